Context: an optimization exercise on an open-source flow, tuned for small area, a short achievable clock period and few clock cycles per item. The choices shown serve that exercise and are no tape-out recipe.
Only simulation tests tie the RTL to the original design; equivalence was not proved.
Runs are listed by start time; runs that overlapped did not see each other's results, and the first one shown may already differ from the original design.
Some runs may be left out. An edit can pass the tests and still lose a function that they never use.
The flow treats the clock pin as an ideal source, which a real chip does not have.
Power is estimated from default activity; no workload was simulated.

===== design.v =====
module peat_enc (
    input  wire        clk,
    input  wire        rst,
    input  wire        in_valid,
    output wire        in_ready,
    input  wire [15:0] in_v,         
    input  wire [15:0] in_up,        
    input  wire        in_last,      
    input  wire [4:0]  cfg_b,        
    input  wire [1:0]  cfg_n,        
    input  wire        cfg_bayer,
    input  wire        cfg_restart,
    output reg         rec_valid,
    output reg  [15:0] rec_x,
    output wire        out_valid,
    input  wire        out_ready,
    output wire [7:0]  out_data,
    output wire        out_last
);
    localparam S_COLLECT = 2'd0;
    localparam S_DECIDE  = 2'd1;
    localparam S_EMIT    = 2'd2;
    reg [1:0] state;
    reg        line_first;
    reg [4:0]  b_q;
    reg [1:0]  n_q;
    reg        bayer_q;
    reg        restart_q;
    wire        accept = in_valid && in_ready;
    wire [4:0]  b_cur       = line_first ? cfg_b       : b_q;
    wire [1:0]  n_cur       = line_first ? cfg_n       : n_q;
    wire        bayer_cur   = line_first ? cfg_bayer   : bayer_q;
    wire        restart_cur = line_first ? cfg_restart : restart_q;
    reg [1:0]  xpos;           
    reg [15:0] rec1, rec2;     
    reg [15:0] raw1, raw2;     
    reg [15:0] up1, up2;       
    reg [16:0] m_mem   [0:63];
    reg [15:0] x_mem   [0:63];
    reg [15:0] rec_mem [0:63];
    reg [6:0]  cnt;            
    reg        seg_last;       
    reg [11:0] cost [0:13];
    reg        all_zero;
    reg [3:0]  k_sel;
    wire [15:0] half  = 16'd1 << (b_cur - 5'd1);
    wire [16:0] top   = (17'd1 << b_cur) - 17'd1;
    wire [15:0] x_in  = in_v >> (5'd16 - b_cur);
    wire        d2    = bayer_cur;
    wire        x_lt_d = d2 ? (xpos < 2'd2) : (xpos < 2'd1);
    wire [15:0] rec_d = d2 ? rec2 : rec1;
    wire [15:0] up_d  = d2 ? up2  : up1;
    reg [15:0] pa, pb, pc;
    always @(*) begin
        if (restart_cur) begin
            if (x_lt_d) begin
                pa = half; pb = half; pc = half;
            end else begin
                pa = rec_d; pb = rec_d; pc = rec_d;
            end
        end else if (x_lt_d) begin
            pa = in_up; pb = in_up; pc = in_up;
        end else begin
            pa = rec_d; pb = in_up; pc = up_d;
        end
    end
    wire [15:0] mx = (pa > pb) ? pa : pb;
    wire [15:0] mn = (pa > pb) ? pb : pa;
    reg  [16:0] pred;
    always @(*) begin
        if (pc >= mx)      pred = {1'b0, mn};
        else if (pc <= mn) pred = {1'b0, mx};
        else               pred = {1'b0, pa} + {1'b0, pb} - {1'b0, pc};
    end
    wire signed [17:0] err    = $signed({2'b00, x_in}) - $signed({1'b0, pred});
    wire        [17:0] abs_e  = err[17] ? -err : err;
    wire        [3:0]  step   = {1'b0, n_cur, 1'b1};           
    wire        [17:0] qmag   = (abs_e + n_cur) / step;
    wire signed [17:0] q      = err[17] ? -$signed(qmag) : $signed(qmag);
    wire signed [21:0] recon  = $signed({5'd0, pred}) + q * $signed({1'b0, step});
    wire        [15:0] x_rec  = recon[21] ? 16'd0 :
                                (recon > $signed({5'd0, top})) ? top[15:0] : recon[15:0];
    wire               q_neg  = err[17] && (qmag != 18'd0);
    wire        [16:0] m_val  = q_neg ? (qmag[16:0] << 1) - 17'd1 : (qmag[16:0] << 1);
    reg [11:0] best_cost;
    reg [3:0]  best_k;
    wire [11:0] raw_cost = cnt * b_q;
    integer i;
    always @(*) begin
        best_cost = cost[0];
        best_k    = 4'd0;
        for (i = 1; i < 14; i = i + 1) begin
            if (cost[i] < best_cost) begin
                best_cost = cost[i];
                best_k    = i[3:0];
            end
        end
        if (all_zero) begin
            best_cost = 12'd0;
            best_k    = 4'd14;
        end
        if (raw_cost < best_cost) begin
            best_cost = raw_cost;
            best_k    = 4'd15;
        end
    end
    reg        hdr_done;       
    reg [6:0]  eidx;           
    reg [63:0] acc;            
    reg [6:0]  fill;
    wire [16:0] e_m   = m_mem[eidx[5:0]];
    wire [15:0] e_x   = x_mem[eidx[5:0]];
    wire [15:0] e_rec = rec_mem[eidx[5:0]];
    wire [16:0] e_u   = e_m >> k_sel;
    reg [40:0] code;
    reg [5:0]  code_len;
    always @(*) begin
        code     = 41'd0;
        code_len = 6'd0;
        if (!hdr_done) begin
            code     = {37'd0, k_sel};
            code_len = 6'd4;
        end else if (k_sel == 4'd15) begin
            code     = {25'd0, e_x};
            code_len = {1'b0, b_q};
        end else if (k_sel == 4'd14) begin
            code     = 41'd0;
            code_len = 6'd0;
        end else if (e_u < 17'd24) begin
            code     = ((((41'd1 << e_u) - 41'd1) << 1) << k_sel) | (e_m & ((17'd1 << k_sel) - 17'd1));
            code_len = e_u[5:0] + 6'd1 + {2'b0, k_sel};
        end else begin
            code     = (41'hFF_FFFF << (b_q + 5'd1)) | e_m;
            code_len = 6'd25 + {1'b0, b_q};
        end
    end
    wire        codes_left = !hdr_done || (eidx < cnt);
    wire        out_fire   = out_valid && out_ready;
    wire [6:0]  fill_after = out_fire ? fill - 7'd8 : fill;
    wire        code_fire  = (state == S_EMIT) && codes_left &&
                             (fill_after + code_len <= 7'd64);
    wire [63:0] acc_after  = out_fire ? (acc << 8) : acc;
    wire [63:0] code_aligned = ({23'd0, code} << (7'd64 - fill_after - code_len));
    assign out_valid = ((fill > 7'd8) ||
                        ((fill == 7'd8) && !((state == S_EMIT) && seg_last && codes_left))) ||
                       ((state == S_EMIT) && !codes_left && seg_last && (fill != 7'd0));
    assign out_data  = acc[63:56];
    assign out_last  = (state == S_EMIT) && !codes_left && seg_last && (fill <= 7'd8);
    assign in_ready  = (state == S_COLLECT);
    always @(posedge clk) begin
        if (rst) begin
            state      <= S_COLLECT;
            line_first <= 1'b1;
            b_q        <= 5'd8;
            n_q        <= 2'd0;
            bayer_q    <= 1'b0;
            restart_q  <= 1'b1;
            xpos       <= 2'd0;
            rec1       <= 16'd0;
            rec2       <= 16'd0;
            raw1       <= 16'd0;
            raw2       <= 16'd0;
            up1        <= 16'd0;
            up2        <= 16'd0;
            cnt        <= 7'd0;
            seg_last   <= 1'b0;
            all_zero   <= 1'b1;
            k_sel      <= 4'd0;
            hdr_done   <= 1'b0;
            eidx       <= 7'd0;
            acc        <= 64'd0;
            fill       <= 7'd0;
            rec_valid  <= 1'b0;
            rec_x      <= 16'd0;
            for (i = 0; i < 14; i = i + 1)
                cost[i] <= 12'd0;
        end else begin
            rec_valid <= 1'b0;
            case (state)
                S_COLLECT: begin
                    if (accept) begin
                        if (line_first) begin
                            b_q       <= cfg_b;
                            n_q       <= cfg_n;
                            bayer_q   <= cfg_bayer;
                            restart_q <= cfg_restart;
                        end
                        line_first   <= in_last;
                        xpos         <= in_last ? 2'd0 : (xpos == 2'd2 ? 2'd2 : xpos + 2'd1);
                        rec1         <= x_rec;
                        rec2         <= rec1;
                        raw1         <= x_in;
                        raw2         <= raw1;
                        up1          <= in_up;
                        up2          <= up1;
                        m_mem[cnt[5:0]]   <= m_val;
                        x_mem[cnt[5:0]]   <= x_in;
                        rec_mem[cnt[5:0]] <= x_rec;
                        cnt          <= cnt + 7'd1;
                        all_zero     <= all_zero && (m_val == 17'd0);
                        for (i = 0; i < 14; i = i + 1) begin
                            if ((m_val >> i) < 17'd24)
                                cost[i] <= cost[i] + (m_val >> i) + 12'd1 + i;
                            else
                                cost[i] <= cost[i] + 12'd25 + b_cur;
                        end
                        if (in_last || cnt == 7'd63) begin
                            seg_last <= in_last;
                            state    <= S_DECIDE;
                        end
                    end
                end
                S_DECIDE: begin
                    k_sel    <= best_k;
                    hdr_done <= 1'b0;
                    eidx     <= 7'd0;
                    if (best_k == 4'd15) begin
                        rec1 <= raw1;
                        rec2 <= raw2;
                    end
                    state <= S_EMIT;
                end
                S_EMIT: begin
                    if (code_fire) begin
                        if (!hdr_done) begin
                            hdr_done <= 1'b1;
                        end else begin
                            eidx      <= eidx + 7'd1;
                            rec_valid <= 1'b1;
                            rec_x     <= (k_sel == 4'd15) ? e_x : e_rec;
                        end
                    end
                    if (!codes_left && (!seg_last || fill == 7'd0 ||
                                        (out_fire && fill <= 7'd8))) begin
                        cnt      <= 7'd0;
                        all_zero <= 1'b1;
                        for (i = 0; i < 14; i = i + 1)
                            cost[i] <= 12'd0;
                        state    <= S_COLLECT;
                    end
                end
                default: state <= S_COLLECT;
            endcase
            if (out_fire || code_fire) begin
                acc  <= acc_after | (code_fire ? code_aligned : 64'd0);
                fill <= fill_after + (code_fire ? {1'b0, code_len} : 7'd0);
            end
            if (out_fire && out_last) begin
                acc  <= 64'd0;
                fill <= 7'd0;
            end
        end
    end
endmodule

===== constraint.sdc =====
create_clock -name core_clock -period 55.0 [get_ports {clk}]
set_input_delay 11.0000 -clock core_clock [delete_from_list [all_inputs] [get_ports {clk}]]
set_output_delay 11.0000 -clock core_clock [all_outputs]
set_load 0.01 [all_outputs]

===== run.sh =====
#!/bin/bash
# synth_recipe.tcl (not shown) runs the flow's synth.tcl, then flattens the netlist and writes it again
# the make line also repeats each setting of config.mk as NAME=value (left out here)
make -C /OpenROAD-flow-scripts/flow DESIGN_CONFIG=/design/flow/config.mk WORK_HOME=/design/flow/orfs CLKGATE_MAP_FILE= SYNTH_SCRIPT=/design/flow/synth_recipe.tcl finish

===== config.mk =====
export PLATFORM = sky130hd
export DESIGN_NAME = peat_enc
export DESIGN_NICKNAME = peat_enc
export VERILOG_FILES = /design/flow/design.v
export SDC_FILE = /design/flow/constraint.sdc
export NUM_CORES = 4
export LEC_CHECK = 0
export CAP_MARGIN = 20
export CORE_MARGIN = 2
export CORE_UTILIZATION = 40
export SLEW_MARGIN = 20

==> summary.txt, run 1 <==
Placement
  • Gp weighted congestion: between 0.9 and 1
  • Dpl cells: roughly 18k
  • DP HPWL: between 300000 and 400000 µm
  • IO Port Bufs: 73

Yosys
  • Flops & latches, synth: about 3.5k
  • Top cell type's share of synthesized area: around 53%
  • Largest family of logic cells by synthesized area: multiplexers
  • Simple-gate area share of the yosys netlist: just over 7%
  • Yosys warning count: 2
  • Post-synthesis cell count: 12.6k
  • Post-synth EDFFs: 3136
  • Adder-Cell Fraction of Synth Area: 6.60%
  • Syn_nets: 13.5k
  • Yosys top cell by area: edfxtp_1
  • Ys async rst share: 0%
  • Post-synthesis xor/xnor area fraction: approximately 1.9%
  • Mux cell area share after synthesis: between 10% and 20%
  • Area contributors post-synth: edfxtp_1 53%, mux4_2 13%, ha_1 5.5%
  • Cell Area, Synth: around 180000 µm²
  • Main flop type after synthesis: edfxtp_1
  • Post-synthesis compound-gate area fraction: 8.23%
  • Sequential area share after synthesis: 57.7%
  • Syn Area/Cell: around 14 µm²
  • Unique masters post-synth: 133

Hold path
  • Worst hold path class: reg -> reg

Global routing
  • Antenna violations before repair: 30
  • First-pass GRT wire length: between 700000 and 800000 µm
  • Largest net degree at the start of global routing: between 100 and 150
  • Grt total ovfl: 0
  • GRT met3 Usage: under 10%
  • Grt met2 use: between 30% and 40%
  • Met1 GRT Util: 34.3%
  • GRT Total Usage: 24.1%
  • Global route hottest layer: met2
  • Vias in the first global route: approximately 110k

STA
  • Worst Tran Pin Value: 1.29 ns
  • Clock skew: around 0.13 ns
  • Fmax: 18.9 MHz
  • Post-route minimum period: between 50 and 60 ns
  • Hold Vio Cnt, Final: 0
  • Fin crit share: 96.0%
  • # setup viols final: 0
  • Slew Limit Fails: 0
  • Worst slew margin: 13.9%

Drt
  • Via count: ~110k
  • Initial DRC Count: ~14k
  • Drt pass-1 iters: 8
  • Wirelength per Cell: 28.8 µm
  • Vias/cell: 5.95
  • Final ANT Viol Nets: 0
  • Detailed Route WL: approximately 550000 µm
  • Post-route DRC: 0

Clocking
  • Clk slew on worst S/H paths: 0.06 ns
  • Root buf cell: clkbuf_16
  • Clock sink count: between 3k and 4k
  • H-tree levels: 5
  • Clock Latency Late Sink: just over 1 ns
  • Cts bufs inserted: roughly 370
  • Post-cts hold buffer count: 0
  • CTS Buffer Depth: 4
  • CTS tree: built

Floorplanning
  • Floorplan core area: between 400000 and 500000 µm²
  • Row Count: around 240
  • Chip Height: between 600 and 700 µm
  • Die outline width: about 670 µm
  • I/O pins: 74
  • Die Area: roughly 450000 µm²
  • Initial Util: between 40 and 50%

Critical path
  • CP endpoint kind: flop
  • CP most frequent cell: ha_1
  • WP buf/inv: 19
  • Max incr delay on CP: around 0.51 ns
  • CP Class: in -> reg
  • CP arrival: 53.48 ns
  • Crit path max-delay family: compound AO/OA/AOI/OAI gates
  • Worst Path Required: approximately 56 ns
  • Worst Setup Start Kind: input pin
  • Crit Path Max Fanout: 16
  • Slowest-stage cell, CP: fa_1

Final layout
  • Final #Nets: approximately 14k
  • Non-Filler Instances: ~19k
  • Most common cell after layout, fill and taps aside: edfxtp_1
  • Share of cells above drive strength 1: just over 20%
  • Most frequent cells in the layout: 3136 x edfxtp_1, 1009 x mux4_2, 907 x nand2_1
  • Layout area overhead: 13.9%

Status
  • Status: no timing/DRC/antenna violations

Job
  • Max-Cap Viols: 0
-- flip-flops by register name (all words and copies together), names as in the netlist, 2 cells and up, named ones only --
| name | cells |
|---|---|
| rec_x | 16 |
| fill | 7 |
| rec2 | 16 |
| rec1 | 16 |
| up1 | 16 |
| raw2 | 16 |
| eidx | 7 |
| x_mem | 1024 |
| xpos | 2 |
| cost | 168 |
| k_sel | 4 |
| m_mem | 1088 |
| raw1 | 16 |
| state | 2 |
| up2 | 16 |
| n_q | 2 |
| cnt | 7 |
| rec_mem | 1024 |
| acc | 64 |
| b_q | 5 |
-- area by class of cell --
cell class	count	area, µm²
multi-input combinational	7730	72000
clock inverter	195	1520
timing repair buffer	689	6010
inverter	705	2650
clock buffer	472	9850
fill	38774	239000
tap	5904	7390
sequential	3529	102000
antenna	3	7.51
-- cell usage after synthesis (79+ instances only) --
master / count
edfxtp_1: 3136
mux4_2: 1009
nand2_1: 918
nor2_1: 812
ha_1: 771
a21oi_1: 716
inv_1: 695
clkbuf_1: 425
o21ai_0: 421
dfxtp_1: 393
mux2i_1: 336
xnor2_1: 231
a21o_1: 186
nor3_1: 168
nand3_1: 148
buf_1: 145
xor2_1: 137
nor2b_1: 127
a31oi_1: 112
mux2_2: 107
nand2b_1: 102
fa_1: 99
o211ai_1: 83
o21ai_1: 79
-- kinds of logic (layout without fill, tap and decap cells) --
kind of cell,after synthesis,count (layout)
compound gates,2290,2296
xor+xnor,372,372
mux,1465,1465
simple gates,2720,2723
flops,3529,3529
fa+ha+maj,874,874
other cells,0,3
buf+inv,1338,2061
-- per-stage QoR --
| step | hold slack [ns] | setup TNS (ns) | util [%] | setup WS, ns | area (µm²) |
|---|---|---|---|---|---|
| 6_report | 0.454 | 0 | 45.7 | 2.22 | 201000 |
| 5_1_grt | 0.472 | -21.77 | 45.7 | -0.104 | 201000 |
| 4_1_cts | 0.456 | 0 | 45.4 | 0.189 | 200000 |
| 3_5_place_dp | 0.448 | -335.70 | 42.8 | -0.571 | 189000 |
| 3_3_place_gp | 0.441 | 0 | 42.7 | 0.400 | 188000 |
| 2_1_floorplan | 0.432 | 0 | - | 0.0100 | 178000 |
-- path summary, 6_finish.rpt --
| kind | from | endpoint | slack, ns | cells past startpoint |
|---|---|---|---|---|
| worst min register to register | up2[14] | up2[14] | 0.45 | 2 |
| worst max-delay path | cfg_b[1] | rec_mem[61][10] | 2.22 | 215 |
| worst min-delay path | up2[14] | up2[14] | 0.45 | 2 |
| worst max register to register | line_first | rec_mem[61][10] | 11.74 | 214 |
-- worst min-delay path, cell delays in order, from the launching register on --
cell	delay, ns
dfxtp_1	0.30
nand2_1	0.05
a21oi_1	0.05
-- routing by layer --
metal | share of wire, % | vias up
li1 | - | 49451
met1 | 41 | 58897
met2 | 46 | 5260
met3 | 9.8 | 832
met4 | 3.1 | 14
met5 | 0.022 | -
-- timing repair --
item | in CTS | in global routing
setup buffers | 0 | 59
setup endpoints to repair | 0 | 1117
gates resized for setup | 0 | 156
Testbench counts, summed over its fixed seeds: cycles 196,670, samples 95,644.
Power of run 1 is left out: the tool's default activity adds up to more than one toggle a clock period on the data nets, which glitch-free logic cannot reach.
==> inputs of run 2 (changes only) <==
==> design.v (replaced) <==
module peat_enc (
    input  wire        clk,
    input  wire        rst,
    input  wire        in_valid,
    output wire        in_ready,
    input  wire [15:0] in_v,
    input  wire [15:0] in_up,
    input  wire        in_last,
    input  wire [4:0]  cfg_b,
    input  wire [1:0]  cfg_n,
    input  wire        cfg_bayer,
    input  wire        cfg_restart,
    output wire        rec_valid,
    output wire [15:0] rec_x,
    output wire        out_valid,
    input  wire        out_ready,
    output wire [7:0]  out_data,
    output wire        out_last
);
    localparam NR = 65;            
    localparam W  = 64;            
    localparam TH = W - 45;        
    integer i;
    reg rst_q;
    always @(posedge clk) rst_q <= rst;
    reg        in_ready_q;
    reg        iv_v;
    reg [15:0] iv_raw, iv_up;
    reg        iv_last;
    reg [4:0]  iv_b;
    reg [1:0]  iv_n;
    reg        iv_bay, iv_rs;
    reg [1:0]  xpos;
    reg [15:0] rec1, rec2, raw1, raw2, up1, up2;
    reg [5:0]  cnt;
    reg        pend_raw;
    reg [2:0]  open_segs;
    reg        p2_v;
    reg [15:0] p2_x;
    reg [17:0] p2_w;
    reg [2:0]  p2_t;
    reg        p2_e, p2_ll;
    reg [4:0]  p2_b;
    reg [1:0]  p2_n;
    reg [11:0] cost [0:13];
    reg [10:0] rawc;
    reg        allz;
    reg        cost_clr;
    reg        seg_done;
    reg [4:0]  d_b;
    reg [1:0]  d_n;
    reg        d_ll;
    reg [NR:1] r_v;
    reg [15:0] r_x  [1:NR];
    reg [17:0] r_pk [1:NR];
    reg        r_e  [1:NR];
    reg [3:0]  dq_k  [0:3];
    reg [4:0]  dq_b  [0:3];
    reg [1:0]  dq_n  [0:3];
    reg        dq_ll [0:3];
    reg [1:0]  wp, rp;
    reg [2:0]  dcount;
    reg [W-1:0] acc;
    reg [6:0]  fill;
    reg        efirst;
    reg        le_pend;
    reg [3:0]  le_bytes;
    reg        out_valid_q, out_last_q;
    reg        rec_valid_q;
    reg [15:0] rec_x_q;
    assign in_ready  = in_ready_q;
    assign rec_valid = rec_valid_q;
    assign rec_x     = rec_x_q;
    assign out_valid = out_valid_q;
    assign out_last  = out_last_q;
    assign out_data  = acc[W-1:W-8];
    wire [4:0]  B = iv_b;
    wire [1:0]  N = iv_n;
    wire [15:0] x = iv_raw >> (5'd16 - B);
    wire [15:0] half = 16'd1 << (B - 5'd1);
    wire [16:0] top17 = (17'd1 << B) - 17'd1;
    wire [15:0] top = top17[15:0];
    wire        ltd = iv_bay ? (xpos != 2'd2) : (xpos == 2'd0);
    wire [15:0] ra = iv_bay ? rec2 : rec1;
    wire [15:0] ud = iv_bay ? up2 : up1;
    wire        a_gt_b = ra > iv_up;
    wire [15:0] mx = a_gt_b ? ra : iv_up;
    wire [15:0] mn = a_gt_b ? iv_up : ra;
    wire [16:0] abc = {1'b0, ra} + {1'b0, iv_up} - {1'b0, ud};
    reg  [15:0] P;
    always @(*) begin
        if (iv_rs)          P = ltd ? half : ra;
        else if (ltd)       P = iv_up;
        else if (ud >= mx)  P = mn;
        else if (ud <= mn)  P = mx;
        else                P = abc[15:0];
    end
    wire [17:0] xn = {2'b00, x} + {16'd0, N};
    wire [17:0] dd = xn - {2'b00, P};
    wire [4:0] s3 = dd[1:0] + dd[3:2] + dd[5:4] + dd[7:6] + dd[9:8] + dd[11:10] +
                    dd[13:12] + dd[15:14] + dd[17:16];
    wire [5:0] s3c = s3 + (dd[17] ? 6'd2 : 6'd0);
    wire [2:0] m3 = s3c % 6'd3;
    wire [6:0] s5 = dd[3:0] + dd[7:4] + dd[11:8] + dd[15:12] + dd[17:16] + dd[17];
    wire [2:0] m5 = s5 % 7'd5;
    wire [5:0] s7 = dd[2:0] + dd[5:3] + dd[8:6] + dd[11:9] + dd[14:12] + dd[17:15];
    wire [5:0] s7c = s7 + (dd[17] ? 6'd6 : 6'd0);
    wire [2:0] m7 = s7c % 6'd7;
    wire [2:0] rem = (N == 2'd0) ? 3'd0 : (N == 2'd1) ? m3 : (N == 2'd2) ? m5 : m7;
    wire [17:0] xu = xn - {15'd0, rem};           
    wire [15:0] xr = xu[17] ? 16'd0 : (xu[16:0] > {1'b0, top}) ? top : xu[15:0];
    wire [15:0] tdiff = x - xr;
    wire [2:0]  tt = tdiff[2:0];                   
    wire [17:0] ww = dd - {15'd0, rem};           
    wire seg_end_here = iv_last || (cnt == 6'd63);
    wire [17:0] y1 = (p2_n == 2'd1) ? p2_w + (p2_w << 2) : p2_w - (p2_w << 2);
    wire [17:0] y2 = y1 + (y1 << 4);
    wire [17:0] y3 = y2 + (y2 << 8);
    wire [17:0] y4 = y3 + (y3 << 16);
    wire [17:0] z1 = p2_w + (p2_w << 3);
    wire [17:0] z2 = z1 + (z1 << 6);
    wire [17:0] z3 = z2 + (z2 << 12);
    wire [17:0] qq = (p2_n == 2'd0) ? p2_w : (p2_n == 2'd1) ? -y4 :
                     (p2_n == 2'd2) ? y4 : -z3;
    wire [16:0] mm = qq[17] ? {~qq[15:0], 1'b1} : {qq[15:0], 1'b0};
    wire [17:0] pk = (p2_n == 2'd0) ? {1'b0, mm} :
                     (p2_n == 2'd1) ? {p2_t[1:0], mm[15:0]} : {p2_t, mm[14:0]};
    reg [6*14-1:0] addend;
    always @(*) begin
        for (i = 0; i < 14; i = i + 1) begin
            if ((mm >> i) < 17'd24)
                addend[6*i +: 6] = (mm >> i) + 6'd1 + i;
            else
                addend[6*i +: 6] = 6'd25 + p2_b;
        end
    end
    reg [11:0] best_cost;
    reg [3:0]  best_k;
    always @(*) begin
        best_cost = cost[0];
        best_k    = 4'd0;
        for (i = 1; i < 14; i = i + 1) begin
            if (cost[i] < best_cost) begin
                best_cost = cost[i];
                best_k    = i;
            end
        end
        if (allz) begin
            best_cost = 12'd0;
            best_k    = 4'd14;
        end
        if ({1'b0, rawc} < best_cost) begin
            best_cost = {1'b0, rawc};
            best_k    = 4'd15;
        end
    end
    wire        hv  = r_v[NR];
    wire [15:0] hx  = r_x[NR];
    wire [17:0] hpk = r_pk[NR];
    wire        he  = r_e[NR];
    wire [3:0]  K   = dq_k[rp];
    wire [4:0]  HB  = dq_b[rp];
    wire [1:0]  HN  = dq_n[rp];
    wire        HLL = dq_ll[rp];
    wire [16:0] hm = (HN == 2'd0) ? hpk[16:0] :
                     (HN == 2'd1) ? {1'b0, hpk[15:0]} : {2'b00, hpk[14:0]};
    wire [2:0]  ht = (HN == 2'd0) ? 3'd0 :
                     (HN == 2'd1) ? {hpk[17], hpk[17:16]} : hpk[17:15];
    wire [16:0] hu = hm >> K;
    wire        esc = hu >= 17'd24;
    reg [44:0] code;
    reg [5:0]  len;
    reg [40:0] code_c;
    reg [5:0]  len_c;
    always @(*) begin
        if (K == 4'd15) begin
            code_c = {25'd0, hx};
            len_c  = {1'b0, HB};
        end else if (K == 4'd14) begin
            code_c = 41'd0;
            len_c  = 6'd0;
        end else if (esc) begin
            code_c = (41'hFF_FFFF << (HB + 5'd1)) | {24'd0, hm};
            len_c  = 6'd25 + HB;
        end else begin
            code_c = ((((41'd1 << hu[4:0]) - 41'd1) << 1) << K) |
                     {24'd0, hm & ((17'd1 << K) - 17'd1)};
            len_c  = hu[5:0] + 6'd1 + K;
        end
        if (efirst) begin
            code = {4'd0, code_c} | ({41'd0, K} << len_c);
            len  = len_c + 6'd4;
        end else begin
            code = {4'd0, code_c};
            len  = len_c;
        end
    end
    wire [15:0] hrec = (K == 4'd15) ? hx : hx - {{13{ht[2]}}, ht};
    wire fire     = out_valid_q && out_ready;
    wire room     = fill <= TH;
    wire ll_block = le_pend && he && HLL;
    wire consume  = hv && (dcount != 3'd0) && room && !ll_block;
    reg [NR:0] en;                 
    always @(*) begin
        en[NR] = consume;
        for (i = NR - 1; i >= 1; i = i - 1)
            en[i] = !r_v[i+1] || en[i+1];
        en[0] = !r_v[1] || en[1];
    end
    wire s1_ok = !pend_raw && !((cnt == 6'd0) && (open_segs == 3'd4));
    wire p2_free = !p2_v || en[0];
    wire take = iv_v && s1_ok && p2_free;
    wire mv = en[0] && p2_v;       
    wire push = seg_done;
    wire pop = consume && he;
    wire line_end = consume && he && HLL;
    wire [6:0]  tot   = fill + (consume ? {1'b0, len} : 7'd0);
    wire [6:0]  tot_r = line_end ? ((tot + 7'd7) & 7'h78) : tot;
    wire [6:0]  shamt = 7'd64 - fill - {1'b0, len};
    wire [W-1:0] cs   = consume ? ({19'd0, code} << shamt) : {W{1'b0}};
    wire [W-1:0] acc0 = acc | cs;
    wire        le_pend_f0 = line_end ? 1'b1 : le_pend;
    wire        le_pend_f1 = line_end ? 1'b1 : (le_pend && (le_bytes != 4'd1));
    wire [3:0]  le_bytes_f0 = line_end ? tot_r[6:3] : le_bytes;
    wire [3:0]  le_bytes_f1 = line_end ? tot_r[6:3] - 4'd1 : le_bytes - 4'd1;
    wire [6:0]  fill_f1 = tot_r - 7'd8;
    reg [NR:1] rv_n;
    reg        holes_n;
    always @(*) begin
        rv_n[1] = en[0] ? p2_v : (en[1] ? 1'b0 : r_v[1]);
        for (i = 2; i <= NR; i = i + 1)
            rv_n[i] = en[i-1] ? r_v[i-1] : (en[i] ? 1'b0 : r_v[i]);
        holes_n = 1'b0;
        for (i = 1; i <= NR; i = i + 1)
            holes_n = holes_n || !rv_n[i];
    end
    wire       he_n = en[NR-1] ? r_e[NR-1] : r_e[NR];
    wire [2:0] dcount_n = dcount + (push ? 3'd1 : 3'd0) - (pop ? 3'd1 : 3'd0);
    wire       p2_v_n = take ? 1'b1 : (en[0] ? 1'b0 : p2_v);
    wire [5:0] cnt_n = take ? (seg_end_here ? 6'd0 : cnt + 6'd1) : cnt;
    wire       pend_raw_n = (take && seg_end_here && !iv_last && (N != 2'd0)) ? 1'b1 :
                            (seg_done && !d_ll) ? 1'b0 : pend_raw;
    wire [2:0] open_segs_n = open_segs + ((take && cnt == 6'd0) ? 3'd1 : 3'd0) -
                             (pop ? 3'd1 : 3'd0);
    wire       base_n = !pend_raw_n && !((cnt_n == 6'd0) && (open_segs_n == 3'd4));
    wire       cons_pre = rv_n[NR] && (dcount_n != 3'd0);
    wire       cons_f0 = cons_pre && (tot_r <= TH) && !(le_pend_f0 && he_n);
    wire       cons_f1 = cons_pre && (fill_f1 <= TH) && !(le_pend_f1 && he_n);
    wire       tk_f0 = base_n && (!p2_v_n || holes_n || cons_f0);
    wire       tk_f1 = base_n && (!p2_v_n || holes_n || cons_f1);
    wire       iv_hold = iv_v && !take;
    wire       tk_n = fire ? tk_f1 : tk_f0;
    wire       ready_n = in_ready_q ? (!in_valid || tk_n) : (!iv_hold || tk_n);
    always @(posedge clk) begin
        if (in_ready_q) begin
            iv_raw  <= in_v;
            iv_up   <= in_up;
            iv_last <= in_last;
            iv_b    <= cfg_b;
            iv_n    <= cfg_n;
            iv_bay  <= cfg_bayer;
            iv_rs   <= cfg_restart;
        end
        if (take) begin
            xpos <= iv_last ? 2'd0 : ((xpos == 2'd2) ? 2'd2 : xpos + 2'd1);
            rec1 <= xr;
            rec2 <= rec1;
            raw1 <= x;
            raw2 <= raw1;
            up1  <= iv_up;
            up2  <= up1;
            p2_x <= x;
            p2_w <= ww;
            p2_t <= tt;
            p2_e <= seg_end_here;
            p2_ll <= iv_last;
            p2_b <= B;
            p2_n <= N;
        end else if (seg_done && !d_ll && pend_raw && best_k == 4'd15) begin
            rec1 <= raw1;
            rec2 <= raw2;
        end
        for (i = 0; i < 14; i = i + 1)
            cost[i] <= (cost_clr ? 12'd0 : cost[i]) + (mv ? {6'd0, addend[6*i +: 6]} : 12'd0);
        rawc <= (cost_clr ? 11'd0 : rawc) + (mv ? {6'd0, p2_b} : 11'd0);
        allz <= (cost_clr ? 1'b1 : allz) && !(mv && mm != 17'd0);
        if (mv && p2_e) begin
            d_b  <= p2_b;
            d_n  <= p2_n;
            d_ll <= p2_ll;
        end
        if (en[0]) begin
            r_x[1]  <= p2_x;
            r_pk[1] <= pk;
            r_e[1]  <= p2_e;
        end
        for (i = 2; i <= NR; i = i + 1) begin
            if (en[i-1]) begin
                r_x[i]  <= r_x[i-1];
                r_pk[i] <= r_pk[i-1];
                r_e[i]  <= r_e[i-1];
            end
        end
        if (push) begin
            dq_k[wp]  <= best_k;
            dq_b[wp]  <= d_b;
            dq_n[wp]  <= d_n;
            dq_ll[wp] <= d_ll;
        end
        acc <= fire ? {acc0[W-9:0], 8'd0} : acc0;
        rec_x_q <= hrec;
        if (rst_q) begin
            iv_v      <= 1'b0;
            xpos      <= 2'd0;
            cnt       <= 6'd0;
            pend_raw  <= 1'b0;
            open_segs <= 3'd0;
            p2_v      <= 1'b0;
            cost_clr  <= 1'b1;
            seg_done  <= 1'b0;
            for (i = 1; i <= NR; i = i + 1)
                r_v[i] <= 1'b0;
            wp        <= 2'd0;
            rp        <= 2'd0;
            dcount    <= 3'd0;
            fill      <= 7'd0;
            acc       <= {W{1'b0}};
            efirst    <= 1'b1;
            le_pend   <= 1'b0;
            le_bytes  <= 4'd0;
            out_last_q <= 1'b0;
        end else begin
            iv_v      <= in_ready_q ? in_valid : iv_hold;
            cnt       <= cnt_n;
            pend_raw  <= pend_raw_n;
            open_segs <= open_segs_n;
            p2_v      <= p2_v_n;
            cost_clr  <= mv && p2_e;
            seg_done  <= mv && p2_e;
            for (i = 1; i <= NR; i = i + 1)
                r_v[i] <= rv_n[i];
            if (push) wp <= wp + 2'd1;
            if (pop)  rp <= rp + 2'd1;
            dcount    <= dcount_n;
            fill      <= fire ? fill_f1 : tot_r;
            if (consume) efirst <= he;
            le_pend   <= fire ? le_pend_f1 : le_pend_f0;
            le_bytes  <= fire ? le_bytes_f1 : le_bytes_f0;
            out_last_q <= fire ? (le_pend_f1 && le_bytes_f1 == 4'd1)
                               : (le_pend_f0 && le_bytes_f0 == 4'd1);
        end
        if (rst || rst_q) begin
            in_ready_q  <= 1'b0;
            out_valid_q <= 1'b0;
            rec_valid_q <= 1'b0;
        end else begin
            in_ready_q  <= ready_n;
            out_valid_q <= fire ? (le_pend_f1 || fill_f1 >= 7'd9)
                                : (le_pend_f0 || tot_r >= 7'd9);
            rec_valid_q <= consume;
        end
    end
endmodule
==> run 2 against run 1 <==
Register-to-register slack improved by 7.3 ns. Count of clock-buffer cells in the layout fell by 97. Design area shrank 30%. Final cell count decreased by 29%. Global-route usage shrank 5.7 points. Routed wire length is 46% lower. Clock skew is 0.068 ns lower. Synthesized cell count is 27% lower. Via count is 36% lower. Maximum frequency increased by 47%. Largest cell class unchanged.
==> summary.txt, run 2 <==
Yosys
  • Yosys top cell by area: edfxtp_1 (unchanged)
  • Sequential area share after synthesis: 65.7% (was 57.7%)
  • Area contributors post-synth: edfxtp_1 60%, dfxtp_1 5.9%, ha_1 5.6% (was edfxtp_1 53%, mux4_2 13%, ha_1 5.5%)
  • Post-synth EDFFs: 2498 (was 3136)
  • Cell Area, Synth: 125000 µm² (was 177000 µm²)
  • Post-synthesis cell count: 9147 (was 12.6k)
  • Most common library cells after synthesis: 2498 x edfxtp_1, 689 x nor2_1, 564 x ha_1 (was 3136 x edfxtp_1, 1009 x mux4_2, 918 x nand2_1)
  • Top cell type's share of synthesized area: 59.8% (was 53.2%)
  • Flops & latches, synth: 2867 (was 3529)
  • Syn_nets: 9837 (was 13.5k)
  • Syn Area/Cell: 13.7 µm² (was 14.1 µm²)
  • Yosys warning count: 5 (was 2)
  • Most frequent cell after synthesis: edfxtp_1 (unchanged)
  • Ys async rst share: 0% (unchanged)
  • Main flop type after synthesis: edfxtp_1 (unchanged)
  • Unique masters post-synth: 123 (was 133)

Clocking
  • Root buf cell: clkbuf_16 (unchanged)
  • Post_cts resized: 0 (unchanged)
  • Clock Latency Late Sink: 0.90 ns (was 1.03 ns)
  • Cts bufs inserted: 297 (was 366)
  • Clock sink count: 2867 (was 3529)
  • Setup Buffers After CTS: 0 (unchanged)
  • H-tree levels: 5 (unchanged)
  • CTS tree: built (unchanged)
  • Post-cts hold buffer count: 0 (unchanged)
  • Clk slew on worst S/H paths: 0.06 ns (about the same)
  • CTS Buffer Depth: 4 (unchanged)

Critical path
  • Worst R2R Start: cost[0][5] (was line_first)
  • CP arrival: 36.51 ns (was 53.48 ns)
  • CP endpoint kind: flop (unchanged)
  • Worst Setup Start Kind: flop (was input pin)
  • Worst Path Required: 55.56 ns (was 55.69 ns)
  • Flop2flop setup slack: 19.05 ns (was 11.74 ns)
  • Crit Path Max Fanout: 25 (was 16)
  • CP Class: reg -> reg (was in -> reg)
  • RR Endpoint: rec2[9] (was rec_mem[61][10])
  • Slowest-stage cell, CP: a2111oi_0 (was fa_1)
  • CP most frequent cell: a21o_1 (was ha_1)
  • Worst r2r path cells: 167 (was 214)
  • Max incr delay on CP: 0.76 ns (was 0.51 ns)

Drt
  • Drt pass-1 iters: 8 (unchanged)
  • Via count: 73.7k (was 114k)
  • Vias/cell: 5.36 (was 5.95)
  • Wirelength per Cell: 21.6 µm (was 28.8 µm)
  • Final ANT Viol Nets: 0 (unchanged)
  • Initial DRC Count: 6213 (was 14.3k)
  • Detailed Route WL: 297000 µm (was 554000 µm)
  • Post-route DRC: 0 (unchanged)

Floorplanning
  • Die Area: 318000 µm² (was 448000 µm²)
  • Die outline width: 564 µm (was 669 µm)
  • I/O pins: 74 (unchanged)
  • Initial Util: 40.2% (was 40.1%)
  • Row Count: 205 (was 244)
  • Floorplan core area: 312000 µm² (was 441000 µm²)
  • Chip Height: 564 µm (was 669 µm)

Final layout
  • Final #Nets: 10.1k (was 13.9k)
  • Most common cell after layout, fill and taps aside: edfxtp_1 (unchanged)
  • Share of the core filled with cells: 45.3% (was 45.7%)
  • Layout area overhead: 12.7% (was 13.9%)
  • Max reg flops: 1170 (was 1088)
  • Most frequent cells in the layout: 2498 x edfxtp_1, 685 x nor2_1, 564 x ha_1 (was 3136 x edfxtp_1, 1009 x mux4_2, 907 x nand2_1)
  • Share of cells above drive strength 1: 9.16% (was 20.3%)

STA
  • Final setup TNS: 0 ns (unchanged)
  • Worst slew margin: 19.3% (was 13.9%)
  • Hold Vio Cnt, Final: 0 (unchanged)
  • RSZ-0062 raised after global routing: no
  • Slew Limit Fails: 0 (unchanged)
  • Fin crit share: 65.4% (was 96.0%)
  • Post-route minimum period: 35.95 ns (was 52.78 ns)
  • # setup viols final: 0 (unchanged)
  • Clock skew: 0.0618 ns (was 0.129 ns)
  • Fmax: 27.8 MHz (was 18.9 MHz)
  • Worst Tran Pin Value: 1.21 ns (was 1.29 ns)

Global routing
  • Grt total ovfl: 0 (unchanged)
  • GRT Total Usage: 18.3% (was 24.1%)
  • Largest net degree at the start of global routing: 74 (was 110)
  • Antenna violations before repair: 5 (was 30)
  • Vias in the first global route: 74.1k (was 108k)
  • First-pass GRT wire length: 452000 µm (was 785000 µm)

Hold path
  • Hold Crit Depth: 0 (was 2)
  • Worst hold path class: reg -> reg (unchanged)
  • Hold_sp: r_pk[21][3] (was up2[14])
  • Hold endpoint: r_pk[22][3] (was up2[14])

Placement
  • DP HPWL: 212000 µm (was 352000 µm)
  • Gp weighted congestion: 0.922 (was 0.928)
  • IO Port Bufs: 73 (unchanged)

Job
  • Max-Cap Viols: 0 (unchanged)

Status
  • Status: no timing/DRC/antenna violations (unchanged)
run 2: changes by cell type in the layout (fill, tap and decap cells not counted), sizes merged, moves of 51 or more:
cell	previous run	this run
inv	721	551
a211oi	68	119
mux2i	337	274
xnor2	233	322
o21ai	503	334
a31oi	113	47
a21oi	725	514
ha	771	564
nor2	817	692
nand2	921	536
clkbuf	475	375
buf	614	167
edfxtp	3136	2498
mux4	1009	46
run 2: cell type report:
class / instances / area [µm²]
diodes: 4 / 10.0
clock buffers: 375 / 8020
clock inverters: 152 / 1790
fillers: 27675 / 171000
inverters: 542 / 2040
multi-input cells: 5425 / 39800
flip-flops and latches: 2867 / 82400
well taps: 4140 / 5180
repair buffers: 240 / 2030
run 2: worst max-delay path, delay by kind of cell (launching register included):
family	cells	cell delay (ns)
AOI/OAI and AO/OA	105	21.63
adders and majority gates	14	4.32
and+or+nand+nor	24	3.34
muxes	10	3.24
buffers and inverters	14	2.72
DFF	1	0.33
run 2: worst max path at each step:
stage | start | end | slack, ns | depth (start not counted)
2_1_floorplan | cost[0][7] | rec1[0] | 21.34 | 164
5_1_grt | cost[0][5] | rec1[9] | 15.97 | 167
4_1_cts | cost[0][5] | rec1[10] | 18.30 | 166
6_report | cost[0][5] | rec2[9] | 19.05 | 167
3_3_place_gp | cost[0][5] | rec1[10] | 18.37 | 166
3_5_place_dp | cost[0][5] | rec2[10] | 18.42 | 166
run 2: per-layer routing:
metal / up-vias / global-route usage (%) / share of wire [%]
met3: 554 / 2.55 / 4.8
met5: - / 0 / 0.0044
met4: 2 / 5.88 / 3.3
met2: 1980 / 31.5 / 49
li1: 34698 / - / -
met1: 36496 / 23.9 / 43
run 2: cell families after synthesis:
group / after synthesis / share of synthesized area, %
DFF: 2867 / 65.7
and+or+nand+nor: 2075 / 7.81
AOI/OAI and AO/OA: 1845 / 9.84
buffers and inverters: 855 / 2.66
adders and majority gates: 655 / 7.00
xor gates and xnor gates: 428 / 3.01
muxes: 422 / 3.95
run 2: stage by stage:
step	cells	hold WS (ns)	setup slack [ns]	instance area, µm²
floorplan	9147	0.400	21.34	125000
global placement	13211	0.400	18.37	131000
detailed placement	13212	0.405	18.42	131000
CTS	13739	0.392	18.30	141000
global route	13742	0.388	15.97	141000
finish	13745	0.389	19.05	141000
Testbench counts for the RTL of run 2, summed over its fixed seeds: cycles 98,054, samples 95,644.
Power of run 2 is left out for the same reason.
==> inputs of run 3 (changes only) <==
--- a/design.v
+++ b/design.v
@@ -17,7 +17,7 @@
     output wire [7:0]  out_data,
     output wire        out_last
 );
-    localparam NR = 65;            
+    localparam NR = 66;            
     localparam W  = 64;            
     localparam TH = W - 45;        
     integer i;
@@ -25,24 +25,26 @@
     always @(posedge clk) rst_q <= rst;
     reg        in_ready_q;
     reg        iv_v;
-    reg [15:0] iv_raw, iv_up;
+    reg [15:0] iv_x, iv_up;
     reg        iv_last;
     reg [4:0]  iv_b;
     reg [1:0]  iv_n;
     reg        iv_bay, iv_rs;
     reg [1:0]  xpos;
     reg [15:0] rec1, rec2, raw1, raw2, up1, up2;
+    reg [2:0]  am1, am2, xm1, xm2, um1, um2;    
     reg [5:0]  cnt;
     reg        pend_raw;
     reg [2:0]  open_segs;
     reg        p2_v;
     reg [15:0] p2_x;
-    reg [17:0] p2_w;
+    reg [17:0] p2_d;
+    reg [2:0]  p2_r;
     reg [2:0]  p2_t;
     reg        p2_e, p2_ll;
     reg [4:0]  p2_b;
     reg [1:0]  p2_n;
-    reg [11:0] cost [0:13];
+    reg [12*14-1:0] costv;
     reg [10:0] rawc;
     reg        allz;
     reg        cost_clr;
@@ -51,6 +53,9 @@
     reg [1:0]  d_n;
     reg        d_ll;
     reg [NR:1] r_v;
+    reg [4:0]  r1_b;
+    reg [1:0]  r1_n;
+    reg        r1_ll;
     reg [15:0] r_x  [1:NR];
     reg [17:0] r_pk [1:NR];
     reg        r_e  [1:NR];
@@ -76,83 +81,108 @@
     assign out_data  = acc[W-1:W-8];
     wire [4:0]  B = iv_b;
     wire [1:0]  N = iv_n;
-    wire [15:0] x = iv_raw >> (5'd16 - B);
+    wire [15:0] x = iv_x;
     wire [15:0] half = 16'd1 << (B - 5'd1);
     wire [16:0] top17 = (17'd1 << B) - 17'd1;
     wire [15:0] top = top17[15:0];
     wire        ltd = iv_bay ? (xpos != 2'd2) : (xpos == 2'd0);
     wire [15:0] ra = iv_bay ? rec2 : rec1;
     wire [15:0] ud = iv_bay ? up2 : up1;
+    wire [17:0] xn    = {2'b00, x} + {16'd0, N};
+    wire [17:0] dv_a   = xn - {2'b00, ra};
+    wire [17:0] dv_b   = xn - {2'b00, iv_up};
+    wire [17:0] dv_abc = xn - {2'b00, iv_up} + {2'b00, ud} - {2'b00, ra};
+    wire [17:0] dv_h   = xn - {2'b00, half};
     wire        a_gt_b = ra > iv_up;
-    wire [15:0] mx = a_gt_b ? ra : iv_up;
-    wire [15:0] mn = a_gt_b ? iv_up : ra;
-    wire [16:0] abc = {1'b0, ra} + {1'b0, iv_up} - {1'b0, ud};
-    reg  [15:0] P;
+    wire        c_ge_mx = (ud >= ra) && (ud >= iv_up);
+    wire        c_le_mn = (ud <= ra) && (ud <= iv_up);
+    reg  [17:0] dd;
     always @(*) begin
-        if (iv_rs)          P = ltd ? half : ra;
-        else if (ltd)       P = iv_up;
-        else if (ud >= mx)  P = mn;
-        else if (ud <= mn)  P = mx;
-        else                P = abc[15:0];
+        if (iv_rs)          dd = ltd ? dv_h : dv_a;
+        else if (ltd)       dd = dv_b;
+        else if (c_ge_mx)   dd = a_gt_b ? dv_b : dv_a;       
+        else if (c_le_mn)   dd = a_gt_b ? dv_a : dv_b;       
+        else                dd = dv_abc;                    
     end
-    wire [17:0] xn = {2'b00, x} + {16'd0, N};
-    wire [17:0] dd = xn - {2'b00, P};
-    wire [4:0] s3 = dd[1:0] + dd[3:2] + dd[5:4] + dd[7:6] + dd[9:8] + dd[11:10] +
-                    dd[13:12] + dd[15:14] + dd[17:16];
-    wire [5:0] s3c = s3 + (dd[17] ? 6'd2 : 6'd0);
-    wire [2:0] m3 = s3c % 6'd3;
-    wire [6:0] s5 = dd[3:0] + dd[7:4] + dd[11:8] + dd[15:12] + dd[17:16] + dd[17];
-    wire [2:0] m5 = s5 % 7'd5;
-    wire [5:0] s7 = dd[2:0] + dd[5:3] + dd[8:6] + dd[11:9] + dd[14:12] + dd[17:15];
-    wire [5:0] s7c = s7 + (dd[17] ? 6'd6 : 6'd0);
-    wire [2:0] m7 = s7c % 6'd7;
-    wire [2:0] rem = (N == 2'd0) ? 3'd0 : (N == 2'd1) ? m3 : (N == 2'd2) ? m5 : m7;
-    wire [17:0] xu = xn - {15'd0, rem};           
-    wire [15:0] xr = xu[17] ? 16'd0 : (xu[16:0] > {1'b0, top}) ? top : xu[15:0];
-    wire [15:0] tdiff = x - xr;
-    wire [2:0]  tt = tdiff[2:0];                   
-    wire [17:0] ww = dd - {15'd0, rem};           
+    wire [2:0]  sv   = {N, 1'b1};
+    wire [2:0]  xmod, bmod, tmod, hmod;
+    modn u_mx (.v(x),     .n(N), .r(xmod));
+    modn u_mb (.v(iv_up), .n(N), .r(bmod));
+    modn u_mt (.v(top),   .n(N), .r(tmod));
+    modn u_mh (.v(half),  .n(N), .r(hmod));
+    wire [2:0]  amod = iv_bay ? am2 : am1;
+    wire [2:0]  cmod = iv_bay ? um2 : um1;
+    wire [3:0]  xns  = {1'b0, xmod} + {2'b00, N};
+    wire [2:0]  xnm  = (xns >= {1'b0, sv}) ? xns[2:0] - sv : xns[2:0];
+    wire [3:0]  abs_ = {1'b0, amod} + {1'b0, bmod};
+    wire [3:0]  abd  = (abs_ >= {1'b0, cmod}) ? abs_ - {1'b0, cmod} : abs_ + {1'b0, sv} - {1'b0, cmod};
+    wire [2:0]  abm  = (abd >= {1'b0, sv}) ? abd[2:0] - sv : abd[2:0];
+    reg  [2:0]  pmod;
+    always @(*) begin
+        if (iv_rs)          pmod = ltd ? hmod : amod;
+        else if (ltd)       pmod = bmod;
+        else if (c_ge_mx)   pmod = a_gt_b ? bmod : amod;
+        else if (c_le_mn)   pmod = a_gt_b ? amod : bmod;
+        else                pmod = abm;
+    end
+    wire [2:0]  rem  = (xnm >= pmod) ? xnm - pmod : xnm + sv - pmod;
+    wire [14:0] xh   = xn[17:3];
+    wire [14:0] xhm1 = xh - 15'd1;
+    wire        brw  = xn[2:0] < rem;
+    wire [2:0]  xl   = xn[2:0] - rem;
+    wire [15:0] xu   = brw ? {xhm1[12:0], xl} : {xh[12:0], xl};
+    wire [15:0] gap  = top - x;
+    wire signed [3:0] nmr = $signed({2'b00, N}) - $signed({1'b0, rem});
+    wire        clo  = (xh == 15'd0) && brw;
+    wire        chi  = (gap[15:2] == 14'd0) && (nmr > $signed({2'b00, gap[1:0]}));
+    wire [15:0] xr   = clo ? 16'd0 : chi ? top : xu;
+    wire [2:0]  tt   = clo ? x[2:0] : chi ? (3'd0 - gap[2:0]) : (rem - {1'b0, N});
+    wire [2:0]  xrm  = clo ? 3'd0 : chi ? tmod : pmod;
     wire seg_end_here = iv_last || (cnt == 6'd63);
-    wire [17:0] y1 = (p2_n == 2'd1) ? p2_w + (p2_w << 2) : p2_w - (p2_w << 2);
-    wire [17:0] y2 = y1 + (y1 << 4);
-    wire [17:0] y3 = y2 + (y2 << 8);
-    wire [17:0] y4 = y3 + (y3 << 16);
-    wire [17:0] z1 = p2_w + (p2_w << 3);
-    wire [17:0] z2 = z1 + (z1 << 6);
-    wire [17:0] z3 = z2 + (z2 << 12);
-    wire [17:0] qq = (p2_n == 2'd0) ? p2_w : (p2_n == 2'd1) ? -y4 :
-                     (p2_n == 2'd2) ? y4 : -z3;
-    wire [16:0] mm = qq[17] ? {~qq[15:0], 1'b1} : {qq[15:0], 1'b0};
+    wire [11:0] rawc12 = {1'b0, rawc};
+    wire [17:0] ww = p2_d - {15'd0, p2_r};
+    wire [15:0] wn = {13'd0, p2_r} - p2_d[15:0];
+    wire [15:0] ws = (p2_n == 2'd2) ? ww[15:0] : wn;
+    wire [15:0] y1 = (p2_n == 2'd1) ? ws + (ws << 2) : ws - (ws << 2);
+    wire [15:0] y2 = y1 + (y1 << 4);
+    wire [15:0] y3 = y2 + (y2 << 8);
+    wire [15:0] z1 = ws + (ws << 3);
+    wire [15:0] z2 = z1 + (z1 << 6);
+    wire [15:0] z3 = z2 + (z2 << 12);
+    wire [15:0] qq = (p2_n == 2'd0) ? ww[15:0] : (p2_n == 2'd3) ? z3 : y3;
+    wire [16:0] mm = ww[17] ? {~qq, 1'b1} : {qq, 1'b0};
     wire [17:0] pk = (p2_n == 2'd0) ? {1'b0, mm} :
                      (p2_n == 2'd1) ? {p2_t[1:0], mm[15:0]} : {p2_t, mm[14:0]};
+    wire [17:0] pk1 = r_pk[1];
+    wire [16:0] m1  = (r1_n == 2'd0) ? pk1[16:0] :
+                      (r1_n == 2'd1) ? {1'b0, pk1[15:0]} : {2'b00, pk1[14:0]};
     reg [6*14-1:0] addend;
     always @(*) begin
         for (i = 0; i < 14; i = i + 1) begin
-            if ((mm >> i) < 17'd24)
-                addend[6*i +: 6] = (mm >> i) + 6'd1 + i;
+            if ((m1 >> i) < 17'd24)
+                addend[6*i +: 6] = (m1 >> i) + 6'd1 + i;
             else
-                addend[6*i +: 6] = 6'd25 + p2_b;
+                addend[6*i +: 6] = 6'd25 + r1_b;
         end
     end
-    reg [11:0] best_cost;
+    reg [15:0] alive;
+    reg        anyz;
     reg [3:0]  best_k;
+    integer    b;
     always @(*) begin
-        best_cost = cost[0];
-        best_k    = 4'd0;
-        for (i = 1; i < 14; i = i + 1) begin
-            if (cost[i] < best_cost) begin
-                best_cost = cost[i];
-                best_k    = i;
-            end
-        end
-        if (allz) begin
-            best_cost = 12'd0;
-            best_k    = 4'd14;
-        end
-        if ({1'b0, rawc} < best_cost) begin
-            best_cost = {1'b0, rawc};
-            best_k    = 4'd15;
-        end
+        alive = 16'hBFFF;
+        for (b = 11; b >= 0; b = b - 1) begin
+            anyz = alive[15] && !rawc12[b];
+            for (i = 0; i < 14; i = i + 1)
+                anyz = anyz || (alive[i] && !costv[12*i + b]);
+            for (i = 0; i < 14; i = i + 1)
+                if (anyz && costv[12*i + b]) alive[i] = 1'b0;
+            if (anyz && rawc12[b]) alive[15] = 1'b0;
+        end
+        best_k = 4'd15;
+        for (i = 13; i >= 0; i = i - 1)
+            if (alive[i]) best_k = i;
+        if (allz) best_k = 4'd14;
     end
     wire        hv  = r_v[NR];
     wire [15:0] hx  = r_x[NR];
@@ -168,56 +198,68 @@
                      (HN == 2'd1) ? {hpk[17], hpk[17:16]} : hpk[17:15];
     wire [16:0] hu = hm >> K;
     wire        esc = hu >= 17'd24;
-    reg [44:0] code;
-    reg [5:0]  len;
-    reg [40:0] code_c;
-    reg [5:0]  len_c;
+    reg [4:0]  nones;
+    reg        zb;
+    reg [4:0]  tl;
+    reg [16:0] tv;
     always @(*) begin
         if (K == 4'd15) begin
-            code_c = {25'd0, hx};
-            len_c  = {1'b0, HB};
+            nones = 5'd0;  zb = 1'b0; tl = HB;         tv = {1'b0, hx};
         end else if (K == 4'd14) begin
-            code_c = 41'd0;
-            len_c  = 6'd0;
+            nones = 5'd0;  zb = 1'b0; tl = 5'd0;       tv = 17'd0;
         end else if (esc) begin
-            code_c = (41'hFF_FFFF << (HB + 5'd1)) | {24'd0, hm};
-            len_c  = 6'd25 + HB;
+            nones = 5'd24; zb = 1'b0; tl = HB + 5'd1;  tv = hm;
         end else begin
-            code_c = ((((41'd1 << hu[4:0]) - 41'd1) << 1) << K) |
-                     {24'd0, hm & ((17'd1 << K) - 17'd1)};
-            len_c  = hu[5:0] + 6'd1 + K;
-        end
-        if (efirst) begin
-            code = {4'd0, code_c} | ({41'd0, K} << len_c);
-            len  = len_c + 6'd4;
-        end else begin
-            code = {4'd0, code_c};
-            len  = len_c;
+            nones = hu[4:0]; zb = 1'b1; tl = {1'b0, K}; tv = hm & ((17'd1 << K) - 17'd1);
         end
     end
+    wire [2:0]  hl  = efirst ? 3'd4 : 3'd0;
+    wire [5:0]  len = {3'd0, hl} + {1'b0, nones} + {5'd0, zb} + {1'b0, tl};
+    wire [6:0]  p0  = fill + {4'd0, hl};
+    wire [6:0]  o0  = 7'd64 - p0;                  
+    wire [6:0]  o1  = o0 - {2'd0, nones};
+    wire [64:0] mk0 = {65{1'b1}} << o0;
+    wire [64:0] mk1 = {65{1'b1}} << o1;
+    wire [W-1:0] ones = mk1[63:0] & ~mk0[63:0];
     wire [15:0] hrec = (K == 4'd15) ? hx : hx - {{13{ht[2]}}, ht};
     wire fire     = out_valid_q && out_ready;
     wire room     = fill <= TH;
     wire ll_block = le_pend && he && HLL;
     wire consume  = hv && (dcount != 3'd0) && room && !ll_block;
-    reg [NR:0] en;                 
+    reg [NR:0] en;
+    reg [8:0]  bh, bs;
+    reg        wi;
+    integer    j, g;
     always @(*) begin
+        for (g = 0; g < 9; g = g + 1) begin
+            bh[g] = 1'b0;
+            for (j = 8 * g + 1; j <= 8 * g + 8; j = j + 1)
+                if (j <= NR) bh[g] = bh[g] || !r_v[j];
+        end
+        bs[8] = 1'b0;
+        for (g = 7; g >= 0; g = g - 1)
+            bs[g] = bs[g+1] || bh[g+1];
         en[NR] = consume;
-        for (i = NR - 1; i >= 1; i = i - 1)
-            en[i] = !r_v[i+1] || en[i+1];
-        en[0] = !r_v[1] || en[1];
+        for (i = 0; i < NR; i = i + 1) begin
+            wi = 1'b0;
+            for (j = i + 1; j <= 8 * (i / 8) + 8; j = j + 1)
+                if (j <= NR) wi = wi || !r_v[j];
+            en[i] = consume || wi || bs[i / 8];
+        end
     end
     wire s1_ok = !pend_raw && !((cnt == 6'd0) && (open_segs == 3'd4));
     wire p2_free = !p2_v || en[0];
     wire take = iv_v && s1_ok && p2_free;
-    wire mv = en[0] && p2_v;       
+    wire mv = en[1] && r_v[1];     
     wire push = seg_done;
     wire pop = consume && he;
     wire line_end = consume && he && HLL;
     wire [6:0]  tot   = fill + (consume ? {1'b0, len} : 7'd0);
     wire [6:0]  tot_r = line_end ? ((tot + 7'd7) & 7'h78) : tot;
     wire [6:0]  shamt = 7'd64 - fill - {1'b0, len};
-    wire [W-1:0] cs   = consume ? ({19'd0, code} << shamt) : {W{1'b0}};
+    wire [W-1:0] tsh  = {47'd0, tv} << shamt;
+    wire [W-1:0] hsh  = efirst ? ({60'd0, K} << (7'd60 - fill)) : {W{1'b0}};
+    wire [W-1:0] cs   = consume ? (ones | tsh | hsh) : {W{1'b0}};
     wire [W-1:0] acc0 = acc | cs;
     wire        le_pend_f0 = line_end ? 1'b1 : le_pend;
     wire        le_pend_f1 = line_end ? 1'b1 : (le_pend && (le_bytes != 4'd1));
@@ -249,11 +291,11 @@
     wire       tk_f0 = base_n && (!p2_v_n || holes_n || cons_f0);
     wire       tk_f1 = base_n && (!p2_v_n || holes_n || cons_f1);
     wire       iv_hold = iv_v && !take;
-    wire       tk_n = fire ? tk_f1 : tk_f0;
+    wire       tk_n = tk_f0;
     wire       ready_n = in_ready_q ? (!in_valid || tk_n) : (!iv_hold || tk_n);
     always @(posedge clk) begin
         if (in_ready_q) begin
-            iv_raw  <= in_v;
+            iv_x  <= in_v >> (5'd16 - cfg_b);
             iv_up   <= in_up;
             iv_last <= in_last;
             iv_b    <= cfg_b;
@@ -269,8 +311,15 @@
             raw2 <= raw1;
             up1  <= iv_up;
             up2  <= up1;
+            am1  <= xrm;
+            am2  <= am1;
+            xm1  <= xmod;
+            xm2  <= xm1;
+            um1  <= bmod;
+            um2  <= um1;
             p2_x <= x;
-            p2_w <= ww;
+            p2_d <= dd;
+            p2_r <= rem;
             p2_t <= tt;
             p2_e <= seg_end_here;
             p2_ll <= iv_last;
@@ -279,20 +328,26 @@
         end else if (seg_done && !d_ll && pend_raw && best_k == 4'd15) begin
             rec1 <= raw1;
             rec2 <= raw2;
+            am1  <= xm1;
+            am2  <= xm2;
         end
         for (i = 0; i < 14; i = i + 1)
-            cost[i] <= (cost_clr ? 12'd0 : cost[i]) + (mv ? {6'd0, addend[6*i +: 6]} : 12'd0);
-        rawc <= (cost_clr ? 11'd0 : rawc) + (mv ? {6'd0, p2_b} : 11'd0);
-        allz <= (cost_clr ? 1'b1 : allz) && !(mv && mm != 17'd0);
-        if (mv && p2_e) begin
-            d_b  <= p2_b;
-            d_n  <= p2_n;
-            d_ll <= p2_ll;
+            costv[12*i +: 12] <= (cost_clr ? 12'd0 : costv[12*i +: 12]) +
+                                 (mv ? {6'd0, addend[6*i +: 6]} : 12'd0);
+        rawc <= (cost_clr ? 11'd0 : rawc) + (mv ? {6'd0, r1_b} : 11'd0);
+        allz <= (cost_clr ? 1'b1 : allz) && !(mv && m1 != 17'd0);
+        if (mv && r_e[1]) begin
+            d_b  <= r1_b;
+            d_n  <= r1_n;
+            d_ll <= r1_ll;
         end
         if (en[0]) begin
             r_x[1]  <= p2_x;
             r_pk[1] <= pk;
             r_e[1]  <= p2_e;
+            r1_b    <= p2_b;
+            r1_n    <= p2_n;
+            r1_ll   <= p2_ll;
         end
         for (i = 2; i <= NR; i = i + 1) begin
             if (en[i-1]) begin
@@ -335,8 +390,8 @@
             pend_raw  <= pend_raw_n;
             open_segs <= open_segs_n;
             p2_v      <= p2_v_n;
-            cost_clr  <= mv && p2_e;
-            seg_done  <= mv && p2_e;
+            cost_clr  <= mv && r_e[1];
+            seg_done  <= mv && r_e[1];
             for (i = 1; i <= NR; i = i + 1)
                 r_v[i] <= rv_n[i];
             if (push) wp <= wp + 2'd1;
@@ -361,3 +416,17 @@
         end
     end
 endmodule
+module modn (
+    input  wire [15:0] v,
+    input  wire [1:0]  n,
+    output wire [2:0]  r
+);
+    wire [4:0] s3 = v[1:0] + v[3:2] + v[5:4] + v[7:6] + v[9:8] + v[11:10] +
+                    v[13:12] + v[15:14];
+    wire [2:0] m3 = s3 % 5'd3;
+    wire [5:0] s5 = v[3:0] + v[7:4] + v[11:8] + v[15:12];
+    wire [2:0] m5 = s5 % 6'd5;
+    wire [5:0] s7 = v[2:0] + v[5:3] + v[8:6] + v[11:9] + v[14:12] + v[15];
+    wire [2:0] m7 = s7 % 6'd7;
+    assign r = (n == 2'd0) ? 3'd0 : (n == 2'd1) ? m3 : (n == 2'd2) ? m5 : m7;
+endmodule
==> run 3 against run 2 <==
Routed wire length increased by 3.3%. Final cell count increased by 1.4%. Sequential share of layout area increased by 0.40 points. Count of clock-buffer cells in the layout increased by 11. Area after synthesis increased by 1.8%. Design area increased by 1.7%. Critical path depth decreased by 98. Critical endpoint is now rec1[0]. Via count increased by 1.5%. Worst setup slack improved by 19 ns. Register-to-register slack improved by 19 ns. Global-route usage increased by 0.33 points. Non-clock buffer count decreased by 16.
==> summary.txt, run 3 <==
Global routing
  • Grt total ovfl: 0 (unchanged)
  • Largest net degree at the start of global routing: 97 (was 74)
  • First-pass GRT wire length: 467000 µm (was 452000 µm)
  • GRT Total Usage: 18.7% (was 18.3%)
  • Antenna violations before repair: 6 (was 5)
  • Vias in the first global route: 75.4k (was 74.1k)

Drt
  • Detailed Route WL: 307000 µm (was 297000 µm)
  • Final ANT Viol Nets: 0 (unchanged)
  • Initial DRC Count: 6025 (was 6213)
  • Vias/cell: 5.37 (was 5.36)
  • Post-route DRC: 0 (unchanged)
  • Via count: 74.8k (was 73.7k)
  • Wirelength per Cell: 22.0 µm (was 21.6 µm)
  • Drt pass-1 iters: 7 (was 8)

Clocking
  • Cts bufs inserted: 304 (was 297)
  • H-tree levels: 5 (unchanged)
  • Post-cts hold buffer count: 0 (unchanged)
  • CTS Buffer Depth: 4 (unchanged)
  • Clock sink count: 2932 (was 2867)
  • Clk slew on worst S/H paths: 0.06 ns (about the same)
  • Post_cts resized: 0 (unchanged)
  • Setup Buffers After CTS: 0 (unchanged)
  • CTS tree: built (unchanged)
  • Clock Latency Late Sink: 0.90 ns (about the same)
  • Root buf cell: clkbuf_16 (unchanged)

Pwr
  • Peak VDD IR: ~0.11 mV
  • Pwr dens: 51.0 nW/µm²
  • Lkg Pwr: between 50 and 60 nW

Status
  • Status: no timing/DRC/antenna violations (unchanged)

Placement
  • DP HPWL: 219000 µm (was 212000 µm)
  • Dpl cells: 13.4k (was 13.2k)
  • IO Port Bufs: 73 (unchanged)
  • Gp weighted congestion: 0.904 (was 0.922)

Yosys
  • Syn Area/Cell: 13.8 µm² (was 13.7 µm²)
  • Cell Area, Synth: 128000 µm² (was 125000 µm²)
  • Main flop type after synthesis: edfxtp_1 (unchanged)
  • Post-synthesis cell count: 9275 (was 9147)
  • Simple-gate area share of the yosys netlist: 7.46% (was 7.81%)
  • Top cell type's share of synthesized area: 60.3% (was 59.8%)
  • Yosys top cell by area: edfxtp_1 (unchanged)
  • Area contributors post-synth: edfxtp_1 60%, dfxtp_1 5.8%, ha_1 5.4% (was edfxtp_1 60%, dfxtp_1 5.9%, ha_1 5.6%)
  • Ys async rst share: 0% (unchanged)
  • Post-synthesis compound-gate area fraction: 10.1% (was 9.84%)
  • Mux cell area share after synthesis: 2.19% (was 3.95%)
  • Syn_nets: 10.0k (was 9837)
  • Most frequent cell after synthesis: edfxtp_1 (unchanged)
  • Largest family of logic cells by synthesized area: compound AO/OA/AOI/OAI gates (unchanged)
  • Flops & latches, synth: 2932 (was 2867)
  • Sequential area share after synthesis: 66.1% (was 65.7%)
  • Post-synth EDFFs: 2562 (was 2498)
  • Adder-Cell Fraction of Synth Area: 8.01% (was 7.00%)
  • Post-synthesis xor/xnor area fraction: 3.49% (was 3.01%)
  • Unique masters post-synth: 112 (was 123)
  • Most common library cells after synthesis: 2562 x edfxtp_1, 715 x nor2_1, 607 x a21oi_1 (was 2498 x edfxtp_1, 689 x nor2_1, 564 x ha_1)
  • Yosys warning count: 4 (was 5)

Floorplanning
  • Chip Height: 569 µm (was 564 µm)
  • I/O pins: 74 (unchanged)
  • Floorplan core area: 318000 µm² (was 312000 µm²)
  • Die outline width: 569 µm (was 564 µm)
  • Die Area: 324000 µm² (was 318000 µm²)
  • Initial Util: 40.2% (about the same)
  • Row Count: 207 (was 205)

STA
  • Fin Hold WS: 0.365 ns (was 0.389 ns)
  • Worst slew margin: 21.6% (was 19.3%)
  • RSZ-0062 raised after global routing: no (unchanged)
  • Fin crit share: 31.5% (was 65.4%)
  • Post-route minimum period: 17.32 ns (was 35.95 ns)
  • Slew Limit Fails: 0 (unchanged)
  • Fmax: 57.7 MHz (was 27.8 MHz)
  • # setup viols final: 0 (unchanged)
  • Hold Vio Cnt, Final: 0 (unchanged)
  • Final setup TNS: 0 ns (unchanged)
  • Worst Tran Pin Value: 1.17 ns (was 1.21 ns)
  • Clock skew: 0.0724 ns (was 0.0618 ns)

Final layout
  • Share of cells above drive strength 1: 7.84% (was 9.16%)
  • Most frequent cells in the layout: 2562 x edfxtp_1, 714 x nor2_1, 605 x a21oi_1 (was 2498 x edfxtp_1, 685 x nor2_1, 564 x ha_1)
  • Most common cell after layout, fill and taps aside: edfxtp_1 (unchanged)
  • Max reg flops: 1188 (was 1170)
  • Non-Filler Instances: 13.9k (was 13.7k)
  • Final #Nets: 10.3k (was 10.1k)
  • Layout area overhead: 12.5% (was 12.7%)

Critical path
  • Worst Path Required: 55.71 ns (was 55.56 ns)
  • CP most frequent cell: ha_1 (was a21o_1)
  • Crit Path Max Fanout: 27 (was 25)
  • CP endpoint kind: flop (unchanged)
  • Max incr delay on CP: 0.56 ns (was 0.76 ns)
  • Slowest-stage cell, CP: fa_1 (was a2111oi_0)
  • Worst r2r path cells: 69 (was 167)
  • CP Class: reg -> reg (unchanged)
  • Worst Setup Start Kind: flop (unchanged)
  • Stages on worst setup path: 69 (was 167)
  • Crit path max-delay family: adder cells (was compound AO/OA/AOI/OAI gates)
  • WP buf/inv: 8 (was 14)
  • CP arrival: 18.04 ns (was 36.51 ns)

Hold path
  • Worst hold path class: reg -> reg (unchanged)
  • Hold Crit Depth: 0 (unchanged)

Job
  • Max-Cap Viols: 0 (unchanged)
==> run 3: changes by cell type after synthesis, sizes merged, moves of 41 or more <==
cell,delta
mux2i,-111
fa,+84
mux2,-41
a21oi,+94
xor2,+65
edfxtp,+64
a211oi,+61
==> run 3: area by class of cell <==
cell class / count / area, µm²
diodes: 5 / 12.5
well taps: 4180 / 5230
fillers: 27791 / 174000
flip-flops and latches: 2932 / 84300
repair buffers: 224 / 1870
clock inverters: 171 / 1820
inverters: 573 / 2160
multi-input cells: 5471 / 40000
clock buffers: 386 / 8140
==> run 3: logic make-up after synthesis <==
kind of cell / count (synthesis)
DFF: 2932
adders and majority gates: 720
muxes: 245
buffers and inverters: 872
and+or+nand+nor: 2030
AOI/OAI and AO/OA: 1967
xor gates and xnor gates: 509
==> run 3: where the power goes <==
part	switching, mW	internal [mW]	leakage [nW]
Combinational	1.35	0.937	20.3
Clock	0.861	1.17	4.83
Sequential	0.141	2.86	31.0
Total	2.35	4.97	56.1
==> run 3: worst paths after layout <==
| path | startpoint | to | slack [ns] |
|---|---|---|---|
| worst min-delay path | r_x[2][7] | r_x[3][7] | 0.36 |
| worst max register to register | iv_up[0] | rec1[0] | 37.68 |
| worst min register to register | r_x[2][7] | r_x[3][7] | 0.36 |
| worst max-delay path | iv_up[0] | rec1[0] | 37.68 |
==> run 3: layer usage <==
metal	wire, µm	vias up	track usage [%]	share of wire (%)
li1	-	34901	-	-
met1	138000	37545	25.6	45
met2	145000	1899	30.7	47
met3	14400	494	2.49	4.7
met4	10000	0	6.16	3.3
met5	0	-	0	0
==> run 3: worst register-to-register path: cells and delay by family, from the launching register on <==
family / cells / cell delay [ns]
adder cells (fa/ha/maj): 18 / 6.70
buffers and inverters: 8 / 0.99
flip-flops: 1 / 0.54
AND/OR/NAND/NOR: 15 / 2.57
XOR/XNOR: 3 / 0.57
AO/OA/AOI/OAI: 21 / 4.61
multiplexers: 4 / 1.15
==> run 3: through the flow <==
| step | worst slack (ns) | area [µm²] | util, % | power [mW] |
|---|---|---|---|---|
| 3_3_place_gp | 37.63 | 134000 | 42.0 | 5.30 |
| 4_1_cts | 37.45 | 144000 | 45.2 | 7.40 |
| 6_report | 37.68 | 144000 | 45.2 | 7.32 |
| 2_1_floorplan | 39.79 | 128000 | - | 4.67 |
| 3_5_place_dp | 37.54 | 134000 | 42.0 | 5.32 |
| 5_1_grt | 36.13 | 144000 | 45.2 | 7.80 |
Testbench counts for the RTL of run 3, summed over its fixed seeds: cycles 99,021, samples 95,644.
==> inputs of run 4 (changes only) <==
--- a/design.v
+++ b/design.v
@@ -30,6 +30,13 @@
     reg [4:0]  iv_b;
     reg [1:0]  iv_n;
     reg        iv_bay, iv_rs;
+    reg        s0_v;
+    reg [15:0] s0_x, s0_up;
+    reg        s0_last;
+    reg [4:0]  s0_b;
+    reg [1:0]  s0_n;
+    reg        s0_bay, s0_rs;
+    reg [2:0]  s0_xm, s0_bm;
     reg [1:0]  xpos;
     reg [15:0] rec1, rec2, raw1, raw2, up1, up2;
     reg [2:0]  am1, am2, xm1, xm2, um1, um2;    
@@ -79,26 +86,32 @@
     assign out_valid = out_valid_q;
     assign out_last  = out_last_q;
     assign out_data  = acc[W-1:W-8];
-    wire [4:0]  B = iv_b;
-    wire [1:0]  N = iv_n;
-    wire [15:0] x = iv_x;
-    wire [15:0] half = 16'd1 << (B - 5'd1);
-    wire [16:0] top17 = (17'd1 << B) - 17'd1;
-    wire [15:0] top = top17[15:0];
-    wire        ltd = iv_bay ? (xpos != 2'd2) : (xpos == 2'd0);
-    wire [15:0] ra = iv_bay ? rec2 : rec1;
-    wire [15:0] ud = iv_bay ? up2 : up1;
-    wire [17:0] xn    = {2'b00, x} + {16'd0, N};
-    wire [17:0] dv_a   = xn - {2'b00, ra};
-    wire [17:0] dv_b   = xn - {2'b00, iv_up};
-    wire [17:0] dv_abc = xn - {2'b00, iv_up} + {2'b00, ud} - {2'b00, ra};
-    wire [17:0] dv_h   = xn - {2'b00, half};
-    wire        a_gt_b = ra > iv_up;
-    wire        c_ge_mx = (ud >= ra) && (ud >= iv_up);
-    wire        c_le_mn = (ud <= ra) && (ud <= iv_up);
+    wire [2:0]  ivxm, ivbm;
+    modn u_mx (.v(iv_x),  .n(iv_n), .r(ivxm));
+    modn u_mb (.v(iv_up), .n(iv_n), .r(ivbm));
+    wire [4:0]  B = s0_b;
+    wire [1:0]  N = s0_n;
+    wire [15:0] x = s0_x;
+    reg  [15:0] half, top;
+    always @(*) begin
+        for (i = 0; i < 16; i = i + 1) begin
+            top[i]  = (B > i);
+            half[i] = (B == i + 1);
+        end
+    end
+    wire        ltd = s0_bay ? (xpos != 2'd2) : (xpos == 2'd0);
+    wire [15:0] ra = s0_bay ? rec2 : rec1;
+    wire [15:0] ud = s0_bay ? up2 : up1;
+    wire [17:0] dv_a   = {2'b00, x} + {16'd0, N} - {2'b00, ra};
+    wire [17:0] dv_b   = {2'b00, x} + {16'd0, N} - {2'b00, s0_up};
+    wire [17:0] dv_abc = {2'b00, x} + {16'd0, N} - {2'b00, s0_up} + {2'b00, ud} - {2'b00, ra};
+    wire [17:0] dv_h   = {2'b00, x} + {16'd0, N} - {2'b00, half};
+    wire        a_gt_b = ra > s0_up;
+    wire        c_ge_mx = (ud >= ra) && (ud >= s0_up);
+    wire        c_le_mn = (ud <= ra) && (ud <= s0_up);
     reg  [17:0] dd;
     always @(*) begin
-        if (iv_rs)          dd = ltd ? dv_h : dv_a;
+        if (s0_rs)          dd = ltd ? dv_h : dv_a;
         else if (ltd)       dd = dv_b;
         else if (c_ge_mx)   dd = a_gt_b ? dv_b : dv_a;       
         else if (c_le_mn)   dd = a_gt_b ? dv_a : dv_b;       
@@ -106,39 +119,88 @@
     end
     wire [2:0]  sv   = {N, 1'b1};
     wire [2:0]  xmod, bmod, tmod, hmod;
-    modn u_mx (.v(x),     .n(N), .r(xmod));
-    modn u_mb (.v(iv_up), .n(N), .r(bmod));
-    modn u_mt (.v(top),   .n(N), .r(tmod));
-    modn u_mh (.v(half),  .n(N), .r(hmod));
-    wire [2:0]  amod = iv_bay ? am2 : am1;
-    wire [2:0]  cmod = iv_bay ? um2 : um1;
-    wire [3:0]  xns  = {1'b0, xmod} + {2'b00, N};
-    wire [2:0]  xnm  = (xns >= {1'b0, sv}) ? xns[2:0] - sv : xns[2:0];
-    wire [3:0]  abs_ = {1'b0, amod} + {1'b0, bmod};
-    wire [3:0]  abd  = (abs_ >= {1'b0, cmod}) ? abs_ - {1'b0, cmod} : abs_ + {1'b0, sv} - {1'b0, cmod};
-    wire [2:0]  abm  = (abd >= {1'b0, sv}) ? abd[2:0] - sv : abd[2:0];
-    reg  [2:0]  pmod;
+    assign xmod = s0_xm;
+    assign bmod = s0_bm;
+    wire [1:0]  bm3 = (B == 5'd9 || B == 5'd12 || B == 5'd15) ? 2'd0 :
+                      (B == 5'd10 || B == 5'd13 || B == 5'd16) ? 2'd1 : 2'd2;
+    reg  [2:0]  tm, hm_;
+    always @(*) begin
+        case (N)
+            2'd1: begin tm = B[0] ? 3'd1 : 3'd0; hm_ = B[0] ? 3'd1 : 3'd2; end
+            2'd2: begin
+                tm  = (B[1:0] == 2'd0) ? 3'd0 : (B[1:0] == 2'd1) ? 3'd1 : (B[1:0] == 2'd2) ? 3'd3 : 3'd2;
+                hm_ = (B[1:0] == 2'd0) ? 3'd3 : (B[1:0] == 2'd1) ? 3'd1 : (B[1:0] == 2'd2) ? 3'd2 : 3'd4;
+            end
+            2'd3: begin
+                tm  = (bm3 == 2'd0) ? 3'd0 : (bm3 == 2'd1) ? 3'd1 : 3'd3;
+                hm_ = (bm3 == 2'd0) ? 3'd4 : (bm3 == 2'd1) ? 3'd1 : 3'd2;
+            end
+            default: begin tm = 3'd0; hm_ = 3'd0; end
+        endcase
+    end
+    assign tmod = tm;
+    assign hmod = hm_;
+    wire [2:0]  amod = s0_bay ? am2 : am1;
+    wire [2:0]  cmod = s0_bay ? um2 : um1;
+    function [2:0] msub;
+        input [2:0] p, q, s;
+        reg [3:0] d, e;
+        begin
+            d = {1'b0, p} - {1'b0, q};
+            e = {1'b0, p} + {1'b0, s} - {1'b0, q};
+            msub = d[3] ? e[2:0] : d[2:0];
+        end
+    endfunction
+    function [2:0] madd;
+        input [2:0] p, q, s;
+        reg [3:0] d, e;
+        begin
+            d = {1'b0, p} + {1'b0, q};
+            e = {1'b0, p} + {1'b0, q} - {1'b0, s};
+            madd = e[3] ? d[2:0] : e[2:0];
+        end
+    endfunction
+    wire [2:0]  xnm  = madd(xmod, {1'b0, N}, sv);           
+    wire [2:0]  bcm  = msub(bmod, cmod, sv);                
+    wire [2:0]  abm  = madd(amod, bcm, sv);                 
+    wire [2:0]  r_h  = msub(xnm, hmod, sv);
+    wire [2:0]  r_b  = msub(xnm, bmod, sv);
+    wire [2:0]  r_a  = msub(xnm, amod, sv);
+    wire [2:0]  xnc  = msub(xnm, bcm, sv);
+    wire [2:0]  r_c  = msub(xnc, amod, sv);
+    reg  [2:0]  pmod, rem;
+    always @(*) begin
+        if (s0_rs)          begin pmod = ltd ? hmod : amod; rem = ltd ? r_h : r_a; end
+        else if (ltd)       begin pmod = bmod; rem = r_b; end
+        else if (c_ge_mx)   begin pmod = a_gt_b ? bmod : amod; rem = a_gt_b ? r_b : r_a; end
+        else if (c_le_mn)   begin pmod = a_gt_b ? amod : bmod; rem = a_gt_b ? r_a : r_b; end
+        else                begin pmod = abm; rem = r_c; end
+    end
+    wire signed [3:0] dl  = $signed({2'b00, N}) - $signed({1'b0, rem});
+    wire [3:0]  xln = {2'b00, x[1:0]} + {2'b00, N};
+    wire signed [4:0] lo2 = $signed({1'b0, xln}) - $signed({2'b00, rem});
+    wire [13:0] xh   = x[15:2];
+    reg  [13:0] xhp, xhm;
+    reg         allo, allz_;
     always @(*) begin
-        if (iv_rs)          pmod = ltd ? hmod : amod;
-        else if (ltd)       pmod = bmod;
-        else if (c_ge_mx)   pmod = a_gt_b ? bmod : amod;
-        else if (c_le_mn)   pmod = a_gt_b ? amod : bmod;
-        else                pmod = abm;
+        allo = 1'b1;
+        allz_ = 1'b1;
+        for (i = 0; i < 14; i = i + 1) begin
+            xhp[i] = xh[i] ^ allo;
+            xhm[i] = xh[i] ^ allz_;
+            allo  = allo && xh[i];
+            allz_ = allz_ && !xh[i];
+        end
     end
-    wire [2:0]  rem  = (xnm >= pmod) ? xnm - pmod : xnm + sv - pmod;
-    wire [14:0] xh   = xn[17:3];
-    wire [14:0] xhm1 = xh - 15'd1;
-    wire        brw  = xn[2:0] < rem;
-    wire [2:0]  xl   = xn[2:0] - rem;
-    wire [15:0] xu   = brw ? {xhm1[12:0], xl} : {xh[12:0], xl};
-    wire [15:0] gap  = top - x;
-    wire signed [3:0] nmr = $signed({2'b00, N}) - $signed({1'b0, rem});
-    wire        clo  = (xh == 15'd0) && brw;
-    wire        chi  = (gap[15:2] == 14'd0) && (nmr > $signed({2'b00, gap[1:0]}));
+    wire [15:0] xu   = lo2[4] ? {xhm, lo2[1:0]} : lo2[2] ? {xhp, lo2[1:0]} : {xh, lo2[1:0]};
+    wire [15:0] gap  = top & ~x;
+    wire        clo  = (xh == 14'd0) && lo2[4];
+    wire signed [3:0] ngp = $signed({2'b00, N}) - $signed({2'b00, gap[1:0]});
+    wire        chi  = (gap[15:2] == 14'd0) && ($signed({1'b0, rem}) < ngp);
     wire [15:0] xr   = clo ? 16'd0 : chi ? top : xu;
     wire [2:0]  tt   = clo ? x[2:0] : chi ? (3'd0 - gap[2:0]) : (rem - {1'b0, N});
     wire [2:0]  xrm  = clo ? 3'd0 : chi ? tmod : pmod;
-    wire seg_end_here = iv_last || (cnt == 6'd63);
+    wire seg_end_here = s0_last || (cnt == 6'd63);
     wire [11:0] rawc12 = {1'b0, rawc};
     wire [17:0] ww = p2_d - {15'd0, p2_r};
     wire [15:0] wn = {13'd0, p2_r} - p2_d[15:0];
@@ -225,31 +287,14 @@
     wire fire     = out_valid_q && out_ready;
     wire room     = fill <= TH;
     wire ll_block = le_pend && he && HLL;
-    wire consume  = hv && (dcount != 3'd0) && room && !ll_block;
-    reg [NR:0] en;
-    reg [8:0]  bh, bs;
-    reg        wi;
-    integer    j, g;
-    always @(*) begin
-        for (g = 0; g < 9; g = g + 1) begin
-            bh[g] = 1'b0;
-            for (j = 8 * g + 1; j <= 8 * g + 8; j = j + 1)
-                if (j <= NR) bh[g] = bh[g] || !r_v[j];
-        end
-        bs[8] = 1'b0;
-        for (g = 7; g >= 0; g = g - 1)
-            bs[g] = bs[g+1] || bh[g+1];
-        en[NR] = consume;
-        for (i = 0; i < NR; i = i + 1) begin
-            wi = 1'b0;
-            for (j = i + 1; j <= 8 * (i / 8) + 8; j = j + 1)
-                if (j <= NR) wi = wi || !r_v[j];
-            en[i] = consume || wi || bs[i / 8];
-        end
-    end
+    wire consume  = cons_q;
+    reg          cons_q;
+    reg [NR-1:0] hole_q;
+    wire [NR:0]  en = {cons_q, {NR{cons_q}} | hole_q};
     wire s1_ok = !pend_raw && !((cnt == 6'd0) && (open_segs == 3'd4));
     wire p2_free = !p2_v || en[0];
-    wire take = iv_v && s1_ok && p2_free;
+    wire take = s0_v && s1_ok && p2_free;
+    wire mv0  = iv_v && (!s0_v || take);
     wire mv = en[1] && r_v[1];     
     wire push = seg_done;
     wire pop = consume && he;
@@ -268,34 +313,43 @@
     wire [6:0]  fill_f1 = tot_r - 7'd8;
     reg [NR:1] rv_n;
     reg        holes_n;
-    always @(*) begin
+    always @(*) begin : rvn
         rv_n[1] = en[0] ? p2_v : (en[1] ? 1'b0 : r_v[1]);
         for (i = 2; i <= NR; i = i + 1)
             rv_n[i] = en[i-1] ? r_v[i-1] : (en[i] ? 1'b0 : r_v[i]);
-        holes_n = 1'b0;
-        for (i = 1; i <= NR; i = i + 1)
-            holes_n = holes_n || !rv_n[i];
+    end
+    reg [NR-1:0] hole_n;
+    always @(*) begin
+        hole_n[NR-1] = !rv_n[NR];
+        for (i = NR - 2; i >= 0; i = i - 1)
+            hole_n[i] = hole_n[i+1] || !rv_n[i+1];
+        holes_n = hole_n[0];
     end
     wire       he_n = en[NR-1] ? r_e[NR-1] : r_e[NR];
     wire [2:0] dcount_n = dcount + (push ? 3'd1 : 3'd0) - (pop ? 3'd1 : 3'd0);
     wire       p2_v_n = take ? 1'b1 : (en[0] ? 1'b0 : p2_v);
     wire [5:0] cnt_n = take ? (seg_end_here ? 6'd0 : cnt + 6'd1) : cnt;
-    wire       pend_raw_n = (take && seg_end_here && !iv_last && (N != 2'd0)) ? 1'b1 :
+    wire       pend_raw_n = (take && seg_end_here && !s0_last && (N != 2'd0)) ? 1'b1 :
                             (seg_done && !d_ll) ? 1'b0 : pend_raw;
     wire [2:0] open_segs_n = open_segs + ((take && cnt == 6'd0) ? 3'd1 : 3'd0) -
                              (pop ? 3'd1 : 3'd0);
     wire       base_n = !pend_raw_n && !((cnt_n == 6'd0) && (open_segs_n == 3'd4));
     wire       cons_pre = rv_n[NR] && (dcount_n != 3'd0);
+    wire [1:0] rp_n = rp + (pop ? 2'd1 : 2'd0);
+    wire       hll_n = (push && (dcount_n == 3'd1)) ? d_ll : dq_ll[rp_n];
+    wire       cx_f0 = cons_pre && (tot_r <= TH) && !(le_pend_f0 && he_n && hll_n);
+    wire       cx_f1 = cons_pre && (fill_f1 <= TH) && !(le_pend_f1 && he_n && hll_n);
     wire       cons_f0 = cons_pre && (tot_r <= TH) && !(le_pend_f0 && he_n);
     wire       cons_f1 = cons_pre && (fill_f1 <= TH) && !(le_pend_f1 && he_n);
-    wire       tk_f0 = base_n && (!p2_v_n || holes_n || cons_f0);
+    wire       tk_f0 = s0_v_n && base_n && (!p2_v_n || holes_n || cons_f0);
     wire       tk_f1 = base_n && (!p2_v_n || holes_n || cons_f1);
-    wire       iv_hold = iv_v && !take;
+    wire       iv_hold = iv_v && !mv0;
+    wire       s0_v_n  = mv0 ? 1'b1 : (take ? 1'b0 : s0_v);
     wire       tk_n = tk_f0;
-    wire       ready_n = in_ready_q ? (!in_valid || tk_n) : (!iv_hold || tk_n);
+    wire       ready_n = in_ready_q ? (!in_valid || !s0_v_n || tk_n) : (!iv_hold || !s0_v_n || tk_n);
     always @(posedge clk) begin
         if (in_ready_q) begin
-            iv_x  <= in_v >> (5'd16 - cfg_b);
+            iv_x    <= cfg_b[4] ? in_v : ((in_v >> 1) >> ~cfg_b[2:0]);
             iv_up   <= in_up;
             iv_last <= in_last;
             iv_b    <= cfg_b;
@@ -303,13 +357,24 @@
             iv_bay  <= cfg_bayer;
             iv_rs   <= cfg_restart;
         end
+        if (mv0) begin
+            s0_x    <= iv_x;
+            s0_up   <= iv_up;
+            s0_last <= iv_last;
+            s0_b    <= iv_b;
+            s0_n    <= iv_n;
+            s0_bay  <= iv_bay;
+            s0_rs   <= iv_rs;
+            s0_xm   <= ivxm;
+            s0_bm   <= ivbm;
+        end
         if (take) begin
-            xpos <= iv_last ? 2'd0 : ((xpos == 2'd2) ? 2'd2 : xpos + 2'd1);
+            xpos <= s0_last ? 2'd0 : ((xpos == 2'd2) ? 2'd2 : xpos + 2'd1);
             rec1 <= xr;
             rec2 <= rec1;
             raw1 <= x;
             raw2 <= raw1;
-            up1  <= iv_up;
+            up1  <= s0_up;
             up2  <= up1;
             am1  <= xrm;
             am2  <= am1;
@@ -322,7 +387,7 @@
             p2_r <= rem;
             p2_t <= tt;
             p2_e <= seg_end_here;
-            p2_ll <= iv_last;
+            p2_ll <= s0_last;
             p2_b <= B;
             p2_n <= N;
         end else if (seg_done && !d_ll && pend_raw && best_k == 4'd15) begin
@@ -366,6 +431,7 @@
         rec_x_q <= hrec;
         if (rst_q) begin
             iv_v      <= 1'b0;
+            s0_v      <= 1'b0;
             xpos      <= 2'd0;
             cnt       <= 6'd0;
             pend_raw  <= 1'b0;
@@ -384,8 +450,13 @@
             le_pend   <= 1'b0;
             le_bytes  <= 4'd0;
             out_last_q <= 1'b0;
+            cons_q    <= 1'b0;
+            hole_q    <= {NR{1'b1}};
         end else begin
+            cons_q    <= fire ? cx_f1 : cx_f0;
+            hole_q    <= hole_n;
             iv_v      <= in_ready_q ? in_valid : iv_hold;
+            s0_v      <= s0_v_n;
             cnt       <= cnt_n;
             pend_raw  <= pend_raw_n;
             open_segs <= open_segs_n;
==> run 4 against run 3 <==
Still clean. Flip-flop and latch count increased by 116. Area after synthesis increased by 0.97%. Register-to-register slack improved by 3.5 ns. Synthesized cell count decreased by 0.56%. Critical path type unchanged. Largest cell class unchanged. Largest power group unchanged.
==> summary.txt, run 4 <==
Status
  • Status: no timing/DRC/antenna violations (unchanged)

Placement
  • IO Port Bufs: 73 (unchanged)
  • Gp weighted congestion: 0.915 (was 0.904)
  • DP HPWL: 217000 µm (was 219000 µm)

Critical path
  • Crit Path Max Fanout: 43 (was 27)
  • CP Class: reg -> reg (unchanged)
  • Worst Path Required: 55.49 ns (was 55.71 ns)
  • Worst Setup Start Kind: flop (unchanged)
  • CP endpoint kind: flop (unchanged)
  • Worst R2R Start: costv[154] (was iv_up[0])
  • Slowest-stage cell, CP: o2111ai_2 (was fa_1)
  • WP buf/inv: 2 (was 8)
  • CP startpoint: costv[154] (was iv_up[0])
  • Crit path max-delay family: compound AO/OA/AOI/OAI gates (was adder cells)
  • Max incr delay on CP: 0.79 ns (was 0.56 ns)
  • CP arrival: 14.36 ns (was 18.04 ns)

Clocking
  • CTS tree: built (unchanged)
  • Post-cts hold buffer count: 0 (unchanged)
  • Post_cts resized: 0 (unchanged)
  • Setup Buffers After CTS: 0 (unchanged)
  • Clock sink count: 3048 (was 2932)
  • Clk slew on worst S/H paths: 0.06 ns (about the same)
  • Clock Latency Late Sink: 0.92 ns (was 0.90 ns)
  • H-tree levels: 5 (unchanged)
  • Root buf cell: clkbuf_16 (unchanged)
  • CTS Buffer Depth: 4 (unchanged)
  • Cts bufs inserted: 312 (was 304)

Drt
  • Initial DRC Count: 5361 (was 6025)
  • Met3 WL post-DR: 14300 µm (was 14400 µm)
  • Wirelength per Cell: 21.8 µm (was 22.0 µm)
  • Drt pass-1 iters: 8 (was 7)
  • Detailed Route WL: 304000 µm (was 307000 µm)
  • Via count: 74.0k (was 74.8k)
  • Vias/cell: 5.31 (was 5.37)
  • Post-route DRC: 0 (unchanged)
  • Met2 routed WL: 141000 µm (was 145000 µm)
  • Routed length on met1: 139000 µm (was 138000 µm)
  • Final ANT Viol Nets: 0 (unchanged)
  • Top layer in use: met4 (unchanged)

Final layout
  • Most common cell after layout, fill and taps aside: edfxtp_1 (unchanged)
  • Share of the core filled with cells: 45.1% (was 45.2%)
  • FILL cells: 28.2k (was 27.8k)
  • Share of cells above drive strength 1: 8.19% (was 7.84%)
  • Layout area overhead: 12.3% (was 12.5%)
  • Final #Nets: 10.0k (was 10.3k)
  • Max reg flops: 1188 (unchanged)
  • Most frequent cells in the layout: 2610 x edfxtp_1, 652 x nor2_1, 573 x a21oi_1 (was 2562 x edfxtp_1, 714 x nor2_1, 605 x a21oi_1)

Global routing
  • Largest net degree at the start of global routing: 92 (was 97)
  • First-pass GRT wire length: 459000 µm (was 467000 µm)
  • Vias in the first global route: 74.6k (was 75.4k)
  • GRT Total Usage: 18.3% (was 18.7%)
  • Antenna violations before repair: 7 (was 6)
  • Grt total ovfl: 0 (unchanged)

Yosys
  • Post-synth EDFFs: 2610 (was 2562)
  • Yosys warning count: 4 (unchanged)
  • Area contributors post-synth: edfxtp_1 61%, dfxtp_1 6.8%, ha_1 4.9% (was edfxtp_1 60%, dfxtp_1 5.8%, ha_1 5.4%)
  • Top cell type's share of synthesized area: 60.8% (was 60.3%)
  • Flops & latches, synth: 3048 (was 2932)
  • Syn_nets: 9898 (was 10.0k)
  • Ys async rst share: 0% (unchanged)
  • Sequential area share after synthesis: 67.6% (was 66.1%)
  • Yosys top cell by area: edfxtp_1 (unchanged)
  • Syn Area/Cell: 14.0 µm² (was 13.8 µm²)
  • Most frequent cell after synthesis: edfxtp_1 (unchanged)
  • Unique masters post-synth: 109 (was 112)
  • Cell Area, Synth: 129000 µm² (was 128000 µm²)
  • Post-synthesis cell count: 9223 (was 9275)
  • Most common library cells after synthesis: 2610 x edfxtp_1, 654 x nor2_1, 576 x a21oi_1 (was 2562 x edfxtp_1, 715 x nor2_1, 607 x a21oi_1)
  • Main flop type after synthesis: edfxtp_1 (unchanged)

Pwr
  • Pwr dens: 40.8 nW/µm² (was 51.0 nW/µm²)
  • Comb pwr share: 15.1% (was 31.2%)
  • Sw frac: 25.6% (was 32.1%)
  • Int Power: 4.40 mW (was 4.97 mW)
  • Net Sw Power: 1.51 mW (was 2.35 mW)
  • Clock Power Share: 35.7% (was 27.8%)
  • Peak VDD IR: 0.0387 mV (was 0.111 mV)
  • Lkg Pwr: 53.2 nW (was 56.1 nW)
  • Total power: 5.91 mW (was 7.32 mW)
  • Part of the power in registers: 49.2% (was 41.0%)

STA
  • Hold Vio Cnt, Final: 0 (unchanged)
  • RSZ-0062 raised after global routing: no (unchanged)
  • Fin crit share: 25.2% (was 31.5%)
  • # setup viols final: 0 (unchanged)
  • Clock skew: 0.0667 ns (was 0.0724 ns)
  • Final setup TNS: 0 ns (unchanged)
  • Post-route minimum period: 13.87 ns (was 17.32 ns)
  • Fmax: 72.1 MHz (was 57.7 MHz)
  • Worst slew margin: 20.8% (was 21.6%)
  • Worst Tran Pin Value: 1.18 ns (was 1.17 ns)
  • Slew Limit Fails: 0 (unchanged)

Floorplanning
  • Floorplan core area: 321000 µm² (was 318000 µm²)
  • Initial Util: 40.2% (about the same)
  • Chip Height: 572 µm (was 569 µm)
  • Die Area: 327000 µm² (was 324000 µm²)
  • I/O pins: 74 (unchanged)
  • Die outline width: 572 µm (was 569 µm)
  • Row Count: 208 (was 207)

Job
  • Max-Cap Viols: 0 (unchanged)

Hold path
  • Worst hold path class: reg -> reg (unchanged)
  • Hold_sp: r_pk[13][10] (was r_x[2][7])
run 4: cell count changes after synthesis, moves of 30 or more:
cell / change
a21oi_1: -31
dfxtp_1: +68
edfxtp_1: +48
fa_1: -42
ha_1: -41
inv_1: -112
nor2_1: -61
nor3_1: -30
nor3b_1: +60
or2_2: +94
or3_1: +47
run 4: kinds of logic (layout without fill, tap and decap cells):
group / count (synthesis) / in the layout / share of synthesized area [%]
AOI/OAI and AO/OA: 1939 / 1939 / 10.1
xor gates and xnor gates: 482 / 482 / 3.28
adders and majority gates: 629 / 629 / 6.82
buffers and inverters: 796 / 1188 / 2.42
DFF: 3048 / 3048 / 67.6
muxes: 196 / 196 / 1.69
other: 0 / 12 / 0
and+or+nand+nor: 2133 / 2133 / 8.14
run 4: metrics by stage:
step                      cell area, µm²  setup WS [ns]  std cells  hold WS, ns
final                             145000          41.13      13932        0.374
after detailed placement          134000          41.41      13349        0.405
after floorplan                   129000          42.26       9223        0.400
after global placement            134000          41.43      13349        0.400
after global routing              145000          40.34      13926        0.378
after CTS                         145000          41.29      13918        0.370
run 4: power groups by stage:
stage | Sequential, mW | Clock [mW] | Combinational (mW)
2_1_floorplan | 2.89 | 0 | 0.680
3_3_place_gp | 2.95 | 0 | 0.853
3_5_place_dp | 2.95 | 0 | 0.883
4_1_cts | 2.91 | 2.18 | 0.889
5_1_grt | 2.93 | 2.26 | 0.999
6_report | 2.91 | 2.11 | 0.893
run 4: cell type report:
class,count,area (µm²),share of cell area [%]
sequential,3048,87200,60.2
multi-input combinational,5379,38700,26.8
clock buffer,395,8350,5.77
tap,4305,5390,3.72
clock inverter,174,1970,1.36
inverter,464,1750,1.21
timing repair buffer,155,1350,0.930
antenna,12,30.0,0.0208
run 4: final timing paths:
| kind | end | slack, ns | cells after the start |
|---|---|---|---|
| setup / recovery | rec2[3] | 41.13 | 31 |
| hold / removal | r_pk[14][10] | 0.37 | 0 |
| setup reg to reg | rec2[3] | 41.13 | 31 |
| hold reg to reg | r_pk[14][10] | 0.37 | 0 |
run 4: layer usage:
layer	GRT usage (%)	vias to the layer above
met5	0	-
met4	5.88	0
met3	2.48	466
met2	29.7	1818
met1	25.3	37042
li1	-	34708
Testbench counts for the RTL of run 4, summed over its fixed seeds: cycles 99,021, samples 95,644.
==> inputs of run 5 (changes only) <==
--- a/config.mk
+++ b/config.mk
@@ -7,5 +7,5 @@
 export LEC_CHECK = 0
 export CAP_MARGIN = 20
 export CORE_MARGIN = 2
-export CORE_UTILIZATION = 40
+export CORE_UTILIZATION = 60
 export SLEW_MARGIN = 20
==> run 5 against run 4 <==
Still clean. Worst hold slack improved by 0.014 ns. Clock skew rose by 0.031 ns. Total power rose by 2.3%. First-iteration DRC count up 81%. Register-to-register slack lost 0.28 ns. Critical path depth unchanged. Routed wire length rose by 20%.
==> summary.txt, run 5 <==
Yosys
  • Syn Area/Cell: 14.0 µm² (unchanged)
  • Top cell type's share of synthesized area: 60.8% (unchanged)
  • Syn_nets: 9898 (unchanged)
  • Unique masters post-synth: 109 (unchanged)
  • Ys async rst share: 0% (unchanged)
  • Yosys warning count: 4 (unchanged)
  • Cell Area, Synth: 129000 µm² (unchanged)
  • Most frequent cell after synthesis: edfxtp_1 (unchanged)
  • Main flop type after synthesis: edfxtp_1 (unchanged)
  • Most common library cells after synthesis: 2610 x edfxtp_1, 654 x nor2_1, 576 x a21oi_1 (unchanged)
  • Area contributors post-synth: edfxtp_1 61%, dfxtp_1 6.8%, ha_1 4.9% (unchanged)
  • Yosys top cell by area: edfxtp_1 (unchanged)
  • Flops & latches, synth: 3048 (unchanged)
  • Post-synthesis cell count: 9223 (unchanged)
  • Sequential area share after synthesis: 67.6% (unchanged)
  • Post-synth EDFFs: 2610 (unchanged)

Clocking
  • CTS tree: built (unchanged)
  • H-tree levels: 5 (unchanged)
  • Clock sink count: 3048 (unchanged)
  • Clock Latency Late Sink: 0.96 ns (was 0.92 ns)
  • Post_cts resized: 0 (unchanged)
  • Clk slew on worst S/H paths: 0.07 ns (was 0.06 ns)
  • Post-cts hold buffer count: 0 (unchanged)
  • Root buf cell: clkbuf_16 (unchanged)
  • Setup Buffers After CTS: 0 (unchanged)
  • CTS Buffer Depth: 4 (unchanged)
  • Cts bufs inserted: 311 (was 312)

Final layout
  • Non-Filler Instances: 12.5k (was 13.9k)
  • Layout area overhead: 10.9% (was 12.3%)
  • Max reg flops: 1188 (unchanged)
  • FILL cells: 14.4k (was 28.2k)
  • Most frequent cells in the layout: 2610 x edfxtp_1, 652 x nor2_1, 574 x a21oi_1 (was 2610 x edfxtp_1, 652 x nor2_1, 573 x a21oi_1)
  • Final #Nets: 10.1k (was 10.0k)
  • Most common cell after layout, fill and taps aside: edfxtp_1 (unchanged)
  • Share of cells above drive strength 1: 8.56% (was 8.19%)

Critical path
  • Worst Setup Start Kind: flop (unchanged)
  • Max incr delay on CP: 0.79 ns (about the same)
  • CP endpoint kind: flop (unchanged)
  • CP arrival: 14.67 ns (was 14.36 ns)
  • Slowest-stage cell, CP: o2111ai_2 (unchanged)
  • CP Class: reg -> reg (unchanged)
  • Crit Path Max Fanout: 43 (unchanged)
  • Worst Path Required: 55.52 ns (was 55.49 ns)

Pwr
  • Pwr dens: 42.3 nW/µm² (was 40.8 nW/µm²)
  • Peak VDD IR: 0.0609 mV (was 0.0387 mV)
  • Lkg Pwr: 53.3 nW (was 53.2 nW)

STA
  • Fin crit share: 25.7% (was 25.2%)
  • Final setup TNS: 0 ns (unchanged)
  • # setup viols final: 0 (unchanged)
  • RSZ-0062 raised after global routing: no (unchanged)
  • Worst slew margin: 20.7% (was 20.8%)
  • Fmax: 70.7 MHz (was 72.1 MHz)
  • Worst Tran Pin Value: 1.19 ns (was 1.18 ns)
  • Post-route minimum period: 14.15 ns (was 13.87 ns)
  • Slew Limit Fails: 0 (unchanged)
  • Clock skew: 0.0980 ns (was 0.0667 ns)
  • Hold Vio Cnt, Final: 0 (unchanged)

Placement
  • IO Port Bufs: 73 (unchanged)
  • Dpl cells: 11.9k (was 13.3k)
  • DP HPWL: 221000 µm (was 217000 µm)
  • Gp weighted congestion: 0.966 (was 0.915)

Status
  • Status: no timing/DRC/antenna violations (unchanged)

Drt
  • Initial DRC Count: 9677 (was 5361)
  • Wirelength per Cell: 29.2 µm (was 21.8 µm)
  • Vias/cell: 6.40 (was 5.31)
  • Via count: 79.8k (was 74.0k)
  • Post-route DRC: 0 (unchanged)
  • Drt pass-1 iters: 11 (was 8)
  • Final ANT Viol Nets: 0 (unchanged)
  • Detailed Route WL: 364000 µm (was 304000 µm)

Floorplanning
  • Die Area: 219000 µm² (was 327000 µm²)
  • Floorplan core area: 214000 µm² (was 321000 µm²)
  • I/O pins: 74 (unchanged)
  • Chip Height: 467 µm (was 572 µm)
  • Row Count: 170 (was 208)
  • Initial Util: 60.2% (was 40.2%)
  • Die outline width: 467 µm (was 572 µm)

Hold path
  • Worst hold path class: reg -> reg (unchanged)

Global routing
  • GRT Total Usage: 33.0% (was 18.3%)
  • Largest net degree at the start of global routing: 79 (was 92)
  • First-pass GRT wire length: 534000 µm (was 459000 µm)
  • Vias in the first global route: 80.3k (was 74.6k)
  • Grt total ovfl: 0 (unchanged)
  • Antenna violations before repair: 10 (was 7)

Job
  • Max-Cap Viols: 0 (unchanged)
run 5: cell counts after synthesis:
No cell type changed its count.
run 5: through the flow:
step                      hold WS, ns  power [mW]  worst slack [ns]  cell area [µm²]  util [%]
after floorplan                 0.400        3.57             42.26           129000         -
after global placement          0.400        3.78             41.44           133000      62.0
after detailed placement        0.405        3.84             41.29           133000      62.0
after CTS                       0.380        6.06             41.22           143000      66.8
after global routing            0.387        6.27             40.34           143000      66.8
final                           0.388        6.05             40.85           143000      66.8
run 5: where the power goes:
part,total [mW],switching (mW),internal (mW),leakage [nW]
registers,2.95,0.147,2.81,29.1
clock network,2.20,0.947,1.25,4.94
logic,0.898,0.533,0.364,19.4
run 5: routing by layer:
metal	share of wire, %	track usage (%)	vias up
li1	-	-	34661
met1	37	41.8	39371
met2	49	55.7	4527
met3	7.7	5.35	1243
met4	5.9	16.1	8
met5	0.014	0	-
run 5: final timing paths:
kind	from	end	slack, ns	cells after the start
setup / recovery	costv[119]	am1[1]	40.85	31
hold / removal	r_x[16][5]	r_x[17][5]	0.39	0
setup reg to reg	costv[119]	am1[1]	40.85	31
hold reg to reg	r_x[16][5]	r_x[17][5]	0.39	0
run 5: cells by family (layout without fill, tap and decap cells):
group / after synthesis / in the layout / synth area share, %
compound gates: 1939 / 1939 / 10.1
other cells: 0 / 6 / 0
simple gates: 2133 / 2133 / 8.14
buf+inv: 796 / 1193 / 2.42
flops: 3048 / 3048 / 67.6
mux: 196 / 196 / 1.69
xor+xnor: 482 / 482 / 3.28
fa+ha+maj: 629 / 629 / 6.82
run 5: layout make-up:
cell class	count	area [µm²]	share of cell area, %
inverter	464	1740	1.22
antenna	6	15.0	0.0105
tap	2838	3550	2.48
clock inverter	156	1800	1.26
multi-input combinational	5379	38700	27.1
timing repair buffer	189	1630	1.14
sequential	3048	87200	61.0
clock buffer	384	8310	5.81
run 5: worst max-delay path, delay by kind of cell (launching register included):
kind / cells / cell delay (ns)
AO/OA/AOI/OAI: 15 / 6.31
buffers and inverters: 2 / 0.86
flip-flops: 1 / 0.38
AND/OR/NAND/NOR: 14 / 6.08
==> inputs of run 6 (changes only) <==
--- a/design.v
+++ b/design.v
@@ -18,7 +18,7 @@
     output wire        out_last
 );
     localparam NR = 66;            
-    localparam W  = 64;            
+    localparam W  = 72;            
     localparam TH = W - 45;        
     integer i;
     reg rst_q;
@@ -42,6 +42,7 @@
     reg [2:0]  am1, am2, xm1, xm2, um1, um2;    
     reg [5:0]  cnt;
     reg        pend_raw;
+    reg        fix_q, clr_q;                
     reg [2:0]  open_segs;
     reg        p2_v;
     reg [15:0] p2_x;
@@ -86,8 +87,9 @@
     assign out_valid = out_valid_q;
     assign out_last  = out_last_q;
     assign out_data  = acc[W-1:W-8];
+    wire [15:0] ivx = iv_b[4] ? iv_x : ((iv_x >> 1) >> ~iv_b[2:0]);
     wire [2:0]  ivxm, ivbm;
-    modn u_mx (.v(iv_x),  .n(iv_n), .r(ivxm));
+    modn u_mx (.v(ivx),   .n(iv_n), .r(ivxm));
     modn u_mb (.v(iv_up), .n(iv_n), .r(ivbm));
     wire [4:0]  B = s0_b;
     wire [1:0]  N = s0_n;
@@ -278,13 +280,14 @@
     wire [2:0]  hl  = efirst ? 3'd4 : 3'd0;
     wire [5:0]  len = {3'd0, hl} + {1'b0, nones} + {5'd0, zb} + {1'b0, tl};
     wire [6:0]  p0  = fill + {4'd0, hl};
-    wire [6:0]  o0  = 7'd64 - p0;                  
+    wire [6:0]  o0  = W - p0;                      
     wire [6:0]  o1  = o0 - {2'd0, nones};
-    wire [64:0] mk0 = {65{1'b1}} << o0;
-    wire [64:0] mk1 = {65{1'b1}} << o1;
-    wire [W-1:0] ones = mk1[63:0] & ~mk0[63:0];
+    wire [W:0]  mk0 = {(W+1){1'b1}} << o0;
+    wire [W:0]  mk1 = {(W+1){1'b1}} << o1;
+    wire [W-1:0] ones = mk1[W-1:0] & ~mk0[W-1:0];
     wire [15:0] hrec = (K == 4'd15) ? hx : hx - {{13{ht[2]}}, ht};
-    wire fire     = out_valid_q && out_ready;
+    wire ov_int   = le_pend || (fill >= 7'd9);       
+    wire fire     = ov_int && out_ready;
     wire room     = fill <= TH;
     wire ll_block = le_pend && he && HLL;
     wire consume  = cons_q;
@@ -301,9 +304,9 @@
     wire line_end = consume && he && HLL;
     wire [6:0]  tot   = fill + (consume ? {1'b0, len} : 7'd0);
     wire [6:0]  tot_r = line_end ? ((tot + 7'd7) & 7'h78) : tot;
-    wire [6:0]  shamt = 7'd64 - fill - {1'b0, len};
-    wire [W-1:0] tsh  = {47'd0, tv} << shamt;
-    wire [W-1:0] hsh  = efirst ? ({60'd0, K} << (7'd60 - fill)) : {W{1'b0}};
+    wire [6:0]  shamt = W - fill - {1'b0, len};
+    wire [W-1:0] tsh  = {{(W-17){1'b0}}, tv} << shamt;
+    wire [W-1:0] hsh  = efirst ? ({{(W-4){1'b0}}, K} << (W - 4 - fill)) : {W{1'b0}};
     wire [W-1:0] cs   = consume ? (ones | tsh | hsh) : {W{1'b0}};
     wire [W-1:0] acc0 = acc | cs;
     wire        le_pend_f0 = line_end ? 1'b1 : le_pend;
@@ -329,8 +332,12 @@
     wire [2:0] dcount_n = dcount + (push ? 3'd1 : 3'd0) - (pop ? 3'd1 : 3'd0);
     wire       p2_v_n = take ? 1'b1 : (en[0] ? 1'b0 : p2_v);
     wire [5:0] cnt_n = take ? (seg_end_here ? 6'd0 : cnt + 6'd1) : cnt;
-    wire       pend_raw_n = (take && seg_end_here && !s0_last && (N != 2'd0)) ? 1'b1 :
-                            (seg_done && !d_ll) ? 1'b0 : pend_raw;
+    wire [11:0] rthr = {1'b0, B, 6'd0} - 12'd123;
+    wire       no_raw = (costv[12*0 +: 12] <= rthr) || (costv[12*2 +: 12] <= rthr) ||
+                        (costv[12*4 +: 12] <= rthr) || (costv[12*6 +: 12] <= rthr) ||
+                        (costv[12*9 +: 12] <= rthr);
+    wire       pend_raw_n = (take && seg_end_here && !s0_last && (N != 2'd0) && !no_raw) ? 1'b1 :
+                            clr_q ? 1'b0 : pend_raw;
     wire [2:0] open_segs_n = open_segs + ((take && cnt == 6'd0) ? 3'd1 : 3'd0) -
                              (pop ? 3'd1 : 3'd0);
     wire       base_n = !pend_raw_n && !((cnt_n == 6'd0) && (open_segs_n == 3'd4));
@@ -348,8 +355,8 @@
     wire       tk_n = tk_f0;
     wire       ready_n = in_ready_q ? (!in_valid || !s0_v_n || tk_n) : (!iv_hold || !s0_v_n || tk_n);
     always @(posedge clk) begin
-        if (in_ready_q) begin
-            iv_x    <= cfg_b[4] ? in_v : ((in_v >> 1) >> ~cfg_b[2:0]);
+        if (!iv_v || mv0) begin
+            iv_x    <= in_v;
             iv_up   <= in_up;
             iv_last <= in_last;
             iv_b    <= cfg_b;
@@ -358,7 +365,7 @@
             iv_rs   <= cfg_restart;
         end
         if (mv0) begin
-            s0_x    <= iv_x;
+            s0_x    <= ivx;
             s0_up   <= iv_up;
             s0_last <= iv_last;
             s0_b    <= iv_b;
@@ -390,7 +397,7 @@
             p2_ll <= s0_last;
             p2_b <= B;
             p2_n <= N;
-        end else if (seg_done && !d_ll && pend_raw && best_k == 4'd15) begin
+        end else if (fix_q) begin
             rec1 <= raw1;
             rec2 <= raw2;
             am1  <= xm1;
@@ -435,6 +442,8 @@
             xpos      <= 2'd0;
             cnt       <= 6'd0;
             pend_raw  <= 1'b0;
+            fix_q     <= 1'b0;
+            clr_q     <= 1'b0;
             open_segs <= 3'd0;
             p2_v      <= 1'b0;
             cost_clr  <= 1'b1;
@@ -459,6 +468,8 @@
             s0_v      <= s0_v_n;
             cnt       <= cnt_n;
             pend_raw  <= pend_raw_n;
+            fix_q     <= seg_done && !d_ll && pend_raw && (best_k == 4'd15);
+            clr_q     <= seg_done && !d_ll;
             open_segs <= open_segs_n;
             p2_v      <= p2_v_n;
             cost_clr  <= mv && r_e[1];
--- a/config.mk
+++ b/config.mk
@@ -7,5 +7,5 @@
 export LEC_CHECK = 0
 export CAP_MARGIN = 20
 export CORE_MARGIN = 2
-export CORE_UTILIZATION = 60
+export CORE_UTILIZATION = 40
 export SLEW_MARGIN = 20
==> run 6 against run 5 <==
Via count fell by 4.2%. Sequential share of layout area down 1.2 points. Final cell count up 13%. Die area is 52% higher. Global-route usage fell by 14 points. Worst setup slack better by 1.3 ns. Still clean. Clock power down 8%. Critical endpoint is now in_ready. Sequential power about the same. Clock skew is 0.047 ns lower. Maximum frequency up 10%. Combinational power up 95%. Non-clock buffer count fell by 6.
==> summary.txt, run 6 <==
STA
  • Worst slew margin: 20.3% (was 20.7%)
  • Slew Limit Fails: 0 (unchanged)
  • RSZ-0062 raised after global routing: no (unchanged)
  • Final setup TNS: 0 ns (unchanged)
  • # setup viols final: 0 (unchanged)
  • Worst Tran Pin Value: 1.19 ns (about the same)
  • Fin crit share: 23.4% (was 25.7%)
  • Clock skew: 0.0507 ns (was 0.0980 ns)
  • Hold Vio Cnt, Final: 0 (unchanged)
  • Post-route minimum period: 12.86 ns (was 14.15 ns)
  • Fmax: 77.8 MHz (was 70.7 MHz)

Global routing
  • Largest net degree at the start of global routing: 85 (was 79)
  • GRT Total Usage: 18.9% (was 33.0%)
  • Grt total ovfl: 0 (unchanged)
  • First-pass GRT wire length: 481000 µm (was 534000 µm)
  • Vias in the first global route: 76.8k (was 80.3k)
  • Antenna violations before repair: 5 (was 10)

Critical path
  • Slowest-stage cell, CP: clkdlybuf4s50_1 (was o2111ai_2)
  • CP startpoint: in_ready_q (was costv[119])
  • Worst Path Required: 44.00 ns (was 55.52 ns)
  • Worst r2r path cells: 31 (unchanged)
  • CP Class: reg -> out (was reg -> reg)
  • RR Endpoint: dq_k[0][1] (was am1[1])
  • Worst Setup Start Kind: flop (unchanged)
  • Worst R2R Start: costv[83] (was costv[119])
  • Max incr delay on CP: 0.59 ns (was 0.79 ns)
  • Flop2flop setup slack: 42.78 ns (was 40.85 ns)
  • Crit path max-delay family: buffers and inverters (was compound AO/OA/AOI/OAI gates)
  • Crit Path Max Fanout: 5 (was 43)
  • CP endpoint kind: output port (was flop)
  • CP arrival: 1.86 ns (was 14.67 ns)
  • WP buf/inv: 1 (was 2)
  • Worst path cell trace: clkdlybuf4s50_1

Drt
  • Final ANT Viol Nets: 0 (unchanged)
  • Drt pass-1 iters: 6 (was 11)
  • Via count: 76.5k (was 79.8k)
  • Wirelength per Cell: 22.7 µm (was 29.2 µm)
  • Vias/cell: 5.42 (was 6.40)
  • Initial DRC Count: 6205 (was 9677)
  • Post-route DRC: 0 (unchanged)
  • Detailed Route WL: 321000 µm (was 364000 µm)

Final layout
  • Most frequent cells in the layout: 2610 x edfxtp_1, 597 x a21oi_1, 592 x nor2_1 (was 2610 x edfxtp_1, 652 x nor2_1, 574 x a21oi_1)
  • Layout area overhead: 11.8% (was 10.9%)
  • Most common cell after layout, fill and taps aside: edfxtp_1 (unchanged)
  • Share of cells above drive strength 1: 7.88% (was 8.56%)
  • Final #Nets: 10.3k (was 10.1k)
  • FILL cells: 28.7k (was 14.4k)
  • Max reg flops: 1188 (unchanged)
  • Share of the core filled with cells: 45.0% (was 66.8%)

Floorplanning
  • Die outline width: 576 µm (was 467 µm)
  • I/O pins: 74 (unchanged)
  • Row Count: 209 (was 170)
  • Initial Util: 40.3% (was 60.2%)
  • Die Area: 331000 µm² (was 219000 µm²)
  • Chip Height: 576 µm (was 467 µm)
  • Floorplan core area: 325000 µm² (was 214000 µm²)

Clocking
  • Post_cts resized: 0 (unchanged)
  • Clock Latency Late Sink: 0.92 ns (was 0.96 ns)
  • Clock sink count: 3058 (was 3048)
  • CTS tree: built (unchanged)
  • Cts bufs inserted: 309 (was 311)
  • Post-cts hold buffer count: 0 (unchanged)
  • Root buf cell: clkbuf_16 (unchanged)
  • Setup Buffers After CTS: 0 (unchanged)
  • Clk slew on worst S/H paths: 0.06 ns (was 0.07 ns)
  • H-tree levels: 5 (unchanged)
  • CTS Buffer Depth: 4 (unchanged)

Yosys
  • Top cell type's share of synthesized area: 59.9% (was 60.8%)
  • Most frequent cell after synthesis: edfxtp_1 (unchanged)
  • Syn Area/Cell: 13.9 µm² (was 14.0 µm²)
  • Flops & latches, synth: 3058 (was 3048)
  • Unique masters post-synth: 112 (was 109)
  • Cell Area, Synth: 131000 µm² (was 129000 µm²)
  • Sequential area share after synthesis: 66.8% (was 67.6%)
  • Yosys warning count: 4 (unchanged)
  • Main flop type after synthesis: edfxtp_1 (unchanged)
  • Yosys top cell by area: edfxtp_1 (unchanged)
  • Syn_nets: 10.1k (was 9898)
  • Area contributors post-synth: edfxtp_1 60%, dfxtp_1 6.9%, ha_1 5.2% (was edfxtp_1 61%, dfxtp_1 6.8%, ha_1 4.9%)
  • Most common library cells after synthesis: 2610 x edfxtp_1, 601 x a21oi_1, 593 x nor2_1 (was 2610 x edfxtp_1, 654 x nor2_1, 576 x a21oi_1)
  • Post-synth EDFFs: 2610 (unchanged)
  • Post-synthesis cell count: 9406 (was 9223)
  • Ys async rst share: 0% (unchanged)

Hold path
  • Hold endpoint: r_x[31][2] (was r_x[17][5])
  • Hold_sp: r_x[30][2] (was r_x[16][5])
  • Hold Crit Depth: 0 (unchanged)
  • Worst hold path class: reg -> reg (unchanged)

Placement
  • IO Port Bufs: 73 (unchanged)
  • DP HPWL: 228000 µm (was 221000 µm)
  • Gp weighted congestion: 0.921 (was 0.966)

Pwr
  • Pwr dens: 46.0 nW/µm² (was 42.3 nW/µm²)
  • Lkg Pwr: 56.7 nW (was 53.3 nW)
  • Peak VDD IR: 0.0432 mV (was 0.0609 mV)

Status
  • Status: no timing/DRC/antenna violations (unchanged)

Job
  • Max-Cap Viols: 0 (unchanged)
-- run 6: cell types whose count changed after synthesis, moves of 17 or more --
| cell | before | now |
|---|---|---|
| ha_1 | 507 | 547 |
| nor2_1 | 654 | 593 |
| a32oi_1 | 6 | 23 |
| or3_1 | 95 | 116 |
| a21oi_1 | 576 | 601 |
| nand2_1 | 500 | 453 |
| nand4_1 | 38 | 56 |
| buf_1 | 21 | 42 |
| nor3_1 | 100 | 122 |
| o21ai_0 | 290 | 322 |
| o221ai_1 | 53 | 98 |
| xor2_1 | 147 | 127 |
| mux2i_1 | 136 | 159 |
-- run 6: logic make-up (layout without fill, tap and decap cells) --
kind of cell    Yosys count  count (layout)  share of synthesized area, %
compound gates         2079            2079                          10.6
other cells               0               8                             0
xor+xnor                477             477                          3.20
buf+inv                 821            1205                          2.46
fa+ha+maj               670             670                          7.11
mux                     208             208                          1.77
flops                  3058            3058                          66.8
simple gates           2093            2093                          8.04
-- run 6: where the power goes --
part	switching (mW)	leakage [nW]	total (mW)	internal (mW)
clock	0.871	4.76	2.02	1.15
sequential	0.115	32.0	2.96	2.84
combinational	1.11	19.9	1.75	0.636
-- run 6: worst max path at each step --
stage / end / slack (ns) / depth (start not counted)
4_1_cts: in_ready / 42.08 / 1
6_report: in_ready / 42.14 / 1
5_1_grt: in_ready / 42.05 / 1
3_5_place_dp: cons_q / 42.09 / 5
2_1_floorplan: le_bytes[1] / 42.93 / 6
3_3_place_gp: le_bytes[1] / 42.07 / 6
-- run 6: layer usage --
layer	vias up	share of wire, %	GRT usage (%)
met4	0	4.0	7.39
met2	2050	47	31.4
met1	38251	44	25.4
met3	611	4.5	2.30
li1	35581	-	-
met5	-	0	0
-- run 6: final cells by class --
class                           instances  area, µm²  area share [%]
Antenna cell                            8       20.0          0.0137
Clock buffer                          379       8200            5.61
Clock inverter                        165       1540            1.06
Inverter                              478       1800            1.23
Multi-Input combinational cell       5527      40300            27.6
Sequential cell                      3058      87400            59.8
Tap cell                             4325       5410            3.70
Timing Repair Buffer                  183       1560            1.06
-- run 6: through the flow --
stage               instances  setup WS, ns  total power [mW]  hold WS [ns]  cell area (µm²)
finish                  14123         42.14              6.72         0.374           146000
floorplan                9406         42.93              4.16         0.400           131000
global route            14120         42.05              7.06         0.371           146000
detailed placement      13571         42.09              4.71         0.405           136000
CTS                     14115         42.08              6.76         0.365           146000
global placement        13571         42.07              4.67         0.400           136000
Testbench counts for the RTL of run 6, summed over its fixed seeds: cycles 97,202, samples 95,644.
==> inputs of run 7 (changes only) <==
==> flow/run.sh (new file) <==
#!/bin/bash
# The standard ORFS layout (standard.sh), with one extra step after CTS:
# flow/post_cts.tcl, a setup repair that works on every path longer than
# 12 ns. The clock, its period and the constraints stay the design's.
# All tool output goes to logs in this folder (ORFS's own step logs are
# under orfs/logs).
set -euo pipefail
cd "$(dirname "$0")/.."
export POST_CTS_TCL="$PWD/flow/post_cts.tcl"
bash standard.sh > flow_standard.log 2>&1
==> flow/post_cts.tcl (new file) <==
# Runs inside ORFS's cts.tcl after its own repair, before 4_1_cts.odb is
# written. The margin makes repair_timing treat paths longer than
# 55 - 43 = 12 ns as failing, so it resizes and swaps cells on them.
puts "post_cts: setup repair with a 43 ns margin"
report_worst_slack -max
repair_timing -setup -setup_margin 43 -repair_tns 0 -skip_last_gasp -verbose
detailed_placement
check_placement -verbose
report_worst_slack -max
==> standard.sh (new file) <==
#!/bin/bash
# synth_recipe.tcl (not shown) runs the flow's synth.tcl, then flattens the netlist and writes it again
# the make line also repeats each setting of config.mk as NAME=value (left out here)
make -C /OpenROAD-flow-scripts/flow DESIGN_CONFIG=/design/flow/config.mk WORK_HOME=/design/flow/orfs CLKGATE_MAP_FILE= SYNTH_SCRIPT=/design/flow/synth_recipe.tcl "${@:-finish}"
removed: run.sh
==> run 7 against run 6 <==
Global-route usage hardly changed. First-iteration DRC count is 1.8% lower. Area after synthesis stayed put. Largest cell class unchanged.
==> summary.txt, run 7 <==
Critical path
  • Worst r2r path cells: 31 (unchanged)
  • Flop2flop setup slack: 42.79 ns (was 42.78 ns)
  • Worst R2R Start: costv[83] (unchanged)
  • Slowest-stage cell, CP: dfxtp_1 (was clkdlybuf4s50_1)
  • CP startpoint: rec_x_q[3] (was in_ready_q)
  • Crit path max-delay family: flip-flops (was buffers and inverters)
  • Worst path cell trace: dlymetal6s2s_1 (was clkdlybuf4s50_1)
  • Worst Setup Start Kind: flop (unchanged)
  • Max incr delay on CP: 0.29 ns (was 0.59 ns)
  • Worst Path Required: 44.00 ns (about the same)
  • CP arrival: 1.34 ns (was 1.86 ns)
  • Stages on worst setup path: 1 (unchanged)
  • Crit Path Max Fanout: 1 (was 5)
  • CP endpoint kind: output port (unchanged)
  • RR Endpoint: dq_k[0][3] (was dq_k[0][1])
  • WP buf/inv: 1 (unchanged)
  • CP Class: reg -> out (unchanged)
  • Crit path to: rec_x[3] (was in_ready)

Yosys
  • Syn_nets: 10.1k (unchanged)
  • Area contributors post-synth: edfxtp_1 60%, dfxtp_1 6.9%, ha_1 5.2% (unchanged)
  • Main flop type after synthesis: edfxtp_1 (unchanged)
  • Ys async rst share: 0% (unchanged)
  • Largest family of logic cells by synthesized area: compound AO/OA/AOI/OAI gates (unchanged)
  • Flops & latches, synth: 3058 (unchanged)
  • Post-synthesis xor/xnor area fraction: 3.20% (unchanged)
  • Yosys warning count: 4 (unchanged)
  • Cell Area, Synth: 131000 µm² (unchanged)
  • Most frequent cell after synthesis: edfxtp_1 (unchanged)
  • Yosys top cell by area: edfxtp_1 (unchanged)
  • Mux cell area share after synthesis: 1.77% (unchanged)
  • Unique masters post-synth: 112 (unchanged)
  • Post-synthesis compound-gate area fraction: 10.6% (unchanged)
  • Post-synth EDFFs: 2610 (unchanged)
  • Syn Area/Cell: 13.9 µm² (unchanged)
  • Top cell type's share of synthesized area: 59.9% (unchanged)
  • Most common library cells after synthesis: 2610 x edfxtp_1, 601 x a21oi_1, 593 x nor2_1 (unchanged)
  • Sequential area share after synthesis: 66.8% (unchanged)
  • Post-synthesis cell count: 9406 (unchanged)
  • Adder-Cell Fraction of Synth Area: 7.11% (unchanged)
  • Simple-gate area share of the yosys netlist: 8.04% (unchanged)

Placement
  • IO Port Bufs: 73 (unchanged)
  • Gp weighted congestion: 0.921 (unchanged)
  • DP HPWL: 228000 µm (unchanged)
  • Dpl ws: 42.09 ns (unchanged)
  • Dpl cell area: 136000 µm² (unchanged)

STA
  • Fin crit share: 22.4% (was 23.4%)
  • RSZ-0062 raised after global routing: no (unchanged)
  • Clock skew: 0.0481 ns (was 0.0507 ns)
  • Worst Tran Pin Value: 1.17 ns (was 1.19 ns)
  • # setup viols final: 0 (unchanged)
  • Final setup TNS: 0 ns (unchanged)
  • Post-route minimum period: 12.34 ns (was 12.86 ns)
  • Slew Limit Fails: 0 (unchanged)
  • Worst slew margin: 20.9% (was 20.3%)
  • Fmax: 81.1 MHz (was 77.8 MHz)
  • Hold Vio Cnt, Final: 0 (unchanged)
  • Setup ws final: 42.66 ns (was 42.14 ns)

Final layout
  • Share of cells above drive strength 1: 8.29% (was 7.88%)
  • Share of the core filled with cells: 45.0% (about the same)
  • Finished layout cell area: 146000 µm² (about the same)
  • Final #Nets: 10.3k (about the same)
  • Layout area overhead: 11.8% (about the same)
  • Max reg flops: 1188 (unchanged)
  • Most common cell after layout, fill and taps aside: edfxtp_1 (unchanged)
  • Most frequent cells in the layout: 2610 x edfxtp_1, 597 x a21oi_1, 592 x nor2_1 (unchanged)

Global routing
  • GRT Total Usage: 18.9% (about the same)
  • First-pass GRT wire length: 481000 µm (about the same)
  • Largest net degree at the start of global routing: 85 (unchanged)
  • Antenna violations before repair: 5 (unchanged)
  • Grt total ovfl: 0 (unchanged)
  • Vias in the first global route: 76.8k (about the same)

Drt
  • Vias/cell: 5.42 (about the same)
  • Drt pass-1 iters: 8 (was 6)
  • Final ANT Viol Nets: 0 (unchanged)
  • Post-route DRC: 0 (unchanged)
  • Via count: 76.5k (about the same)
  • Initial DRC Count: 6092 (was 6205)
  • Wirelength per Cell: 22.7 µm (about the same)
  • Detailed Route WL: 321000 µm (about the same)

Clocking
  • Clk slew on worst S/H paths: 0.06 ns (about the same)
  • Clock sink count: 3058 (unchanged)
  • Clock Latency Late Sink: 0.91 ns (was 0.92 ns)
  • CTS tree: built (unchanged)

Pwr
  • Lkg Pwr: 56.8 nW (was 56.7 nW)
  • Pwr dens: 46.0 nW/µm² (about the same)
  • Peak VDD IR: 0.0434 mV (was 0.0432 mV)

Job
  • Max-Cap Viols: 0 (unchanged)

Floorplanning
  • Chip Height: 576 µm (unchanged)
  • Die outline width: 576 µm (unchanged)
  • Row Count: 209 (unchanged)
  • Floorplan core area: 325000 µm² (unchanged)
  • Die Area: 331000 µm² (unchanged)
  • I/O pins: 74 (unchanged)
  • Initial Util: 40.3% (unchanged)

Hold path
  • Worst hold path class: reg -> reg (unchanged)
  • Hold Crit Depth: 0 (unchanged)

Status
  • Status: no timing/DRC/antenna violations (unchanged)
==> run 7: final cells by class <==
| cell class | count | area, µm² |
|---|---|---|
| diodes | 8 | 20.0 |
| clock buffers | 379 | 8200 |
| clock inverters | 165 | 1540 |
| fillers | 28663 | 179000 |
| inverters | 478 | 1800 |
| multi-input cells | 5527 | 40300 |
| flip-flops and latches | 3058 | 87400 |
| well taps | 4325 | 5410 |
| repair buffers | 188 | 1520 |
==> run 7: power by group <==
group          switching (mW)  internal, mW  leakage (nW)
Sequential              0.115          2.84          32.0
Clock                   0.870          1.15          4.76
Combinational            1.11         0.637          20.0
==> run 7: layer usage <==
layer | part of all wire (%) | wire (µm) | up-vias | global-route usage, %
li1 | - | - | 35596 | -
met1 | 44 | 141000 | 38248 | 25.4
met2 | 47 | 153000 | 2065 | 31.4
met3 | 4.6 | 14900 | 614 | 2.33
met4 | 4.0 | 12700 | 0 | 7.34
met5 | 0 | 0 | - | 0
==> run 7: worst min-delay path by stage <==
stage / startpoint / to / slack [ns]
after floorplan: r1_ll / d_ll / 0.40
after global placement: r_x[54][8] / r_x[55][8] / 0.40
after detailed placement: r_e[27] / r_e[28] / 0.40
after global routing: r_pk[25][17] / r_pk[26][17] / 0.37
final: r_x[30][2] / r_x[31][2] / 0.38
==> run 7: logic make-up after synthesis <==
logic type / Yosys count
mux: 208
compound gates: 2079
buf+inv: 821
simple gates: 2093
xor+xnor: 477
flops: 3058
fa+ha+maj: 670
==> run 7: metrics by stage <==
step	hold WS, ns	total power [mW]	instances
6_report	0.375	6.72	14128
5_1_grt	0.371	7.07	14125
3_5_place_dp	0.405	4.71	13571
2_1_floorplan	0.400	4.16	9406
3_3_place_gp	0.400	4.67	13571
==> inputs of run 8 (changes only) <==
==> run.sh (new file) <==
#!/bin/bash
# synth_recipe.tcl (not shown) runs the flow's synth.tcl, then flattens the netlist and writes it again
# the make line also repeats each setting of config.mk as NAME=value (left out here)
make -C /OpenROAD-flow-scripts/flow DESIGN_CONFIG=/design/flow/config.mk WORK_HOME=/design/flow/orfs CLKGATE_MAP_FILE= SYNTH_SCRIPT=/design/flow/synth_recipe.tcl finish
--- a/config.mk
+++ b/config.mk
@@ -8,4 +8,6 @@
 export CAP_MARGIN = 20
 export CORE_MARGIN = 2
 export CORE_UTILIZATION = 40
+export CTS_CLUSTER_DIAMETER = 100
+export CTS_CLUSTER_SIZE = 25
 export SLEW_MARGIN = 20
removed: flow/run.sh
removed: flow/post_cts.tcl
removed: standard.sh
==> run 8 against run 7 <==
Via count down 1.4%. Count of clock-buffer cells in the layout down 175. Flip-flop and latch count unchanged. Critical path type unchanged. Still clean on timing, DRC and antenna.
==> summary.txt, run 8 <==
Drt
  • Wirelength per Cell: 22.9 µm (was 22.7 µm)
  • Routed length on met1: 140000 µm (was 141000 µm)
  • Vias/cell: 5.46 (was 5.42)
  • Detailed Route WL: 317000 µm (was 321000 µm)
  • Top layer in use: met4 (unchanged)
  • Met2 routed WL: 151000 µm (was 153000 µm)
  • Drt pass-1 iters: 6 (was 8)
  • Initial DRC Count: 6194 (was 6092)
  • Met3 WL post-DR: 14300 µm (was 14900 µm)
  • Via count: 75.4k (was 76.5k)
  • Post-route DRC: 0 (unchanged)
  • Final ANT Viol Nets: 0 (unchanged)

Yosys
  • Yosys top cell by area: edfxtp_1 (unchanged)
  • Area contributors post-synth: edfxtp_1 60%, dfxtp_1 6.9%, ha_1 5.2% (unchanged)
  • Syn Area/Cell: 13.9 µm² (unchanged)
  • Unique masters post-synth: 112 (unchanged)
  • Post-synthesis cell count: 9406 (unchanged)
  • Ys async rst share: 0% (unchanged)
  • Cell Area, Synth: 131000 µm² (unchanged)
  • Yosys warning count: 4 (unchanged)
  • Syn_nets: 10.1k (unchanged)
  • Most common library cells after synthesis: 2610 x edfxtp_1, 601 x a21oi_1, 593 x nor2_1 (unchanged)
  • Most frequent cell after synthesis: edfxtp_1 (unchanged)
  • Top cell type's share of synthesized area: 59.9% (unchanged)
  • Flops & latches, synth: 3058 (unchanged)
  • Post-synth EDFFs: 2610 (unchanged)
  • Main flop type after synthesis: edfxtp_1 (unchanged)
  • Sequential area share after synthesis: 66.8% (unchanged)

Clocking
  • H-tree levels: 4
  • Cts bufs inserted: roughly 160
  • Clock Latency Late Sink: 0.89 ns (was 0.91 ns)
  • CTS tree: built (unchanged)
  • Root buf cell: clkbuf_16
  • Clock sink count: 3058 (unchanged)
  • Clk slew on worst S/H paths: 0.09 ns (was 0.06 ns)
  • Post-cts hold buffer count: 0
  • Setup Buffers After CTS: 0
  • Post_cts resized: 0
  • CTS Buffer Depth: 4

STA
  • Worst Tran Pin Value: 1.20 ns (was 1.17 ns)
  • # setup viols final: 0 (unchanged)
  • Post-route minimum period: 12.83 ns (was 12.34 ns)
  • Clock skew: 0.0753 ns (was 0.0481 ns)
  • Hold Vio Cnt, Final: 0 (unchanged)
  • Fin Hold WS: 0.371 ns (was 0.375 ns)
  • Worst slew margin: 19.2% (was 20.9%)
  • Fmax: 77.9 MHz (was 81.1 MHz)
  • Final setup TNS: 0 ns (unchanged)
  • Setup ws final: 42.17 ns (was 42.66 ns)
  • RSZ-0062 raised after global routing: no (unchanged)
  • Slew Limit Fails: 0 (unchanged)
  • Fin crit share: 23.3% (was 22.4%)

Critical path
  • CP endpoint kind: output port (unchanged)
  • Slowest-stage cell, CP: clkdlybuf4s50_1 (was dfxtp_1)
  • WP buf/inv: 1 (unchanged)
  • CP arrival: 1.83 ns (was 1.34 ns)
  • Worst Setup Start Kind: flop (unchanged)
  • Max incr delay on CP: 0.59 ns (was 0.29 ns)
  • CP Class: reg -> out (unchanged)
  • Worst Path Required: 44.00 ns (about the same)
  • Crit Path Max Fanout: 5 (was 1)
  • Crit path max-delay family: buffers and inverters (was flip-flops)
  • Worst path cell trace: clkdlybuf4s50_1 (was dlymetal6s2s_1)

Placement
  • Gp weighted congestion: 0.921 (unchanged)
  • DP HPWL: 228000 µm (unchanged)
  • Dpl ws: 42.09 ns (unchanged)
  • IO Port Bufs: 73 (unchanged)
  • Dpl cells: 13.6k (unchanged)

Floorplanning
  • I/O pins: 74 (unchanged)
  • Initial Util: 40.3% (unchanged)
  • Die Area: 331000 µm² (unchanged)
  • Floorplan core area: 325000 µm² (unchanged)
  • Row Count: 209 (unchanged)
  • Chip Height: 576 µm (unchanged)
  • Die outline width: 576 µm (unchanged)

Final layout
  • Most frequent cells in the layout: 2610 x edfxtp_1, 597 x a21oi_1, 592 x nor2_1 (unchanged)
  • Most common cell after layout, fill and taps aside: edfxtp_1 (unchanged)
  • Share of cells above drive strength 1: 5.76% (was 8.29%)
  • Layout area overhead: 8.15% (was 11.8%)
  • Max reg flops: 1188 (unchanged)
  • Non-Filler Instances: 13.8k (was 14.1k)
  • Area occupied by multi-input gates: 40300 µm² (unchanged)
  • Final #Nets: 10.1k (was 10.3k)
  • Register area: 87400 µm² (about the same)
  • FILL cells: 29.1k (was 28.7k)

Global routing
  • First-pass GRT wire length: 474000 µm (was 481000 µm)
  • Grt total ovfl: 0 (unchanged)
  • Largest net degree at the start of global routing: 85 (unchanged)
  • Antenna violations before repair: 4 (was 5)
  • Vias in the first global route: 75.1k (was 76.8k)
  • GRT Total Usage: 18.7% (was 18.9%)

Pwr
  • Total power: 6.02 mW (was 6.72 mW)
  • Peak VDD IR: 0.0437 mV (was 0.0434 mV)
  • Lkg Pwr: 54.3 nW (was 56.8 nW)
  • Pwr dens: 42.6 nW/µm² (was 46.0 nW/µm²)

Job
  • Max-Cap Viols: 0 (unchanged)

Status
  • Status: no timing/DRC/antenna violations (unchanged)

Hold path
  • Worst hold path class: reg -> reg (unchanged)
-- run 8: report_power, final --
part           switching [mW]  total [mW]  internal [mW]
Sequential              0.114        2.95           2.84
Combinational            1.11        1.75          0.636
Clock                   0.742        1.32          0.582
-- run 8: area by class of cell --
class,count,share of cell area [%]
clock inverters,41,0.504
multi-input cells,5527,28.5
flip-flops and latches,3058,61.8
repair buffers,183,1.10
diodes,6,0.0106
clock buffers,204,3.02
well taps,4325,3.83
inverters,478,1.27
-- run 8: logic make-up after synthesis --
kind of cell               Yosys count  share of synthesized area, %
adders and majority gates          670                          7.11
DFF                               3058                          66.8
and+or+nand+nor                   2093                          8.04
buffers and inverters              821                          2.46
muxes                              208                          1.77
AOI/OAI and AO/OA                 2079                          10.6
xor gates and xnor gates           477                          3.20
-- run 8: layer usage --
layer	vias up	global-route usage, %
li1	35124	-
met1	37844	25.3
met2	1971	31.3
met3	479	2.12
met4	0	6.25
met5	-	0
-- run 8: stage by stage --
stage | cell area [µm²] | utilization [%]
after floorplan | 131000 | -
after global placement | 136000 | 42.0
after detailed placement | 136000 | 42.0
after CTS | 141000 | 43.5
after global routing | 141000 | 43.5
final | 141000 | 43.5
-- run 8: final timing paths --
kind	to	cells past startpoint	start	slack, ns
setup / recovery	in_ready	1	in_ready_q	42.17
hold / removal	r_pk[26][10]	0	r_pk[25][10]	0.37
setup reg to reg	dq_k[1][3]	31	costv[83]	42.87
hold reg to reg	r_pk[26][10]	0	r_pk[25][10]	0.37
==> inputs of run 9 (changes only) <==
--- a/design.v
+++ b/design.v
@@ -207,13 +207,12 @@
     wire [17:0] ww = p2_d - {15'd0, p2_r};
     wire [15:0] wn = {13'd0, p2_r} - p2_d[15:0];
     wire [15:0] ws = (p2_n == 2'd2) ? ww[15:0] : wn;
-    wire [15:0] y1 = (p2_n == 2'd1) ? ws + (ws << 2) : ws - (ws << 2);
-    wire [15:0] y2 = y1 + (y1 << 4);
-    wire [15:0] y3 = y2 + (y2 << 8);
-    wire [15:0] z1 = ws + (ws << 3);
-    wire [15:0] z2 = z1 + (z1 << 6);
-    wire [15:0] z3 = z2 + (z2 << 12);
-    wire [15:0] qq = (p2_n == 2'd0) ? ww[15:0] : (p2_n == 2'd3) ? z3 : y3;
+    wire        n3 = (p2_n == 2'd3);
+    wire [15:0] t1 = n3 ? (ws << 3) : (ws << 2);
+    wire [15:0] y1 = (p2_n == 2'd2) ? ws - t1 : ws + t1;
+    wire [15:0] y2 = y1 + (n3 ? (y1 << 6) : (y1 << 4));
+    wire [15:0] y3 = y2 + (n3 ? (y2 << 12) : (y2 << 8));
+    wire [15:0] qq = (p2_n == 2'd0) ? ww[15:0] : y3;
     wire [16:0] mm = ww[17] ? {~qq, 1'b1} : {qq, 1'b0};
     wire [17:0] pk = (p2_n == 2'd0) ? {1'b0, mm} :
                      (p2_n == 2'd1) ? {p2_t[1:0], mm[15:0]} : {p2_t, mm[14:0]};
@@ -291,9 +290,19 @@
     wire room     = fill <= TH;
     wire ll_block = le_pend && he && HLL;
     wire consume  = cons_q;
+    localparam NG = (NR + 3) / 4;
     reg          cons_q;
-    reg [NR-1:0] hole_q;
-    wire [NR:0]  en = {cons_q, {NR{cons_q}} | hole_q};
+    reg [NG-1:0] hg_q;
+    reg [NR:0]   en;
+    integer      j;
+    always @(*) begin
+        en[NR] = cons_q;
+        for (i = 0; i < NR; i = i + 1) begin
+            en[i] = cons_q || hg_q[i / 4];
+            for (j = i + 1; j <= 4 * (i / 4) + 4; j = j + 1)
+                if (j <= NR) en[i] = en[i] || !r_v[j];
+        end
+    end
     wire s1_ok = !pend_raw && !((cnt == 6'd0) && (open_segs == 3'd4));
     wire p2_free = !p2_v || en[0];
     wire take = s0_v && s1_ok && p2_free;
@@ -321,12 +330,14 @@
         for (i = 2; i <= NR; i = i + 1)
             rv_n[i] = en[i-1] ? r_v[i-1] : (en[i] ? 1'b0 : r_v[i]);
     end
-    reg [NR-1:0] hole_n;
+    reg [NG-1:0] hg_n;
     always @(*) begin
-        hole_n[NR-1] = !rv_n[NR];
-        for (i = NR - 2; i >= 0; i = i - 1)
-            hole_n[i] = hole_n[i+1] || !rv_n[i+1];
-        holes_n = hole_n[0];
+        for (i = 0; i < NG; i = i + 1) begin
+            hg_n[i] = 1'b0;
+            for (j = 4 * i + 5; j <= NR; j = j + 1)
+                hg_n[i] = hg_n[i] || !rv_n[j];
+        end
+        holes_n = hg_n[0] || !rv_n[1] || !rv_n[2] || !rv_n[3] || !rv_n[4];
     end
     wire       he_n = en[NR-1] ? r_e[NR-1] : r_e[NR];
     wire [2:0] dcount_n = dcount + (push ? 3'd1 : 3'd0) - (pop ? 3'd1 : 3'd0);
@@ -460,10 +471,10 @@
             le_bytes  <= 4'd0;
             out_last_q <= 1'b0;
             cons_q    <= 1'b0;
-            hole_q    <= {NR{1'b1}};
+            hg_q      <= {NG{1'b1}};
         end else begin
             cons_q    <= fire ? cx_f1 : cx_f0;
-            hole_q    <= hole_n;
+            hg_q      <= hg_n;
             iv_v      <= in_ready_q ? in_valid : iv_hold;
             s0_v      <= s0_v_n;
             cnt       <= cnt_n;
==> flow/run.sh (new file) <==
#!/bin/bash
# The standard ORFS layout (standard.sh) with two changes:
#  - CTS clusters up to 25 sinks within 100 um and adds no dummy loads
#    (CTS_ARGS replaces ORFS's default clock_tree_synthesis arguments);
#  - flow/post_cts.tcl, run after CTS, repairs setup on every path longer
#    than 12 ns by resizing and swapping cells.
# The clock, its period and the constraints stay the design's. All tool
# output goes to logs in this folder (ORFS's own step logs are under
# orfs/logs).
set -euo pipefail
cd "$(dirname "$0")/.."
export CTS_ARGS="-sink_clustering_enable -repair_clock_nets -sink_clustering_size 25 -sink_clustering_max_diameter 100 -dont_use_dummy_load"
export POST_CTS_TCL="$PWD/flow/post_cts.tcl"
bash standard.sh > flow_standard.log 2>&1
==> flow/post_cts.tcl (new file) <==
# Runs inside ORFS's cts.tcl after its own repair, before 4_1_cts.odb is
# written. The margin makes repair_timing treat paths longer than
# 55 - 43 = 12 ns as failing, so it resizes and swaps cells on them.
puts "post_cts: setup repair with a 43 ns margin"
report_worst_slack -max
repair_timing -setup -setup_margin 43 -repair_tns 100 -skip_last_gasp -verbose
detailed_placement
check_placement -verbose
report_worst_slack -max
==> standard.sh (new file) <==
#!/bin/bash
# synth_recipe.tcl (not shown) runs the flow's synth.tcl, then flattens the netlist and writes it again
# the make line also repeats each setting of config.mk as NAME=value (left out here)
make -C /OpenROAD-flow-scripts/flow DESIGN_CONFIG=/design/flow/config.mk WORK_HOME=/design/flow/orfs CLKGATE_MAP_FILE= SYNTH_SCRIPT=/design/flow/synth_recipe.tcl "${@:-finish}"
--- a/config.mk
+++ b/config.mk
@@ -8,6 +8,4 @@
 export CAP_MARGIN = 20
 export CORE_MARGIN = 2
 export CORE_UTILIZATION = 40
-export CTS_CLUSTER_DIAMETER = 100
-export CTS_CLUSTER_SIZE = 25
 export SLEW_MARGIN = 20
removed: run.sh
==> run 9 against run 8 <==
Via count about the same. Area after synthesis down 1.6%. Global-route usage up 1.4 points. Maximum frequency up 4.0%. Critical path type unchanged. Highest routed layer is now met5.
==> summary.txt, run 9 <==
Drt
  • Final ANT Viol Nets: 0 (unchanged)
  • Vias/cell: 5.50 (was 5.46)
  • Post-route DRC: 0 (unchanged)
  • Detailed Route WL: 333000 µm (was 317000 µm)
  • Initial DRC Count: 6392 (was 6194)
  • Drt pass-1 iters: 7 (was 6)
  • Wirelength per Cell: 24.3 µm (was 22.9 µm)
  • Via count: 75.4k (about the same)

Job
  • Max-Cap Viols: 0 (unchanged)

Critical path
  • CP arrival: 1.34 ns (was 1.83 ns)
  • Crit path max-delay family: flip-flops (was buffers and inverters)
  • CP endpoint kind: output port (unchanged)
  • Slowest-stage cell, CP: dfxtp_4 (was clkdlybuf4s50_1)
  • Stages on worst setup path: 1 (unchanged)
  • CP Class: reg -> out (unchanged)
  • Max incr delay on CP: 0.37 ns (was 0.59 ns)
  • Worst Setup Start Kind: flop (unchanged)
  • Crit Path Max Fanout: 4 (was 5)
  • WP buf/inv: 1 (unchanged)
  • Worst r2r path cells: 31 (unchanged)
  • Worst path cell trace: buf_6 (was clkdlybuf4s50_1)
  • Worst Path Required: 44.00 ns (about the same)

Floorplanning
  • I/O pins: 74 (unchanged)
  • Die Area: 326000 µm² (was 331000 µm²)
  • Initial Util: 40.1% (was 40.3%)
  • Chip Height: 571 µm (was 576 µm)
  • Floorplan core area: 321000 µm² (was 325000 µm²)
  • Die outline width: 571 µm (was 576 µm)
  • Row Count: 208 (was 209)

Yosys
  • Post-synthesis cell count: 9322 (was 9406)
  • Area contributors post-synth: edfxtp_1 61%, dfxtp_1 6.2%, ha_1 5.1% (was edfxtp_1 60%, dfxtp_1 6.9%, ha_1 5.2%)
  • Flops & latches, synth: 3009 (was 3058)
  • Cell Area, Synth: 129000 µm² (was 131000 µm²)
  • Most frequent cell after synthesis: edfxtp_1 (unchanged)
  • Adder-Cell Fraction of Synth Area: 6.99% (was 7.11%)
  • Syn Area/Cell: 13.8 µm² (was 13.9 µm²)
  • Mux cell area share after synthesis: 1.83% (was 1.77%)
  • Syn_nets: 10.0k (was 10.1k)
  • Unique masters post-synth: 98 (was 112)
  • Largest family of logic cells by synthesized area: compound AO/OA/AOI/OAI gates (unchanged)
  • Post-synth EDFFs: 2610 (unchanged)
  • Yosys warning count: 4 (unchanged)
  • Top cell type's share of synthesized area: 60.9% (was 59.9%)
  • Most common library cells after synthesis: 2610 x edfxtp_1, 626 x nor2_1, 582 x a21oi_1 (was 2610 x edfxtp_1, 601 x a21oi_1, 593 x nor2_1)
  • Main flop type after synthesis: edfxtp_1 (unchanged)
  • Post-synthesis xor/xnor area fraction: 3.15% (was 3.20%)
  • Simple-gate area share of the yosys netlist: 7.84% (was 8.04%)
  • Yosys top cell by area: edfxtp_1 (unchanged)
  • Post-synthesis compound-gate area fraction: 10.6% (about the same)
  • Sequential area share after synthesis: 67.1% (was 66.8%)
  • Ys async rst share: 0% (unchanged)

Global routing
  • Global route hottest layer: met2 (unchanged)
  • Met1 GRT Util: 28.8% (was 25.3%)
  • Vias in the first global route: 75.1k (about the same)
  • Grt met2 use: 32.6% (was 31.3%)
  • GRT Total Usage: 20.1% (was 18.7%)
  • GRT met3 Usage: 2.32% (was 2.12%)
  • Grt total ovfl: 0 (unchanged)
  • Largest net degree at the start of global routing: 87 (was 85)
  • Antenna violations before repair: 14 (was 4)
  • First-pass GRT wire length: 492000 µm (was 474000 µm)

STA
  • Worst slew margin: 15.9% (was 19.2%)
  • # setup viols final: 0 (unchanged)
  • Fmax: 81.0 MHz (was 77.9 MHz)
  • Fin crit share: 22.4% (was 23.3%)
  • Slew Limit Fails: 0 (unchanged)
  • Hold Vio Cnt, Final: 0 (unchanged)
  • RSZ-0062 raised after global routing: no (unchanged)
  • Post-route minimum period: 12.34 ns (was 12.83 ns)
  • Final setup TNS: 0 ns (unchanged)
  • Worst Tran Pin Value: 1.26 ns (was 1.20 ns)
  • Fin Hold WS: 0.372 ns (was 0.371 ns)
  • Clock skew: 0.125 ns (was 0.0753 ns)

Placement
  • IO Port Bufs: 73 (unchanged)
  • DP HPWL: 246000 µm (was 228000 µm)
  • Gp weighted congestion: 0.938 (was 0.921)

Pwr
  • Pwr dens: 44.4 nW/µm² (was 42.6 nW/µm²)
  • Peak VDD IR: 0.0430 mV (was 0.0437 mV)
  • Lkg Pwr: 53.2 nW (was 54.3 nW)
  • Total power: 6.17 mW (was 6.02 mW)

Clocking
  • CTS tree: built (unchanged)
  • Clk slew on worst S/H paths: 0.09 ns (about the same)
  • Clock sink count: 3009 (was 3058)
  • Clock Latency Late Sink: 0.86 ns (was 0.89 ns)

Final layout
  • Share of the core filled with cells: 43.3% (was 43.5%)
  • Most common cell after layout, fill and taps aside: edfxtp_1 (unchanged)
  • Share of cells above drive strength 1: 5.78% (was 5.76%)
  • Max reg flops: 1188 (unchanged)
  • Final #Nets: 10.1k (about the same)
  • Most frequent cells in the layout: 2610 x edfxtp_1, 624 x nor2_1, 578 x a21oi_1 (was 2610 x edfxtp_1, 597 x a21oi_1, 592 x nor2_1)
  • Layout area overhead: 7.99% (was 8.15%)

Hold path
  • Hold Crit Depth: 0 (unchanged)
  • Worst hold path class: reg -> reg (unchanged)

Status
  • Status: no timing/DRC/antenna violations (unchanged)
## run 9: kinds of logic (layout without fill, tap and decap cells)
kind of cell               Yosys count  in the layout
AOI/OAI and AO/OA                 2056           2056
adders and majority gates          649            649
xor gates and xnor gates           463            463
muxes                              212            212
DFF                               3009           3009
and+or+nand+nor                   2110           2110
other                                0              9
buffers and inverters              823            897
## run 9: path summary, 6_finish.rpt
kind | from | endpoint | slack [ns]
worst max-delay path | in_ready_q | in_ready | 42.66
worst min-delay path | r_x[14][13] | r_x[15][13] | 0.37
worst max register to register | costv[34] | dq_k[3][3] | 42.67
worst min register to register | r_x[14][13] | r_x[15][13] | 0.37
## run 9: final cells by class
type	instances	area, µm²
Sequential cell	3009	86400
Tap cell	4305	5390
Timing Repair Buffer	263	2150
Fill cell	28931	182000
Multi-Input combinational cell	5490	39300
Antenna cell	9	22.5
Clock buffer	154	3850
Inverter	480	1800
## run 9: where the power goes
group          internal, mW  total (mW)  switching, mW
clock network         0.501        1.15          0.652
logic                 0.711        2.09           1.38
registers              2.82        2.92          0.104
total                  4.03        6.17           2.13
## run 9: per-stage QoR
step	instances	cell area (µm²)	setup WS, ns
after floorplan	9322	129000	42.95
after global placement	13540	135000	41.19
after detailed placement	13540	135000	41.27
after global routing	13706	139000	42.22
final	13710	139000	42.66
## run 9: layer usage
layer	vias to the layer above	share of wire (%)
met5	-	0.0039
met4	2	2.4
met3	423	5.2
met2	2036	46
met1	38181	46
li1	34787	-
Testbench counts for the RTL of run 9, summed over its fixed seeds: cycles 97,202, samples 95,644.
==> inputs of run 10 (changes only) <==
--- a/flow/run.sh
+++ b/flow/run.sh
@@ -3,7 +3,7 @@
 #  - CTS clusters up to 25 sinks within 100 um and adds no dummy loads
 #    (CTS_ARGS replaces ORFS's default clock_tree_synthesis arguments);
 #  - flow/post_cts.tcl, run after CTS, repairs setup on every path longer
-#    than 12 ns by resizing and swapping cells.
+#    than 11 ns by resizing and swapping cells.
 # The clock, its period and the constraints stay the design's. All tool
 # output goes to logs in this folder (ORFS's own step logs are under
 # orfs/logs).
==> flow/post_cts.tcl (replaced) <==
# Runs inside ORFS's cts.tcl after its own repair, before 4_1_cts.odb is
# written. The margin makes repair_timing treat paths longer than
# 55 - 44 = 11 ns as failing, so it resizes and swaps cells on them.
puts "post_cts: setup repair with a 44 ns margin"
report_worst_slack -max
repair_timing -setup -setup_margin 44 -repair_tns 100 -skip_last_gasp -verbose
detailed_placement
check_placement -verbose
report_worst_slack -max
==> run 10 against run 9 <==
Design area is 0.78% higher. Critical path depth is the same. Count of clock-buffer cells in the layout unchanged. Worst setup slack improved by 0.0025 ns. Still clean. Maximum frequency barely moved.
==> summary.txt, run 10 <==
Pwr
  • Lkg Pwr: 53.6 nW (was 53.2 nW)
  • Pwr dens: 44.8 nW/µm² (was 44.4 nW/µm²)
  • Peak VDD IR: 0.0418 mV (was 0.0430 mV)

Floorplanning
  • Die Area: 326000 µm² (unchanged)
  • Row Count: 208 (unchanged)
  • Die outline width: 571 µm (unchanged)
  • I/O pins: 74 (unchanged)
  • Initial Util: 40.1% (unchanged)
  • Floorplan core area: 321000 µm² (unchanged)
  • Chip Height: 571 µm (unchanged)

Clocking
  • CTS tree: built (unchanged)
  • Clock sink count: 3009 (unchanged)
  • Clock Latency Late Sink: 0.86 ns (about the same)
  • Clk slew on worst S/H paths: 0.09 ns (about the same)

Global routing
  • GRT Total Usage: 20.3% (was 20.1%)
  • Antenna violations before repair: 17 (was 14)
  • Largest net degree at the start of global routing: 87 (unchanged)
  • Vias in the first global route: 75.7k (was 75.1k)
  • First-pass GRT wire length: 498000 µm (was 492000 µm)
  • Grt total ovfl: 0 (unchanged)

Drt
  • Wirelength per Cell: 24.6 µm (was 24.3 µm)
  • Detailed Route WL: 338000 µm (was 333000 µm)
  • Drt pass-1 iters: 6 (was 7)
  • Via count: 75.9k (was 75.4k)
  • Final ANT Viol Nets: 0 (unchanged)
  • Initial DRC Count: 6905 (was 6392)
  • Post-route DRC: 0 (unchanged)
  • Vias/cell: 5.52 (was 5.50)

Critical path
  • Worst Path Required: 44.00 ns (about the same)
  • WP buf/inv: 1 (unchanged)
  • Slowest-stage cell, CP: dfxtp_4 (unchanged)
  • CP arrival: 1.34 ns (about the same)
  • Worst Setup Start Kind: flop (unchanged)
  • Crit path max-delay family: flip-flops (unchanged)
  • Flop2flop setup slack: 43.88 ns (was 42.67 ns)
  • Crit Path Max Fanout: 4 (unchanged)
  • Worst path cell trace: buf_6 (unchanged)
  • CP Class: reg -> out (unchanged)
  • Max incr delay on CP: 0.37 ns (about the same)
  • CP endpoint kind: output port (unchanged)

STA
  • Post-route minimum period: 12.34 ns (about the same)
  • Final setup TNS: 0 ns (unchanged)
  • Setup ws final: 42.66 ns (about the same)
  • Clock skew: 0.125 ns (about the same)
  • Worst slew margin: 15.7% (was 15.9%)
  • Fin Hold WS: 0.371 ns (was 0.372 ns)
  • Worst Tran Pin Value: 1.26 ns (about the same)
  • # setup viols final: 0 (unchanged)
  • Slew Limit Fails: 0 (unchanged)
  • Hold Vio Cnt, Final: 0 (unchanged)
  • Fmax: 81.0 MHz (about the same)
  • Fin crit share: 22.4% (about the same)
  • RSZ-0062 raised after global routing: no (unchanged)

Yosys
  • Syn Area/Cell: 13.8 µm² (unchanged)
  • Post-synthesis cell count: 9322 (unchanged)
  • Top cell type's share of synthesized area: 60.9% (unchanged)
  • Post-synth EDFFs: 2610 (unchanged)
  • Unique masters post-synth: 98 (unchanged)
  • Ys async rst share: 0% (unchanged)
  • Most frequent cell after synthesis: edfxtp_1 (unchanged)
  • Yosys top cell by area: edfxtp_1 (unchanged)
  • Sequential area share after synthesis: 67.1% (unchanged)
  • Cell Area, Synth: 129000 µm² (unchanged)
  • Most common library cells after synthesis: 2610 x edfxtp_1, 626 x nor2_1, 582 x a21oi_1 (unchanged)
  • Yosys warning count: 4 (unchanged)
  • Flops & latches, synth: 3009 (unchanged)
  • Area contributors post-synth: edfxtp_1 61%, dfxtp_1 6.2%, ha_1 5.1% (unchanged)
  • Syn_nets: 10.0k (unchanged)
  • Main flop type after synthesis: edfxtp_1 (unchanged)

Placement
  • Gp weighted congestion: 0.938 (unchanged)
  • DP HPWL: 246000 µm (unchanged)
  • Dpl ws: 41.27 ns (unchanged)
  • IO Port Bufs: 73 (unchanged)

Final layout
  • Layout area overhead: 8.84% (was 7.99%)
  • Most frequent cells in the layout: 2610 x edfxtp_1, 616 x nor2_1, 578 x a21oi_1 (was 2610 x edfxtp_1, 624 x nor2_1, 578 x a21oi_1)
  • Max reg flops: 1188 (unchanged)
  • Share of cells above drive strength 1: 7.09% (was 5.78%)
  • Most common cell after layout, fill and taps aside: edfxtp_1 (unchanged)
  • Final #Nets: 10.1k (about the same)

Status
  • Status: no timing/DRC/antenna violations (unchanged)

Hold path
  • Worst hold path class: reg -> reg (unchanged)

Job
  • Max-Cap Viols: 0 (unchanged)
run 10: cell counts after synthesis:
No cell type changed its count.
run 10: metal layers:
metal / track usage [%] / wire length [µm] / vias to the layer above
met5: 0 / 13 / -
met4: 4.94 / 8630 / 2
met3: 2.66 / 18300 / 441
met2: 32.9 / 156000 / 2067
met1: 29.1 / 154000 / 38501
li1: - / - / 34844
run 10: power by group:
part	internal [mW]	switching, mW
clock network	0.501	0.652
logic	0.757	1.43
registers	2.82	0.105
total	4.08	2.19
run 10: kinds of logic (layout without fill, tap and decap cells):
logic type	count (synthesis)	in the layout	synth area share (%)
multiplexers	212	212	1.83
other	0	11	0
AND/OR/NAND/NOR	2110	2114	7.84
buffers and inverters	823	935	2.48
XOR/XNOR	463	463	3.15
AO/OA/AOI/OAI	2056	2056	10.6
adder cells (fa/ha/maj)	649	649	6.99
flip-flops	3009	3009	67.1
run 10: path summary, 6_finish.rpt:
path	end	start	cells past startpoint
setup / recovery	in_ready	in_ready_q	1
hold / removal	r_pk[31][1]	r_pk[30][1]	0
setup reg to reg	dq_k[3][3]	costv[131]	32
hold reg to reg	r_pk[31][1]	r_pk[30][1]	0
run 10: cell type report:
cell class | count | area, µm²
clock buffer | 154 | 3850
antenna | 11 | 27.5
timing repair buffer | 301 | 2740
inverter | 480 | 1800
fill | 28840 | 181000
tap | 4305 | 5390
sequential | 3009 | 86400
multi-input combinational | 5494 | 39800
run 10: stage by stage:
step / total power, mW / instance area (µm²) / instances / util, %
6_report: 6.27 / 140000 / 13754 / 43.7
3_3_place_gp: 4.97 / 135000 / 13540 / 42.1
2_1_floorplan: 4.27 / 129000 / 9322 / -
3_5_place_dp: 5.01 / 135000 / 13540 / 42.1
5_1_grt: 6.59 / 140000 / 13748 / 43.7
==> inputs of run 11 (changes only) <==
--- a/design.v
+++ b/design.v
@@ -229,18 +229,28 @@
         end
     end
     reg [15:0] alive;
-    reg        anyz;
+    reg [31:0] dg;
+    reg        z0, z1, z2;
     reg [3:0]  best_k;
     integer    b;
     always @(*) begin
         alive = 16'hBFFF;
-        for (b = 11; b >= 0; b = b - 1) begin
-            anyz = alive[15] && !rawc12[b];
-            for (i = 0; i < 14; i = i + 1)
-                anyz = anyz || (alive[i] && !costv[12*i + b]);
-            for (i = 0; i < 14; i = i + 1)
-                if (anyz && costv[12*i + b]) alive[i] = 1'b0;
-            if (anyz && rawc12[b]) alive[15] = 1'b0;
+        for (b = 5; b >= 0; b = b - 1) begin
+            for (i = 0; i < 16; i = i + 1)
+                dg[2*i +: 2] = (i == 15) ? rawc12[2*b +: 2] :
+                               (i == 14) ? 2'd3 : costv[12*i + 2*b +: 2];
+            z0 = 1'b0;
+            z1 = 1'b0;
+            z2 = 1'b0;
+            for (i = 0; i < 16; i = i + 1) begin
+                z0 = z0 || (alive[i] && dg[2*i +: 2] == 2'd0);
+                z1 = z1 || (alive[i] && dg[2*i +: 2] <= 2'd1);
+                z2 = z2 || (alive[i] && dg[2*i +: 2] <= 2'd2);
+            end
+            for (i = 0; i < 16; i = i + 1)
+                if ((z0 && dg[2*i +: 2] != 2'd0) || (z1 && dg[2*i +: 2] > 2'd1) ||
+                    (z2 && dg[2*i +: 2] > 2'd2))
+                    alive[i] = 1'b0;
         end
         best_k = 4'd15;
         for (i = 13; i >= 0; i = i - 1)
==> run 11 against run 10 <==
Utilization hardly changed. Critical endpoint unchanged. Sequential share of layout area is 0.45 points higher. Count of clock-buffer cells in the layout is 4 higher. Critical path type unchanged.
==> summary.txt, run 11 <==
Floorplanning
  • Initial Util: 40.2% (was 40.1%)
  • Die Area: 324000 µm² (was 326000 µm²)
  • Chip Height: 569 µm (was 571 µm)
  • I/O pins: 74 (unchanged)
  • Floorplan core area: 318000 µm² (was 321000 µm²)
  • Row Count: 207 (was 208)
  • Die outline width: 569 µm (was 571 µm)

Final layout
  • Layout area overhead: 8.70% (was 8.84%)
  • Most common cell after layout, fill and taps aside: edfxtp_1 (unchanged)
  • Max reg flops: 1188 (unchanged)
  • Final #Nets: 10.0k (was 10.1k)
  • Share of cells above drive strength 1: 7.09% (about the same)
  • Most frequent cells in the layout: 2610 x edfxtp_1, 650 x nor2_1, 574 x nand2_1 (was 2610 x edfxtp_1, 616 x nor2_1, 578 x a21oi_1)
  • Finished layout cell area: 139000 µm² (was 140000 µm²)
  • Non-Filler Instances: 13.5k (was 13.8k)

Pwr
  • Total power: 6.37 mW (was 6.27 mW)
  • Int Power: 4.13 mW (was 4.08 mW)
  • Sw frac: 35.1% (was 34.9%)
  • Clock Power Share: 18.5% (was 18.4%)
  • Peak VDD IR: 0.0739 mV (was 0.0418 mV)
  • Pwr dens: 45.8 nW/µm² (was 44.8 nW/µm²)
  • Net Sw Power: 2.23 mW (was 2.19 mW)
  • Part of the power in registers: 46.8% (was 46.7%)
  • Comb pwr share: 34.8% (was 34.9%)
  • Lkg Pwr: 52.8 nW (was 53.6 nW)

Drt
  • Post-route DRC: 0 (unchanged)
  • Final ANT Viol Nets: 0 (unchanged)
  • Drt pass-1 iters: 8 (was 6)
  • Initial DRC Count: 6714 (was 6905)
  • Via count: 74.0k (was 75.9k)
  • Vias/cell: 5.48 (was 5.52)
  • Wirelength per Cell: 23.6 µm (was 24.6 µm)
  • Detailed Route WL: 318000 µm (was 338000 µm)

Yosys
  • Syn_nets: 9912 (was 10.0k)
  • Yosys warning count: 4 (unchanged)
  • Cell Area, Synth: 128000 µm² (was 129000 µm²)
  • Ys async rst share: 0% (unchanged)
  • Flops & latches, synth: 3009 (unchanged)
  • Top cell type's share of synthesized area: 61.3% (was 60.9%)
  • Yosys top cell by area: edfxtp_1 (unchanged)
  • Post-synthesis cell count: 9225 (was 9322)
  • Area contributors post-synth: edfxtp_1 61%, dfxtp_1 6.2%, ha_1 5.1% (unchanged)
  • Most common library cells after synthesis: 2610 x edfxtp_1, 672 x nor2_1, 580 x nand2_1 (was 2610 x edfxtp_1, 626 x nor2_1, 582 x a21oi_1)
  • Adder-Cell Fraction of Synth Area: 7.03% (was 6.99%)
  • Most frequent cell after synthesis: edfxtp_1 (unchanged)
  • Unique masters post-synth: 99 (was 98)
  • Sequential area share after synthesis: 67.6% (was 67.1%)
  • Mux cell area share after synthesis: 1.81% (was 1.83%)
  • Post-synthesis xor/xnor area fraction: 3.19% (was 3.15%)
  • Post-synthesis compound-gate area fraction: 10.1% (was 10.6%)
  • Largest family of logic cells by synthesized area: compound AO/OA/AOI/OAI gates (unchanged)
  • Main flop type after synthesis: edfxtp_1 (unchanged)
  • Simple-gate area share of the yosys netlist: 7.85% (was 7.84%)
  • Syn Area/Cell: 13.9 µm² (was 13.8 µm²)
  • Post-synth EDFFs: 2610 (unchanged)

Critical path
  • Crit path to: in_ready (unchanged)
  • Worst R2R Start: costv[83] (was costv[131])
  • CP endpoint kind: output port (unchanged)
  • Stages on worst setup path: 1 (unchanged)
  • Max incr delay on CP: 0.36 ns (was 0.37 ns)
  • Crit Path Max Fanout: 4 (unchanged)
  • CP arrival: 1.25 ns (was 1.34 ns)
  • Crit path max-delay family: flip-flops (unchanged)
  • CP startpoint: in_ready_q (unchanged)
  • Worst r2r path cells: 28 (was 32)
  • CP Class: reg -> out (unchanged)
  • Flop2flop setup slack: 43.72 ns (was 43.88 ns)
  • RR Endpoint: dq_k[2][0] (was dq_k[3][3])
  • Worst path cell trace: buf_6 (unchanged)
  • Worst Setup Start Kind: flop (unchanged)
  • Slowest-stage cell, CP: dfxtp_4 (unchanged)
  • WP buf/inv: 1 (unchanged)
  • Worst Path Required: 44.00 ns (about the same)

Global routing
  • Largest net degree at the start of global routing: 81 (was 87)
  • Vias in the first global route: 73.5k (was 75.7k)
  • GRT Total Usage: 19.2% (was 20.3%)
  • Antenna violations before repair: 7 (was 17)
  • Grt total ovfl: 0 (unchanged)
  • First-pass GRT wire length: 473000 µm (was 498000 µm)

Clocking
  • Clk slew on worst S/H paths: 0.09 ns (about the same)
  • Clock sink count: 3009 (unchanged)
  • CTS tree: built (unchanged)
  • Clock Latency Late Sink: 0.89 ns (was 0.86 ns)

STA
  • Slew Limit Fails: 0 (unchanged)
  • Worst Tran Pin Value: 1.16 ns (was 1.26 ns)
  • # setup viols final: 0 (unchanged)
  • Final setup TNS: 0 ns (unchanged)
  • RSZ-0062 raised after global routing: no (unchanged)
  • Post-route minimum period: 12.25 ns (was 12.34 ns)
  • Hold Vio Cnt, Final: 0 (unchanged)
  • Clock skew: 0.123 ns (was 0.125 ns)
  • Worst slew margin: 22.3% (was 15.7%)
  • Fin Hold WS: 0.344 ns (was 0.371 ns)
  • Fmax: 81.6 MHz (was 81.0 MHz)
  • Fin crit share: 22.3% (was 22.4%)

Placement
  • DP HPWL: 227000 µm (was 246000 µm)
  • Dpl cell area: 134000 µm² (was 135000 µm²)
  • Dpl cells: 13.3k (was 13.5k)
  • IO Port Bufs: 73 (unchanged)
  • Gp weighted congestion: 0.936 (was 0.938)

Job
  • Max-Cap Viols: 0 (unchanged)

Status
  • Status: no timing/DRC/antenna violations (unchanged)

Hold path
  • Worst hold path class: reg -> reg (unchanged)
[run 11: cell count changes after synthesis, sizes merged, moves of 18 or more]
| cell | previous run | this run |
|---|---|---|
| a211oi | 170 | 145 |
| nor2 | 626 | 672 |
| o31ai | 17 | 53 |
| inv | 474 | 493 |
| a32oi | 28 | 10 |
| and2 | 79 | 101 |
| a22oi | 23 | 55 |
| nor3b | 45 | 24 |
| a21o | 205 | 141 |
| a211o | 33 | 10 |
| o22ai | 64 | 86 |
| and3 | 50 | 29 |
[run 11: power groups by stage]
stage,sequential [mW],clock [mW],combinational (mW)
after floorplan,2.94,0,1.38
after global placement,3.02,0,2.01
after detailed placement,3.03,0,2.03
after global routing,3.00,1.30,2.39
final,2.98,1.18,2.21
[run 11: worst min-delay path by stage]
stage                      start      endpoint  depth (start not counted)
global placement    r_pk[43][16]  r_pk[44][16]                          0
global route         r_pk[29][6]   r_pk[30][6]                          0
finish               r_pk[29][6]   r_pk[30][6]                          0
detailed placement       r_e[10]       r_e[11]                          0
floorplan                  rst_q      hg_q[16]                          0
[run 11: metrics by stage]
stage / worst slack [ns] / util [%]
finish: 42.75 / 43.7
floorplan: 42.89 / -
global route: 42.69 / 43.7
global placement: 41.75 / 42.0
detailed placement: 41.73 / 42.0
[run 11: cells by family after synthesis]
group,after synthesis
AOI/OAI and AO/OA,1961
adders and majority gates,649
xor gates and xnor gates,466
muxes,206
and+or+nand+nor,2110
buffers and inverters,824
DFF,3009
[run 11: routing by layer]
layer / up-vias / share of wire [%] / GRT usage, %
li1: 34261 / - / -
met1: 37281 / 43 / 25.6
met2: 2024 / 49 / 33.1
met3: 427 / 4.5 / 1.89
met4: 0 / 3.2 / 5.91
met5: - / 0 / 0
[run 11: area by class of cell]
class | count | area [µm²]
antenna | 3 | 7.51
clock buffer | 158 | 3950
fill | 28333 | 179000
inverter | 499 | 1880
multi-input combinational | 5392 | 39100
sequential | 3009 | 86400
tap | 4180 | 5230
timing repair buffer | 253 | 2440
Testbench counts for the RTL of run 11, summed over its fixed seeds: cycles 97,202, samples 95,644.
==> inputs of run 12 (changes only) <==
--- a/flow/run.sh
+++ b/flow/run.sh
@@ -3,7 +3,7 @@
 #  - CTS clusters up to 25 sinks within 100 um and adds no dummy loads
 #    (CTS_ARGS replaces ORFS's default clock_tree_synthesis arguments);
 #  - flow/post_cts.tcl, run after CTS, repairs setup on every path longer
-#    than 11 ns by resizing and swapping cells.
+#    than 12 ns by resizing and swapping cells.
 # The clock, its period and the constraints stay the design's. All tool
 # output goes to logs in this folder (ORFS's own step logs are under
 # orfs/logs).
==> flow/post_cts.tcl (replaced) <==
# Runs inside ORFS's cts.tcl after its own repair, before 4_1_cts.odb is
# written. The margin makes repair_timing treat paths longer than
# 55 - 43 = 12 ns as failing, so it resizes and swaps cells on them.
puts "post_cts: setup repair with a 43 ns margin"
report_worst_slack -max
repair_timing -setup -setup_margin 43 -repair_tns 100 -skip_last_gasp -verbose
detailed_placement
check_placement -verbose
report_worst_slack -max
==> run 12 against run 11 <==
Flip-flop and latch count unchanged. Area after synthesis unchanged. Final cell count decreased by 0.23%. Critical path depth unchanged. Count of clock-buffer cells in the layout unchanged. Via count decreased by 0.52%. Critical endpoint unchanged. Still clean. Highest routed layer unchanged. First-iteration DRC count increased by 0.24%. Non-clock buffer count decreased by 33. Register-to-register slack got worse by 0.32 ns. Largest power group unchanged.
==> summary.txt, run 12 <==
Drt
  • Vias/cell: 5.47 (was 5.48)
  • Post-route DRC: 0 (unchanged)
  • Drt pass-1 iters: 6 (was 8)
  • Via count: 73.6k (was 74.0k)
  • Wirelength per Cell: 23.4 µm (was 23.6 µm)
  • Initial DRC Count: 6730 (was 6714)
  • Detailed Route WL: 314000 µm (was 318000 µm)
  • Final ANT Viol Nets: 0 (unchanged)

Clocking
  • Clk slew on worst S/H paths: 0.09 ns (about the same)
  • Clock sink count: 3009 (unchanged)
  • CTS tree: built (unchanged)
  • Clock Latency Late Sink: 0.88 ns (was 0.89 ns)

Yosys
  • Post-synthesis cell count: 9225 (unchanged)
  • Unique masters post-synth: 99 (unchanged)
  • Yosys top cell by area: edfxtp_1 (unchanged)
  • Sequential area share after synthesis: 67.6% (unchanged)
  • Top cell type's share of synthesized area: 61.3% (unchanged)
  • Ys async rst share: 0% (unchanged)
  • Area contributors post-synth: edfxtp_1 61%, dfxtp_1 6.2%, ha_1 5.1% (unchanged)
  • Syn_nets: 9912 (unchanged)
  • Yosys warning count: 4 (unchanged)
  • Main flop type after synthesis: edfxtp_1 (unchanged)
  • Post-synth EDFFs: 2610 (unchanged)
  • Most common library cells after synthesis: 2610 x edfxtp_1, 672 x nor2_1, 580 x nand2_1 (unchanged)
  • Flops & latches, synth: 3009 (unchanged)
  • Cell Area, Synth: 128000 µm² (unchanged)
  • Syn Area/Cell: 13.9 µm² (unchanged)
  • Most frequent cell after synthesis: edfxtp_1 (unchanged)

Final layout
  • Most frequent cells in the layout: 2610 x edfxtp_1, 669 x nor2_1, 575 x nand2_1 (was 2610 x edfxtp_1, 650 x nor2_1, 574 x nand2_1)
  • Max reg flops: 1188 (unchanged)
  • Final #Nets: 9967 (was 10.0k)
  • Layout area overhead: 7.71% (was 8.70%)
  • Share of cells above drive strength 1: 5.55% (was 7.09%)
  • Share of the core filled with cells: 43.3% (was 43.7%)
  • Most common cell after layout, fill and taps aside: edfxtp_1 (unchanged)
  • FILL cells: 28.5k (was 28.3k)

Global routing
  • GRT Total Usage: 19.0% (was 19.2%)
  • Antenna violations before repair: 7 (unchanged)
  • Grt total ovfl: 0 (unchanged)
  • Largest net degree at the start of global routing: 84 (was 81)
  • First-pass GRT wire length: 468000 µm (was 473000 µm)
  • Vias in the first global route: 72.9k (was 73.5k)

STA
  • Fmax: 81.6 MHz (about the same)
  • Clock skew: 0.119 ns (was 0.123 ns)
  • Post-route minimum period: 12.25 ns (about the same)
  • Hold Vio Cnt, Final: 0 (unchanged)
  • Worst slew margin: 21.4% (was 22.3%)
  • Slew Limit Fails: 0 (unchanged)
  • Setup ws final: 42.75 ns (about the same)
  • Worst Tran Pin Value: 1.17 ns (was 1.16 ns)
  • RSZ-0062 raised after global routing: no (unchanged)
  • # setup viols final: 0 (unchanged)
  • Fin crit share: 22.3% (about the same)
  • Final setup TNS: 0 ns (unchanged)

Placement
  • IO Port Bufs: 73 (unchanged)
  • Dpl ws: 41.73 ns (unchanged)
  • Gp weighted congestion: 0.936 (unchanged)
  • DP HPWL: 227000 µm (unchanged)

Critical path
  • Worst path cell trace: buf_6 (unchanged)
  • Worst Setup Start Kind: flop (unchanged)
  • Worst Path Required: 44.00 ns (about the same)
  • Flop2flop setup slack: 43.40 ns (was 43.72 ns)
  • Max incr delay on CP: 0.36 ns (about the same)
  • CP Class: reg -> out (unchanged)
  • CP endpoint kind: output port (unchanged)
  • Crit path max-delay family: flip-flops (unchanged)
  • Crit Path Max Fanout: 4 (unchanged)
  • Slowest-stage cell, CP: dfxtp_4 (unchanged)
  • WP buf/inv: 1 (unchanged)
  • CP arrival: 1.25 ns (about the same)

Floorplanning
  • Die outline width: 569 µm (unchanged)
  • I/O pins: 74 (unchanged)
  • Floorplan core area: 318000 µm² (unchanged)
  • Row Count: 207 (unchanged)
  • Initial Util: 40.2% (unchanged)
  • Die Area: 324000 µm² (unchanged)
  • Chip Height: 569 µm (unchanged)

Pwr
  • Net Sw Power: 2.18 mW (was 2.23 mW)
  • Clock Power Share: 18.8% (was 18.5%)
  • Pwr dens: 45.3 nW/µm² (was 45.8 nW/µm²)
  • Total power: 6.24 mW (was 6.37 mW)
  • Peak VDD IR: 0.0727 mV (was 0.0739 mV)
  • Int Power: 4.07 mW (was 4.13 mW)
  • Sw frac: 34.9% (was 35.1%)
  • Comb pwr share: 33.5% (was 34.8%)
  • Part of the power in registers: 47.7% (was 46.8%)
  • Lkg Pwr: 52.3 nW (was 52.8 nW)

Hold path
  • Worst hold path class: reg -> reg (unchanged)

Status
  • Status: no timing/DRC/antenna violations (unchanged)

Job
  • Max-Cap Viols: 0 (unchanged)
[run 12: changes by cell type in the layout (fill, tap and decap cells not counted), moves of 6 or more]
cell and change:
and2_1 +16, nor3_1 +6, buf_8 -7, nor2_4 -14
a211oi_1 +54, and2_4 -17, a211oi_2 -54, clkbuf_16 -11
nor2_1 +19, buf_12 -10, buf_6 -6
[run 12: layout make-up]
cell class	count	area (µm²)	area share (%)
sequential	3009	86400	62.7
multi-input combinational	5392	38400	27.9
tap	4180	5230	3.80
clock buffer	158	3950	2.87
inverter	499	1880	1.36
timing repair buffer	220	1800	1.31
antenna	5	12.5	0.00909
[run 12: through the flow]
step	instances	cell area, µm²	hold slack (ns)
floorplan	9225	128000	0.369
global placement	13291	134000	0.400
detailed placement	13292	134000	0.405
global route	13459	138000	0.342
finish	13463	138000	0.348
[run 12: worst paths after layout]
path                            cells past startpoint         from           to
worst max-delay path                                1   in_ready_q     in_ready
worst min register to register                      0  r_pk[29][6]  r_pk[30][6]
worst min-delay path                                0  r_pk[29][6]  r_pk[30][6]
worst max register to register                     27    costv[35]   dq_k[2][0]
[run 12: logic make-up (layout without fill, tap and decap cells)]
kind of cell | count (synthesis) | count (layout) | share of synthesized area [%]
AND/OR/NAND/NOR | 2110 | 2110 | 7.85
multiplexers | 206 | 206 | 1.81
flip-flops | 3009 | 3009 | 67.6
AO/OA/AOI/OAI | 1961 | 1961 | 10.1
other | 0 | 5 | 0
adder cells (fa/ha/maj) | 649 | 649 | 7.03
buffers and inverters | 824 | 877 | 2.51
XOR/XNOR | 466 | 466 | 3.19
[run 12: per-layer routing]
layer	share of wire, %	wire length, µm	GRT usage, %
met5	0	0	0
met3	4.5	14200	1.83
met2	49	154000	32.5
met4	3.2	10000	5.83
met1	43	137000	25.4
[run 12: power by group through the flow]
stage          clock [mW]  combinational [mW]  sequential, mW
2_1_floorplan           0                1.38            2.94
3_3_place_gp            0                2.01            3.02
3_5_place_dp            0                2.03            3.03
5_1_grt              1.30                2.27            3.00
6_report             1.18                2.09            2.98
==> inputs of run 13 (changes only) <==
==> run.sh (new file) <==
#!/bin/bash
# synth_recipe.tcl (not shown) runs the flow's synth.tcl, then flattens the netlist and writes it again
# the make line also repeats each setting of config.mk as NAME=value (left out here)
make -C /OpenROAD-flow-scripts/flow DESIGN_CONFIG=/design/flow/config.mk WORK_HOME=/design/flow/orfs CLKGATE_MAP_FILE= SYNTH_SCRIPT=/design/flow/synth_recipe.tcl finish
--- a/config.mk
+++ b/config.mk
@@ -8,4 +8,6 @@
 export CAP_MARGIN = 20
 export CORE_MARGIN = 2
 export CORE_UTILIZATION = 40
+export CTS_CLUSTER_DIAMETER = 100
+export CTS_CLUSTER_SIZE = 25
 export SLEW_MARGIN = 20
removed: flow/run.sh
removed: flow/post_cts.tcl
removed: standard.sh
==> run 13 against run 12 <==
Via count about the same. Still clean. Sequential share of layout area decreased by 0.45 points. Design area increased by 0.70%. First-iteration DRC count decreased by 1.1%. Worst hold slack improved by 0.032 ns. Clock power increased by about 10%. Count of clock-buffer cells in the layout increased by 61. Largest power group unchanged.
==> summary.txt, run 13 <==
Yosys
  • Flops & latches, synth: 3009 (unchanged)
  • Sequential area share after synthesis: 67.6% (unchanged)
  • Post-synthesis cell count: 9225 (unchanged)
  • Syn Area/Cell: 13.9 µm² (unchanged)
  • Cell Area, Synth: 128000 µm² (unchanged)
  • Most common library cells after synthesis: 2610 x edfxtp_1, 672 x nor2_1, 580 x nand2_1 (unchanged)
  • Top cell type's share of synthesized area: 61.3% (unchanged)
  • Syn_nets: 9912 (unchanged)
  • Main flop type after synthesis: edfxtp_1 (unchanged)
  • Most frequent cell after synthesis: edfxtp_1 (unchanged)
  • Yosys warning count: 4 (unchanged)
  • Post-synth EDFFs: 2610 (unchanged)
  • Unique masters post-synth: 99 (unchanged)
  • Ys async rst share: 0% (unchanged)
  • Yosys top cell by area: edfxtp_1 (unchanged)
  • Area contributors post-synth: edfxtp_1 61%, dfxtp_1 6.2%, ha_1 5.1% (unchanged)

Drt
  • Initial DRC Count: 6655 (was 6730)
  • Post-route DRC: 0 (unchanged)
  • Routed length on met1: 137000 µm (about the same)
  • Met3 WL post-DR: 13600 µm (was 14200 µm)
  • Via count: 73.6k (about the same)
  • Top layer in use: met4 (unchanged)
  • Final ANT Viol Nets: 0 (unchanged)
  • Vias/cell: 5.43 (was 5.47)
  • Detailed Route WL: 314000 µm (about the same)
  • Met2 routed WL: 154000 µm (about the same)
  • Wirelength per Cell: 23.2 µm (was 23.4 µm)
  • Drt pass-1 iters: 6 (unchanged)

STA
  • Slew Limit Fails: 0 (unchanged)
  • # setup viols final: 0 (unchanged)
  • Hold Vio Cnt, Final: 0 (unchanged)
  • Post-route minimum period: 12.83 ns (was 12.25 ns)
  • Final setup TNS: 0 ns (unchanged)
  • Fmax: 77.9 MHz (was 81.6 MHz)
  • Worst Tran Pin Value: 1.18 ns (was 1.17 ns)
  • Fin Hold WS: 0.380 ns (was 0.348 ns)
  • Worst slew margin: 20.9% (was 21.4%)
  • Fin crit share: 23.3% (was 22.3%)
  • Clock skew: 0.0654 ns (was 0.119 ns)
  • RSZ-0062 raised after global routing: no (unchanged)

Pwr
  • Clock Power Share: 20.5% (was 18.8%)
  • Pwr dens: 45.9 nW/µm² (was 45.3 nW/µm²)
  • Lkg Pwr: 52.6 nW (was 52.3 nW)
  • Comb pwr share: 32.8% (was 33.5%)
  • Int Power: 4.12 mW (was 4.07 mW)
  • Part of the power in registers: 46.8% (was 47.7%)
  • Peak VDD IR: 0.0732 mV (was 0.0727 mV)
  • Total power: 6.36 mW (was 6.24 mW)
  • Sw frac: 35.3% (was 34.9%)
  • Net Sw Power: 2.24 mW (was 2.18 mW)

Final layout
  • Max reg flops: 1188 (unchanged)
  • Final #Nets: 9960 (was 9967)
  • Non-Filler Instances: 13.6k (was 13.5k)
  • FILL cells: 28.4k (was 28.5k)
  • Most frequent cells in the layout: 2610 x edfxtp_1, 669 x nor2_1, 575 x nand2_1 (unchanged)
  • Share of cells above drive strength 1: 5.44% (was 5.55%)
  • Finished layout cell area: 139000 µm² (was 138000 µm²)
  • Layout area overhead: 8.46% (was 7.71%)
  • Most common cell after layout, fill and taps aside: edfxtp_1 (unchanged)

Hold path
  • Worst hold path class: reg -> reg (unchanged)

Critical path
  • Crit Path Max Fanout: 4 (unchanged)
  • Worst Setup Start Kind: flop (unchanged)
  • Max incr delay on CP: 0.58 ns (was 0.36 ns)
  • Worst path cell trace: clkdlybuf4s50_1 (was buf_6)
  • CP Class: reg -> out (unchanged)
  • CP endpoint kind: output port (unchanged)
  • WP buf/inv: 1 (unchanged)
  • Worst Path Required: 44.00 ns (about the same)
  • CP arrival: 1.83 ns (was 1.25 ns)
  • Flop2flop setup slack: 43.40 ns (about the same)
  • Slowest-stage cell, CP: clkdlybuf4s50_1 (was dfxtp_4)
  • Crit path max-delay family: buffers and inverters (was flip-flops)

Placement
  • Dpl cell area: 134000 µm² (unchanged)
  • Dpl cells: 13.3k (unchanged)
  • Gp weighted congestion: 0.936 (unchanged)
  • IO Port Bufs: 73 (unchanged)
  • DP HPWL: 227000 µm (unchanged)

Clocking
  • CTS tree: built (unchanged)
  • H-tree levels: 4
  • Post_cts resized: 0
  • Cts bufs inserted: between 150 and 200
  • Clock Latency Late Sink: 0.87 ns (was 0.88 ns)
  • Post-cts hold buffer count: 0
  • Clk slew on worst S/H paths: 0.10 ns (was 0.09 ns)
  • CTS Buffer Depth: 4
  • Root buf cell: clkbuf_16
  • Setup Buffers After CTS: 0
  • Clock sink count: 3009 (unchanged)

Global routing
  • Largest net degree at the start of global routing: 84 (unchanged)
  • Grt total ovfl: 0 (unchanged)
  • First-pass GRT wire length: 468000 µm (about the same)
  • Antenna violations before repair: 7 (unchanged)
  • GRT Total Usage: 19.0% (about the same)
  • Vias in the first global route: 73.0k (was 72.9k)

Job
  • Max-Cap Viols: 0 (unchanged)

Floorplanning
  • Chip Height: 569 µm (unchanged)
  • Die outline width: 569 µm (unchanged)
  • Initial Util: 40.2% (unchanged)
  • I/O pins: 74 (unchanged)
  • Row Count: 207 (unchanged)
  • Floorplan core area: 318000 µm² (unchanged)
  • Die Area: 324000 µm² (unchanged)

Status
  • Status: no timing/DRC/antenna violations (unchanged)
## run 13: changes by cell type in the layout (fill, tap and decap cells not counted), moves of 10 or more
cell	before	now
dfxtp_2	10	0
buf_6	11	0
buf_2	17	0
clkdlybuf4s50_1	45	73
clkbuf_1	0	58
dfxtp_1	385	396
## run 13: worst paths after layout
kind / start / depth (start not counted) / end
setup / recovery: in_ready_q / 1 / in_ready
hold / removal: r_pk[37][15] / 0 / r_pk[38][15]
setup reg to reg: costv[35] / 28 / dq_k[0][1]
hold reg to reg: r_pk[37][15] / 0 / r_pk[38][15]
## run 13: stage by stage
step                utilization [%]  worst slack [ns]
finish                         43.6             42.17
global route                   43.6             42.05
CTS                            43.6             42.03
detailed placement             42.0             41.73
global placement               42.0             41.75
floorplan                         -             42.89
## run 13: area by class of cell
cell class                 count  area, µm²  area share, %
sequential                  3009      86400           62.3
multi-input combinational   5392      38400           27.7
tap                         4180       5230           3.77
clock buffer                 219       4250           3.06
inverter                     499       1880           1.35
timing repair buffer         213       1790           1.29
clock inverter                40        699          0.504
antenna                        2       5.00        0.00361
## run 13: cell families (layout without fill, tap and decap cells)
kind of cell | count (synthesis) | after routing | share of synthesized area (%)
adders and majority gates | 649 | 649 | 7.03
other | 0 | 2 | 0
DFF | 3009 | 3009 | 67.6
buffers and inverters | 824 | 971 | 2.51
AOI/OAI and AO/OA | 1961 | 1961 | 10.1
muxes | 206 | 206 | 1.81
xor gates and xnor gates | 466 | 466 | 3.19
and+or+nand+nor | 2110 | 2110 | 7.85
## run 13: per-layer routing
metal	up-vias	GRT usage, %
met5	-	0
met4	0	5.80
met3	415	1.88
met2	1919	32.5
met1	36974	25.5
li1	34279	-
## run 13: power by group through the flow
stage	logic (mW)	clock network, mW	registers (mW)
after floorplan	1.38	0	2.94
after global placement	2.01	0	3.02
after detailed placement	2.03	0	3.03
after CTS	2.04	1.36	2.98
after global routing	2.27	1.43	3.00
final	2.08	1.30	2.98
==> inputs of run 14 (changes only) <==
==> flow/run.sh (new file) <==
#!/bin/bash
# The standard ORFS layout (standard.sh) with two changes:
#  - CTS clusters up to 30 sinks within 100 um and adds no dummy loads
#    (CTS_ARGS replaces ORFS's default clock_tree_synthesis arguments);
#  - flow/post_cts.tcl, run after CTS, repairs setup on every path longer
#    than 12 ns by resizing and swapping cells.
# The clock, its period and the constraints stay the design's. All tool
# output goes to logs in this folder (ORFS's own step logs are under
# orfs/logs).
set -euo pipefail
cd "$(dirname "$0")/.."
export CTS_ARGS="-sink_clustering_enable -repair_clock_nets -sink_clustering_size 30 -sink_clustering_max_diameter 100 -dont_use_dummy_load"
export POST_CTS_TCL="$PWD/flow/post_cts.tcl"
bash standard.sh > flow_standard.log 2>&1
==> flow/post_cts.tcl (new file) <==
# Runs inside ORFS's cts.tcl after its own repair, before 4_1_cts.odb is
# written. The margin makes repair_timing treat paths longer than
# 55 - 43 = 12 ns as failing, so it resizes and swaps cells on them.
puts "post_cts: setup repair with a 43 ns margin"
report_worst_slack -max
repair_timing -setup -setup_margin 43 -repair_tns 100 -skip_last_gasp -verbose
detailed_placement
check_placement -verbose
report_worst_slack -max
==> standard.sh (new file) <==
#!/bin/bash
# synth_recipe.tcl (not shown) runs the flow's synth.tcl, then flattens the netlist and writes it again
# the make line also repeats each setting of config.mk as NAME=value (left out here)
make -C /OpenROAD-flow-scripts/flow DESIGN_CONFIG=/design/flow/config.mk WORK_HOME=/design/flow/orfs CLKGATE_MAP_FILE= SYNTH_SCRIPT=/design/flow/synth_recipe.tcl "${@:-finish}"
--- a/config.mk
+++ b/config.mk
@@ -8,6 +8,4 @@
 export CAP_MARGIN = 20
 export CORE_MARGIN = 2
 export CORE_UTILIZATION = 40
-export CTS_CLUSTER_DIAMETER = 100
-export CTS_CLUSTER_SIZE = 25
 export SLEW_MARGIN = 20
removed: run.sh
==> run 14 against run 13 <==
Still clean. Final cell count shrank 0.77%. Register-to-register slack is essentially flat. Critical path depth is the same. Die area is the same. Critical endpoint unchanged.
==> summary.txt, run 14 <==
Critical path
  • Slowest-stage cell, CP: dfxtp_4 (was clkdlybuf4s50_1)
  • Worst Setup Start Kind: flop (unchanged)
  • Max incr delay on CP: 0.36 ns (was 0.58 ns)
  • CP Class: reg -> out (unchanged)
  • Crit Path Max Fanout: 4 (unchanged)
  • Worst path cell trace: buf_6 (was clkdlybuf4s50_1)
  • CP arrival: 1.25 ns (was 1.83 ns)
  • CP endpoint kind: output port (unchanged)
  • Crit path max-delay family: flip-flops (was buffers and inverters)
  • WP buf/inv: 1 (unchanged)
  • Worst Path Required: 44.00 ns (about the same)

Final layout
  • Area occupied by multi-input gates: 38400 µm² (about the same)
  • Non-Filler Instances: 13.5k (was 13.6k)
  • FILL cells: 28.5k (was 28.4k)
  • Finished layout cell area: 137000 µm² (was 139000 µm²)
  • Most common cell after layout, fill and taps aside: edfxtp_1 (unchanged)
  • Final #Nets: 9951 (was 9960)
  • Most frequent cells in the layout: 2610 x edfxtp_1, 669 x nor2_1, 575 x nand2_1 (unchanged)
  • Share of cells above drive strength 1: 5.39% (was 5.44%)
  • Max reg flops: 1188 (unchanged)
  • Register area: 86400 µm² (about the same)
  • Layout area overhead: 7.40% (was 8.46%)

Pwr
  • Part of the power in registers: 48.1% (was 46.8%)
  • Pwr dens: 45.0 nW/µm² (was 45.9 nW/µm²)
  • Net Sw Power: 2.16 mW (was 2.24 mW)
  • Comb pwr share: 33.8% (was 32.8%)
  • Clock Power Share: 18.0% (was 20.5%)
  • Int Power: 4.02 mW (was 4.12 mW)
  • Lkg Pwr: 52.1 nW (was 52.6 nW)
  • Sw frac: 35.0% (was 35.3%)
  • Peak VDD IR: 0.0728 mV (was 0.0732 mV)

Yosys
  • Cell Area, Synth: 128000 µm² (unchanged)
  • Post-synthesis cell count: 9225 (unchanged)
  • Unique masters post-synth: 99 (unchanged)
  • Post-synthesis compound-gate area fraction: 10.1% (unchanged)
  • Main flop type after synthesis: edfxtp_1 (unchanged)
  • Top cell type's share of synthesized area: 61.3% (unchanged)
  • Adder-Cell Fraction of Synth Area: 7.03% (unchanged)
  • Post-synth EDFFs: 2610 (unchanged)
  • Ys async rst share: 0% (unchanged)
  • Flops & latches, synth: 3009 (unchanged)
  • Syn Area/Cell: 13.9 µm² (unchanged)
  • Sequential area share after synthesis: 67.6% (unchanged)
  • Syn_nets: 9912 (unchanged)
  • Yosys top cell by area: edfxtp_1 (unchanged)
  • Largest family of logic cells by synthesized area: compound AO/OA/AOI/OAI gates (unchanged)
  • Area contributors post-synth: edfxtp_1 61%, dfxtp_1 6.2%, ha_1 5.1% (unchanged)
  • Mux cell area share after synthesis: 1.81% (unchanged)
  • Yosys warning count: 4 (unchanged)
  • Simple-gate area share of the yosys netlist: 7.85% (unchanged)
  • Most frequent cell after synthesis: edfxtp_1 (unchanged)
  • Post-synthesis xor/xnor area fraction: 3.19% (unchanged)
  • Most common library cells after synthesis: 2610 x edfxtp_1, 672 x nor2_1, 580 x nand2_1 (unchanged)

Global routing
  • Met1 GRT Util: 25.4% (was 25.5%)
  • Largest net degree at the start of global routing: 84 (unchanged)
  • GRT met3 Usage: 1.73% (was 1.88%)
  • GRT Total Usage: 18.9% (was 19.0%)
  • Antenna violations before repair: 7 (unchanged)
  • Vias in the first global route: 72.8k (was 73.0k)
  • Grt met2 use: 32.5% (about the same)
  • First-pass GRT wire length: 467000 µm (was 468000 µm)
  • Grt total ovfl: 0 (unchanged)
  • Global route hottest layer: met2 (unchanged)

Placement
  • Dpl ws: 41.73 ns (unchanged)
  • Dpl cell area: 134000 µm² (unchanged)
  • Gp weighted congestion: 0.936 (unchanged)
  • DP HPWL: 227000 µm (unchanged)
  • IO Port Bufs: 73 (unchanged)
  • Dpl cells: 13.3k (unchanged)

Clocking
  • Clock Latency Late Sink: 0.88 ns (was 0.87 ns)
  • Clock sink count: 3009 (unchanged)
  • Clk slew on worst S/H paths: 0.10 ns (about the same)
  • CTS tree: built (unchanged)

Status
  • Status: no timing/DRC/antenna violations (unchanged)

STA
  • Fin Hold WS: 0.357 ns (was 0.380 ns)
  • Fin crit share: 22.3% (was 23.3%)
  • Worst Tran Pin Value: 1.16 ns (was 1.18 ns)
  • Slew Limit Fails: 0 (unchanged)
  • Setup ws final: 42.75 ns (was 42.17 ns)
  • RSZ-0062 raised after global routing: no (unchanged)
  • Final setup TNS: 0 ns (unchanged)
  • Clock skew: 0.109 ns (was 0.0654 ns)
  • Hold Vio Cnt, Final: 0 (unchanged)
  • Post-route minimum period: 12.25 ns (was 12.83 ns)
  • Worst slew margin: 22.1% (was 20.9%)
  • Fmax: 81.6 MHz (was 77.9 MHz)
  • # setup viols final: 0 (unchanged)

Floorplanning
  • Chip Height: 569 µm (unchanged)
  • Die Area: 324000 µm² (unchanged)
  • Row Count: 207 (unchanged)
  • Floorplan core area: 318000 µm² (unchanged)
  • Initial Util: 40.2% (unchanged)
  • I/O pins: 74 (unchanged)
  • Die outline width: 569 µm (unchanged)

Drt
  • Via count: 73.4k (was 73.6k)
  • Vias/cell: 5.46 (was 5.43)
  • Detailed Route WL: 314000 µm (about the same)
  • Wirelength per Cell: 23.3 µm (was 23.2 µm)
  • Initial DRC Count: 6448 (was 6655)
  • Final ANT Viol Nets: 0 (unchanged)
  • Post-route DRC: 0 (unchanged)
  • Drt pass-1 iters: 6 (unchanged)

Hold path
  • Worst hold path class: reg -> reg (unchanged)

Job
  • Max-Cap Viols: 0 (unchanged)
## run 14: layout make-up
class                      instances  area share (%)
sequential                      3009            62.9
multi-input combinational       5392            28.0
tap                             4180            3.81
clock buffer                     142            2.59
inverter                         499            1.37
timing repair buffer             220            1.31
antenna                            8          0.0146
## run 14: kinds of logic after synthesis
logic type      Yosys count
flops                  3009
buf+inv                 824
fa+ha+maj               649
xor+xnor                466
simple gates           2110
mux                     206
compound gates         1961
## run 14: per-layer routing
layer | vias up | wire length [µm]
li1 | 34144 | -
met1 | 36862 | 136000
met4 | 0 | 10200
met5 | - | 0
met3 | 443 | 13900
met2 | 1993 | 153000
## run 14: path summary, 6_finish.rpt
check             start    endpoint  slack, ns  cells past startpoint
max          in_ready_q    in_ready      42.75                      1
min          r_x[2][15]  r_x[3][15]       0.36                      0
max reg2reg   costv[35]  dq_k[3][0]      43.41                     27
min reg2reg  r_x[2][15]  r_x[3][15]       0.36                      0
## run 14: power by group through the flow
stage | registers, mW | clock network [mW] | logic (mW)
6_report | 2.98 | 1.11 | 2.09
5_1_grt | 3.00 | 1.23 | 2.27
3_5_place_dp | 3.03 | 0 | 2.03
3_3_place_gp | 3.02 | 0 | 2.01
2_1_floorplan | 2.94 | 0 | 1.38
## run 14: through the flow
| step | util (%) | total power, mW |
|---|---|---|
| floorplan | - | 4.32 |
| global placement | 42.0 | 5.03 |
| detailed placement | 42.0 | 5.06 |
| global route | 43.2 | 6.51 |
| finish | 43.2 | 6.18 |

-- what the ideal ports hide --
Ports are ideal in the flow. The routed layouts listed here were re-timed in OpenROAD.
Step 1 sets driving cells, clkbuf_16 on the clock port and buf_2 on the other inputs (assumed; they add their load-dependent delay and slew).
Step 2 adds t to the input delays and takes it off the output delays; t is the mean of the earliest and latest rising clock arrival at the registers after step 1. Input paths then give back, and output paths get back, about the clock's delay inside the block.
a / b / c = ideal / step 1 / step 2; a / b = the first two.
run	t, ns	slack for setup (ns)	latest minus earliest clock arrival (ns)	worst data-port slew with drivers (ns)	pins driven straight from the clock port
run 1	1.070	2.219 / 2.257 / 1.187	0.129 / 0.130	0.13	1
run 2	0.972	19.050 / 19.050 / 19.050	0.065 / 0.064	0.13	1
run 3	0.968	37.675 / 37.675 / 37.675	0.079 / 0.080	0.06	1
run 4	0.978	41.131 / 41.131 / 41.131	0.081 / 0.080	0.19	1
run 5	1.003	40.847 / 40.847 / 40.847	0.114 / 0.114	0.15	1
run 6	0.990	42.142 / 42.039 / 42.093	0.062 / 0.062	0.03	1
run 7	0.987	42.663 / 42.561 / 42.103	0.059 / 0.059	0.03	1
run 8	0.957	42.165 / 42.066 / 42.122	0.087 / 0.087	0.03	1
run 9	0.899	42.656 / 42.555 / 42.129	0.126 / 0.127	0.07	1
run 10	0.899	42.658 / 42.557 / 42.844	0.127 / 0.127	0.07	1
run 11	0.917	42.752 / 42.659 / 42.860	0.124 / 0.124	0.05	1
run 12	0.916	42.751 / 42.657 / 42.135	0.120 / 0.120	0.04	1
run 13	0.938	42.168 / 42.074 / 41.728	0.081 / 0.081	0.04	1
run 14	0.903	42.747 / 42.653 / 42.153	0.143 / 0.142	0.04	1
After both steps every run listed still meets setup and hold. For run 1, which loses most, drivers alone change the setup slack by +0.038 ns; drivers and shift together by -1.032 ns.
